This design comes from an exercise in tuning for small area on the open sky130 flow, not from production work. The RTL was checked by simulation tests, not by an equivalence proof against the original design. Order is by start time. A run may have started before the one above it ended, and the first run may already hold edits. Not every run is shown, and edits may drop behaviour that the tests do not exercise. The clock port is modelled as an ideal driver; clocking choices that lean on that would not hold on a real chip.

===== config.mk =====
export PLATFORM = sky130hd
export DESIGN_NAME = pwm_gen
export DESIGN_NICKNAME = pwm_gen
export VERILOG_FILES = /design/flow/design.v
export SDC_FILE = /design/flow/constraint.sdc
export NUM_CORES = 8
export LEC_CHECK = 0
export CAP_MARGIN = 20
export CORE_MARGIN = 2
export CORE_UTILIZATION = 40
export SLEW_MARGIN = 20

===== constraint.sdc =====
create_clock -name core_clock -period 30.0 [get_ports {clk}]
set_input_delay 6.0000 -clock core_clock [delete_from_list [all_inputs] [get_ports {clk}]]
set_output_delay 6.0000 -clock core_clock [all_outputs]
set_load 0.01 [all_outputs]

===== design.v =====
module pwm_chan #(
    parameter LP     = 1,    
    parameter FORCED = 1     
) (
    input             clk,
    input             rst,
    input             key_load,
    input             wr,
    input             rd,
    input      [3:0]  regsel,
    input      [31:0] wdata,
    output reg [31:0] rval,
    input             dbg_halt,
    input             fence,
    input             inline_ok,
    input             flt_hold,
    input             flt_trip,
    input             g3_clear,
    input      [15:0] isense,
    input      [15:0] vsense,
    input             swn,
    input      [3:0]  ton_all,
    output reg        gh,
    output reg        gl,
    output reg        ton,
    output reg        fault_req
);
    localparam [3:0] R_CTRL = 4'h0, R_STATUS = 4'h1, R_PER = 4'h2, R_RISE = 4'h3,
                     R_FALL = 4'h4, R_DT = 4'h5, R_LIM = 4'h6, R_DUTY = 4'h7,
                     R_SLEW = 4'h8, R_SENSE = 4'h9, R_ILIM = 4'ha, R_VLIM = 4'hb,
                     R_COUNT = 4'hc, R_COUNT1 = 4'hd;
    reg        arm, stretch, adapt;
    reg [1:0]  mode;
    reg [28:0] per_r, rise_r, fall_r;
    reg [23:0] sh_per, sh_rise, sh_fall;
    reg [23:0] lt_per, lt_rise, lt_fall;
    reg        lt_v;
    reg [7:0]  dt_rise, dt_fall, dt_margin, dt_last;
    reg [7:0]  dt_min, min_pulse;
    reg [1:0]  safe;
    reg [2:0]  blank_src;
    reg        blank_en;
    reg [15:0] max_duty, fw_max_duty, duty_slew;
    reg [9:0]  blank;
    reg [8:0]  filt;
    reg [15:0] i_lim, fw_i_lim, v_lim, fw_v_lim;
    reg [15:0] short_cnt, late_cnt, swn_miss, g3_trips;
    reg        st_late, st_clamp, st_oc, st_ov, st_mref;
    reg        running;
    reg [23:0] cnt, p_cur, hs, he;
    reg        full_q, soft_q;
    reg [16:0] dstate;
    reg        g3_hold;
    wire hold = ~arm | g3_hold | flt_hold | fence | (LP != 0 && !inline_ok) |
                dbg_halt | key_load;
    wire run_ok = ~hold;
    wire period_end = running && (cnt == p_cur - 24'd1);
    wire reload     = run_ok && (!running || period_end);
    wire commit     = wr && regsel == R_FALL;
    wire late       = running && ({1'b0, cnt} + 25'd5 >= {1'b0, p_cur});
    wire [23:0] P  = (sh_per < 24'd16) ? 24'd16 : sh_per;
    wire [23:0] R  = sh_rise;
    wire [23:0] F  = sh_fall;
    wire [1:0]  m  = (mode == 2'd3) ? 2'd0 : mode;
    reg        full;
    reg [23:0] cs, con;
    always @(*) begin
        case (m)
            2'd1: begin
                full = (F >= P);
                cs   = 24'd0;
                con  = full ? P : F;
            end
            2'd2: begin
                full = (F == 24'd0);
                cs   = 24'd0;
                con  = full ? P : ((F >= P) ? 24'd0 : P - F);
            end
            default: begin
                full = (R >= P) || (F >= P);
                cs   = full ? 24'd0 : R;
                con  = full ? P : ((F > R) ? F - R : 24'd0);
            end
        endcase
    end
    wire [15:0] cd     = (fw_max_duty < max_duty) ? fw_max_duty : max_duty;
    wire [39:0] prod_c = cd * P;
    wire [23:0] lim_c  = (cd == 16'hffff) ? P : prod_c[39:16];
    wire [16:0] sl     = (duty_slew == 16'd0)    ? 17'd1 :
                         (duty_slew == 16'hffff) ? 17'h10000 : {1'b0, duty_slew};
    wire [17:0] dsum   = (running ? {1'b0, dstate} : 18'd0) + {1'b0, sl};
    wire [16:0] dn     = (dsum >= 18'h10000) ? 17'h10000 : dsum[16:0];
    wire [39:0] prod_s = dn[15:0] * P;
    wire [23:0] lim_s  = dn[16] ? P : prod_s[39:16];
    wire [23:0] lim_cs = (lim_c < lim_s) ? lim_c : lim_s;
    wire [23:0] on0    = (con < lim_cs) ? con : lim_cs;
    wire        clamp  = (lim_c < con);
    wire        slew_cut   = (lim_s < con);
    wire [7:0]  dtr    = (dt_rise < dt_min) ? dt_min : dt_rise;
    wire [7:0]  dtf    = (dt_fall < dt_min) ? dt_min : dt_fall;
    wire [7:0]  mp1    = (min_pulse == 8'd0) ? 8'd1 : min_pulse;
    wire [24:0] ghlen  = {1'b0, on0} - {17'd0, dtr};
    wire        is_short = (on0 != 24'd0) &&
                           ((on0 <= {16'd0, dtr}) || (ghlen < {17'd0, min_pulse}));
    wire [24:0] st_on  = {17'd0, dtr} + {17'd0, mp1};
    wire        can_stretch = stretch && (st_on <= {1'b0, lim_cs}) &&
                              ({1'b0, cs} + st_on <= {1'b0, P});
    wire [23:0] on_n   = !is_short ? on0 : (can_stretch ? st_on[23:0] : 24'd0);
    wire H = running && (cnt >= hs) && (cnt < he);
    reg       h_q;
    reg [7:0] re_q, fe_q, xe_q;
    reg       xing_q, miss_q, fph_q;
    wire       h_rise  = H && !h_q;
    wire       h_fall  = !H && h_q;
    wire [7:0] re_cur  = h_rise ? 8'd0 : ((re_q == 8'hff) ? re_q : re_q + 8'd1);
    wire [7:0] fe_cur  = h_fall ? 8'd0 : ((fe_q == 8'hff) ? fe_q : fe_q + 8'd1);
    wire       fph_cur  = h_fall ? 1'b1 : (H ? 1'b0 : fph_q);
    wire       adapt_en = (LP != 0) && adapt && fph_cur;
    wire       xing_prev = h_fall ? 1'b0 : xing_q;
    wire       miss_prev = h_fall ? 1'b0 : miss_q;
    wire       xing_new = adapt_en && !H && swn && !xing_prev && !miss_prev &&
                          (fe_cur < dtf);
    wire       xing_cur = xing_prev || xing_new;
    wire [7:0] xe_cur   = xing_new ? fe_cur : xe_q;
    wire [8:0] xm       = {1'b0, xe_cur} + {1'b0, dt_margin};
    wire [7:0] xm_hi    = (xm > {1'b0, dtf}) ? dtf : xm[7:0];
    wire [7:0] tgt      = (adapt_en && xing_cur) ?
                          ((xm_hi < dt_min) ? dt_min : xm_hi) : dtf;
    wire       miss_new = adapt_en && !H && !xing_cur && !miss_prev && (fe_cur == dtf);
    wire gh_run = H && (re_cur >= dtr);
    wire gl_run = !H && (fe_cur >= tgt);
    wire       gh_safe = (FORCED == 0) && (safe == 2'd2);
    wire       gl_safe = (FORCED == 0) && (safe == 2'd1);
    wire       gh_n    = key_load ? 1'b0 : (hold ? gh_safe : gh_run);
    wire       gl_n    = key_load ? 1'b0 : (hold ? gl_safe : gl_run);
    wire [15:0] ithr = ((fw_i_lim < i_lim) ? fw_i_lim : i_lim) & 16'hfff0;
    wire [15:0] vthr = ((fw_v_lim < v_lim) ? fw_v_lim : v_lim) & 16'hfff0;
    wire        ci   = (LP != 0) && (isense >= ithr);
    wire        cv   = (LP != 0) && (vsense >= vthr);
    reg  [9:0] bc, ho;
    reg  [8:0] fci, fcv;
    wire [9:0] blank_eff = (blank > 10'd800) ? 10'd800 : blank;
    wire [8:0] filt_eff  = (filt == 9'd0) ? 9'd1 : ((filt > 9'd400) ? 9'd400 : filt);
    wire       src_ton   = !blank_src[2] && ton_all[blank_src[1:0]];
    wire       start_win = (LP != 0) && blank_en && src_ton && (bc == 10'd0) &&
                           (ho == 10'd0) && (blank_eff != 10'd0);
    wire       blanked   = start_win || (bc != 10'd0);
    wire       det_i     = ci && !blanked && (fci + 9'd1 == filt_eff);
    wire       det_v     = cv && !blanked && (fcv + 9'd1 == filt_eff);
    wire       trip      = det_i || det_v || flt_trip;
    wire       first_trip = trip && !g3_hold && !flt_hold;
    wire we_ctrl  = wr && regsel == R_CTRL;
    wire we_stat  = wr && regsel == R_STATUS;
    wire we_dt    = wr && regsel == R_DT;
    wire kl_we    = wr && key_load;
    wire we_duty  = wr && regsel == R_DUTY;
    wire we_ilim  = wr && regsel == R_ILIM && LP != 0;
    wire we_vlim  = wr && regsel == R_VLIM && LP != 0;
    wire [15:0] max_duty_w = (kl_we && regsel == R_DUTY) ? wdata[15:0] : max_duty;
    wire [15:0] i_lim_w    = (kl_we && regsel == R_ILIM) ? wdata[15:0] : i_lim;
    wire [15:0] v_lim_w    = (kl_we && regsel == R_VLIM) ? wdata[15:0] : v_lim;
    wire fw_duty_over = we_duty && (wdata[31:16] > max_duty_w);
    wire fw_i_over    = we_ilim && (wdata[31:16] > i_lim_w);
    wire fw_v_over    = we_vlim && (wdata[31:16] > v_lim_w);
    wire rd_count  = rd && regsel == R_COUNT;
    wire rd_count1 = rd && regsel == R_COUNT1 && LP != 0;
    wire inc_short = reload && is_short;
    wire inc_late  = commit && late;
    wire inc_miss  = run_ok && miss_new;
    wire inc_trips = (LP != 0) && first_trip;
    always @(posedge clk) begin
        if (rst) begin
            arm <= 1'b0; mode <= 2'd0; stretch <= 1'b0; adapt <= 1'b0;
            per_r <= 29'd0; rise_r <= 29'd0; fall_r <= 29'd0;
            sh_per <= 24'd0; sh_rise <= 24'd0; sh_fall <= 24'd0;
            lt_per <= 24'd0; lt_rise <= 24'd0; lt_fall <= 24'd0; lt_v <= 1'b0;
            dt_rise <= 8'd0; dt_fall <= 8'd0; dt_margin <= 8'd0; dt_last <= 8'd0;
            dt_min <= 8'd0; min_pulse <= 8'd0; safe <= 2'd0;
            blank_src <= 3'd0; blank_en <= 1'b0;
            max_duty <= 16'd0; fw_max_duty <= 16'd0; duty_slew <= 16'd0;
            blank <= 10'd0; filt <= 9'd0;
            i_lim <= 16'd0; fw_i_lim <= 16'd0; v_lim <= 16'd0; fw_v_lim <= 16'd0;
            short_cnt <= 16'd0; late_cnt <= 16'd0; swn_miss <= 16'd0; g3_trips <= 16'd0;
            st_late <= 1'b0; st_clamp <= 1'b0; st_oc <= 1'b0; st_ov <= 1'b0; st_mref <= 1'b0;
        end else begin
            if (we_ctrl) begin
                arm     <= wdata[0];
                stretch <= wdata[3];
                adapt   <= (LP != 0) ? wdata[4] : 1'b0;
                if (!arm) mode <= wdata[2:1];
            end
            if (dbg_halt) arm <= 1'b0;
            if (wr && regsel == R_PER)  per_r  <= wdata[28:0];
            if (wr && regsel == R_RISE) rise_r <= wdata[28:0];
            if (commit) fall_r <= wdata[28:0];
            if (reload && lt_v) begin
                sh_per <= lt_per; sh_rise <= lt_rise; sh_fall <= lt_fall;
                lt_v   <= 1'b0;
            end
            if (commit) begin
                if (late) begin
                    lt_per <= per_r[23:0]; lt_rise <= rise_r[23:0]; lt_fall <= wdata[23:0];
                    lt_v   <= 1'b1;
                end else begin
                    sh_per <= per_r[23:0]; sh_rise <= rise_r[23:0]; sh_fall <= wdata[23:0];
                    lt_v   <= 1'b0;
                end
            end
            if (we_dt) begin
                dt_rise   <= wdata[7:0];
                dt_fall   <= wdata[15:8];
                dt_margin <= (LP != 0) ? wdata[23:16] : 8'd0;
            end
            if (LP != 0 && run_ok) begin
                if (xing_new) dt_last <= fe_cur;
                else if (miss_new) dt_last <= 8'hff;
            end
            if (kl_we) begin
                case (regsel)
                    R_LIM: begin
                        dt_min    <= wdata[7:0];
                        min_pulse <= wdata[15:8];
                        safe      <= wdata[17:16];
                        blank_src <= (LP != 0) ? wdata[22:20] : 3'd0;
                        blank_en  <= (LP != 0) ? wdata[23] : 1'b0;
                    end
                    R_DUTY:  max_duty  <= wdata[15:0];
                    R_SLEW:  duty_slew <= wdata[15:0];
                    R_SENSE: if (LP != 0) begin
                        blank <= wdata[9:0];
                        filt  <= wdata[24:16];
                    end
                    R_ILIM:  if (LP != 0) i_lim <= wdata[15:0];
                    R_VLIM:  if (LP != 0) v_lim <= wdata[15:0];
                    default: ;
                endcase
            end
            if (we_duty) fw_max_duty <= fw_duty_over ? max_duty_w : wdata[31:16];
            if (we_ilim) fw_i_lim    <= fw_i_over    ? i_lim_w    : wdata[31:16];
            if (we_vlim) fw_v_lim    <= fw_v_over    ? v_lim_w    : wdata[31:16];
            if (we_stat) begin
                if (wdata[2])  st_late  <= 1'b0;
                if (wdata[4])  st_clamp <= 1'b0;
                if (wdata[8])  st_oc    <= 1'b0;
                if (wdata[9])  st_ov    <= 1'b0;
                if (wdata[10]) st_mref  <= 1'b0;
            end
            if (inc_late) st_late <= 1'b1;
            if ((reload && clamp) || fw_duty_over || fw_i_over || fw_v_over) st_clamp <= 1'b1;
            if (LP != 0 && det_i) st_oc <= 1'b1;
            if (LP != 0 && det_v) st_ov <= 1'b1;
            if (we_ctrl && arm && wdata[2:1] != mode) st_mref <= 1'b1;
            if (rd_count) begin
                short_cnt <= {15'd0, inc_short};
                late_cnt  <= {15'd0, inc_late};
            end else begin
                if (inc_short && short_cnt != 16'hffff) short_cnt <= short_cnt + 16'd1;
                if (inc_late  && late_cnt  != 16'hffff) late_cnt  <= late_cnt + 16'd1;
            end
            if (rd_count1) begin
                swn_miss <= {15'd0, inc_miss};
                g3_trips <= {15'd0, inc_trips};
            end else begin
                if (inc_miss  && swn_miss != 16'hffff) swn_miss <= swn_miss + 16'd1;
                if (inc_trips && g3_trips != 16'hffff) g3_trips <= g3_trips + 16'd1;
            end
        end
    end
    always @(posedge clk) begin
        if (rst) begin
            running <= 1'b0; cnt <= 24'd0; p_cur <= 24'd16; hs <= 24'd0; he <= 24'd0;
            full_q <= 1'b0; soft_q <= 1'b0; dstate <= 17'd0;
            h_q <= 1'b0; re_q <= 8'd0; fe_q <= 8'd0; xe_q <= 8'd0;
            xing_q <= 1'b0; miss_q <= 1'b0; fph_q <= 1'b0;
            gh <= 1'b0; gl <= 1'b0; ton <= 1'b0; fault_req <= 1'b0;
            bc <= 10'd0; ho <= 10'd0; fci <= 9'd0; fcv <= 9'd0; g3_hold <= 1'b0;
        end else begin
            if (hold) begin
                running <= 1'b0;
                cnt     <= 24'd0;
                dstate  <= 17'd0;
                full_q  <= 1'b0;
                soft_q  <= 1'b0;
            end else if (reload) begin
                running <= 1'b1;
                cnt     <= 24'd0;
                p_cur   <= P;
                hs      <= cs;
                he      <= cs + on_n;
                full_q  <= full;
                soft_q  <= slew_cut;
                dstate  <= dn;
            end else begin
                cnt <= cnt + 24'd1;
            end
            if (hold) begin
                h_q <= 1'b0; re_q <= 8'd0; fe_q <= 8'd0; xe_q <= 8'd0;
                xing_q <= 1'b0; miss_q <= 1'b0; fph_q <= 1'b0;
                ton <= 1'b0;
            end else begin
                h_q    <= H;
                re_q   <= re_cur;
                fe_q   <= fe_cur;
                xe_q   <= xe_cur;
                xing_q <= xing_cur;
                miss_q <= miss_prev || miss_new;
                fph_q  <= fph_cur;
                ton    <= (gh_n && !gh) || (gl_n && !gl);
            end
            gh <= gh_n;
            gl <= gl_n;
            fault_req <= first_trip;
            if (LP != 0) begin
                if (start_win) begin
                    bc <= blank_eff - 10'd1;
                    if (blank_eff == 10'd1) ho <= 10'd800;
                end else if (bc != 10'd0) begin
                    bc <= bc - 10'd1;
                    if (bc == 10'd1) ho <= 10'd800;
                end else if (ho != 10'd0) begin
                    ho <= ho - 10'd1;
                end
                if (ci && !blanked) begin
                    if (fci != filt_eff) fci <= fci + 9'd1;
                end else begin
                    fci <= 9'd0;
                end
                if (cv && !blanked) begin
                    if (fcv != filt_eff) fcv <= fcv + 9'd1;
                end else begin
                    fcv <= 9'd0;
                end
                if (det_i || det_v) g3_hold <= 1'b1;
                else if (g3_clear) g3_hold <= 1'b0;
            end
        end
    end
    wire [1:0] state = !arm ? 2'd0 : (hold ? 2'd1 : ((running && soft_q) ? 2'd2 : 2'd3));
    wire       h_g3  = g3_hold || flt_hold;
    always @(*) begin
        case (regsel)
            R_CTRL:   rval = {27'd0, adapt, stretch, mode, arm};
            R_STATUS: rval = {21'd0, st_mref, st_ov, st_oc,
                              (LP != 0) && !inline_ok, fence, h_g3,
                              st_clamp, running && full_q, st_late, state};
            R_PER:    rval = {3'd0, per_r};
            R_RISE:   rval = {3'd0, rise_r};
            R_FALL:   rval = {3'd0, fall_r};
            R_DT:     rval = {dt_last, dt_margin, dt_fall, dt_rise};
            R_LIM:    rval = {8'd0, blank_en, blank_src, 2'd0, safe, min_pulse, dt_min};
            R_DUTY:   rval = {fw_max_duty, max_duty};
            R_SLEW:   rval = {16'd0, duty_slew};
            R_SENSE:  rval = {7'd0, filt, 6'd0, blank};
            R_ILIM:   rval = {fw_i_lim, i_lim};
            R_VLIM:   rval = {fw_v_lim, v_lim};
            R_COUNT:  rval = {late_cnt, short_cnt};
            R_COUNT1: rval = {g3_trips, swn_miss};
            default:  rval = 32'd0;
        endcase
    end
endmodule
module pwm_gen (
    input             clk,
    input             rst,
    input             key_load,      
    input             wr,
    input             rd,
    input      [9:0]  addr,
    input      [31:0] wdata,
    output reg [31:0] rdata,         
    input             dbg_halt,
    input      [3:0]  fence,
    input      [3:0]  inline_ok,
    input      [3:0]  g3_clear,
    input      [63:0] isense,        
    input      [63:0] vsense,
    input      [3:0]  swn,
    input      [3:0]  flt_in,
    output     [3:0]  gh,
    output     [3:0]  gl,
    output     [3:0]  fault_req
);
    wire       in_chan = (addr[9:8] == 2'b00);
    wire [2:0] ch      = addr[8:6];
    wire [3:0] regsel  = addr[5:2];
    wire       g_map   = (addr[9:2] == 8'h80);
    wire       g_flt   = (addr[9:2] == 8'h81);
    wire       g_glob  = (addr[9:2] == 8'h82);
    reg [15:0] flt_map;      
    reg [3:0]  pol, act, latch;
    reg [5:0]  fcnt [0:3];
    reg [15:0] flt_events;
    reg        dbg_safe;
    reg [3:0]  act_n, activ;
    integer i;
    always @(*) begin
        for (i = 0; i < 4; i = i + 1) begin
            act_n[i] = act[i];
            if ((flt_in[i] == pol[i]) != act[i] && fcnt[i] == 6'd31)
                act_n[i] = ~act[i];
            activ[i] = act_n[i] && !act[i];
        end
    end
    wire [2:0] n_activ = {2'd0, activ[0]} + {2'd0, activ[1]} +
                         {2'd0, activ[2]} + {2'd0, activ[3]};
    wire [16:0] ev_sum = {1'b0, flt_events} + {14'd0, n_activ};
    wire        rd_flt = rd && g_flt;
    always @(posedge clk) begin
        if (rst) begin
            flt_map <= 16'd0; pol <= 4'd0; act <= 4'd0; latch <= 4'd0;
            flt_events <= 16'd0; dbg_safe <= 1'b0;
            for (i = 0; i < 4; i = i + 1) fcnt[i] <= 6'd0;
        end else begin
            for (i = 0; i < 4; i = i + 1) begin
                if ((flt_in[i] == pol[i]) != act[i] && fcnt[i] != 6'd31)
                    fcnt[i] <= fcnt[i] + 6'd1;
                else
                    fcnt[i] <= 6'd0;
            end
            act <= act_n;
            if (wr && key_load && g_map)
                flt_map <= {wdata[27:24], wdata[19:16], wdata[11:8], wdata[3:0]};
            if (wr && key_load && g_flt) pol <= wdata[3:0];
            latch <= (wr && g_flt) ? ((latch & ~(wdata[11:8] & ~act)) | activ)
                                   : (latch | activ);
            if (rd_flt)
                flt_events <= {13'd0, n_activ};
            else
                flt_events <= ev_sum[16] ? 16'hffff : ev_sum[15:0];
            if (wr && g_glob && wdata[3]) dbg_safe <= 1'b0;
            if (dbg_halt) dbg_safe <= 1'b1;
        end
    end
    wire [3:0] fhold_src = latch | act;
    reg  [3:0] flt_hold, flt_trip;
    always @(*) begin
        flt_hold = 4'd0;
        flt_trip = 4'd0;
        for (i = 0; i < 4; i = i + 1) begin
            if (fhold_src[i]) flt_hold = flt_hold | flt_map[4*i +: 4];
            if (activ[i])     flt_trip = flt_trip | flt_map[4*i +: 4];
        end
    end
    wire [31:0] rval [0:3];
    wire [3:0]  ton;
    genvar k;
    generate
        for (k = 0; k < 4; k = k + 1) begin : g_ch
            pwm_chan u_ch (
                .clk       (clk),
                .rst       (rst),
                .key_load  (key_load),
                .wr        (wr && in_chan && ch[1:0] == k),
                .rd        (rd && in_chan && ch[1:0] == k),
                .regsel    (regsel),
                .wdata     (wdata),
                .rval      (rval[k]),
                .dbg_halt  (dbg_halt),
                .fence     (fence[k]),
                .inline_ok (inline_ok[k]),
                .flt_hold  (flt_hold[k]),
                .flt_trip  (flt_trip[k]),
                .g3_clear  (g3_clear[k]),
                .isense    (isense[16*k +: 16]),
                .vsense    (vsense[16*k +: 16]),
                .swn       (swn[k]),
                .ton_all   (ton),
                .gh        (gh[k]),
                .gl        (gl[k]),
                .ton       (ton[k]),
                .fault_req (fault_req[k])
            );
        end
    endgenerate
    always @(posedge clk) begin
        if (rst) begin
            rdata <= 32'd0;
        end else if (rd) begin
            if (in_chan)
                rdata <= (regsel <= 4'hd) ? rval[ch[1:0]] : 32'd0;
            else if (g_map)
                rdata <= {4'd0, flt_map[15:12], 4'd0, flt_map[11:8], 4'd0, flt_map[7:4], 4'd0, flt_map[3:0]};
            else if (g_flt)
                rdata <= {flt_events, 4'd0, latch, act, pol};
            else if (g_glob)
                rdata <= {28'd0, dbg_safe, 3'd0};
            else
                rdata <= 32'd0;
        end
    end
endmodule

===== run.sh =====
#!/bin/bash
# synth_recipe.tcl (not shown) runs the flow's synth.tcl, then flattens the netlist and writes it again
# the make line also repeats each setting of config.mk as NAME=value (left out here)
make -C /OpenROAD-flow-scripts/flow DESIGN_CONFIG=/design/flow/config.mk WORK_HOME=/design/flow/orfs CLKGATE_MAP_FILE= SYNTH_SCRIPT=/design/flow/synth_recipe.tcl finish

==> results of run 1 <==
metrics by stage:
stage / setup slack (ns) / instance area [um^2] / hold WS (ns) / utilization (%)
floorplan: 6.02 / 298000 / 0.418 / -
global placement: 2.19 / 310000 / 0.429 / 41.8
detailed placement: 1.85 / 310000 / 0.436 / 41.8
CTS: 1.77 / 321000 / 0.446 / 43.3
global route: 0.0687 / 321000 / 0.452 / 43.4
finish: 1.70 / 321000 / 0.445 / 43.4
worst register-to-register path, delay by kind of cell, from the launching register on:
kind / cells / cell delay [ns]
and+or+nand+nor: 29 / 6.73
muxes: 3 / 1.12
DFF: 1 / 0.71
xor gates and xnor gates: 1 / 0.26
adders and majority gates: 16 / 6.39
buffers and inverters: 9 / 1.29
AOI/OAI and AO/OA: 50 / 11.65
routing by layer:
layer | global-route usage [%] | routed length [um]
met1 | 42.8 | 507000
met2 | 49.1 | 534000
met3 | 7.37 | 135000
met4 | 19.2 | 91500
met5 | 0 | 279
cell type report:
type | instances | area share [%]
Multi-Input combinational cell | 28700 | 67.7
Clock inverter | 118 | 0.517
Antenna cell | 63 | 0.0491
Inverter | 4243 | 4.96
Timing Repair Buffer | 956 | 2.44
Clock buffer | 474 | 2.95
Sequential cell | 2813 | 17.5
Tap cell | 9858 | 3.84
synth_stat cells (all sizes together), types with 39 or more instances:
cell and instances:
nand3 801, o21ai 1134, xnor2 803, mux2 115
nor2 3448, a211oi 225, and3 563, a311oi 310
ha 3001, or3 109, o22ai 59, and2 415
a2111oi 45, nor2b 432, and4 64, a31oi 142
a21boi 84, o31ai 96, nand2b 443, dfxtp 2813
o21a 183, mux2i 780, a22oi 322, xor2 556
a21o 594, fa 2474, clkbuf 2137, a22o 145
o31a 39, or2 91, nand4 559, nor3 621
inv 4219, o2111ai 41, nor4 241, buf 203
o211ai 91, nand3b 45, or4 58, o21bai 146
a222oi 70, nand2 5725, a221oi 361, a21oi 2778
cells by family (layout without fill, tap and decap cells):
group / Yosys count / in the layout / synth area share, %
buffers and inverters: 6583 / 5791 / 8.34
multiplexers: 899 / 899 / 3.09
XOR/XNOR: 1359 / 1359 / 4.00
flip-flops: 2813 / 2813 / 18.9
adder cells (fa/ha/maj): 5480 / 5480 / 29.3
AND/OR/NAND/NOR: 13700 / 13700 / 20.8
other: 0 / 63 / 0
AO/OA/AOI/OAI: 7229 / 7229 / 15.6
timing repair:
| item | CTS | global route |
|---|---|---|
| endpoints found under the hold margin | 0 | 0 |
| setup endpoints to repair | 0 | 5 |
| resized for setup | 0 | 5 |
placed cells by master, fill, tap and decap left out, types with 552 or more instances in the layout:
| master | netlist | final |
|---|---|---|
| mux2i_1 | 778 | 771 |
| a21o_1 | 594 | 594 |
| xor2_1 | 556 | 552 |
| fa_1 | 2474 | 2474 |
| buf_4 | 18 | 729 |
| nor2_1 | 3447 | 3401 |
| nand3_1 | 801 | 798 |
| and3_1 | 563 | 562 |
| nor3_1 | 621 | 606 |
| dfxtp_1 | 2813 | 2758 |
| a21oi_1 | 2775 | 2753 |
| nand4_1 | 558 | 558 |
| nand2_1 | 5725 | 5703 |
| xnor2_1 | 801 | 796 |
| o21ai_0 | 1074 | 1058 |
| inv_1 | 4211 | 4204 |
| ha_1 | 3001 | 3001 |
final timing paths:
path,start,end,slack [ns],cells after the start
max,g_ch[0].u_ch.duty_slew[15]$_SDFFE_PP0P_,g_ch[0].u_ch.he[22]$_SDFFE_PP0P_,1.70,108
min,fcnt[2][0]$_SDFF_PP0_,fcnt[2][0]$_SDFF_PP0_,0.45,1
max reg2reg,g_ch[0].u_ch.duty_slew[15]$_SDFFE_PP0P_,g_ch[0].u_ch.he[22]$_SDFFE_PP0P_,1.70,108
min reg2reg,fcnt[2][0]$_SDFF_PP0_,fcnt[2][0]$_SDFF_PP0_,0.45,1
==> results_dict.tcl, run 1 <==
set metrics [dict create \
    status "finished clean" \
    final.fill_count 74600 \
    fp.coreArea_um2 741000 \
    setup_tns_ns 0 \
    synth_cells 38100 \
    wl_per_cell_um 26.8 \
    gp_congestion 1.01 \
    synth-edff-count 0 \
    ys_async_sr_fraction_pct 0 \
    crit_family "compound AO/OA/AOI/OAI gates" \
    holdBufCountCts 0 \
    routed_wl_um 1270000 \
    drive_gt1_share_pct 4.92 \
    max_freq_ghz 0.0353 \
    worst_slew_pin_slew_ns 1.34 \
    grt_pass1_wl_um 1840000 \
    cp-start-kind "flop" \
    cpPeakStageDelay_ns 0.88 \
    required_ns 30.83 \
    grt_max_degree 186 \
    clk_latency_ns 1.05 \
    instances_no_fill 47200 \
    endpoint_kind "flop" \
    io_pins 240 \
    grtUsageTotal_pct 32.6 \
    synth_area_um2 298000 \
    die_h_um 867 \
    finalMaxSlewViolations 0 \
    cts_root_buffer "clkbuf_16" \
    cts_sinks 2813 \
    ys_warn_count 4 \
    ant_nets 0 \
    worst-setup-path-type "reg -> reg" \
    fin_crit_ns 28.30 \
    top_regs "g_ch.u_ch.fall_r (116), g_ch.u_ch.per_r (116), g_ch.u_ch.rise_r (116)" \
    path_buf_inv 9 \
    ys_seq_area_share_pct 18.9 \
    initial_core_util_pct 40.2 \
    clock_skew_ns 0.0825 \
    yosys.area.top_type_share_pct 18.9 \
    dp_hpwl_um 952000 \
    synth_flop_cell "dfxtp_1" \
    area_growth_pct 7.99 \
    layout.nets 42700 \
    std_cell_rows 316 \
    antenna_found_initial 131 \
    cts.path.max_buffers 4 \
    dieArea_um2 751000 \
    cpMostUsedCell "o21ai_0" \
    dp_cells 46600 \
    ys_ff_latch 2813 \
    drc 0 \
    drv_cap 0 \
    cts_buffers 326 \
    synth_top_area_cell "dfxtp_1" \
    setup_viol 0 \
    portBuffers 237 \
    synth_cell_types 115 \
    critPathSlowestCell "and2_1" \
    cts_tree "built" \
    path_max_fanout 36 \
    first_pass_iters 9 \
    min_period_over_period_pct 94.3 \
    multiInputGateArea_um2 218000 \
    hold_violations 0 \
    synth.area.top_cells "dfxtp_1, fa_1, ha_1" \
    routed_via_density 5.97 \
    grt_overflow 0 \
    vias 282000 \
    hp-class "reg -> reg" \
    regArea_um2 56400 \
    fp.dieW_um 867 \
    drt_iter0_drc 32500 \
    cp.arrival_ns 29.13 \
    path_clk_slew_ns 0.06 \
    rsz0062_at_grt "false" \
    grt_pass1_vias 271000 \
    postCtsSetupRepairBufs 0 \
    relSlewSlack_pct 9.58 \
    htree_levels 5 \
    syn-num-nets 43800 \
    avgSynthCellArea_um2 7.81 \
]
Power of run 1 is not shown: the default activity estimate is doubtful for this run.
==> run 2, diff against run 1 <==
--- a/design.v
+++ b/design.v
@@ -1,5 +1,2 @@
-module pwm_chan #(
-    parameter LP     = 1,    
-    parameter FORCED = 1     
-) (
+module pwm_chan (
     input             clk,
@@ -11,3 +8,14 @@
     input      [31:0] wdata,
+    input      [15:0] fw_new,      
+    input             fw_over,     
     output reg [31:0] rval,
+    output     [15:0] hard,        
+    output     [15:0] o_cd,
+    output     [15:0] o_sl,
+    output     [23:0] o_per,
+    output     [23:0] o_psh,
+    output     [23:0] o_plt,
+    output            o_late,
+    input      [23:0] m1,
+    input      [23:0] m2,
     input             dbg_halt,
@@ -34,5 +42,2 @@
     reg [28:0] per_r, rise_r, fall_r;
-    reg [23:0] sh_per, sh_rise, sh_fall;
-    reg [23:0] lt_per, lt_rise, lt_fall;
-    reg        lt_v;
     reg [7:0]  dt_rise, dt_fall, dt_margin, dt_last;
@@ -48,4 +53,10 @@
     reg        st_late, st_clamp, st_oc, st_ov, st_mref;
+    reg [23:0] sh_p, sh_rise, alt_fall;
+    reg [23:0] lt_p, lt_rise;
+    reg        lt_v;
+    reg [23:0] a_sh, s_sh, a_lt, s_lt, b_acc;
+    reg [2:0]  b_st;
     reg        running;
-    reg [23:0] cnt, p_cur, hs, he;
+    reg [23:0] rem, tq, on_pend;
+    reg [1:0]  phase;            
     reg        full_q, soft_q;
@@ -53,13 +64,19 @@
     reg        g3_hold;
-    wire hold = ~arm | g3_hold | flt_hold | fence | (LP != 0 && !inline_ok) |
-                dbg_halt | key_load;
+    wire hold   = ~arm | g3_hold | flt_hold | fence | ~inline_ok | dbg_halt | key_load;
     wire run_ok = ~hold;
-    wire period_end = running && (cnt == p_cur - 24'd1);
+    wire period_end = running && (rem == 24'd1);
     wire reload     = run_ok && (!running || period_end);
     wire commit     = wr && regsel == R_FALL;
-    wire late       = running && ({1'b0, cnt} + 25'd5 >= {1'b0, p_cur});
-    wire [23:0] P  = (sh_per < 24'd16) ? 24'd16 : sh_per;
+    wire late       = running && (rem <= 24'd5);
+    wire xfer       = reload && lt_v;
+    wire [23:0] P  = sh_p;
     wire [23:0] R  = sh_rise;
-    wire [23:0] F  = sh_fall;
+    wire [23:0] F  = lt_v ? alt_fall : fall_r[23:0];
     wire [1:0]  m  = (mode == 2'd3) ? 2'd0 : mode;
+    wire        f_ge_p = (F >= P);
+    wire        r_ge_p = (R >= P);
+    wire [23:0] sub_a  = (m == 2'd2) ? P : F;
+    wire [23:0] sub_b  = (m == 2'd2) ? F : R;
+    wire [24:0] sub_d  = {1'b0, sub_a} - {1'b0, sub_b};
+    wire [23:0] con_d  = sub_d[24] ? 24'd0 : sub_d[23:0];
     reg        full;
@@ -69,3 +86,3 @@
             2'd1: begin
-                full = (F >= P);
+                full = f_ge_p;
                 cs   = 24'd0;
@@ -76,8 +93,8 @@
                 cs   = 24'd0;
-                con  = full ? P : ((F >= P) ? 24'd0 : P - F);
+                con  = full ? P : con_d;
             end
             default: begin
-                full = (R >= P) || (F >= P);
+                full = r_ge_p || f_ge_p;
                 cs   = full ? 24'd0 : R;
-                con  = full ? P : ((F > R) ? F - R : 24'd0);
+                con  = full ? P : con_d;
             end
@@ -85,5 +102,2 @@
     end
-    wire [15:0] cd     = (fw_max_duty < max_duty) ? fw_max_duty : max_duty;
-    wire [39:0] prod_c = cd * P;
-    wire [23:0] lim_c  = (cd == 16'hffff) ? P : prod_c[39:16];
     wire [16:0] sl     = (duty_slew == 16'd0)    ? 17'd1 :
@@ -92,8 +106,13 @@
     wire [16:0] dn     = (dsum >= 18'h10000) ? 17'h10000 : dsum[16:0];
-    wire [39:0] prod_s = dn[15:0] * P;
-    wire [23:0] lim_s  = dn[16] ? P : prod_s[39:16];
-    wire [23:0] lim_cs = (lim_c < lim_s) ? lim_c : lim_s;
-    wire [23:0] on0    = (con < lim_cs) ? con : lim_cs;
-    wire        clamp  = (lim_c < con);
-    wire        slew_cut   = (lim_s < con);
+    wire [17:0] dnx    = {1'b0, dstate} + {1'b0, sl};       
+    wire        dnx_full = dnx[17] | dnx[16];
+    wire [23:0] lim_a  = a_sh;
+    wire [23:0] lim_b  = running ? (dnx_full ? P : b_acc) : s_sh;
+    wire        a_lt_c = (lim_a < con);
+    wire        b_lt_c = (lim_b < con);
+    wire        a_lt_b = (lim_a < lim_b);
+    wire [23:0] lim_cs = a_lt_b ? lim_a : lim_b;
+    wire [23:0] on0    = (a_lt_c || b_lt_c) ? lim_cs : con;
+    wire        clamp  = a_lt_c;
+    wire        slew_cut = b_lt_c;
     wire [7:0]  dtr    = (dt_rise < dt_min) ? dt_min : dt_rise;
@@ -101,10 +120,12 @@
     wire [7:0]  mp1    = (min_pulse == 8'd0) ? 8'd1 : min_pulse;
-    wire [24:0] ghlen  = {1'b0, on0} - {17'd0, dtr};
-    wire        is_short = (on0 != 24'd0) &&
-                           ((on0 <= {16'd0, dtr}) || (ghlen < {17'd0, min_pulse}));
-    wire [24:0] st_on  = {17'd0, dtr} + {17'd0, mp1};
-    wire        can_stretch = stretch && (st_on <= {1'b0, lim_cs}) &&
-                              ({1'b0, cs} + st_on <= {1'b0, P});
-    wire [23:0] on_n   = !is_short ? on0 : (can_stretch ? st_on[23:0] : 24'd0);
-    wire H = running && (cnt >= hs) && (cnt < he);
+    wire [8:0]  st_on  = {1'b0, dtr} + {1'b0, mp1};
+    wire        on0_z  = (on0 == 24'd0);
+    wire        is_short = !on0_z && (on0 < {15'd0, st_on});
+    wire [24:0] cs_st  = {1'b0, cs} + {16'd0, st_on};
+    wire        can_stretch = stretch && ({15'd0, st_on} <= lim_cs) &&
+                              (cs_st <= {1'b0, P});
+    wire [23:0] on_n   = !is_short ? on0 : (can_stretch ? {15'd0, st_on} : 24'd0);
+    wire        on_z   = on0_z || (is_short && !can_stretch);
+    wire        cs_z   = (m != 2'd0) || full || (R == 24'd0);
+    wire H = phase[1];
     reg       h_q;
@@ -117,3 +138,3 @@
     wire       fph_cur  = h_fall ? 1'b1 : (H ? 1'b0 : fph_q);
-    wire       adapt_en = (LP != 0) && adapt && fph_cur;
+    wire       adapt_en = adapt && fph_cur;
     wire       xing_prev = h_fall ? 1'b0 : xing_q;
@@ -129,12 +150,6 @@
     wire       miss_new = adapt_en && !H && !xing_cur && !miss_prev && (fe_cur == dtf);
-    wire gh_run = H && (re_cur >= dtr);
-    wire gl_run = !H && (fe_cur >= tgt);
-    wire       gh_safe = (FORCED == 0) && (safe == 2'd2);
-    wire       gl_safe = (FORCED == 0) && (safe == 2'd1);
-    wire       gh_n    = key_load ? 1'b0 : (hold ? gh_safe : gh_run);
-    wire       gl_n    = key_load ? 1'b0 : (hold ? gl_safe : gl_run);
-    wire [15:0] ithr = ((fw_i_lim < i_lim) ? fw_i_lim : i_lim) & 16'hfff0;
-    wire [15:0] vthr = ((fw_v_lim < v_lim) ? fw_v_lim : v_lim) & 16'hfff0;
-    wire        ci   = (LP != 0) && (isense >= ithr);
-    wire        cv   = (LP != 0) && (vsense >= vthr);
+    wire gh_n = run_ok && H && (re_cur >= dtr);
+    wire gl_n = run_ok && !H && (fe_cur >= tgt);
+    wire        ci   = (isense[15:4] >= fw_i_lim[15:4]);
+    wire        cv   = (vsense[15:4] >= fw_v_lim[15:4]);
     reg  [9:0] bc, ho;
@@ -144,3 +159,3 @@
     wire       src_ton   = !blank_src[2] && ton_all[blank_src[1:0]];
-    wire       start_win = (LP != 0) && blank_en && src_ton && (bc == 10'd0) &&
+    wire       start_win = blank_en && src_ton && (bc == 10'd0) &&
                            (ho == 10'd0) && (blank_eff != 10'd0);
@@ -156,12 +171,7 @@
     wire we_duty  = wr && regsel == R_DUTY;
-    wire we_ilim  = wr && regsel == R_ILIM && LP != 0;
-    wire we_vlim  = wr && regsel == R_VLIM && LP != 0;
-    wire [15:0] max_duty_w = (kl_we && regsel == R_DUTY) ? wdata[15:0] : max_duty;
-    wire [15:0] i_lim_w    = (kl_we && regsel == R_ILIM) ? wdata[15:0] : i_lim;
-    wire [15:0] v_lim_w    = (kl_we && regsel == R_VLIM) ? wdata[15:0] : v_lim;
-    wire fw_duty_over = we_duty && (wdata[31:16] > max_duty_w);
-    wire fw_i_over    = we_ilim && (wdata[31:16] > i_lim_w);
-    wire fw_v_over    = we_vlim && (wdata[31:16] > v_lim_w);
+    wire we_ilim  = wr && regsel == R_ILIM;
+    wire we_vlim  = wr && regsel == R_VLIM;
+    wire we_slew  = kl_we && regsel == R_SLEW;
     wire rd_count  = rd && regsel == R_COUNT;
-    wire rd_count1 = rd && regsel == R_COUNT1 && LP != 0;
+    wire rd_count1 = rd && regsel == R_COUNT1;
     wire inc_short = reload && is_short;
@@ -169,3 +179,10 @@
     wire inc_miss  = run_ok && miss_new;
-    wire inc_trips = (LP != 0) && first_trip;
+    wire inc_trips = first_trip;
+    assign hard  = (regsel == R_DUTY) ? max_duty : ((regsel == R_ILIM) ? i_lim : v_lim);
+    assign o_cd  = fw_max_duty;
+    assign o_sl  = duty_slew;
+    assign o_per = per_r[23:0];
+    assign o_psh = xfer ? lt_p : sh_p;
+    assign o_plt = lt_p;
+    assign o_late = late;
     always @(posedge clk) begin
@@ -174,4 +191,3 @@
             per_r <= 29'd0; rise_r <= 29'd0; fall_r <= 29'd0;
-            sh_per <= 24'd0; sh_rise <= 24'd0; sh_fall <= 24'd0;
-            lt_per <= 24'd0; lt_rise <= 24'd0; lt_fall <= 24'd0; lt_v <= 1'b0;
+            sh_p <= 24'd16; sh_rise <= 24'd0; lt_v <= 1'b0;
             dt_rise <= 8'd0; dt_fall <= 8'd0; dt_margin <= 8'd0; dt_last <= 8'd0;
@@ -184,2 +200,3 @@
             st_late <= 1'b0; st_clamp <= 1'b0; st_oc <= 1'b0; st_ov <= 1'b0; st_mref <= 1'b0;
+            a_sh <= 24'd0; s_sh <= 24'd0;
         end else begin
@@ -188,3 +205,3 @@
                 stretch <= wdata[3];
-                adapt   <= (LP != 0) ? wdata[4] : 1'b0;
+                adapt   <= wdata[4];
                 if (!arm) mode <= wdata[2:1];
@@ -195,15 +212,19 @@
             if (commit) fall_r <= wdata[28:0];
-            if (reload && lt_v) begin
-                sh_per <= lt_per; sh_rise <= lt_rise; sh_fall <= lt_fall;
-                lt_v   <= 1'b0;
-            end
-            if (commit) begin
-                if (late) begin
-                    lt_per <= per_r[23:0]; lt_rise <= rise_r[23:0]; lt_fall <= wdata[23:0];
-                    lt_v   <= 1'b1;
-                end else begin
-                    sh_per <= per_r[23:0]; sh_rise <= rise_r[23:0]; sh_fall <= wdata[23:0];
-                    lt_v   <= 1'b0;
-                end
-            end
+            if (commit && !late) begin
+                sh_p    <= (per_r[23:4] == 20'd0) ? 24'd16 : per_r[23:0];
+                sh_rise <= rise_r[23:0];
+                lt_v    <= 1'b0;
+            end else if (xfer) begin
+                sh_p    <= lt_p;
+                sh_rise <= lt_rise;
+                lt_v    <= commit;
+            end else if (commit) begin
+                lt_v    <= 1'b1;
+            end
+            if (commit && !late)  a_sh <= m1;
+            else if (we_duty)     a_sh <= m1;
+            else if (xfer)        a_sh <= a_lt;
+            if (commit && !late)  s_sh <= m2;
+            else if (we_slew)     s_sh <= m1;
+            else if (xfer)        s_sh <= s_lt;
             if (we_dt) begin
@@ -211,5 +232,5 @@
                 dt_fall   <= wdata[15:8];
-                dt_margin <= (LP != 0) ? wdata[23:16] : 8'd0;
+                dt_margin <= wdata[23:16];
             end
-            if (LP != 0 && run_ok) begin
+            if (run_ok) begin
                 if (xing_new) dt_last <= fe_cur;
@@ -223,4 +244,4 @@
                         safe      <= wdata[17:16];
-                        blank_src <= (LP != 0) ? wdata[22:20] : 3'd0;
-                        blank_en  <= (LP != 0) ? wdata[23] : 1'b0;
+                        blank_src <= wdata[22:20];
+                        blank_en  <= wdata[23];
                     end
@@ -228,3 +249,3 @@
                     R_SLEW:  duty_slew <= wdata[15:0];
-                    R_SENSE: if (LP != 0) begin
+                    R_SENSE: begin
                         blank <= wdata[9:0];
@@ -232,4 +253,4 @@
                     end
-                    R_ILIM:  if (LP != 0) i_lim <= wdata[15:0];
-                    R_VLIM:  if (LP != 0) v_lim <= wdata[15:0];
+                    R_ILIM:  i_lim <= wdata[15:0];
+                    R_VLIM:  v_lim <= wdata[15:0];
                     default: ;
@@ -237,5 +258,5 @@
             end
-            if (we_duty) fw_max_duty <= fw_duty_over ? max_duty_w : wdata[31:16];
-            if (we_ilim) fw_i_lim    <= fw_i_over    ? i_lim_w    : wdata[31:16];
-            if (we_vlim) fw_v_lim    <= fw_v_over    ? v_lim_w    : wdata[31:16];
+            if (we_duty) fw_max_duty <= fw_new;
+            if (we_ilim) fw_i_lim    <= fw_new;
+            if (we_vlim) fw_v_lim    <= fw_new;
             if (we_stat) begin
@@ -248,5 +269,5 @@
             if (inc_late) st_late <= 1'b1;
-            if ((reload && clamp) || fw_duty_over || fw_i_over || fw_v_over) st_clamp <= 1'b1;
-            if (LP != 0 && det_i) st_oc <= 1'b1;
-            if (LP != 0 && det_v) st_ov <= 1'b1;
+            if ((reload && clamp) || ((we_duty || we_ilim || we_vlim) && fw_over)) st_clamp <= 1'b1;
+            if (det_i) st_oc <= 1'b1;
+            if (det_v) st_ov <= 1'b1;
             if (we_ctrl && arm && wdata[2:1] != mode) st_mref <= 1'b1;
@@ -269,7 +290,66 @@
     always @(posedge clk) begin
+        if (commit && late) begin
+            lt_p     <= (per_r[23:4] == 20'd0) ? 24'd16 : per_r[23:0];
+            lt_rise  <= rise_r[23:0];
+            alt_fall <= (lt_v && !reload) ? alt_fall : fall_r[23:0];
+            a_lt     <= m1;
+            s_lt     <= m2;
+        end else begin
+            if (we_duty) a_lt <= m2;
+            if (we_slew) s_lt <= m2;
+        end
+    end
+    wire [3:0]  b_nib = (b_st[1:0] == 2'd0) ? dnx[3:0] :
+                        (b_st[1:0] == 2'd1) ? dnx[7:4] :
+                        (b_st[1:0] == 2'd2) ? dnx[11:8] : dnx[15:12];
+    wire [27:0] b_sum = {4'd0, b_acc} + {4'd0, sh_p} * b_nib;
+    always @(posedge clk) begin
+        if (reload || (commit && !late)) begin
+            b_st  <= 3'd0;
+            b_acc <= 24'd0;
+        end else if (!b_st[2]) begin
+            b_st  <= b_st + 3'd1;
+            b_acc <= b_sum[27:4];
+        end
+    end
+    always @(posedge clk) begin
+        if (hold) begin
+            dstate  <= 17'd0;
+            full_q  <= 1'b0;
+            soft_q  <= 1'b0;
+            phase   <= 2'd0;
+        end else if (reload) begin
+            rem     <= P;
+            full_q  <= full;
+            soft_q  <= slew_cut;
+            dstate  <= dn;
+            if (on_z) begin
+                phase <= 2'd0;
+            end else if (cs_z) begin
+                phase <= 2'd2;
+                tq    <= on_n;
+            end else begin
+                phase   <= 2'd1;
+                tq      <= cs;
+                on_pend <= on_n;
+            end
+        end else begin
+            rem <= rem - 24'd1;
+            if (phase == 2'd1) begin
+                if (tq == 24'd1) begin
+                    phase <= 2'd2;
+                    tq    <= on_pend;
+                end else begin
+                    tq    <= tq - 24'd1;
+                end
+            end else if (phase == 2'd2) begin
+                if (tq == 24'd1) phase <= 2'd0;
+                else             tq    <= tq - 24'd1;
+            end
+        end
+        if (rst) phase <= 2'd0;
+    end
+    always @(posedge clk) begin
         if (rst) begin
-            running <= 1'b0; cnt <= 24'd0; p_cur <= 24'd16; hs <= 24'd0; he <= 24'd0;
-            full_q <= 1'b0; soft_q <= 1'b0; dstate <= 17'd0;
-            h_q <= 1'b0; re_q <= 8'd0; fe_q <= 8'd0; xe_q <= 8'd0;
-            xing_q <= 1'b0; miss_q <= 1'b0; fph_q <= 1'b0;
+            running <= 1'b0;
             gh <= 1'b0; gl <= 1'b0; ton <= 1'b0; fault_req <= 1'b0;
@@ -277,60 +357,43 @@
         end else begin
-            if (hold) begin
-                running <= 1'b0;
-                cnt     <= 24'd0;
-                dstate  <= 17'd0;
-                full_q  <= 1'b0;
-                soft_q  <= 1'b0;
-            end else if (reload) begin
-                running <= 1'b1;
-                cnt     <= 24'd0;
-                p_cur   <= P;
-                hs      <= cs;
-                he      <= cs + on_n;
-                full_q  <= full;
-                soft_q  <= slew_cut;
-                dstate  <= dn;
-            end else begin
-                cnt <= cnt + 24'd1;
+            if (hold)        running <= 1'b0;
+            else if (reload) running <= 1'b1;
+            gh  <= gh_n;
+            gl  <= gl_n;
+            ton <= (gh_n && !gh) || (gl_n && !gl);
+            fault_req <= first_trip;
+            if (start_win) begin
+                bc <= blank_eff - 10'd1;
+                if (blank_eff == 10'd1) ho <= 10'd800;
+            end else if (bc != 10'd0) begin
+                bc <= bc - 10'd1;
+                if (bc == 10'd1) ho <= 10'd800;
+            end else if (ho != 10'd0) begin
+                ho <= ho - 10'd1;
             end
-            if (hold) begin
-                h_q <= 1'b0; re_q <= 8'd0; fe_q <= 8'd0; xe_q <= 8'd0;
-                xing_q <= 1'b0; miss_q <= 1'b0; fph_q <= 1'b0;
-                ton <= 1'b0;
+            if (ci && !blanked) begin
+                if (fci != filt_eff) fci <= fci + 9'd1;
             end else begin
-                h_q    <= H;
-                re_q   <= re_cur;
-                fe_q   <= fe_cur;
-                xe_q   <= xe_cur;
-                xing_q <= xing_cur;
-                miss_q <= miss_prev || miss_new;
-                fph_q  <= fph_cur;
-                ton    <= (gh_n && !gh) || (gl_n && !gl);
+                fci <= 9'd0;
             end
-            gh <= gh_n;
-            gl <= gl_n;
-            fault_req <= first_trip;
-            if (LP != 0) begin
-                if (start_win) begin
-                    bc <= blank_eff - 10'd1;
-                    if (blank_eff == 10'd1) ho <= 10'd800;
-                end else if (bc != 10'd0) begin
-                    bc <= bc - 10'd1;
-                    if (bc == 10'd1) ho <= 10'd800;
-                end else if (ho != 10'd0) begin
-                    ho <= ho - 10'd1;
-                end
-                if (ci && !blanked) begin
-                    if (fci != filt_eff) fci <= fci + 9'd1;
-                end else begin
-                    fci <= 9'd0;
-                end
-                if (cv && !blanked) begin
-                    if (fcv != filt_eff) fcv <= fcv + 9'd1;
-                end else begin
-                    fcv <= 9'd0;
-                end
-                if (det_i || det_v) g3_hold <= 1'b1;
-                else if (g3_clear) g3_hold <= 1'b0;
+            if (cv && !blanked) begin
+                if (fcv != filt_eff) fcv <= fcv + 9'd1;
+            end else begin
+                fcv <= 9'd0;
             end
+            if (det_i || det_v) g3_hold <= 1'b1;
+            else if (g3_clear) g3_hold <= 1'b0;
+        end
+    end
+    always @(posedge clk) begin
+        if (hold) begin
+            h_q <= 1'b0; re_q <= 8'd0; fe_q <= 8'd0; xe_q <= 8'd0;
+            xing_q <= 1'b0; miss_q <= 1'b0; fph_q <= 1'b0;
+        end else begin
+            h_q    <= H;
+            re_q   <= re_cur;
+            fe_q   <= fe_cur;
+            xe_q   <= xe_cur;
+            xing_q <= xing_cur;
+            miss_q <= miss_prev || miss_new;
+            fph_q  <= fph_cur;
         end
@@ -343,3 +406,3 @@
             R_STATUS: rval = {21'd0, st_mref, st_ov, st_oc,
-                              (LP != 0) && !inline_ok, fence, h_g3,
+                              !inline_ok, fence, h_g3,
                               st_clamp, running && full_q, st_late, state};
@@ -390,3 +453,3 @@
     reg [3:0]  pol, act, latch;
-    reg [5:0]  fcnt [0:3];
+    reg [4:0]  fcnt [0:3];
     reg [15:0] flt_events;
@@ -398,3 +461,3 @@
             act_n[i] = act[i];
-            if ((flt_in[i] == pol[i]) != act[i] && fcnt[i] == 6'd31)
+            if ((flt_in[i] == pol[i]) != act[i] && fcnt[i] == 5'd31)
                 act_n[i] = ~act[i];
@@ -411,9 +474,9 @@
             flt_events <= 16'd0; dbg_safe <= 1'b0;
-            for (i = 0; i < 4; i = i + 1) fcnt[i] <= 6'd0;
+            for (i = 0; i < 4; i = i + 1) fcnt[i] <= 5'd0;
         end else begin
             for (i = 0; i < 4; i = i + 1) begin
-                if ((flt_in[i] == pol[i]) != act[i] && fcnt[i] != 6'd31)
-                    fcnt[i] <= fcnt[i] + 6'd1;
+                if ((flt_in[i] == pol[i]) != act[i] && fcnt[i] != 5'd31)
+                    fcnt[i] <= fcnt[i] + 5'd1;
                 else
-                    fcnt[i] <= 6'd0;
+                    fcnt[i] <= 5'd0;
             end
@@ -443,2 +506,29 @@
     end
+    wire [1:0]  w      = ch[1:0];
+    wire        cw     = wr && in_chan;
+    wire        is_commit = cw && regsel == 4'h4;
+    wire        is_duty   = cw && regsel == 4'h7;
+    wire [15:0] hard   [0:3];
+    wire [15:0] o_cd   [0:3];
+    wire [15:0] o_sl   [0:3];
+    wire [23:0] o_per  [0:3];
+    wire [23:0] o_psh  [0:3];
+    wire [23:0] o_plt  [0:3];
+    wire [3:0]  o_late;
+    wire [15:0] hard_w  = key_load ? wdata[15:0] : hard[w];
+    wire        fw_over = (wdata[31:16] > hard_w);
+    wire [15:0] fw_new  = fw_over ? hard_w : wdata[31:16];
+    wire [15:0] sl_w    = o_sl[w];
+    wire [15:0] sl_wm   = (sl_w == 16'd0) ? 16'd1 : sl_w;
+    wire [15:0] sl_d    = (wdata[15:0] == 16'd0) ? 16'd1 : wdata[15:0];
+    wire [23:0] per_w   = o_per[w];
+    wire [23:0] p_new   = (per_w[23:4] == 20'd0) ? 24'd16 : per_w;
+    wire [15:0] x1 = is_commit ? o_cd[w] : (is_duty ? fw_new : sl_d);
+    wire [15:0] x2 = is_commit ? sl_wm   : (is_duty ? fw_new : sl_d);
+    wire [23:0] y1 = is_commit ? p_new : o_psh[w];
+    wire [23:0] y2 = is_commit ? p_new : o_plt[w];
+    wire [39:0] pr1 = x1 * y1;
+    wire [39:0] pr2 = x2 * y2;
+    wire [23:0] m1 = (x1 == 16'hffff) ? y1 : pr1[39:16];
+    wire [23:0] m2 = (x2 == 16'hffff) ? y2 : pr2[39:16];
     wire [31:0] rval [0:3];
@@ -452,7 +542,18 @@
                 .key_load  (key_load),
-                .wr        (wr && in_chan && ch[1:0] == k),
-                .rd        (rd && in_chan && ch[1:0] == k),
+                .wr        (cw && w == k),
+                .rd        (rd && in_chan && w == k),
                 .regsel    (regsel),
                 .wdata     (wdata),
+                .fw_new    (fw_new),
+                .fw_over   (fw_over),
                 .rval      (rval[k]),
+                .hard      (hard[k]),
+                .o_cd      (o_cd[k]),
+                .o_sl      (o_sl[k]),
+                .o_per     (o_per[k]),
+                .o_psh     (o_psh[k]),
+                .o_plt     (o_plt[k]),
+                .o_late    (o_late[k]),
+                .m1        (m1),
+                .m2        (m2),
                 .dbg_halt  (dbg_halt),
==> run 2 against run 1 <==
Compared with the run above:
- still clean
- register-to-register slack better by 13 ns
- synthesized cell count fell by 26%
- die area shrank 22%
- critical path depth is 59 lower
- routed wire length decreased by 6.5%
- via count decreased by 19%
- sequential cell count increased by 304
- core utilization rose by 1.1 points
==> results_dict.tcl, run 2 <==
set metrics [dict create \
    mostFrequentLayoutCells "nand2_1, a21oi_1, nor2_1" \
    placed_cell_area_um2 243000 \
    rrSetupSlack_ns 14.66 \
    cp.arrival_ns 23.11 \
    drc 0 \
    antenna_found_initial 163 \
    grt_overflow 0 \
    yosys.area.top_type_share_pct 20.3 \
    ys_async_sr_fraction_pct 0 \
    ys_warn_count 4 \
    endpoint_kind "flop" \
    std_cell_rows 279 \
    grt_pass1_vias 209000 \
    routed_wl_um 1190000 \
    grtUsageTotal_pct 39.0 \
    ff2ff_path_depth 44 \
    clk_latency_ns 1.10 \
    setup_viol 0 \
    top_regs "g_ch.u_ch.fall_r (116), g_ch.u_ch.per_r (116), g_ch.u_ch.rise_r (116)" \
    final.fill_count 57400 \
    vias 228000 \
    critPathSlowestCell "a211oi_1" \
    status "finished clean" \
    gp_congestion 1.09 \
    min_period_over_period_pct 74.1 \
    dp_hpwl_um 898000 \
    synth_cells 28200 \
    synth_flop_cell "dfxtp_1" \
    synth_top_area_cell "dfxtp_1" \
    postCtsSetupRepairBufs 0 \
    setup_tns_ns 0 \
    drv_cap 0 \
    relSlewSlack_pct 8.64 \
    whs_path_depth 2 \
    ant_nets 0 \
    regToRegEndpoint "g_ch[0].u_ch.a_lt[22]$_DFFE_PP_" \
    required_ns 30.88 \
    layout.nets 30700 \
    fin_area_um2 256000 \
    pre_cts_slack_ns 7.39 \
    hold_violations 0 \
    reg2reg_from "g_ch[1].u_ch.max_duty[0]$_SDFFE_PP0P_" \
    cts_tree "built" \
    drive_gt1_share_pct 7.72 \
    ys_seq_area_share_pct 30.3 \
    max_freq_ghz 0.0450 \
    fin_crit_ns 22.23 \
    synth_cell_types 117 \
    area_growth_pct 11.0 \
    hold_ws_ns 0.453 \
    drt_iter0_drc 34700 \
    routed_via_density 6.35 \
    synth_area_um2 231000 \
    fp.dieW_um 764 \
    clock_skew_ns 0.131 \
    dieArea_um2 584000 \
    cpMostUsedCell "inv_1" \
    path_max_fanout 40 \
    synth-edff-count 768 \
    mostFrequentLayoutCell "nand2_1" \
    grt_pass1_wl_um 1630000 \
    path_buf_inv 12 \
    worst-setup-path-type "in -> reg" \
    worstHoldStart "g_ch[2].u_ch.i_lim[0]$_SDFFE_PP0P_" \
    grt_max_degree 153 \
    portBuffers 205 \
    cts_root_buffer "clkbuf_16" \
    syn-num-nets 31100 \
    initial_core_util_pct 40.1 \
    cts_buffers 362 \
    htree_levels 5 \
    crit_family "compound AO/OA/AOI/OAI gates" \
    worst_slew_pin_slew_ns 1.36 \
    io_pins 240 \
    fp.coreArea_um2 576000 \
    setup_slack_ns 7.77 \
    holdBufCountCts 0 \
    wl_per_cell_um 33.0 \
    avgSynthCellArea_um2 8.18 \
    path_clk_slew_ns 0.06 \
    first_pass_iters 8 \
    yosysMostFrequentCell "nand2_1" \
    cp-start-kind "input pin" \
    cpPeakStageDelay_ns 1.07 \
    hp-class "reg -> reg" \
    ys_ff_latch 3117 \
    die_h_um 764 \
    cts.path.max_buffers 4 \
    cts_resized 0 \
    holdPathEnd "g_ch[2].u_ch.i_lim[0]$_SDFFE_PP0P_" \
    ys_top_cells_by_count "nand2_1, nor2_1, a21oi_1, dfxtp_1, ha_1" \
    finalMaxSlewViolations 0 \
    cts_sinks 3117 \
    synth.area.top_cells "dfxtp_1, edfxtp_1, ha_1" \
    rsz0062_at_grt "false" \
]
[run 2: layer usage]
| metal | part of all wire, % | vias to the layer above | global-route usage [%] |
|---|---|---|---|
| li1 | - | 98100 | - |
| met1 | 39 | 111000 | 51.1 |
| met2 | 39 | 15400 | 53.3 |
| met3 | 14 | 3427 | 14.0 |
| met4 | 8.3 | 56 | 26.3 |
| met5 | 0.088 | - | 0.828 |
[run 2: worst max-delay path by stage]
stage             from                         endpoint  cells past startpoint
6_report       addr[3]  g_ch[0].u_ch.a_lt[22]$_DFFE_PP_                     49
5_1_grt        addr[3]  g_ch[3].u_ch.a_lt[22]$_DFFE_PP_                     49
4_1_cts        addr[3]  g_ch[1].u_ch.a_lt[22]$_DFFE_PP_                     50
3_5_place_dp   addr[3]  g_ch[1].u_ch.a_lt[22]$_DFFE_PP_                     50
3_3_place_gp   addr[3]  g_ch[1].u_ch.a_lt[22]$_DFFE_PP_                     48
2_1_floorplan  addr[3]  g_ch[0].u_ch.a_lt[23]$_DFFE_PP_                     49
[run 2: final cells by class]
type / count / area, um^2 / area share, %
clock inverter: 150 / 2010 / 0.783
timing repair buffer: 1040 / 8390 / 3.27
tap: 7727 / 9670 / 3.77
inverter: 1764 / 6630 / 2.58
multi-input combinational: 21500 / 149000 / 58.0
antenna: 99 / 248 / 0.0966
clock buffer: 525 / 10600 / 4.13
sequential: 3117 / 70100 / 27.3
[run 2: cell families after synthesis]
kind of cell | share of synthesized area, %
buf+inv | 5.88
flops | 30.3
xor+xnor | 3.88
simple gates | 20.3
mux | 3.86
fa+ha+maj | 17.3
compound gates | 18.4
[run 2: worst min-delay path: stages (launching register included)]
cell and delay (ns):
dfxtp_1 0.31, nand2_1 0.05, a21oi_1 0.05
[run 2: per-stage QoR]
stage | cells | util, %
floorplan | 28200 | -
detailed placement | 35200 | 42.2
CTS | 35900 | 44.4
finish | 36000 | 44.5
global route | 35900 | 44.5
global placement | 35200 | 42.2
Power of run 2 is not shown: the default activity estimate is doubtful for this run.
==> run 3, diff against run 2 <==
--- a/design.v
+++ b/design.v
@@ -11,3 +11,2 @@
     output reg [31:0] rval,
-    output     [15:0] hard,        
     output     [15:0] o_cd,
@@ -17,2 +16,3 @@
     output     [23:0] o_plt,
+    output     [23:0] o_rise,
     output            o_late,
@@ -20,2 +20,3 @@
     input      [23:0] m2,
+    input      [12:0] cfl,         
     input             dbg_halt,
@@ -39,2 +40,26 @@
                      R_COUNT = 4'hc, R_COUNT1 = 4'hd;
+    function automatic [32:0] radd(input [31:0] a, input [31:0] b, input ci);
+        integer i;
+        reg c;
+        reg [32:0] r;
+        begin
+            c = ci;
+            for (i = 0; i < 32; i = i + 1) begin
+                r[i] = a[i] ^ b[i] ^ c;
+                c    = (a[i] & b[i]) | (a[i] & c) | (b[i] & c);
+            end
+            r[32] = c;
+            radd  = r;
+        end
+    endfunction
+    function automatic rge(input [31:0] a, input [31:0] b);
+        integer i;
+        reg c;
+        begin
+            c = 1'b1;
+            for (i = 0; i < 32; i = i + 1)
+                c = (a[i] & ~b[i]) | (a[i] & c) | (~b[i] & c);
+            rge = c;
+        end
+    endfunction
     reg        arm, stretch, adapt;
@@ -56,2 +81,3 @@
     reg        lt_v;
+    reg [12:0] sh_fl, lt_fl;
     reg [23:0] a_sh, s_sh, a_lt, s_lt, b_acc;
@@ -69,3 +95,3 @@
     wire commit     = wr && regsel == R_FALL;
-    wire late       = running && (rem <= 24'd5);
+    wire late       = running && (rem[23:3] == 21'd0) && !(rem[2] && rem[1]);
     wire xfer       = reload && lt_v;
@@ -75,7 +101,8 @@
     wire [1:0]  m  = (mode == 2'd3) ? 2'd0 : mode;
-    wire        f_ge_p = (F >= P);
-    wire        r_ge_p = (R >= P);
+    wire        f_ge_p = sh_fl[0];
+    wire        r_ge_p = sh_fl[1];
     wire [23:0] sub_a  = (m == 2'd2) ? P : F;
     wire [23:0] sub_b  = (m == 2'd2) ? F : R;
-    wire [24:0] sub_d  = {1'b0, sub_a} - {1'b0, sub_b};
+    wire [32:0] sub_r  = radd({8'd0, sub_a}, {8'd0, ~sub_b}, 1'b1);
+    wire [24:0] sub_d  = {~sub_r[24], sub_r[23:0]};
     wire [23:0] con_d  = sub_d[24] ? 24'd0 : sub_d[23:0];
@@ -91,3 +118,3 @@
             2'd2: begin
-                full = (F == 24'd0);
+                full = sh_fl[2];
                 cs   = 24'd0;
@@ -104,11 +131,12 @@
                          (duty_slew == 16'hffff) ? 17'h10000 : {1'b0, duty_slew};
-    wire [17:0] dsum   = (running ? {1'b0, dstate} : 18'd0) + {1'b0, sl};
-    wire [16:0] dn     = (dsum >= 18'h10000) ? 17'h10000 : dsum[16:0];
-    wire [17:0] dnx    = {1'b0, dstate} + {1'b0, sl};       
+    wire [32:0] dnx_r  = radd({15'd0, dstate}, {15'd0, sl}, 1'b0);
+    wire [17:0] dnx    = dnx_r[17:0];       
     wire        dnx_full = dnx[17] | dnx[16];
+    wire [16:0] dn     = !running ? sl : (dnx_full ? 17'h10000 : dnx[16:0]);
     wire [23:0] lim_a  = a_sh;
-    wire [23:0] lim_b  = running ? (dnx_full ? P : b_acc) : s_sh;
-    wire        a_lt_c = (lim_a < con);
-    wire        b_lt_c = (lim_b < con);
-    wire        a_lt_b = (lim_a < lim_b);
+    wire [23:0] lim_b  = running ? b_acc : s_sh;
+    wire        a_lt_c = !rge(lim_a, con);
+    wire        b_lt_c = !rge(lim_b, con);
+    wire [16:0] cd_d   = (fw_max_duty == 16'hffff) ? 17'h10000 : {1'b0, fw_max_duty};
+    wire        a_lt_b = rge(dn, cd_d);
     wire [23:0] lim_cs = a_lt_b ? lim_a : lim_b;
@@ -117,11 +145,13 @@
     wire        slew_cut = b_lt_c;
-    wire [7:0]  dtr    = (dt_rise < dt_min) ? dt_min : dt_rise;
-    wire [7:0]  dtf    = (dt_fall < dt_min) ? dt_min : dt_fall;
+    wire [7:0]  dtr    = rge(dt_rise, dt_min) ? dt_rise : dt_min;
+    wire [7:0]  dtf    = rge(dt_fall, dt_min) ? dt_fall : dt_min;
     wire [7:0]  mp1    = (min_pulse == 8'd0) ? 8'd1 : min_pulse;
-    wire [8:0]  st_on  = {1'b0, dtr} + {1'b0, mp1};
+    wire [32:0] st_r   = radd(dtr, mp1, 1'b0);
+    wire [8:0]  st_on  = st_r[8:0];
     wire        on0_z  = (on0 == 24'd0);
-    wire        is_short = !on0_z && (on0 < {15'd0, st_on});
-    wire [24:0] cs_st  = {1'b0, cs} + {16'd0, st_on};
-    wire        can_stretch = stretch && ({15'd0, st_on} <= lim_cs) &&
-                              (cs_st <= {1'b0, P});
+    wire        is_short = !on0_z && !rge(on0, st_on);
+    wire        st_le_p  = (P[23:9] != 15'd0) || rge(P[8:0], st_on);
+    wire        st_le_rm = sh_fl[3] || rge(sh_fl[12:4], st_on);
+    wire        can_stretch = stretch && rge(lim_cs, st_on) &&
+                              (cs_z ? st_le_p : st_le_rm);
     wire [23:0] on_n   = !is_short ? on0 : (can_stretch ? {15'd0, st_on} : 24'd0);
@@ -135,4 +165,6 @@
     wire       h_fall  = !H && h_q;
-    wire [7:0] re_cur  = h_rise ? 8'd0 : ((re_q == 8'hff) ? re_q : re_q + 8'd1);
-    wire [7:0] fe_cur  = h_fall ? 8'd0 : ((fe_q == 8'hff) ? fe_q : fe_q + 8'd1);
+    wire [32:0] re_inc = radd(re_q, 0, 1'b1);
+    wire [32:0] fe_inc = radd(fe_q, 0, 1'b1);
+    wire [7:0] re_cur  = h_rise ? 8'd0 : ((re_q == 8'hff) ? re_q : re_inc[7:0]);
+    wire [7:0] fe_cur  = h_fall ? 8'd0 : ((fe_q == 8'hff) ? fe_q : fe_inc[7:0]);
     wire       fph_cur  = h_fall ? 1'b1 : (H ? 1'b0 : fph_q);
@@ -142,18 +174,19 @@
     wire       xing_new = adapt_en && !H && swn && !xing_prev && !miss_prev &&
-                          (fe_cur < dtf);
+                          !rge(fe_cur, dtf);
     wire       xing_cur = xing_prev || xing_new;
     wire [7:0] xe_cur   = xing_new ? fe_cur : xe_q;
-    wire [8:0] xm       = {1'b0, xe_cur} + {1'b0, dt_margin};
-    wire [7:0] xm_hi    = (xm > {1'b0, dtf}) ? dtf : xm[7:0];
+    wire [32:0] xm_r    = radd(xe_cur, dt_margin, 1'b0);
+    wire [8:0] xm       = xm_r[8:0];
+    wire [7:0] xm_hi    = rge(dtf, xm) ? xm[7:0] : dtf;
     wire [7:0] tgt      = (adapt_en && xing_cur) ?
-                          ((xm_hi < dt_min) ? dt_min : xm_hi) : dtf;
+                          (rge(xm_hi, dt_min) ? xm_hi : dt_min) : dtf;
     wire       miss_new = adapt_en && !H && !xing_cur && !miss_prev && (fe_cur == dtf);
-    wire gh_n = run_ok && H && (re_cur >= dtr);
-    wire gl_n = run_ok && !H && (fe_cur >= tgt);
-    wire        ci   = (isense[15:4] >= fw_i_lim[15:4]);
-    wire        cv   = (vsense[15:4] >= fw_v_lim[15:4]);
+    wire gh_n = run_ok && H && rge(re_cur, dtr);
+    wire gl_n = run_ok && !H && rge(fe_cur, tgt);
+    wire        ci   = rge(isense[15:4], fw_i_lim[15:4]);
+    wire        cv   = rge(vsense[15:4], fw_v_lim[15:4]);
     reg  [9:0] bc, ho;
     reg  [8:0] fci, fcv;
-    wire [9:0] blank_eff = (blank > 10'd800) ? 10'd800 : blank;
-    wire [8:0] filt_eff  = (filt == 9'd0) ? 9'd1 : ((filt > 9'd400) ? 9'd400 : filt);
+    wire [9:0] blank_eff = rge(10'd800, blank) ? blank : 10'd800;
+    wire [8:0] filt_eff  = (filt == 9'd0) ? 9'd1 : (rge(9'd400, filt) ? filt : 9'd400);
     wire       src_ton   = !blank_src[2] && ton_all[blank_src[1:0]];
@@ -162,4 +195,6 @@
     wire       blanked   = start_win || (bc != 10'd0);
-    wire       det_i     = ci && !blanked && (fci + 9'd1 == filt_eff);
-    wire       det_v     = cv && !blanked && (fcv + 9'd1 == filt_eff);
+    wire [32:0] fci_r    = radd(fci, 0, 1'b1);
+    wire [32:0] fcv_r    = radd(fcv, 0, 1'b1);
+    wire       det_i     = ci && !blanked && (fci_r[8:0] == filt_eff);
+    wire       det_v     = cv && !blanked && (fcv_r[8:0] == filt_eff);
     wire       trip      = det_i || det_v || flt_trip;
@@ -176,2 +211,6 @@
     wire rd_count1 = rd && regsel == R_COUNT1;
+    wire [32:0] short_cnt_inc = radd(short_cnt, 0, 1'b1);
+    wire [32:0] late_cnt_inc  = radd(late_cnt, 0, 1'b1);
+    wire [32:0] swn_miss_inc  = radd(swn_miss, 0, 1'b1);
+    wire [32:0] g3_trips_inc  = radd(g3_trips, 0, 1'b1);
     wire inc_short = reload && is_short;
@@ -180,3 +219,2 @@
     wire inc_trips = first_trip;
-    assign hard  = (regsel == R_DUTY) ? max_duty : ((regsel == R_ILIM) ? i_lim : v_lim);
     assign o_cd  = fw_max_duty;
@@ -186,31 +224,57 @@
     assign o_plt = lt_p;
+    assign o_rise = rise_r[23:0];
     assign o_late = late;
+    wire commit_nl = commit && !late;
+    wire xfer_g    = xfer && !rst;
+    wire [23:0] p_new = (per_r[23:4] == 20'd0) ? 24'd16 : per_r[23:0];
+    always @(posedge clk) begin
+        if (rst || we_ctrl || dbg_halt) arm <= we_ctrl && wdata[0] && !dbg_halt;
+        if (rst || we_ctrl) begin
+            stretch <= wdata[3];
+            adapt   <= wdata[4];
+        end
+        if (rst || (we_ctrl && !arm)) mode <= wdata[2:1];
+        if (rst || (wr && regsel == R_PER))  per_r  <= wdata[28:0];
+        if (rst || (wr && regsel == R_RISE)) rise_r <= wdata[28:0];
+        if (rst || commit)                   fall_r <= wdata[28:0];
+        if (rst || we_dt) begin
+            dt_rise   <= wdata[7:0];
+            dt_fall   <= wdata[15:8];
+            dt_margin <= wdata[23:16];
+        end
+        if (rst || (kl_we && regsel == R_LIM)) begin
+            dt_min    <= wdata[7:0];
+            min_pulse <= wdata[15:8];
+            safe      <= wdata[17:16];
+            blank_src <= wdata[22:20];
+            blank_en  <= wdata[23];
+        end
+        if (rst || (kl_we && regsel == R_DUTY))  max_duty  <= wdata[15:0];
+        if (rst || we_slew)                      duty_slew <= wdata[15:0];
+        if (rst || (kl_we && regsel == R_SENSE)) begin
+            blank <= wdata[9:0];
+            filt  <= wdata[24:16];
+        end
+        if (rst || (kl_we && regsel == R_ILIM))  i_lim <= wdata[15:0];
+        if (rst || (kl_we && regsel == R_VLIM))  v_lim <= wdata[15:0];
+        if (rst || we_duty) fw_max_duty <= fw_new;
+        if (rst || we_ilim) fw_i_lim    <= fw_new;
+        if (rst || we_vlim) fw_v_lim    <= fw_new;
+        if (rst || commit_nl || we_duty || xfer)
+            a_sh <= (commit_nl || we_duty || !xfer_g) ? m1 : a_lt;
+        if (rst || commit_nl || we_slew || xfer)
+            s_sh <= (commit_nl || we_slew || !xfer_g) ? (we_slew ? m1 : m2) : s_lt;
+    end
     always @(posedge clk) begin
         if (rst) begin
-            arm <= 1'b0; mode <= 2'd0; stretch <= 1'b0; adapt <= 1'b0;
-            per_r <= 29'd0; rise_r <= 29'd0; fall_r <= 29'd0;
             sh_p <= 24'd16; sh_rise <= 24'd0; lt_v <= 1'b0;
-            dt_rise <= 8'd0; dt_fall <= 8'd0; dt_margin <= 8'd0; dt_last <= 8'd0;
-            dt_min <= 8'd0; min_pulse <= 8'd0; safe <= 2'd0;
-            blank_src <= 3'd0; blank_en <= 1'b0;
-            max_duty <= 16'd0; fw_max_duty <= 16'd0; duty_slew <= 16'd0;
-            blank <= 10'd0; filt <= 9'd0;
-            i_lim <= 16'd0; fw_i_lim <= 16'd0; v_lim <= 16'd0; fw_v_lim <= 16'd0;
+            sh_fl <= {9'd16, 4'b0100};
+            dt_last <= 8'd0;
             short_cnt <= 16'd0; late_cnt <= 16'd0; swn_miss <= 16'd0; g3_trips <= 16'd0;
             st_late <= 1'b0; st_clamp <= 1'b0; st_oc <= 1'b0; st_ov <= 1'b0; st_mref <= 1'b0;
-            a_sh <= 24'd0; s_sh <= 24'd0;
         end else begin
-            if (we_ctrl) begin
-                arm     <= wdata[0];
-                stretch <= wdata[3];
-                adapt   <= wdata[4];
-                if (!arm) mode <= wdata[2:1];
-            end
-            if (dbg_halt) arm <= 1'b0;
-            if (wr && regsel == R_PER)  per_r  <= wdata[28:0];
-            if (wr && regsel == R_RISE) rise_r <= wdata[28:0];
-            if (commit) fall_r <= wdata[28:0];
-            if (commit && !late) begin
-                sh_p    <= (per_r[23:4] == 20'd0) ? 24'd16 : per_r[23:0];
+            if (commit_nl) begin
+                sh_p    <= p_new;
                 sh_rise <= rise_r[23:0];
+                sh_fl   <= cfl;
                 lt_v    <= 1'b0;
@@ -219,2 +283,3 @@
                 sh_rise <= lt_rise;
+                sh_fl   <= lt_fl;
                 lt_v    <= commit;
@@ -223,13 +288,2 @@
             end
-            if (commit && !late)  a_sh <= m1;
-            else if (we_duty)     a_sh <= m1;
-            else if (xfer)        a_sh <= a_lt;
-            if (commit && !late)  s_sh <= m2;
-            else if (we_slew)     s_sh <= m1;
-            else if (xfer)        s_sh <= s_lt;
-            if (we_dt) begin
-                dt_rise   <= wdata[7:0];
-                dt_fall   <= wdata[15:8];
-                dt_margin <= wdata[23:16];
-            end
             if (run_ok) begin
@@ -238,25 +292,2 @@
             end
-            if (kl_we) begin
-                case (regsel)
-                    R_LIM: begin
-                        dt_min    <= wdata[7:0];
-                        min_pulse <= wdata[15:8];
-                        safe      <= wdata[17:16];
-                        blank_src <= wdata[22:20];
-                        blank_en  <= wdata[23];
-                    end
-                    R_DUTY:  max_duty  <= wdata[15:0];
-                    R_SLEW:  duty_slew <= wdata[15:0];
-                    R_SENSE: begin
-                        blank <= wdata[9:0];
-                        filt  <= wdata[24:16];
-                    end
-                    R_ILIM:  i_lim <= wdata[15:0];
-                    R_VLIM:  v_lim <= wdata[15:0];
-                    default: ;
-                endcase
-            end
-            if (we_duty) fw_max_duty <= fw_new;
-            if (we_ilim) fw_i_lim    <= fw_new;
-            if (we_vlim) fw_v_lim    <= fw_new;
             if (we_stat) begin
@@ -277,4 +308,4 @@
             end else begin
-                if (inc_short && short_cnt != 16'hffff) short_cnt <= short_cnt + 16'd1;
-                if (inc_late  && late_cnt  != 16'hffff) late_cnt  <= late_cnt + 16'd1;
+                if (inc_short && short_cnt != 16'hffff) short_cnt <= short_cnt_inc[15:0];
+                if (inc_late  && late_cnt  != 16'hffff) late_cnt  <= late_cnt_inc[15:0];
             end
@@ -284,4 +315,4 @@
             end else begin
-                if (inc_miss  && swn_miss != 16'hffff) swn_miss <= swn_miss + 16'd1;
-                if (inc_trips && g3_trips != 16'hffff) g3_trips <= g3_trips + 16'd1;
+                if (inc_miss  && swn_miss != 16'hffff) swn_miss <= swn_miss_inc[15:0];
+                if (inc_trips && g3_trips != 16'hffff) g3_trips <= g3_trips_inc[15:0];
             end
@@ -291,5 +322,6 @@
         if (commit && late) begin
-            lt_p     <= (per_r[23:4] == 20'd0) ? 24'd16 : per_r[23:0];
+            lt_p     <= p_new;
             lt_rise  <= rise_r[23:0];
             alt_fall <= (lt_v && !reload) ? alt_fall : fall_r[23:0];
+            lt_fl    <= cfl;
             a_lt     <= m1;
@@ -304,3 +336,7 @@
                         (b_st[1:0] == 2'd2) ? dnx[11:8] : dnx[15:12];
-    wire [27:0] b_sum = {4'd0, b_acc} + {4'd0, sh_p} * b_nib;
+    wire [32:0] b_s1  = radd({4'd0, b_acc}, {4'd0, sh_p & {24{b_nib[0]}}}, 1'b0);
+    wire [32:0] b_s2  = radd(b_s1[27:0], {3'd0, sh_p & {24{b_nib[1]}}, 1'b0}, 1'b0);
+    wire [32:0] b_s3  = radd(b_s2[27:0], {2'd0, sh_p & {24{b_nib[2]}}, 2'b0}, 1'b0);
+    wire [32:0] b_s4  = radd(b_s3[27:0], {1'd0, sh_p & {24{b_nib[3]}}, 3'b0}, 1'b0);
+    wire [27:0] b_sum = b_s4[27:0];
     always @(posedge clk) begin
@@ -310,6 +346,10 @@
         end else if (!b_st[2]) begin
-            b_st  <= b_st + 3'd1;
-            b_acc <= b_sum[27:4];
+            b_st  <= dnx_full ? 3'd4 : b_st + 3'd1;
+            b_acc <= dnx_full ? sh_p : b_sum[27:4];
         end
     end
+    wire [32:0] rem_dec = radd(rem, 24'hffffff, 1'b0);
+    wire [32:0] tq_dec  = radd(tq, 24'hffffff, 1'b0);
+    wire [32:0] bc_dec  = radd(start_win ? blank_eff : bc, 10'h3ff, 1'b0);
+    wire [32:0] ho_dec  = radd(ho, 10'h3ff, 1'b0);
     always @(posedge clk) begin
@@ -336,3 +376,3 @@
         end else begin
-            rem <= rem - 24'd1;
+            rem <= rem_dec[23:0];
             if (phase == 2'd1) begin
@@ -342,3 +382,3 @@
                 end else begin
-                    tq    <= tq - 24'd1;
+                    tq    <= tq_dec[23:0];
                 end
@@ -346,3 +386,3 @@
                 if (tq == 24'd1) phase <= 2'd0;
-                else             tq    <= tq - 24'd1;
+                else             tq    <= tq_dec[23:0];
             end
@@ -364,12 +404,12 @@
             if (start_win) begin
-                bc <= blank_eff - 10'd1;
+                bc <= bc_dec[9:0];
                 if (blank_eff == 10'd1) ho <= 10'd800;
             end else if (bc != 10'd0) begin
-                bc <= bc - 10'd1;
+                bc <= bc_dec[9:0];
                 if (bc == 10'd1) ho <= 10'd800;
             end else if (ho != 10'd0) begin
-                ho <= ho - 10'd1;
+                ho <= ho_dec[9:0];
             end
             if (ci && !blanked) begin
-                if (fci != filt_eff) fci <= fci + 9'd1;
+                if (fci != filt_eff) fci <= fci_r[8:0];
             end else begin
@@ -378,3 +418,3 @@
             if (cv && !blanked) begin
-                if (fcv != filt_eff) fcv <= fcv + 9'd1;
+                if (fcv != filt_eff) fcv <= fcv_r[8:0];
             end else begin
@@ -445,2 +485,49 @@
 );
+    function automatic [32:0] radd(input [31:0] a, input [31:0] b, input ci);
+        integer i;
+        reg c;
+        reg [32:0] r;
+        begin
+            c = ci;
+            for (i = 0; i < 32; i = i + 1) begin
+                r[i] = a[i] ^ b[i] ^ c;
+                c    = (a[i] & b[i]) | (a[i] & c) | (b[i] & c);
+            end
+            r[32] = c;
+            radd  = r;
+        end
+    endfunction
+    function automatic rge(input [31:0] a, input [31:0] b);
+        integer i;
+        reg c;
+        begin
+            c = 1'b1;
+            for (i = 0; i < 32; i = i + 1)
+                c = (a[i] & ~b[i]) | (a[i] & c) | (~b[i] & c);
+            rge = c;
+        end
+    endfunction
+    function automatic [47:0] mulcs(input [15:0] x, input [23:0] y);
+        integer i, j;
+        reg [40:0] sv, cv, nsv, ncv;
+        reg pp, a, b;
+        begin
+            sv = {17'd0, y & {24{x[0]}}};
+            cv = 41'd0;
+            for (i = 1; i < 16; i = i + 1) begin
+                nsv = sv;
+                ncv = 41'd0;
+                for (j = i; j < i + 24; j = j + 1) begin
+                    pp = y[j-i] & x[i];
+                    a  = sv[j];
+                    b  = cv[j];
+                    nsv[j]   = a ^ b ^ pp;
+                    ncv[j+1] = (a & b) | (a & pp) | (b & pp);
+                end
+                sv = nsv;
+                cv = ncv;
+            end
+            mulcs = {cv[39:16], sv[39:16]};
+        end
+    endfunction
     wire       in_chan = (addr[9:8] == 2'b00);
@@ -468,3 +555,4 @@
                          {2'd0, activ[2]} + {2'd0, activ[3]};
-    wire [16:0] ev_sum = {1'b0, flt_events} + {14'd0, n_activ};
+    wire [32:0] ev_r   = radd(flt_events, n_activ, 1'b0);
+    wire [16:0] ev_sum = ev_r[16:0];
     wire        rd_flt = rd && g_flt;
@@ -506,2 +594,3 @@
     end
+    wire [31:0] rval [0:3];
     wire [1:0]  w      = ch[1:0];
@@ -510,3 +599,2 @@
     wire        is_duty   = cw && regsel == 4'h7;
-    wire [15:0] hard   [0:3];
     wire [15:0] o_cd   [0:3];
@@ -516,4 +604,6 @@
     wire [23:0] o_plt  [0:3];
+    wire [23:0] o_rise [0:3];
     wire [3:0]  o_late;
-    wire [15:0] hard_w  = key_load ? wdata[15:0] : hard[w];
+    wire [31:0] rval_w  = rval[w];
+    wire [15:0] hard_w  = key_load ? wdata[15:0] : rval_w[15:0];
     wire        fw_over = (wdata[31:16] > hard_w);
@@ -529,7 +619,16 @@
     wire [23:0] y2 = is_commit ? p_new : o_plt[w];
-    wire [39:0] pr1 = x1 * y1;
-    wire [39:0] pr2 = x2 * y2;
-    wire [23:0] m1 = (x1 == 16'hffff) ? y1 : pr1[39:16];
-    wire [23:0] m2 = (x2 == 16'hffff) ? y2 : pr2[39:16];
-    wire [31:0] rval [0:3];
+    wire [23:0] rise_w  = o_rise[w];
+    wire [23:0] fall_w  = wdata[23:0];
+    wire [32:0] room_r  = radd(p_new, ~rise_w & 24'hffffff, 1'b1);
+    wire [24:0] room    = {~room_r[24], room_r[23:0]};
+    wire [12:0] cfl     = {room[8:0], room[23:9] != 15'd0, fall_w == 24'd0,
+                           room[24] || room[23:0] == 24'd0, rge(fall_w, p_new)};
+    wire [47:0] cs1 = mulcs(x1, y1);
+    wire [47:0] cs2 = mulcs(x2, y2);
+    wire [23:0] pr1 = cs1[47:24] + cs1[23:0];
+    wire [23:0] pr2 = cs2[47:24] + cs2[23:0];
+    wire [23:0] m1 = rst ? 24'd0 : ((x1 == 16'hffff) ? y1 : pr1);
+    wire [23:0] m2 = rst ? 24'd0 : ((x2 == 16'hffff) ? y2 : pr2);
+    wire [31:0] wdm    = rst ? 32'd0 : wdata;
+    wire [15:0] fw_nm  = rst ? 16'd0 : fw_new;
     wire [3:0]  ton;
@@ -545,7 +644,6 @@
                 .regsel    (regsel),
-                .wdata     (wdata),
-                .fw_new    (fw_new),
+                .wdata     (wdm),
+                .fw_new    (fw_nm),
                 .fw_over   (fw_over),
                 .rval      (rval[k]),
-                .hard      (hard[k]),
                 .o_cd      (o_cd[k]),
@@ -555,2 +653,4 @@
                 .o_plt     (o_plt[k]),
+                .o_rise    (o_rise[k]),
+                .cfl       (cfl),
                 .o_late    (o_late[k]),
@@ -580,3 +680,3 @@
             if (in_chan)
-                rdata <= (regsel <= 4'hd) ? rval[ch[1:0]] : 32'd0;
+                rdata <= (regsel <= 4'hd) ? rval_w : 32'd0;
             else if (g_map)
--- a/config.mk
+++ b/config.mk
@@ -10,2 +10,4 @@
 export CORE_UTILIZATION = 40
+export CTS_CLUSTER_DIAMETER = 80
+export CTS_CLUSTER_SIZE = 24
 export SLEW_MARGIN = 20
==> run 3 against run 2 <==
Compared with the run above:
- design area decreased by 11%
- largest cell class unchanged
- setup slack lost 4.8 ns
- clock-buffer cell count fell by 259
- routed wire length is 10% lower
- non-clock buffer count down 84
- first-iteration DRC count fell by 16%
- still clean on timing, DRC and antenna
- critical path type unchanged
- critical endpoint is now g_ch[2].u_ch.s_sh[22]$_DFFE_PP_
- register-to-register slack got worse by 6.9 ns
- sequential cell count grew 104
==> results_dict.tcl, run 3 <==
set metrics [dict create \
    yosys.area.top_type_share_pct 30.1 \
    grtUsageTotal_pct 39.3 \
    wl_per_cell_um 38.8 \
    antenna_found_initial 195 \
    syn-num-nets 22600 \
    min_period_over_period_pct 90.0 \
    drive_gt1_share_pct 10.1 \
    synth_area_um2 208000 \
    drt_iter0_drc 29200 \
    fin_crit_ns 27.00 \
    worst-setup-path-type "in -> reg" \
    holdBufCountCts 0 \
    pre_cts_slack_ns 2.53 \
    ys_top_cells_by_count "nand2_1, edfxtp_1, nor2_1, inv_1, fa_1" \
    placed_cell_area_um2 220000 \
    cpMostUsedCell "fa_1" \
    routed_wl_um 1070000 \
    max_freq_ghz 0.0370 \
    required_ns 30.67 \
    cp-start-kind "input pin" \
    worst_slew_pin_slew_ns 1.35 \
    synth_cells 20400 \
    dr.max_layer_used "met5" \
    clk_latency_ns 1.08 \
    drc 0 \
    cts_resized 0 \
    htree_levels 4 \
    cts_buffers 217 \
    cts_tree "built" \
    setup_tns_ns 0 \
    grt_max_degree 107 \
    io_pins 240 \
    postCtsSetupRepairBufs 0 \
    first_pass_iters 10 \
    synth-edff-count 2088 \
    m1WireLength_um 394000 \
    avgSynthCellArea_um2 10.2 \
    synth_cell_types 142 \
    met2_wirelength_um 429000 \
    clock_skew_ns 0.159 \
    path_max_fanout 44 \
    area_growth_pct 9.73 \
    hp-class "reg -> reg" \
    hold_ws_ns 0.454 \
    die_h_um 726 \
    ys_seq_area_share_pct 41.0 \
    layout.nets 22400 \
    ys_ff_latch 3221 \
    grt_overflow 0 \
    cts_root_buffer "clkbuf_16" \
    critPathSlowestCell "o2111ai_1" \
    rsz0062_at_grt "false" \
    routed_via_density 6.48 \
    dieArea_um2 527000 \
    cp.arrival_ns 27.67 \
    status "finished clean" \
    endpoint_kind "flop" \
    std_cell_rows 265 \
    fp.coreArea_um2 520000 \
    finalMaxSlewViolations 0 \
    ys_warn_count 4 \
    hold_violations 0 \
    grt_pass1_vias 163000 \
    vias 178000 \
    fp.dieW_um 726 \
    path_clk_slew_ns 0.10 \
    mostFrequentLayoutCells "nand2_1, edfxtp_1, nor2_1" \
    dp_hpwl_um 824000 \
    final.fill_count 50000 \
    yosysMostFrequentCell "nand2_1" \
    mostFrequentLayoutCell "nand2_1" \
    relSlewSlack_pct 9.11 \
    cpPeakStageDelay_ns 1.06 \
    gp_congestion 1.11 \
    setup_viol 0 \
    fin_area_um2 229000 \
    ys_async_sr_fraction_pct 0 \
    met3_length_um 142000 \
    initial_core_util_pct 40.1 \
    grt_pass1_wl_um 1420000 \
    cts.path.max_buffers 4 \
    portBuffers 205 \
    setup_slack_ns 3.00 \
    top_regs "g_ch.u_ch.fall_r (116), g_ch.u_ch.per_r (116), g_ch.u_ch.rise_r (116)" \
    synth.area.top_cells "edfxtp_1, fa_1, dfxtp_1" \
    ant_nets 0 \
    synth_flop_cell "edfxtp_1" \
    synth_top_area_cell "edfxtp_1" \
    drv_cap 0 \
    cts_sinks 3221 \
]
-- run 3: changes by cell type in the layout (fill, tap and decap cells not counted), moves of 432 or more --
cell,change
a21oi_1,-1384
dfxtp_1,-1219
nor2_1,-575
a21o_1,-432
edfxtp_1,+1320
ha_1,-962
nand2_1,-2494
-- run 3: through the flow --
stage / util [%] / cells
2_1_floorplan: - / 20400
3_3_place_gp: 42.3 / 26900
3_5_place_dp: 42.3 / 26900
4_1_cts: 43.9 / 27300
5_1_grt: 43.9 / 27400
6_report: 44.0 / 27500
-- run 3: layer usage --
layer  GRT usage [%]  vias up
met4            30.1       70
met5         0.00907        -
met3            13.2     2945
li1                -    72900
met2            54.8    13100
met1            50.0    89300
-- run 3: worst max-delay path: cells and delay by family --
family | cells | cell delay, ns
AOI/OAI and AO/OA | 29 | 8.93
adders and majority gates | 18 | 8.38
and+or+nand+nor | 6 | 2.36
buffers and inverters | 7 | 1.83
-- run 3: worst paths after layout --
path / from / endpoint / slack [ns] / cells past startpoint
hold / removal: fcnt[0][0]$_SDFF_PP0_ / fcnt[0][0]$_SDFF_PP0_ / 0.45 / 1
setup reg to reg: g_ch[0].u_ch.duty_slew[12]$_DFFE_PP_ / g_ch[0].u_ch.b_acc[22]$_SDFFE_PP0N_ / 7.79 / 57
setup / recovery: addr[5] / g_ch[2].u_ch.s_sh[22]$_DFFE_PP_ / 3.00 / 60
hold reg to reg: fcnt[0][0]$_SDFF_PP0_ / fcnt[0][0]$_SDFF_PP0_ / 0.45 / 1
-- run 3: kinds of logic after synthesis --
| kind of cell | synth area share, % |
|---|---|
| buffers and inverters | 5.50 |
| AOI/OAI and AO/OA | 14.2 |
| adders and majority gates | 17.9 |
| and+or+nand+nor | 13.3 |
| DFF | 41.0 |
| muxes | 7.19 |
| xor gates and xnor gates | 0.917 |
-- run 3: cell type report --
cell class | instances | area, um^2 | share of cell area [%]
antenna | 170 | 425 | 0.186
inverter | 1526 | 5740 | 2.51
sequential | 3221 | 85400 | 37.4
tap | 6942 | 8690 | 3.80
multi-input combinational | 14300 | 113000 | 49.3
clock buffer | 266 | 5790 | 2.53
timing repair buffer | 956 | 7880 | 3.45
clock inverter | 140 | 2030 | 0.886
Power of run 3 is not shown: default switching activity piles up to over one toggle a cycle in this logic, so the estimate is an artifact.
==> run 4, diff against run 3 <==
--- a/config.mk
+++ b/config.mk
@@ -10,4 +10,2 @@
 export CORE_UTILIZATION = 40
-export CTS_CLUSTER_DIAMETER = 80
-export CTS_CLUSTER_SIZE = 24
 export SLEW_MARGIN = 20
==> run 4 against run 3 <==
Compared with the run above:
- now fails the layout checks on antenna violations
- core utilization grew 0.94 points
- worst hold slack got worse by 0.0037 ns
- setup slack got worse by 0.030 ns
- largest cell class unchanged
- sequential share of layout area is 0.78 points lower
- register-to-register slack is essentially flat
==> results_dict.tcl, run 4 <==
set metrics [dict create \
    cts_sinks 3221 \
    cts_buffers 372 \
    wl_per_cell_um 38.6 \
    ant_nets 2 \
    vias 180000 \
    finalMaxSlewViolations 0 \
    fin_area_um2 233000 \
    ys_warn_count 4 \
    portBuffers 205 \
    dieArea_um2 527000 \
    critPathSlowestCell "o2111ai_1" \
    cp.arrival_ns 27.79 \
    synth.area.top_cells "edfxtp_1, fa_1, dfxtp_1" \
    dp_hpwl_um 824000 \
    check.faults "antenna violations" \
    antenna_found_initial 191 \
    hp-class "reg -> reg" \
    fp.dieW_um 726 \
    first_pass_iters 9 \
    worst_slew_pin_slew_ns 1.35 \
    mostFrequentLayoutCell "nand2_1" \
    path_max_fanout 44 \
    postCtsSetupRepairBufs 0 \
    ys_async_sr_fraction_pct 0 \
    avgSynthCellArea_um2 10.2 \
    std_cell_rows 265 \
    ys_seq_area_share_pct 41.0 \
    rsz0062_at_grt "false" \
    initial_core_util_pct 40.1 \
    io_pins 240 \
    cp-start-kind "input pin" \
    routed_wl_um 1070000 \
    area_growth_pct 12.1 \
    required_ns 30.76 \
    cts_resized 0 \
    relSlewSlack_pct 8.95 \
    synth-edff-count 2088 \
    drc 0 \
    synth_cell_types 142 \
    gp_congestion 1.11 \
    cpPeakStageDelay_ns 1.03 \
    worst-setup-path-type "in -> reg" \
    cts_tree "built" \
    endpoint_kind "flop" \
    holdBufCountCts 0 \
    ys_top_cells_by_count "nand2_1, edfxtp_1, nor2_1, inv_1, fa_1" \
    setup_tns_ns 0 \
    grt_pass1_vias 165000 \
    grt_pass1_wl_um 1430000 \
    drv_cap 0 \
    path_clk_slew_ns 0.06 \
    top_regs "g_ch.u_ch.fall_r (116), g_ch.u_ch.per_r (116), g_ch.u_ch.rise_r (116)" \
    synth_cells 20400 \
    ys_ff_latch 3221 \
    fp.coreArea_um2 520000 \
    cts.path.max_buffers 4 \
    setup_viol 0 \
    final.fill_count 49600 \
    max_freq_ghz 0.0370 \
    clk_latency_ns 1.10 \
    synth_flop_cell "edfxtp_1" \
    hold_ws_ns 0.450 \
    synth_top_area_cell "edfxtp_1" \
    syn-num-nets 22600 \
    synth_area_um2 208000 \
    drive_gt1_share_pct 11.0 \
    grt_overflow 0 \
    min_period_over_period_pct 90.1 \
    layout.nets 22600 \
    htree_levels 5 \
    cpMostUsedCell "fa_1" \
    fin_crit_ns 27.03 \
    status "complete, but fails checks" \
    hold_violations 0 \
    drt_iter0_drc 29200 \
    die_h_um 726 \
    cts_root_buffer "clkbuf_16" \
    placed_cell_area_um2 220000 \
    mostFrequentLayoutCells "nand2_1, edfxtp_1, nor2_1" \
    yosysMostFrequentCell "nand2_1" \
    yosys.area.top_type_share_pct 30.1 \
    clock_skew_ns 0.108 \
    grtUsageTotal_pct 39.5 \
    routed_via_density 6.48 \
    grt_max_degree 107 \
]
run 4: cell types whose count changed in the layout (fill, tap and decap cells not counted), moves of 19 or more:
cell | before | now
clkbuf_16 | 225 | 378
clkbuf_1 | 40 | 84
clkinv_2 | 13 | 56
clkinv_1 | 8 | 49
bufinv_16 | 8 | 40
clkbuf_8 | 4 | 32
clkinv_8 | 31 | 4
clkinvlp_4 | 2 | 23
inv_8 | 21 | 2
run 4: metal layers:
metal	global-route usage, %	share of wire, %	up-vias
met5	0.00907	0.028	-
met4	30.5	9.2	42
met3	13.2	13	3164
met2	54.9	40	13500
met1	50.4	37	90100
li1	-	-	73300
run 4: cells by family (layout without fill, tap and decap cells):
logic type,count (synthesis),after routing,share of synthesized area [%]
AND/OR/NAND/NOR,6134,6134,13.3
flip-flops,3221,3221,41.0
adder cells (fa/ha/maj),2297,2297,17.9
AO/OA/AOI/OAI,4345,4345,14.2
multiplexers,1284,1284,7.19
XOR/XNOR,218,218,0.917
other,0,186,0
buffers and inverters,2918,3183,5.50
run 4: path summary, 6_finish.rpt:
path,end,from,cells after the start,slack [ns]
worst max-delay path,g_ch[1].u_ch.s_sh[22]$_DFFE_PP_,addr[5],60,2.97
worst min-delay path,fcnt[2][0]$_SDFF_PP0_,fcnt[2][0]$_SDFF_PP0_,1,0.45
worst max register to register,g_ch[0].u_ch.b_acc[22]$_SDFFE_PP0N_,g_ch[0].u_ch.duty_slew[12]$_DFFE_PP_,57,7.79
worst min register to register,fcnt[2][0]$_SDFF_PP0_,fcnt[2][0]$_SDFF_PP0_,1,0.45
run 4: metrics by stage:
| step | utilization (%) | setup slack, ns | instances |
|---|---|---|---|
| floorplan | - | 7.30 | 20400 |
| global placement | 42.3 | 2.64 | 26900 |
| detailed placement | 42.3 | 2.53 | 26900 |
| CTS | 44.8 | 3.62 | 27600 |
| global route | 44.8 | 2.54 | 27700 |
| finish | 44.9 | 2.97 | 27800 |
run 4: area by class of cell:
type | instances | area, um^2 | share of cell area, %
Multi-Input combinational cell | 14300 | 113000 | 48.2
Inverter | 1526 | 5740 | 2.46
Timing Repair Buffer | 960 | 7940 | 3.40
Clock buffer | 490 | 10100 | 4.35
Clock inverter | 207 | 2470 | 1.06
Sequential cell | 3221 | 85400 | 36.6
Antenna cell | 186 | 465 | 0.199
Tap cell | 6942 | 8690 | 3.72
run 4: critical path, delay by kind of cell:
family                     cells  cell delay, ns
AOI/OAI and AO/OA             29            8.92
adders and majority gates     18            8.37
buffers and inverters          7            1.82
and+or+nand+nor                6            2.50
Power of run 4 is left out for the same reason.
==> run 5, diff against run 4 <==
--- a/design.v
+++ b/design.v
@@ -103,28 +103,11 @@
     wire        r_ge_p = sh_fl[1];
-    wire [23:0] sub_a  = (m == 2'd2) ? P : F;
-    wire [23:0] sub_b  = (m == 2'd2) ? F : R;
+    wire        full   = (m == 2'd1) ? f_ge_p :
+                         (m == 2'd2) ? sh_fl[2] : (r_ge_p || f_ge_p);
+    wire        use_r  = (m == 2'd0) && !full;
+    wire        use_f  = (m == 2'd2) && !full;
+    wire [23:0] sub_a  = (full || m == 2'd2) ? P : F;
+    wire [23:0] sub_b  = (R & {24{use_r}}) | (F & {24{use_f}});
     wire [32:0] sub_r  = radd({8'd0, sub_a}, {8'd0, ~sub_b}, 1'b1);
-    wire [24:0] sub_d  = {~sub_r[24], sub_r[23:0]};
-    wire [23:0] con_d  = sub_d[24] ? 24'd0 : sub_d[23:0];
-    reg        full;
-    reg [23:0] cs, con;
-    always @(*) begin
-        case (m)
-            2'd1: begin
-                full = f_ge_p;
-                cs   = 24'd0;
-                con  = full ? P : F;
-            end
-            2'd2: begin
-                full = sh_fl[2];
-                cs   = 24'd0;
-                con  = full ? P : con_d;
-            end
-            default: begin
-                full = r_ge_p || f_ge_p;
-                cs   = full ? 24'd0 : R;
-                con  = full ? P : con_d;
-            end
-        endcase
-    end
+    wire [23:0] con    = sub_r[24] ? sub_r[23:0] : 24'd0;
+    wire [23:0] cs     = R & {24{use_r}};
     wire [16:0] sl     = (duty_slew == 16'd0)    ? 17'd1 :
--- a/config.mk
+++ b/config.mk
@@ -7,5 +7,8 @@
 export LEC_CHECK = 0
+export ABC_AREA = 1
 export CAP_MARGIN = 20
 export CORE_MARGIN = 2
-export CORE_UTILIZATION = 40
+export CORE_UTILIZATION = 60
+export CTS_CLUSTER_DIAMETER = 80
+export CTS_CLUSTER_SIZE = 24
 export SLEW_MARGIN = 20
==> run 5 against run 4 <==
Compared with the run above:
- the layout fails its checks (max-capacitance violations, max-slew violations)
- design area fell by 7.7%
- first-iteration DRC count rose by 21%
- routed wire length fell by 11%
- fmax fell by 4.5%
- cell count fell by 2.8%
- worst hold slack got worse by 0.0060 ns
- critical endpoint is now g_ch[3].u_ch.s_sh[22]$_DFFE_PP_
- highest routed layer unchanged
==> results_dict.tcl, run 5 <==
set metrics [dict create \
    status "complete, but fails checks" \
    check.faults "max-capacitance violations, max-slew violations" \
    instances_no_fill 27000 \
    ys_async_sr_fraction_pct 0 \
    cts_sinks 3221 \
    syn-num-nets 24800 \
    portBuffers 205 \
    dp_hpwl_um 734000 \
    final.fill_count 27600 \
    routed_wl_um 959000 \
    regArea_um2 85400 \
    io_pins 240 \
    die_h_um 583 \
    synth_cell_types 77 \
    yosysMostFrequentCell "nand2_1" \
    dp_cells 26500 \
    met2_wirelength_um 365000 \
    synth_area_um2 201000 \
    ys_seq_area_share_pct 42.4 \
    fin_crit_ns 28.31 \
    synth_flop_cell "edfxtp_1" \
    synth_fa_ha_area_share_pct 17.2 \
    dr.max_layer_used "met5" \
    grt_overflow 0 \
    finalMaxSlewViolations 10 \
    cts_resized 0 \
    layout.nets 24600 \
    m1WireLength_um 314000 \
    synth.area.top_cells "edfxtp_1, fa_1, dfxtp_1" \
    required_ns 30.79 \
    max_freq_ghz 0.0353 \
    hold_violations 0 \
    synthMuxAreaShare_pct 0.0498 \
    grtUsageTotal_pct 55.3 \
    met3_length_um 174000 \
    yosys.area.top_type_share_pct 31.2 \
    clock_skew_ns 0.0794 \
    synth-xor-area-share_pct 0.810 \
    synth-compound-area-share_pct 15.6 \
    worst-setup-path-type "in -> reg" \
    htree_levels 4 \
    clk_latency_ns 1.07 \
    std_cell_rows 212 \
    synth_cells 22600 \
    ys_top_cells_by_count "nand2_1, inv_1, edfxtp_1, o21ai_0, nor2_1" \
    synth_comb_area_leader "adder cells" \
    vias 186000 \
    grt_pass1_wl_um 1300000 \
    grt_max_degree 114 \
    critPathSlowestCell "o41ai_1" \
    drt_iter0_drc 35400 \
    antenna_found_initial 136 \
    top_regs "g_ch.u_ch.fall_r (116), g_ch.u_ch.per_r (116), g_ch.u_ch.rise_r (116)" \
    relSlewSlack_pct -9.40 \
    ys_warn_count 4 \
    worst_slew_pin_slew_ns 1.64 \
    hp-class "reg -> reg" \
    setup_tns_ns 0 \
    grt_pass1_vias 169000 \
    drv_cap 1 \
    min_period_over_period_pct 94.4 \
    path_clk_slew_ns 0.10 \
    multiInputGateArea_um2 99700 \
    path_max_fanout 35 \
    synth_top_area_cell "edfxtp_1" \
    initial_core_util_pct 60.3 \
    ys_ff_latch 3221 \
    cp.arrival_ns 29.11 \
    ant_nets 0 \
    rsz0062_at_grt "false" \
    cpPeakStageDelay_ns 1.07 \
    cts_tree "built" \
    setup_viol 0 \
    wl_per_cell_um 35.5 \
    first_pass_iters 13 \
    gp_congestion 1.15 \
    cpMostUsedCell "fa_1" \
    holdBufCountCts 0 \
    postCtsSetupRepairBufs 0 \
    routed_via_density 6.88 \
    area_growth_pct 7.19 \
    mostFrequentLayoutCells "nand2_1, inv_1, edfxtp_1" \
    synth_simple_gate_area_share_pct 15.4 \
    cts_root_buffer "clkbuf_16" \
    dieArea_um2 340000 \
    drive_gt1_share_pct 5.26 \
    cp-start-kind "input pin" \
    drc 0 \
    fp.coreArea_um2 334000 \
    synth-edff-count 2088 \
    cts_buffers 187 \
    cts.path.max_buffers 4 \
    avgSynthCellArea_um2 8.89 \
    fp.dieW_um 583 \
    mostFrequentLayoutCell "nand2_1" \
    endpoint_kind "flop" \
]
[run 5: changes by cell type after synthesis, moves of 231 or more]
cell / change
o221ai_1: +240
nand2_1: +2273
and2_1: -304
inv_1: +1747
a21oi_1: -231
maj3_1: -241
o22ai_1: +357
o21ai_0: +1237
a22oi_1: -337
mux2_2: -367
mux2i_1: -766
[run 5: area by class of cell]
| cell class | instances | share of cell area (%) |
|---|---|---|
| Antenna cell | 119 | 0.138 |
| Inverter | 3340 | 5.82 |
| Tap cell | 4387 | 2.55 |
| Clock inverter | 83 | 0.490 |
| Multi-Input combinational cell | 14900 | 46.3 |
| Timing Repair Buffer | 706 | 2.77 |
| Sequential cell | 3221 | 39.6 |
| Clock buffer | 263 | 2.37 |
[run 5: through the flow]
step           utilization, %  worst slack [ns]  hold WS [ns]  area, um^2
6_report                 64.6              1.69         0.444      216000
5_1_grt                  64.5              1.99         0.461      215000
4_1_cts                  64.4              3.56         0.447      215000
3_5_place_dp             62.6              2.62         0.432      209000
3_3_place_gp             62.6              2.73         0.427      209000
2_1_floorplan               -              8.63         0.418      201000
[run 5: path summary, 6_finish.rpt]
kind                                     start                                   to  slack [ns]  cells after the start
max                                    addr[4]      g_ch[3].u_ch.s_sh[22]$_DFFE_PP_        1.69                     64
min          g_ch[0].u_ch.fall_r[21]$_DFFE_PP_  g_ch[0].u_ch.alt_fall[21]$_DFFE_PP_        0.44                      0
max reg2reg   g_ch[2].u_ch.rise_r[5]$_DFFE_PP_      g_ch[3].u_ch.s_sh[22]$_DFFE_PP_        7.96                     60
min reg2reg  g_ch[0].u_ch.fall_r[21]$_DFFE_PP_  g_ch[0].u_ch.alt_fall[21]$_DFFE_PP_        0.44                      0
[run 5: cells by family (layout without fill, tap and decap cells)]
family / count (synthesis) / count (layout)
simple gates: 7572 / 7572
compound gates: 5105 / 5105
buf+inv: 4509 / 4392
flops: 3221 / 3221
fa+ha+maj: 2029 / 2029
xor+xnor: 186 / 186
mux: 10 / 10
other cells: 0 / 119
[run 5: metal layers]
metal	vias to the layer above	GRT usage (%)
li1	76200	-
met5	-	3.49
met2	16700	72.8
met1	88900	66.5
met4	67	46.6
met3	4142	27.8
[run 5: critical path, delay by kind of cell]
kind | cells | cell delay (ns)
compound gates | 24 | 7.58
xor+xnor | 1 | 0.15
fa+ha+maj | 17 | 8.33
buf+inv | 8 | 3.72
simple gates | 14 | 3.19
Power of run 5 is not shown: the default activity estimate is doubtful for this run.
==> run 6, diff against run 5 <==
--- a/config.mk
+++ b/config.mk
@@ -10,3 +10,3 @@
 export CORE_MARGIN = 2
-export CORE_UTILIZATION = 60
+export CORE_UTILIZATION = 40
 export CTS_CLUSTER_DIAMETER = 80
==> run 6 against run 5 <==
Compared with the run above:
- still fails the layout checks on max-capacitance violations, max-slew violations
- sequential share of layout area decreased by 0.49 points
- critical path depth grew 5
- worst hold slack lost 0.0060 ns
- first-iteration DRC count fell by 16%
- setup slack gained 1.3 ns
- clock-buffer cell count increased by 2
- die area increased by 50%
- cell count rose by 8.3%
- synthesized cell count stayed put
- global-route usage decreased by 19 points
==> results_dict.tcl, run 6 <==
set metrics [dict create \
    cts.path.max_buffers 4 \
    cp-startpoint "addr[4]" \
    rrSetupSlack_ns 8.53 \
    grtUsageTotal_pct 36.3 \
    worstHoldStart "g_ch[1].u_ch.fall_r[1]$_DFFE_PP_" \
    grt_pass1_vias 163000 \
    holdPathEnd "g_ch[1].u_ch.alt_fall[1]$_DFFE_PP_" \
    cpMostUsedCell "fa_1" \
    grt_max_degree 91 \
    grt_pass1_wl_um 1290000 \
    drt_iter0_drc 29600 \
    clock_skew_ns 0.112 \
    finalMaxSlewViolations 2 \
    regToRegEndpoint "g_ch[1].u_ch.b_acc[22]$_SDFFE_PP0N_" \
    reg2reg_from "g_ch[1].u_ch.duty_slew[1]$_DFFE_PP_" \
    postCtsSetupRepairBufs 0 \
    routed_wl_um 952000 \
    cts_sinks 3221 \
    synth_flop_cell "edfxtp_1" \
    synth_cells 22600 \
    drive_gt1_share_pct 5.21 \
    synth_top_area_cell "edfxtp_1" \
    worst_slew_pin_slew_ns 1.52 \
    clk_latency_ns 1.04 \
    io_pins 240 \
    final.fill_count 49600 \
    cp.arrival_ns 27.77 \
    cts_buffers 187 \
    wl_per_cell_um 32.6 \
    yosys.area.top_type_share_pct 31.2 \
    ys_seq_area_share_pct 42.4 \
    yosysMostFrequentCell "nand2_1" \
    max_freq_ghz 0.0370 \
    die_h_um 713 \
    ys_async_sr_fraction_pct 0 \
    min_period_over_period_pct 90.2 \
    synth-edff-count 2088 \
    ys_ff_latch 3221 \
    hold_violations 0 \
    worst-setup-path-type "in -> reg" \
    top_regs "g_ch.u_ch.fall_r (116), g_ch.u_ch.per_r (116), g_ch.u_ch.rise_r (116)" \
    syn-num-nets 24800 \
    antenna_found_initial 141 \
    cpPeakStageDelay_ns 1.11 \
    grt_overflow 0 \
    relSlewSlack_pct -2.61 \
    std_cell_rows 260 \
    mostFrequentLayoutCell "nand2_1" \
    required_ns 30.72 \
    whs_path_depth 0 \
    rsz0062_at_grt "false" \
    endpoint_kind "flop" \
    synth_cell_types 77 \
    cts_tree "built" \
    mostFrequentLayoutCells "nand2_1, inv_1, edfxtp_1" \
    initial_core_util_pct 40.2 \
    fp.coreArea_um2 501000 \
    htree_levels 4 \
    fin_crit_ns 27.05 \
    path_clk_slew_ns 0.11 \
    ys_warn_count 4 \
    check.faults "max-capacitance violations, max-slew violations" \
    fp.dieW_um 713 \
    drv_cap 1 \
    gp_congestion 1.10 \
    drc 0 \
    dp_hpwl_um 739000 \
    setup_viol 0 \
    vias 179000 \
    cts_resized 0 \
    path_max_fanout 29 \
    ff2ff_path_depth 58 \
    layout.nets 24600 \
    routed_via_density 6.12 \
    first_pass_iters 9 \
    hp-class "reg -> reg" \
    cts_root_buffer "clkbuf_16" \
    portBuffers 205 \
    avgSynthCellArea_um2 8.89 \
    holdBufCountCts 0 \
    cp-start-kind "input pin" \
    ys_top_cells_by_count "nand2_1, inv_1, edfxtp_1, o21ai_0, nor2_1" \
    setup_tns_ns 0 \
    synth.area.top_cells "edfxtp_1, fa_1, dfxtp_1" \
    dieArea_um2 509000 \
    area_growth_pct 8.53 \
    ant_nets 0 \
    status "complete, but fails checks" \
    synth_area_um2 201000 \
    critPathSlowestCell "o41ai_1" \
]
==> run 6: how the worst max path moves through the flow <==
stage                                       to  slack, ns  cells after the start
6_report       g_ch[3].u_ch.s_sh[22]$_DFFE_PP_       2.95                     69
5_1_grt        g_ch[3].u_ch.s_sh[19]$_DFFE_PP_       2.61                     75
4_1_cts        g_ch[3].u_ch.s_sh[22]$_DFFE_PP_       3.82                     69
3_5_place_dp   g_ch[3].u_ch.s_sh[22]$_DFFE_PP_       2.88                     69
3_3_place_gp   g_ch[1].u_ch.s_sh[22]$_DFFE_PP_       2.93                     69
2_1_floorplan  g_ch[0].u_ch.s_sh[22]$_DFFE_PP_       8.63                     76
==> run 6: cell type report <==
| cell class | count | area [um^2] | area share (%) |
|---|---|---|---|
| flip-flops and latches | 3221 | 85400 | 39.1 |
| well taps | 6681 | 8360 | 3.83 |
| diodes | 66 | 165 | 0.0756 |
| clock inverters | 78 | 1050 | 0.483 |
| repair buffers | 702 | 5840 | 2.68 |
| clock buffers | 265 | 5200 | 2.38 |
| multi-input cells | 14900 | 99800 | 45.7 |
| inverters | 3340 | 12600 | 5.75 |
==> run 6: worst max-delay path, delay by kind of cell <==
| family | cells | cell delay (ns) |
|---|---|---|
| AO/OA/AOI/OAI | 25 | 6.26 |
| XOR/XNOR | 1 | 0.23 |
| adder cells (fa/ha/maj) | 18 | 8.55 |
| buffers and inverters | 12 | 4.10 |
| AND/OR/NAND/NOR | 13 | 2.54 |
==> run 6: routing by layer <==
| layer | wire (um) | vias up | GRT usage (%) |
|---|---|---|---|
| met2 | 387000 | 12400 | 51.7 |
| met1 | 349000 | 87900 | 46.1 |
| li1 | - | 76100 | - |
| met5 | 415 | - | 0.339 |
| met3 | 133000 | 2574 | 12.4 |
| met4 | 83200 | 48 | 25.3 |
==> run 6: kinds of logic (layout without fill, tap and decap cells) <==
logic type / count (synthesis) / in the layout / synth area share [%]
multiplexers: 10 / 10 / 0.0498
XOR/XNOR: 186 / 186 / 0.810
AO/OA/AOI/OAI: 5105 / 5105 / 15.6
adder cells (fa/ha/maj): 2029 / 2029 / 17.2
AND/OR/NAND/NOR: 7572 / 7572 / 15.4
other: 0 / 66 / 0
buffers and inverters: 4509 / 4385 / 8.51
flip-flops: 3221 / 3221 / 42.4
==> run 6: through the flow <==
stage          worst slack (ns)  util, %  hold slack, ns  area, um^2  cells
2_1_floorplan              8.63        -           0.418      201000  22600
3_3_place_gp               2.93     42.3           0.427      212000  28800
3_5_place_dp               2.88     42.3           0.432      212000  28800
4_1_cts                    3.82     43.5           0.440      218000  29200
5_1_grt                    2.61     43.6           0.449      218000  29200
6_report                   2.95     43.6           0.438      218000  29300
Power of run 6 is not shown: the default activity estimate is doubtful for this run.
==> run 7, diff against run 6 <==
--- a/design.v
+++ b/design.v
@@ -150,4 +150,4 @@
     wire [32:0] fe_inc = radd(fe_q, 0, 1'b1);
-    wire [7:0] re_cur  = h_rise ? 8'd0 : ((re_q == 8'hff) ? re_q : re_inc[7:0]);
-    wire [7:0] fe_cur  = h_fall ? 8'd0 : ((fe_q == 8'hff) ? fe_q : fe_inc[7:0]);
+    wire [7:0] re_cur  = h_rise ? 8'd0 : (re_inc[7:0] | {8{re_inc[8]}});
+    wire [7:0] fe_cur  = h_fall ? 8'd0 : (fe_inc[7:0] | {8{fe_inc[8]}});
     wire       fph_cur  = h_fall ? 1'b1 : (H ? 1'b0 : fph_q);
@@ -291,4 +291,4 @@
             end else begin
-                if (inc_short && short_cnt != 16'hffff) short_cnt <= short_cnt_inc[15:0];
-                if (inc_late  && late_cnt  != 16'hffff) late_cnt  <= late_cnt_inc[15:0];
+                if (inc_short && !short_cnt_inc[16]) short_cnt <= short_cnt_inc[15:0];
+                if (inc_late  && !late_cnt_inc[16]) late_cnt  <= late_cnt_inc[15:0];
             end
@@ -298,4 +298,4 @@
             end else begin
-                if (inc_miss  && swn_miss != 16'hffff) swn_miss <= swn_miss_inc[15:0];
-                if (inc_trips && g3_trips != 16'hffff) g3_trips <= g3_trips_inc[15:0];
+                if (inc_miss  && !swn_miss_inc[16]) swn_miss <= swn_miss_inc[15:0];
+                if (inc_trips && !g3_trips_inc[16]) g3_trips <= g3_trips_inc[15:0];
             end
--- a/config.mk
+++ b/config.mk
@@ -8,7 +8,7 @@
 export ABC_AREA = 1
-export CAP_MARGIN = 20
+export CAP_MARGIN = 40
 export CORE_MARGIN = 2
-export CORE_UTILIZATION = 40
+export CORE_UTILIZATION = 50
 export CTS_CLUSTER_DIAMETER = 80
 export CTS_CLUSTER_SIZE = 24
-export SLEW_MARGIN = 20
+export SLEW_MARGIN = 40
==> run 7 against run 6 <==
Compared with the run above:
- the run now finishes clean
- synthesized cell count decreased by 0.19%
- non-clock buffer count increased by 43
- routed wire length increased by 1.5%
- setup slack improved by 0.86 ns
- global-route usage increased by 10 points
- die area decreased by 20%
- via count decreased by 0.40%
- sequential cell count unchanged
- clock skew increased by 0.013 ns
- cell count decreased by 4.7%
- sequential share of layout area increased by 0.10 points
- first-iteration DRC count decreased by 0.66%
==> results_dict.tcl, run 7 <==
set metrics [dict create \
    cts.path.max_buffers 4 \
    ys_async_sr_fraction_pct 0 \
    synth_flop_cell "edfxtp_1" \
    cp.arrival_ns 26.89 \
    htree_levels 4 \
    die_h_um 638 \
    antenna_found_initial 123 \
    top_regs "g_ch.u_ch.fall_r (116), g_ch.u_ch.per_r (116), g_ch.u_ch.rise_r (116)" \
    setup_tns_ns 0 \
    avgSynthCellArea_um2 8.90 \
    io_pins 240 \
    holdBufCountCts 0 \
    synth_area_um2 201000 \
    grtUsageTotal_pct 46.5 \
    drc 0 \
    path_buf_inv 10 \
    synth_cells 22600 \
    cts_tree "built" \
    routed_wl_um 966000 \
    min_period_over_period_pct 87.3 \
    ant_nets 0 \
    crit_family "adder cells" \
    clock_skew_ns 0.126 \
    fin_crit_ns 26.20 \
    synth-edff-count 2088 \
    relSlewSlack_pct 29.7 \
    cpPeakStageDelay_ns 0.90 \
    multiInputGateArea_um2 99900 \
    mostFrequentLayoutCell "nand2_1" \
    hold_violations 0 \
    required_ns 30.69 \
    routed_via_density 6.39 \
    layout.nets 24600 \
    mostFrequentLayoutCells "nand2_1, inv_1, edfxtp_1" \
    vias 178000 \
    cp-start-kind "input pin" \
    status "finished clean" \
    clk_latency_ns 1.04 \
    dieArea_um2 407000 \
    fp.dieW_um 638 \
    yosysMostFrequentCell "nand2_1" \
    drv_cap 0 \
    synth_cell_types 82 \
    dp_hpwl_um 755000 \
    initial_core_util_pct 50.3 \
    fp.coreArea_um2 400000 \
    ys_top_cells_by_count "nand2_1, inv_1, edfxtp_1, o21ai_0, nor2_1" \
    ys_ff_latch 3221 \
    endpoint_kind "flop" \
    rsz0062_at_grt "false" \
    grt_pass1_wl_um 1310000 \
    max_freq_ghz 0.0382 \
    regArea_um2 85400 \
    drt_iter0_drc 29400 \
    synth_top_area_cell "edfxtp_1" \
    critPathSlowestCell "inv_2" \
    setup_viol 0 \
    synth.area.top_cells "edfxtp_1, fa_1, dfxtp_1" \
    grt_max_degree 80 \
    drive_gt1_share_pct 5.95 \
    std_cell_rows 232 \
    cts_root_buffer "clkbuf_16" \
    yosys.area.top_type_share_pct 31.2 \
    cpMostUsedCell "fa_1" \
    syn-num-nets 24800 \
    area_growth_pct 8.32 \
    cts_resized 0 \
    grt_overflow 0 \
    final.fill_count 37400 \
    ys_seq_area_share_pct 42.5 \
    postCtsSetupRepairBufs 0 \
    worst-setup-path-type "in -> reg" \
    cts_sinks 3221 \
    ys_warn_count 4 \
    wl_per_cell_um 34.6 \
    first_pass_iters 7 \
    hp-class "reg -> reg" \
    gp_congestion 1.08 \
    path_clk_slew_ns 0.10 \
    portBuffers 205 \
    path_max_fanout 35 \
    grt_pass1_vias 162000 \
    finalMaxSlewViolations 0 \
    cts_buffers 193 \
    worst_slew_pin_slew_ns 1.05 \
]
run 7: per-stage QoR:
step / cells / instance area (um^2) / util (%) / setup WS, ns / hold WS [ns]
floorplan: 22600 / 201000 / - / 8.50 / 0.418
global placement: 27400 / 210000 / 52.5 / 2.90 / 0.427
detailed placement: 27400 / 211000 / 52.7 / 3.35 / 0.432
CTS: 27800 / 217000 / 54.4 / 4.31 / 0.453
global route: 27800 / 218000 / 54.4 / 3.21 / 0.460
finish: 27900 / 218000 / 54.5 / 3.80 / 0.451
run 7: cell type report:
class                   count  area share (%)
diodes                    100           0.115
repair buffers            745            2.90
inverters                3356            5.80
clock inverters            92           0.581
clock buffers             264            2.47
multi-input cells       14800            45.9
well taps                5265            3.03
flip-flops and latches   3221            39.2
run 7: kinds of logic (layout without fill, tap and decap cells):
logic type / Yosys count / in the layout / share of synthesized area [%]
and+or+nand+nor: 7486 / 7486 / 15.2
AOI/OAI and AO/OA: 5123 / 5123 / 15.6
buffers and inverters: 4520 / 4457 / 8.60
DFF: 3221 / 3221 / 42.5
adders and majority gates: 2041 / 2041 / 17.3
xor gates and xnor gates: 176 / 176 / 0.767
muxes: 21 / 21 / 0.105
other: 0 / 100 / 0
run 7: layer usage:
metal  vias to the layer above  GRT usage, %  share of wire [%]
met5                         -             0              0.017
li1                      75900             -                  -
met1                     87400          61.3                 37
met3                      2507          14.3                 14
met2                     12500          63.7                 40
met4                        22          35.3                9.4
run 7: final timing paths:
path,endpoint,slack (ns),cells past startpoint,start
min,fcnt[1][0]$_SDFF_PP0_,0.45,1,fcnt[1][0]$_SDFF_PP0_
max,g_ch[1].u_ch.s_sh[22]$_DFFE_PP_,3.80,69,addr[3]
max reg2reg,g_ch[0].u_ch.b_acc[22]$_SDFFE_PP0N_,8.38,55,g_ch[0].u_ch.duty_slew[13]$_DFFE_PP_
min reg2reg,fcnt[1][0]$_SDFF_PP0_,0.45,1,fcnt[1][0]$_SDFF_PP0_
run 7: worst register-to-register path: cells and delay by family (launching register included):
kind                       cells  cell delay (ns)
AOI/OAI and AO/OA              5             0.97
adders and majority gates     42            18.29
buffers and inverters          3             0.17
DFF                            1             0.63
and+or+nand+nor                5             1.35
Power of run 7 is not shown: the default activity estimate is doubtful for this run.
==> run 8, diff against run 7 <==
==> flow/run.sh (new file) <==
#!/bin/bash
# Layout flow: the standard ORFS flow (standard.sh), with two changes made
# through ORFS's own variables:
#  - the clock tree is built without dummy loads (clock_tree_synthesis
#    -dont_use_dummy_load), clustering as in config.mk;
#  - the port buffers are sky130_fd_sc_hd__buf_2 instead of the delay cell
#    buffer_ports picks by itself (every port still gets its buffer).
# The full output of the flow goes to standard_flow.log; ORFS keeps each
# step's log under orfs/logs.
set -euo pipefail
export CTS_ARGS="-sink_clustering_enable -repair_clock_nets -dont_use_dummy_load -sink_clustering_size 24 -sink_clustering_max_diameter 80"
export BUFFER_PORTS_ARGS="-inputs -outputs -buffer_cell sky130_fd_sc_hd__buf_2"
bash standard.sh finish > standard_flow.log 2>&1
==> standard.sh (new file) <==
#!/bin/bash
# synth_recipe.tcl (not shown) runs the flow's synth.tcl, then flattens the netlist and writes it again
# the make line also repeats each setting of config.mk as NAME=value (left out here)
make -C /OpenROAD-flow-scripts/flow DESIGN_CONFIG=/design/flow/config.mk WORK_HOME=/design/flow/orfs CLKGATE_MAP_FILE= SYNTH_SCRIPT=/design/flow/synth_recipe.tcl "${@:-finish}"
removed: run.sh
==> run 8 against run 7 <==
Compared with the run above:
- still clean on timing, DRC and antenna
- synthesized area unchanged
- routed wire length up 0.11%
- register-to-register slack better by 0.25 ns
- cell count down 0.56%
- clock-buffer cell count down 72
- global-route usage up 0.054 points
- synthesized cell count unchanged
- fmax up 1.6%
- critical path type unchanged
- largest cell class unchanged
==> results_dict.tcl, run 8 <==
set metrics [dict create \
    status "finished clean" \
    ys_warn_count 4 \
    fin_crit_ns 25.79 \
    synth_top_area_cell "edfxtp_1" \
    syn-num-nets 24800 \
    grt_pass1_vias 162000 \
    grt_overflow 0 \
    routed_via_density 6.40 \
    synth_cell_types 82 \
    initial_core_util_pct 50.3 \
    layout.nets 24600 \
    top_regs "g_ch.u_ch.fall_r (116), g_ch.u_ch.per_r (116), g_ch.u_ch.rise_r (116)" \
    finalMaxSlewViolations 0 \
    synth_cells 22600 \
    io_pins 240 \
    ff2ff_path_depth 58 \
    rsz0062_at_grt "false" \
    synth-edff-count 2088 \
    avgSynthCellArea_um2 8.90 \
    required_ns 30.63 \
    max_freq_ghz 0.0388 \
    worst_slew_pin_slew_ns 1.11 \
    relSlewSlack_pct 25.2 \
    fp.dieW_um 638 \
    gr-max-usage-layer "met2" \
    grt_pass1_wl_um 1310000 \
    grtUsageMet3_pct 15.0 \
    critPathSlowestCell "a2111oi_0" \
    mostFrequentLayoutCells "nand2_1, inv_1, edfxtp_1" \
    gp_congestion 1.08 \
    endpoint_kind "flop" \
    yosys.area.top_type_share_pct 31.2 \
    cts_tree "built" \
    mostFrequentLayoutCell "nand2_1" \
    hold_violations 0 \
    grtUsageTotal_pct 46.5 \
    synth_flop_cell "edfxtp_1" \
    vias 178000 \
    cts_resized 0 \
    ant_nets 0 \
    wl_per_cell_um 34.9 \
    setup_tns_ns 0 \
    worst-setup-path-type "in -> reg" \
    cp.arrival_ns 26.42 \
    cp-startpoint "addr[4]" \
    reg2reg_from "g_ch[2].u_ch.duty_slew[12]$_DFFE_PP_" \
    drive_gt1_share_pct 6.54 \
    rrSetupSlack_ns 8.63 \
    drt_iter0_drc 29700 \
    fp.coreArea_um2 400000 \
    ys_seq_area_share_pct 42.5 \
    die_h_um 638 \
    clk_latency_ns 1.05 \
    yosysMostFrequentCell "nand2_1" \
    drc 0 \
    grtUsageMet2_pct 63.4 \
    area_growth_pct 6.94 \
    ys_async_sr_fraction_pct 0 \
    cts_buffers 192 \
    postCtsSetupRepairBufs 0 \
    grt_use_met1_pct 61.3 \
    ys_ff_latch 3221 \
    min_period_over_period_pct 86.0 \
    clock_skew_ns 0.176 \
    worstSetupEndpoint "g_ch[1].u_ch.s_sh[21]$_DFFE_PP_" \
    ys_top_cells_by_count "nand2_1, inv_1, edfxtp_1, o21ai_0, nor2_1" \
    holdBufCountCts 0 \
    hp-class "reg -> reg" \
    drv_cap 0 \
    dp_hpwl_um 755000 \
    synth.area.top_cells "edfxtp_1, fa_1, dfxtp_1" \
    cp-start-kind "input pin" \
    portBuffers 205 \
    worstHoldStart "g_ch[0].u_ch.rise_r[2]$_DFFE_PP_" \
    antenna_found_initial 145 \
    cpMostUsedCell "fa_1" \
    dieArea_um2 407000 \
    routed_wl_um 967000 \
    grt_max_degree 80 \
    synth_area_um2 201000 \
    cpPeakStageDelay_ns 0.78 \
    first_pass_iters 13 \
    regToRegEndpoint "g_ch[2].u_ch.b_acc[22]$_SDFFE_PP0N_" \
    cts_sinks 3221 \
    setup_viol 0 \
    path_clk_slew_ns 0.10 \
    std_cell_rows 232 \
    path_max_fanout 44 \
]
-- run 8: cell counts after synthesis --
Identical to the previous run, type by type.
-- run 8: worst min-delay path by stage --
stage                                         end  slack, ns  depth (start not counted)
5_1_grt         g_ch[0].u_ch.lt_rise[2]$_DFFE_PP_       0.41                          0
3_3_place_gp   g_ch[1].u_ch.alt_fall[6]$_DFFE_PP_       0.43                          0
4_1_cts         g_ch[0].u_ch.lt_rise[2]$_DFFE_PP_       0.42                          0
2_1_floorplan               fcnt[3][0]$_SDFF_PP0_       0.42                          1
3_5_place_dp   g_ch[1].u_ch.alt_fall[6]$_DFFE_PP_       0.43                          0
6_report        g_ch[0].u_ch.lt_rise[2]$_DFFE_PP_       0.43                          0
-- run 8: cells by family after synthesis --
| family | count (synthesis) | share of synthesized area [%] |
|---|---|---|
| compound gates | 5123 | 15.6 |
| xor+xnor | 176 | 0.767 |
| fa+ha+maj | 2041 | 17.3 |
| buf+inv | 4520 | 8.60 |
| flops | 3221 | 42.5 |
| mux | 21 | 0.105 |
| simple gates | 7486 | 15.2 |
-- run 8: worst max-delay path, delay by kind of cell --
kind                     cells  cell delay [ns]
adder cells (fa/ha/maj)     16             8.12
AO/OA/AOI/OAI               26             5.72
buffers and inverters       14             3.67
AND/OR/NAND/NOR             18             2.57
XOR/XNOR                     1             0.12
-- run 8: metal layers --
layer  vias to the layer above  wire, um
li1                      75700         -
met1                     87100    360000
met2                     12400    381000
met3                      2414    135000
met4                        38     91200
met5                         -       237
-- run 8: area by class of cell --
cell class	instances	area, um^2
multi-input cells	14800	100000
fillers	37700	185000
diodes	105	263
inverters	3356	12600
repair buffers	747	5310
well taps	5265	6590
clock buffers	192	4800
flip-flops and latches	3221	85400
-- run 8: stage by stage --
step / setup slack (ns) / hold WS, ns / instances / utilization, % / area [um^2]
global placement: 3.52 / 0.426 / 27400 / 52.2 / 209000
CTS: 4.63 / 0.415 / 27600 / 53.6 / 214000
global route: 3.70 / 0.411 / 27700 / 53.7 / 215000
floorplan: 8.50 / 0.418 / 22600 / - / 201000
finish: 4.21 / 0.429 / 27700 / 53.8 / 215000
detailed placement: 3.73 / 0.432 / 27400 / 52.4 / 210000
Power of run 8 is not shown: the default activity estimate is doubtful for this run.
==> run 9, diff against run 8 <==
==> flow/run.sh (replaced) <==
#!/bin/bash
# Layout flow: the standard ORFS flow (standard.sh), with three changes:
#  1. After the standard synthesis (standard.sh, unchanged), the logic between
#     the registers and the adder cells is mapped again for area with
#     Yosys/ABC (flow/reopt.ys). Registers, full/half-adder cells and their
#     names stay exactly as the standard synthesis made them; only the
#     combinational gates around them are re-mapped.
#  2. The clock tree is built without dummy loads (clock_tree_synthesis
#     -dont_use_dummy_load); clustering as in config.mk.
#  3. The port buffers are sky130_fd_sc_hd__buf_2 (every port still gets one).
# Each tool's full output goes to a log file of its own in this folder:
# synth_flow.log, reopt.log, layout_flow.log (and ORFS's per-step logs).
set -euo pipefail
WORK="$PWD"
R="$WORK/orfs/results/sky130hd/pwm_gen/base"
export CTS_ARGS="-sink_clustering_enable -repair_clock_nets -dont_use_dummy_load -sink_clustering_size 24 -sink_clustering_max_diameter 80"
export BUFFER_PORTS_ARGS="-inputs -outputs -buffer_cell sky130_fd_sc_hd__buf_2"

# 1. standard synthesis
bash standard.sh "$R/1_2_yosys.v" > synth_flow.log 2>&1
cp "$R/1_2_yosys.v" "$WORK/standard_synth.v"

# 2. area re-mapping of the logic between registers and adder cells
YOSYS=yosys
if [[ -x "$FLOW_HOME/../tools/install/yosys/bin/yosys" ]]; then
  YOSYS="$FLOW_HOME/../tools/install/yosys/bin/yosys"
fi
LIB="$FLOW_HOME/platforms/sky130hd/lib/sky130_fd_sc_hd__tt_025C_1v80.lib"
sed -e "s#@LIB@#$LIB#g" -e "s#@IN@#$WORK/standard_synth.v#g" \
    -e "s#@OUT@#$WORK/reopt.v#g" flow/reopt.ys > reopt_run.ys
"$YOSYS" -s reopt_run.ys > reopt.log 2>&1
cp "$WORK/reopt.v" "$R/1_2_yosys.v"
touch "$R/1_2_yosys.v" "$R/1_2_yosys.sdc"

# 3. the rest of the standard flow, from the re-mapped netlist
bash standard.sh finish > layout_flow.log 2>&1
==> flow/reopt.ys (new file) <==
# Area re-mapping of the standard synthesis netlist. Registers, adder cells
# and tie cells are kept as black boxes; everything else is mapped again.
read_liberty -ignore_miss_func @LIB@
read_verilog @IN@
hierarchy -top pwm_gen
setattr -mod -set keep_hierarchy 1 sky130_fd_sc_hd__dfxtp_1 sky130_fd_sc_hd__edfxtp_1 sky130_fd_sc_hd__fa_1 sky130_fd_sc_hd__ha_1 sky130_fd_sc_hd__conb_1 sky130_fd_sc_hd__maj3_1
flatten
blackbox sky130_fd_sc_hd__dfxtp_1 sky130_fd_sc_hd__edfxtp_1 sky130_fd_sc_hd__fa_1 sky130_fd_sc_hd__ha_1 sky130_fd_sc_hd__conb_1 sky130_fd_sc_hd__maj3_1
opt_clean
abc -liberty @LIB@ -dont_use sky130_fd_sc_hd__lpflow_bleeder_1 -dont_use sky130_fd_sc_hd__lpflow_clkbufkapwr_1 -dont_use sky130_fd_sc_hd__lpflow_clkbufkapwr_16 -dont_use sky130_fd_sc_hd__lpflow_clkbufkapwr_2 -dont_use sky130_fd_sc_hd__lpflow_clkbufkapwr_4 -dont_use sky130_fd_sc_hd__lpflow_clkbufkapwr_8 -dont_use sky130_fd_sc_hd__lpflow_clkinvkapwr_1 -dont_use sky130_fd_sc_hd__lpflow_clkinvkapwr_16 -dont_use sky130_fd_sc_hd__lpflow_clkinvkapwr_2 -dont_use sky130_fd_sc_hd__lpflow_clkinvkapwr_4 -dont_use sky130_fd_sc_hd__lpflow_clkinvkapwr_8 -dont_use sky130_fd_sc_hd__lpflow_decapkapwr_12 -dont_use sky130_fd_sc_hd__lpflow_decapkapwr_3 -dont_use sky130_fd_sc_hd__lpflow_decapkapwr_4 -dont_use sky130_fd_sc_hd__lpflow_decapkapwr_6 -dont_use sky130_fd_sc_hd__lpflow_decapkapwr_8 -dont_use sky130_fd_sc_hd__lpflow_inputiso0n_1 -dont_use sky130_fd_sc_hd__lpflow_inputiso0p_1 -dont_use sky130_fd_sc_hd__lpflow_inputiso1n_1 -dont_use sky130_fd_sc_hd__lpflow_inputiso1p_1 -dont_use sky130_fd_sc_hd__lpflow_inputisolatch_1 -dont_use sky130_fd_sc_hd__lpflow_isobufsrc_1 -dont_use sky130_fd_sc_hd__lpflow_isobufsrc_16 -dont_use sky130_fd_sc_hd__lpflow_isobufsrc_2 -dont_use sky130_fd_sc_hd__lpflow_isobufsrc_4 -dont_use sky130_fd_sc_hd__lpflow_isobufsrc_8 -dont_use sky130_fd_sc_hd__lpflow_isobufsrckapwr_16 -dont_use sky130_fd_sc_hd__lpflow_lsbuf_lh_hl_isowell_tap_1 -dont_use sky130_fd_sc_hd__lpflow_lsbuf_lh_hl_isowell_tap_2 -dont_use sky130_fd_sc_hd__lpflow_lsbuf_lh_hl_isowell_tap_4 -dont_use sky130_fd_sc_hd__lpflow_lsbuf_lh_isowell_4 -dont_use sky130_fd_sc_hd__lpflow_lsbuf_lh_isowell_tap_1 -dont_use sky130_fd_sc_hd__lpflow_lsbuf_lh_isowell_tap_2 -dont_use sky130_fd_sc_hd__lpflow_lsbuf_lh_isowell_tap_4 -dont_use sky130_fd_sc_hd__probe_p_8 -dont_use sky130_fd_sc_hd__probec_p_8  -script +strash;dch,-f;map,-a;mfs2;strash;dch,-f;map,-a;topo;dnsize
opt_clean
splitnets
opt_clean -purge
hilomap -singleton -hicell sky130_fd_sc_hd__conb_1 HI -locell sky130_fd_sc_hd__conb_1 LO
insbuf -buf sky130_fd_sc_hd__buf_4 A X
write_verilog -noattr -nohex -nodec @OUT@
stat -liberty @LIB@
==> run 9 against run 8 <==
Compared with the run above:
- clock skew decreased by 0.027 ns
- clock-buffer cell count is 5 lower
- non-clock buffer count grew 86
- sequential cell count unchanged
- critical path depth shrank 2
- worst hold slack is essentially flat
- first-iteration DRC count is 8.0% higher
- cell count down 6.5%
- design area shrank 2.5%
- fmax is 5.2% lower
- core utilization grew 1.4 points
- sequential share of layout area up 1.0 points
==> results_dict.tcl, run 9 <==
set metrics [dict create \
    cts_resized 0 \
    grt_pass1_vias 158000 \
    finalMaxSlewViolations 0 \
    fp.dieW_um 622 \
    fin_area_um2 210000 \
    setup_slack_ns 2.80 \
    hp-class "reg -> reg" \
    synth_area_um2 191000 \
    crit_family "adder cells" \
    hold_ws_ns 0.429 \
    dp_hpwl_um 762000 \
    path_max_fanout 27 \
    grt_overflow 0 \
    ys_warn_count 4 \
    routed_wl_um 982000 \
    rsz0062_at_grt "false" \
    io_pins 240 \
    grt_pass1_wl_um 1320000 \
    grt_max_degree 106 \
    required_ns 30.72 \
    layout.nets 23000 \
    worst-setup-path-type "in -> reg" \
    worst_slew_pin_slew_ns 1.18 \
    max_freq_ghz 0.0368 \
    vias 176000 \
    fin_crit_ns 27.20 \
    grt_use_met1_pct 63.0 \
    cpPeakStageDelay_ns 1.00 \
    path_clk_slew_ns 0.10 \
    area_growth_pct 9.79 \
    mostFrequentLayoutCell "nand2_1" \
    holdBufCountCts 0 \
    cts_buffers 187 \
    cpMostUsedCell "fa_1" \
    min_period_over_period_pct 90.7 \
    endpoint_kind "flop" \
    relSlewSlack_pct 20.7 \
    syn-num-nets 22000 \
    synth_cells 19800 \
    grtUsageTotal_pct 49.5 \
    status "finished clean" \
    grtUsageMet3_pct 19.6 \
    rrSetupSlack_ns 8.00 \
    grtUsageMet2_pct 66.6 \
    fp.coreArea_um2 379000 \
    clk_latency_ns 1.03 \
    setup_tns_ns 0 \
    placed_cell_area_um2 204000 \
    postCtsSetupRepairBufs 0 \
    gp_congestion 1.14 \
    drt_iter0_drc 32000 \
    mostFrequentLayoutCells "nand2_1, clkinv_1, edfxtp_1" \
    avgSynthCellArea_um2 9.63 \
    setup_viol 0 \
    cp-start-kind "input pin" \
    drv_cap 0 \
    gr-max-usage-layer "met2" \
    clock_skew_ns 0.149 \
    first_pass_iters 10 \
    cts_tree "built" \
    dieArea_um2 387000 \
    cts_sinks 3221 \
    top_regs "g_ch.u_ch.fall_r (116), g_ch.u_ch.per_r (116), g_ch.u_ch.rise_r (116)" \
    pre_cts_slack_ns 2.63 \
    antenna_found_initial 144 \
    initial_core_util_pct 50.3 \
    portBuffers 205 \
    path_buf_inv 12 \
    routed_via_density 6.77 \
    ant_nets 0 \
    drc 0 \
    drive_gt1_share_pct 6.75 \
    hold_violations 0 \
    die_h_um 622 \
    critPathSlowestCell "nor2_4" \
    wl_per_cell_um 37.9 \
    cp.arrival_ns 27.92 \
    std_cell_rows 226 \
]
-- run 9: path summary, 6_finish.rpt --
path | from | to | depth (start not counted)
worst max-delay path | addr[5] | g_ch[1].u_ch.s_sh[20]$_DFFE_PP_ | 73
worst min register to register | g_ch[1].u_ch.per_r[5]$_DFFE_PP_ | g_ch[1].u_ch.lt_p[5]$_DFFE_PP_ | 0
worst min-delay path | g_ch[1].u_ch.per_r[5]$_DFFE_PP_ | g_ch[1].u_ch.lt_p[5]$_DFFE_PP_ | 0
worst max register to register | flop | g_ch[1].u_ch.s_sh[20]$_DFFE_PP_ | 80
-- run 9: final cells by class --
| cell class | instances | area, um^2 |
|---|---|---|
| Clock buffer | 187 | 4680 |
| Sequential cell | 3221 | 85400 |
| Fill cell | 34800 | 170000 |
| Antenna cell | 139 | 348 |
| Inverter | 2807 | 10600 |
| Multi-Input combinational cell | 13700 | 96200 |
| Timing Repair Buffer | 833 | 6130 |
| Tap cell | 5016 | 6280 |
-- run 9: layer usage --
metal	vias to the layer above	part of all wire, %
li1	72300	-
met5	-	0.054
met2	14300	39
met1	86000	36
met3	3135	16
met4	24	9.7
-- run 9: metrics by stage --
step	cells	utilization, %
2_1_floorplan	19800	-
5_1_grt	25800	55.2
4_1_cts	25800	55.1
3_5_place_dp	25600	53.8
3_3_place_gp	25600	53.6
6_report	25900	55.2
-- run 9: worst register-to-register path: cells and delay by family (launching register included) --
kind	cells	cell delay (ns)
adder cells (fa/ha/maj)	17	8.24
AO/OA/AOI/OAI	26	4.76
AND/OR/NAND/NOR	22	4.50
buffers and inverters	15	3.90
flip-flops	1	0.39
Power of run 9 is not shown: the default activity estimate is doubtful for this run.
==> run 10, diff against run 9 <==
==> flow/run.sh (replaced) <==
#!/bin/bash
# Layout flow: the standard ORFS flow (standard.sh), with two changes made
# through ORFS's own variables:
#  - the clock tree is built without dummy loads (clock_tree_synthesis
#    -dont_use_dummy_load), clustering as in config.mk;
#  - the port buffers are sky130_fd_sc_hd__buf_2 instead of the delay cell
#    buffer_ports picks by itself (every port still gets its buffer).
# The full output of the flow goes to standard_flow.log; ORFS keeps each
# step's log under orfs/logs.
set -euo pipefail
export CTS_ARGS="-sink_clustering_enable -repair_clock_nets -dont_use_dummy_load -sink_clustering_size 24 -sink_clustering_max_diameter 80"
export BUFFER_PORTS_ARGS="-inputs -outputs -buffer_cell sky130_fd_sc_hd__buf_2"
bash standard.sh finish > standard_flow.log 2>&1
--- a/config.mk
+++ b/config.mk
@@ -10,3 +10,3 @@
 export CORE_MARGIN = 2
-export CORE_UTILIZATION = 50
+export CORE_UTILIZATION = 60
 export CTS_CLUSTER_DIAMETER = 80
removed: flow/reopt.ys
==> run 10 against run 9 <==
Compared with the run above:
- still clean on timing, DRC and antenna
- die area shrank 12%
- cell count is 3.5% higher
- clock skew is 0.025 ns higher
- largest cell class unchanged
==> results_dict.tcl, run 10 <==
set metrics [dict create \
    min_period_over_period_pct 86.3 \
    yosys.area.top_type_share_pct 31.2 \
    max_freq_ghz 0.0386 \
    cts_sinks 3221 \
    cts_tree "built" \
    area_growth_pct 6.11 \
    synth_cell_types 82 \
    hold_violations 0 \
    drc 0 \
    required_ns 30.68 \
    cts_resized 0 \
    synth-xor-area-share_pct 0.767 \
    holdBufCountCts 0 \
    path_buf_inv 11 \
    synth_cells 22600 \
    grt_pass1_wl_um 1250000 \
    ant_nets 0 \
    cpMostUsedCell "fa_1" \
    worst-setup-path-type "in -> reg" \
    crit_family "adder cells" \
    grtUsageTotal_pct 52.9 \
    vias 181000 \
    synth_comb_area_leader "adder cells" \
    initial_core_util_pct 60.3 \
    cts_buffers 186 \
    path_max_fanout 38 \
    drive_gt1_share_pct 6.24 \
    grt_overflow 0 \
    status "finished clean" \
    synthMuxAreaShare_pct 0.105 \
    layout.nets 24500 \
    portBuffers 205 \
    antenna_found_initial 134 \
    yosysMostFrequentCell "nand2_1" \
    cpPeakStageDelay_ns 0.74 \
    synth_area_um2 201000 \
    critPathSlowestCell "a2111oi_0" \
    pre_cts_slack_ns 3.77 \
    cp-start-kind "input pin" \
    routed_via_density 6.76 \
    rsz0062_at_grt "false" \
    ys_warn_count 4 \
    fp.coreArea_um2 333000 \
    mostFrequentLayoutCell "nand2_1" \
    worst_slew_pin_slew_ns 1.12 \
    avgSynthCellArea_um2 8.90 \
    fin_crit_ns 25.90 \
    top_regs "g_ch.u_ch.fall_r (116), g_ch.u_ch.per_r (116), g_ch.u_ch.rise_r (116)" \
    ys_async_sr_fraction_pct 0 \
    synth_simple_gate_area_share_pct 15.2 \
    fp.dieW_um 583 \
    synth_top_area_cell "edfxtp_1" \
    grt_pass1_vias 164000 \
    drv_cap 0 \
    dieArea_um2 340000 \
    postCtsSetupRepairBufs 0 \
    synth-compound-area-share_pct 15.6 \
    clk_latency_ns 1.04 \
    setup_tns_ns 0 \
    endpoint_kind "flop" \
    dp_hpwl_um 710000 \
    final.fill_count 28200 \
    rrSetupSlack_ns 8.29 \
    dp_cells 26500 \
    ys_top_cells_by_count "nand2_1, inv_1, edfxtp_1, o21ai_0, nor2_1" \
    clock_skew_ns 0.174 \
    synth_fa_ha_area_share_pct 17.3 \
    setup_slack_ns 4.10 \
    die_h_um 583 \
    io_pins 240 \
    routed_wl_um 916000 \
    std_cell_rows 212 \
    ys_ff_latch 3221 \
    grt_max_degree 90 \
    wl_per_cell_um 34.1 \
    finalMaxSlewViolations 0 \
    gp_congestion 1.12 \
    path_clk_slew_ns 0.09 \
    instances_no_fill 26800 \
    first_pass_iters 12 \
    hp-class "reg -> reg" \
    drt_iter0_drc 33800 \
    synth.area.top_cells "edfxtp_1, fa_1, dfxtp_1" \
    synth-edff-count 2088 \
    setup_viol 0 \
    relSlewSlack_pct 24.7 \
    cp.arrival_ns 26.58 \
    ys_seq_area_share_pct 42.5 \
    synth_flop_cell "edfxtp_1" \
    mostFrequentLayoutCells "nand2_1, inv_1, edfxtp_1" \
    syn-num-nets 24800 \
]
## run 10: logic make-up after synthesis
family | count (synthesis)
AOI/OAI and AO/OA | 5123
xor gates and xnor gates | 176
adders and majority gates | 2041
buffers and inverters | 4520
DFF | 3221
muxes | 21
and+or+nand+nor | 7486
## run 10: worst paths after layout
check                                                          from                             endpoint  depth (start not counted)
worst max-delay path                                        addr[5]      g_ch[0].u_ch.s_sh[22]$_DFFE_PP_                         74
worst min-delay path              g_ch[3].u_ch.fall_r[21]$_DFFE_PP_  g_ch[3].u_ch.alt_fall[21]$_DFFE_PP_                          0
worst max register to register  g_ch[0].u_ch.duty_slew[9]$_DFFE_PP_  g_ch[0].u_ch.b_acc[22]$_SDFFE_PP0N_                         56
worst min register to register    g_ch[3].u_ch.fall_r[21]$_DFFE_PP_  g_ch[3].u_ch.alt_fall[21]$_DFFE_PP_                          0
## run 10: layout make-up
class | count | area [um^2] | area share, %
antenna | 132 | 330 | 0.155
clock buffer | 186 | 4650 | 2.18
inverter | 3356 | 12600 | 5.92
multi-input combinational | 14800 | 99900 | 46.8
sequential | 3221 | 85400 | 40.0
tap | 4387 | 5490 | 2.57
timing repair buffer | 712 | 4930 | 2.31
## run 10: through the flow
stage               cell area [um^2]  hold slack (ns)  util, %
floorplan                     201000            0.418        -
global placement              207000            0.427     62.2
detailed placement            208000            0.432     62.4
CTS                           213000            0.423     63.8
global route                  213000            0.449     63.9
finish                        213000            0.422     64.0
## run 10: worst register-to-register path: cells and delay by family (launching register included)
kind / cells / cell delay, ns
buffers and inverters: 4 / 0.52
adders and majority gates: 42 / 18.40
and+or+nand+nor: 5 / 0.88
AOI/OAI and AO/OA: 5 / 1.03
DFF: 1 / 0.63
## run 10: per-layer routing
layer / vias up / GRT usage [%] / wire length, um
met2: 15600 / 70.0 / 350000
li1: 75700 / - / -
met4: 65 / 43.9 / 98000
met1: 86600 / 65.9 / 308000
met3: 3540 / 23.2 / 159000
met5: - / 1.43 / 1070
Power of run 10 is not shown: the default activity estimate is doubtful for this run.
==> run 11, diff against run 10 <==
==> flow/run.sh (replaced) <==
#!/bin/bash
# Layout flow: the standard ORFS flow (standard.sh), with three changes:
#  1. After the standard synthesis (standard.sh, unchanged), the logic between
#     the registers and the full-adder cells is mapped again for area with
#     Yosys/ABC (flow/reopt.ys). Registers, full-adder cells and their
#     names stay exactly as the standard synthesis made them; only the
#     combinational gates around them are re-mapped.
#  2. The clock tree is built without dummy loads (clock_tree_synthesis
#     -dont_use_dummy_load); clustering as in config.mk.
#  3. The port buffers are sky130_fd_sc_hd__buf_2 (every port still gets one).
# Each tool's full output goes to a log file of its own in this folder:
# synth_flow.log, reopt.log, layout_flow.log (and ORFS's per-step logs).
set -euo pipefail
WORK="$PWD"
R="$WORK/orfs/results/sky130hd/pwm_gen/base"
export CTS_ARGS="-sink_clustering_enable -repair_clock_nets -dont_use_dummy_load -sink_clustering_size 24 -sink_clustering_max_diameter 80"
export BUFFER_PORTS_ARGS="-inputs -outputs -buffer_cell sky130_fd_sc_hd__buf_2"

# 1. standard synthesis
bash standard.sh "$R/1_2_yosys.v" > synth_flow.log 2>&1
cp "$R/1_2_yosys.v" "$WORK/standard_synth.v"

# 2. area re-mapping of the logic between registers and adder cells
YOSYS=yosys
if [[ -x "$FLOW_HOME/../tools/install/yosys/bin/yosys" ]]; then
  YOSYS="$FLOW_HOME/../tools/install/yosys/bin/yosys"
fi
LIB="$FLOW_HOME/platforms/sky130hd/lib/sky130_fd_sc_hd__tt_025C_1v80.lib"
sed -e "s#@LIB@#$LIB#g" -e "s#@IN@#$WORK/standard_synth.v#g" \
    -e "s#@OUT@#$WORK/reopt.v#g" flow/reopt.ys > reopt_run.ys
"$YOSYS" -s reopt_run.ys > reopt.log 2>&1
cp "$WORK/reopt.v" "$R/1_2_yosys.v"
touch "$R/1_2_yosys.v" "$R/1_2_yosys.sdc"

# 3. the rest of the standard flow, from the re-mapped netlist
bash standard.sh finish > layout_flow.log 2>&1
==> flow/reopt.ys (new file) <==
# Area re-mapping of the standard synthesis netlist. Registers, full-adder cells
# and tie cells are kept as black boxes; everything else is mapped again.
read_liberty -ignore_miss_func @LIB@
read_verilog @IN@
hierarchy -top pwm_gen
setattr -mod -set keep_hierarchy 1 sky130_fd_sc_hd__dfxtp_1 sky130_fd_sc_hd__edfxtp_1 sky130_fd_sc_hd__fa_1 sky130_fd_sc_hd__conb_1 sky130_fd_sc_hd__maj3_1
flatten
blackbox sky130_fd_sc_hd__dfxtp_1 sky130_fd_sc_hd__edfxtp_1 sky130_fd_sc_hd__fa_1 sky130_fd_sc_hd__conb_1 sky130_fd_sc_hd__maj3_1
opt_clean
abc -liberty @LIB@ -dont_use sky130_fd_sc_hd__lpflow_bleeder_1 -dont_use sky130_fd_sc_hd__lpflow_clkbufkapwr_1 -dont_use sky130_fd_sc_hd__lpflow_clkbufkapwr_16 -dont_use sky130_fd_sc_hd__lpflow_clkbufkapwr_2 -dont_use sky130_fd_sc_hd__lpflow_clkbufkapwr_4 -dont_use sky130_fd_sc_hd__lpflow_clkbufkapwr_8 -dont_use sky130_fd_sc_hd__lpflow_clkinvkapwr_1 -dont_use sky130_fd_sc_hd__lpflow_clkinvkapwr_16 -dont_use sky130_fd_sc_hd__lpflow_clkinvkapwr_2 -dont_use sky130_fd_sc_hd__lpflow_clkinvkapwr_4 -dont_use sky130_fd_sc_hd__lpflow_clkinvkapwr_8 -dont_use sky130_fd_sc_hd__lpflow_decapkapwr_12 -dont_use sky130_fd_sc_hd__lpflow_decapkapwr_3 -dont_use sky130_fd_sc_hd__lpflow_decapkapwr_4 -dont_use sky130_fd_sc_hd__lpflow_decapkapwr_6 -dont_use sky130_fd_sc_hd__lpflow_decapkapwr_8 -dont_use sky130_fd_sc_hd__lpflow_inputiso0n_1 -dont_use sky130_fd_sc_hd__lpflow_inputiso0p_1 -dont_use sky130_fd_sc_hd__lpflow_inputiso1n_1 -dont_use sky130_fd_sc_hd__lpflow_inputiso1p_1 -dont_use sky130_fd_sc_hd__lpflow_inputisolatch_1 -dont_use sky130_fd_sc_hd__lpflow_isobufsrc_1 -dont_use sky130_fd_sc_hd__lpflow_isobufsrc_16 -dont_use sky130_fd_sc_hd__lpflow_isobufsrc_2 -dont_use sky130_fd_sc_hd__lpflow_isobufsrc_4 -dont_use sky130_fd_sc_hd__lpflow_isobufsrc_8 -dont_use sky130_fd_sc_hd__lpflow_isobufsrckapwr_16 -dont_use sky130_fd_sc_hd__lpflow_lsbuf_lh_hl_isowell_tap_1 -dont_use sky130_fd_sc_hd__lpflow_lsbuf_lh_hl_isowell_tap_2 -dont_use sky130_fd_sc_hd__lpflow_lsbuf_lh_hl_isowell_tap_4 -dont_use sky130_fd_sc_hd__lpflow_lsbuf_lh_isowell_4 -dont_use sky130_fd_sc_hd__lpflow_lsbuf_lh_isowell_tap_1 -dont_use sky130_fd_sc_hd__lpflow_lsbuf_lh_isowell_tap_2 -dont_use sky130_fd_sc_hd__lpflow_lsbuf_lh_isowell_tap_4 -dont_use sky130_fd_sc_hd__probe_p_8 -dont_use sky130_fd_sc_hd__probec_p_8  -script +strash;dch,-f;map,-a;mfs2;strash;dch,-f;map,-a;topo;dnsize
opt_clean
splitnets
opt_clean -purge
hilomap -singleton -hicell sky130_fd_sc_hd__conb_1 HI -locell sky130_fd_sc_hd__conb_1 LO
insbuf -buf sky130_fd_sc_hd__buf_4 A X
write_verilog -noattr -nohex -nodec @OUT@
stat -liberty @LIB@
--- a/config.mk
+++ b/config.mk
@@ -10,3 +10,3 @@
 export CORE_MARGIN = 2
-export CORE_UTILIZATION = 60
+export CORE_UTILIZATION = 50
 export CTS_CLUSTER_DIAMETER = 80
==> run 11 against run 10 <==
Compared with the run above:
- setup slack lost 1.9 ns
- non-clock buffer count grew 116
- first-iteration DRC count grew 2.6%
- sequential share of layout area grew 1.1 points
- routed wire length grew 11%
- cell count is essentially flat
- die area grew 12%
- design area shrank 2.7%
- register-to-register slack lost 0.74 ns
- core utilization shrank 8.7 points
- critical path depth is the same
- global-route usage shrank 0.75 points
==> results_dict.tcl, run 11 <==
set metrics [dict create \
    path_clk_slew_ns 0.11 \
    reg2reg_from "act[0]$_SDFF_PP0_" \
    top_regs "g_ch.u_ch.fall_r (116), g_ch.u_ch.per_r (116), g_ch.u_ch.rise_r (116)" \
    cp.arrival_ns 28.51 \
    avgSynthCellArea_um2 9.11 \
    ff2ff_path_depth 77 \
    clock_skew_ns 0.181 \
    cts_buffers 191 \
    grt_overflow 0 \
    grt_pass1_wl_um 1360000 \
    fp.coreArea_um2 376000 \
    initial_core_util_pct 50.2 \
    ys_warn_count 4 \
    routed_wl_um 1020000 \
    rrSetupSlack_ns 7.55 \
    min_period_over_period_pct 92.7 \
    std_cell_rows 225 \
    syn-num-nets 22100 \
    io_pins 240 \
    cts_tree "built" \
    portBuffers 205 \
    antenna_found_initial 183 \
    dieArea_um2 382000 \
    finalMaxSlewViolations 0 \
    cts_resized 0 \
    worst-setup-path-type "in -> reg" \
    holdPathEnd "g_ch[2].u_ch.lt_rise[19]$_DFFE_PP_" \
    layout.nets 23100 \
    regToRegEndpoint "g_ch[3].u_ch.a_lt[20]$_DFFE_PP_" \
    rsz0062_at_grt "false" \
    drive_gt1_share_pct 6.60 \
    clk_latency_ns 1.10 \
    area_growth_pct 10.1 \
    critPathSlowestCell "nor2_1" \
    setup_viol 0 \
    cts_sinks 3221 \
    drv_cap 0 \
    grtUsageTotal_pct 52.1 \
    fin_crit_ns 27.80 \
    cpMostUsedCell "fa_1" \
    cpPeakStageDelay_ns 0.81 \
    routed_via_density 6.86 \
    max_freq_ghz 0.0360 \
    utilization_pct 55.3 \
    path_buf_inv 10 \
    worst_slew_pin_slew_ns 1.14 \
    wl_per_cell_um 38.0 \
    dp_hpwl_um 788000 \
    synth_cells 20700 \
    grt_max_degree 86 \
    gp_congestion 1.20 \
    die_h_um 618 \
    setup_tns_ns 0 \
    hold_violations 0 \
    drt_iter0_drc 34700 \
    synth_area_um2 189000 \
    cp-start-kind "input pin" \
    endpoint_kind "flop" \
    holdBufCountCts 0 \
    first_pass_iters 7 \
    fp.dieW_um 618 \
    mostFrequentLayoutCells "nand2_1, clkinv_1, nor2_1" \
    worstHoldStart "g_ch[2].u_ch.rise_r[19]$_DFFE_PP_" \
    grt_pass1_vias 163000 \
    crit_family "adder cells" \
    ant_nets 0 \
    path_max_fanout 18 \
    vias 184000 \
    required_ns 30.71 \
    relSlewSlack_pct 23.0 \
    status "finished clean" \
    postCtsSetupRepairBufs 0 \
    mostFrequentLayoutCell "nand2_1" \
    whs_path_depth 0 \
    hp-class "reg -> reg" \
    drc 0 \
]
==> run 11: stage by stage <==
step           hold slack [ns]  std cells  setup slack, ns  area, um^2
2_1_floorplan            0.413      20700             2.22      189000
3_3_place_gp             0.426      26400             2.22      201000
3_5_place_dp             0.431      26500             2.24      202000
4_1_cts                  0.430      26700             3.21      207000
5_1_grt                  0.453      26700             2.02      207000
6_report                 0.418      26800             2.20      208000
==> run 11: layout make-up <==
type                       instances  area [um^2]
timing repair buffer             828         6190
antenna                          149          373
inverter                        3024        11400
multi-input combinational      14400        93200
clock buffer                     191         4780
tap                             4994         6250
fill                           34700       168000
sequential                      3221        85400
==> run 11: routing by layer <==
metal / vias to the layer above / routed length, um / track usage [%]
met2: 16100 / 389000 / 68.7
li1: 75000 / - / -
met5: - / 1190 / 1.82
met4: 74 / 110000 / 44.5
met1: 89100 / 350000 / 64.7
met3: 3724 / 168000 / 22.7
==> run 11: worst max-delay path by stage <==
stage / start / to / slack, ns / depth (start not counted)
floorplan: addr[3] / g_ch[1].u_ch.s_sh[22]$_DFFE_PP_ / 2.22 / 59
global placement: addr[3] / g_ch[3].u_ch.a_lt[20]$_DFFE_PP_ / 2.22 / 73
detailed placement: addr[5] / g_ch[3].u_ch.a_lt[20]$_DFFE_PP_ / 2.24 / 75
CTS: addr[5] / g_ch[3].u_ch.a_lt[20]$_DFFE_PP_ / 3.21 / 75
global route: addr[3] / g_ch[3].u_ch.a_lt[20]$_DFFE_PP_ / 2.02 / 74
finish: addr[3] / g_ch[3].u_ch.a_lt[20]$_DFFE_PP_ / 2.20 / 74
Power of run 11 is not shown: the default activity estimate is doubtful for this run.
==> run 12, diff against run 11 <==
--- a/flow/run.sh
+++ b/flow/run.sh
@@ -15,3 +15,3 @@
 R="$WORK/orfs/results/sky130hd/pwm_gen/base"
-export CTS_ARGS="-sink_clustering_enable -repair_clock_nets -dont_use_dummy_load -sink_clustering_size 24 -sink_clustering_max_diameter 80"
+export CTS_ARGS="-sink_clustering_enable -repair_clock_nets -dont_use_dummy_load -sink_clustering_size 16 -sink_clustering_max_diameter 60 -buf_list sky130_fd_sc_hd__clkbuf_8"
 export BUFFER_PORTS_ARGS="-inputs -outputs -buffer_cell sky130_fd_sc_hd__buf_2"
--- a/config.mk
+++ b/config.mk
@@ -11,4 +11,5 @@
 export CORE_UTILIZATION = 50
-export CTS_CLUSTER_DIAMETER = 80
-export CTS_CLUSTER_SIZE = 24
+export CTS_BUF_LIST = sky130_fd_sc_hd__clkbuf_8
+export CTS_CLUSTER_DIAMETER = 60
+export CTS_CLUSTER_SIZE = 16
 export SLEW_MARGIN = 40
==> run 12 against run 11 <==
Compared with the run above:
- still clean
- critical path depth stayed put
- clock skew decreased by 0.010 ns
- register-to-register slack better by 0.21 ns
- synthesized cell count unchanged
- sequential cell count unchanged
- global-route usage rose by 0.071 points
- synthesized area did not move
- clock-buffer cell count grew 135
- sequential share of layout area is 0.072 points higher
- critical path type unchanged
- highest routed layer unchanged
==> results_dict.tcl, run 12 <==
set metrics [dict create \
    fp.coreArea_um2 376000 \
    max_freq_ghz 0.0364 \
    routed_via_density 6.85 \
    critPathSlowestCell "nor2_4" \
    first_pass_iters 10 \
    routed_wl_um 1020000 \
    clock_skew_ns 0.171 \
    cts_tree "built" \
    drc 0 \
    synth_area_um2 189000 \
    status "finished clean" \
    gp_congestion 1.20 \
    antenna_found_initial 180 \
    grtUsageTotal_pct 52.2 \
    cts_resized 0 \
    ant_nets 0 \
    final.fill_count 34800 \
    fp.dieW_um 618 \
    setup_viol 0 \
    grt_overflow 0 \
    cpMostUsedCell "fa_1" \
    cts_buffers 326 \
    synth_cells 20700 \
    std_cell_rows 225 \
    finalMaxSlewViolations 0 \
    cts_sinks 3221 \
    die_h_um 618 \
    dp_hpwl_um 788000 \
    grt_pass1_wl_um 1360000 \
    worst_slew_pin_slew_ns 1.10 \
    syn-num-nets 22100 \
    setup_tns_ns 0 \
    hp-class "reg -> reg" \
    layout.nets 23200 \
    cp-start-kind "input pin" \
    cp.arrival_ns 28.43 \
    drv_cap 0 \
    drive_gt1_share_pct 7.19 \
    required_ns 30.95 \
    ys_warn_count 4 \
    fin_crit_ns 27.48 \
    grt_pass1_vias 164000 \
    grt_max_degree 86 \
    min_period_over_period_pct 91.6 \
    top_regs "g_ch.u_ch.fall_r (116), g_ch.u_ch.per_r (116), g_ch.u_ch.rise_r (116)" \
    endpoint_kind "flop" \
    rsz0062_at_grt "false" \
    path_max_fanout 18 \
    drt_iter0_drc 34900 \
    clk_latency_ns 1.30 \
    relSlewSlack_pct 26.4 \
    mostFrequentLayoutCell "nand2_1" \
    avgSynthCellArea_um2 9.11 \
    mostFrequentLayoutCells "nand2_1, clkinv_1, nor2_1" \
    utilization_pct 55.2 \
    postCtsSetupRepairBufs 0 \
    dieArea_um2 382000 \
    portBuffers 205 \
    initial_core_util_pct 50.2 \
    io_pins 240 \
    wl_per_cell_um 37.9 \
    hold_violations 0 \
    worst-setup-path-type "in -> reg" \
    cpPeakStageDelay_ns 0.79 \
    vias 184000 \
    area_growth_pct 9.87 \
    holdBufCountCts 0 \
    path_clk_slew_ns 0.10 \
]
-- run 12: per-layer routing --
metal	part of all wire, %	wire length, um	vias to the layer above	GRT usage, %
met5	0.073	741	-	0.492
met1	34	349000	89000	64.3
li1	-	-	75200	-
met3	17	170000	3874	23.6
met2	38	389000	16200	68.6
met4	11	111000	76	45.3
-- run 12: layout make-up --
cell class	count	area, um^2	area share, %
multi-input combinational	14400	93200	45.0
sequential	3221	85400	41.2
inverter	3024	11400	5.50
tap	4994	6250	3.02
timing repair buffer	828	6210	2.99
clock buffer	326	4490	2.17
antenna	120	300	0.145
-- run 12: path summary, 6_finish.rpt --
path | from | to | slack (ns) | cells after the start
max | addr[3] | g_ch[3].u_ch.a_lt[20]$_DFFE_PP_ | 2.52 | 74
min | g_ch[3].u_ch.fall_r[8]$_DFFE_PP_ | g_ch[3].u_ch.alt_fall[8]$_DFFE_PP_ | 0.42 | 0
max reg2reg | flop | g_ch[3].u_ch.a_lt[20]$_DFFE_PP_ | 7.76 | 77
min reg2reg | g_ch[3].u_ch.fall_r[8]$_DFFE_PP_ | g_ch[3].u_ch.alt_fall[8]$_DFFE_PP_ | 0.42 | 0
-- run 12: through the flow --
stage / worst slack, ns / hold WS, ns / instance area [um^2] / instances
after floorplan: 2.22 / 0.413 / 189000 / 20700
after global placement: 2.22 / 0.426 / 201000 / 26400
final: 2.52 / 0.420 / 207000 / 26900
after CTS: 3.42 / 0.424 / 207000 / 26800
after detailed placement: 2.24 / 0.431 / 202000 / 26500
after global routing: 2.40 / 0.431 / 207000 / 26800
-- run 12: worst max-delay path, delay by kind of cell --
kind / cells / cell delay (ns)
buffers and inverters: 10 / 2.36
AO/OA/AOI/OAI: 21 / 5.23
AND/OR/NAND/NOR: 28 / 6.95
adder cells (fa/ha/maj): 15 / 7.77
Power of run 12 is not shown: the default activity estimate is doubtful for this run.
==> run 13, diff against run 12 <==
--- a/design.v
+++ b/design.v
@@ -68,3 +68,3 @@
     reg [7:0]  dt_rise, dt_fall, dt_margin, dt_last;
-    reg [7:0]  dt_min, min_pulse;
+    reg [7:0]  n_dt_min, min_pulse;
     reg [1:0]  safe;
@@ -72,6 +72,12 @@
     reg        blank_en;
-    reg [15:0] max_duty, fw_max_duty, duty_slew;
-    reg [9:0]  blank;
+    reg [15:0] max_duty, n_fw_max_duty, n_duty_slew;
+    reg [9:0]  n_blank;
     reg [8:0]  filt;
-    reg [15:0] i_lim, fw_i_lim, v_lim, fw_v_lim;
+    reg [15:0] i_lim, n_fw_i_lim, v_lim, n_fw_v_lim;
+    wire [7:0]  dt_min      = ~n_dt_min;
+    wire [15:0] fw_max_duty = ~n_fw_max_duty;
+    wire [15:0] duty_slew   = ~n_duty_slew;
+    wire [9:0]  blank       = ~n_blank;
+    wire [15:0] fw_i_lim    = ~n_fw_i_lim;
+    wire [15:0] fw_v_lim    = ~n_fw_v_lim;
     reg [15:0] short_cnt, late_cnt, swn_miss, g3_trips;
@@ -228,3 +234,3 @@
         if (rst || (kl_we && regsel == R_LIM)) begin
-            dt_min    <= wdata[7:0];
+            n_dt_min  <= ~wdata[7:0];
             min_pulse <= wdata[15:8];
@@ -235,5 +241,5 @@
         if (rst || (kl_we && regsel == R_DUTY))  max_duty  <= wdata[15:0];
-        if (rst || we_slew)                      duty_slew <= wdata[15:0];
+        if (rst || we_slew)                      n_duty_slew <= ~wdata[15:0];
         if (rst || (kl_we && regsel == R_SENSE)) begin
-            blank <= wdata[9:0];
+            n_blank <= ~wdata[9:0];
             filt  <= wdata[24:16];
@@ -242,5 +248,5 @@
         if (rst || (kl_we && regsel == R_VLIM))  v_lim <= wdata[15:0];
-        if (rst || we_duty) fw_max_duty <= fw_new;
-        if (rst || we_ilim) fw_i_lim    <= fw_new;
-        if (rst || we_vlim) fw_v_lim    <= fw_new;
+        if (rst || we_duty) n_fw_max_duty <= ~fw_new;
+        if (rst || we_ilim) n_fw_i_lim    <= ~fw_new;
+        if (rst || we_vlim) n_fw_v_lim    <= ~fw_new;
         if (rst || commit_nl || we_duty || xfer)
--- a/flow/run.sh
+++ b/flow/run.sh
@@ -15,3 +15,3 @@
 R="$WORK/orfs/results/sky130hd/pwm_gen/base"
-export CTS_ARGS="-sink_clustering_enable -repair_clock_nets -dont_use_dummy_load -sink_clustering_size 16 -sink_clustering_max_diameter 60 -buf_list sky130_fd_sc_hd__clkbuf_8"
+export CTS_ARGS="-sink_clustering_enable -repair_clock_nets -dont_use_dummy_load -sink_clustering_size 24 -sink_clustering_max_diameter 80"
 export BUFFER_PORTS_ARGS="-inputs -outputs -buffer_cell sky130_fd_sc_hd__buf_2"
--- a/config.mk
+++ b/config.mk
@@ -11,5 +11,4 @@
 export CORE_UTILIZATION = 50
-export CTS_BUF_LIST = sky130_fd_sc_hd__clkbuf_8
-export CTS_CLUSTER_DIAMETER = 60
-export CTS_CLUSTER_SIZE = 16
+export CTS_CLUSTER_DIAMETER = 80
+export CTS_CLUSTER_SIZE = 24
 export SLEW_MARGIN = 40
==> run 13 against run 12 <==
Compared with the run above:
- still clean
- worst hold slack improved by 0.0062 ns
- routed wire length decreased by 0.81%
- global-route usage decreased by 0.15 points
- sequential share of layout area increased by 0.20 points
- cell count decreased by 1.4%
- synthesized cell count decreased by 1.1%
- synthesized area decreased by 0.49%
- die area decreased by 0.49%
- critical path type unchanged
==> results_dict.tcl, run 13 <==
set metrics [dict create \
    status "finished clean" \
    drt_iter0_drc 35600 \
    setup_tns_ns 0 \
    cp.arrival_ns 28.27 \
    grt_overflow 0 \
    cts_resized 0 \
    portBuffers 205 \
    gp_congestion 1.19 \
    grt_pass1_vias 162000 \
    dp_cells 26200 \
    hp-class "reg -> reg" \
    clock_skew_ns 0.125 \
    vias 183000 \
    endpoint_kind "flop" \
    synth_cells 20500 \
    ys_warn_count 4 \
    syn-num-nets 21900 \
    postCtsSetupRepairBufs 0 \
    antenna_found_initial 195 \
    max_freq_ghz 0.0362 \
    final.fill_count 34500 \
    clk_latency_ns 1.05 \
    min_period_over_period_pct 92.2 \
    io_pins 240 \
    routed_via_density 6.90 \
    die_h_um 617 \
    drc 0 \
    dp_hpwl_um 786000 \
    instances_no_fill 26600 \
    layout.nets 22800 \
    worst-setup-path-type "in -> reg" \
    worst_slew_pin_slew_ns 1.13 \
    cts_sinks 3221 \
    initial_core_util_pct 50.3 \
    std_cell_rows 224 \
    avgSynthCellArea_um2 9.16 \
    routed_wl_um 1010000 \
    ant_nets 0 \
    cpMostUsedCell "fa_1" \
    cp-start-kind "input pin" \
    path_clk_slew_ns 0.11 \
    grt_max_degree 133 \
    hold_violations 0 \
    cpPeakStageDelay_ns 0.82 \
    finalMaxSlewViolations 0 \
    required_ns 30.63 \
    critPathSlowestCell "clkinv_1" \
    path_max_fanout 44 \
    cts_buffers 192 \
    grtUsageTotal_pct 52.0 \
    top_regs "g_ch.u_ch.fall_r (116), g_ch.u_ch.per_r (116), g_ch.u_ch.rise_r (116)" \
    drv_cap 0 \
    grt_pass1_wl_um 1350000 \
    setup_viol 0 \
    rsz0062_at_grt "false" \
    fp.dieW_um 617 \
    mostFrequentLayoutCells "nand2_1, clkinv_1, nor2_1" \
    holdBufCountCts 0 \
    dieArea_um2 380000 \
    synth_area_um2 188000 \
    fin_crit_ns 27.65 \
    relSlewSlack_pct 24.9 \
    area_growth_pct 9.88 \
    rrSetupSlack_ns 8.07 \
    drive_gt1_share_pct 6.65 \
    first_pass_iters 8 \
    cts_tree "built" \
    mostFrequentLayoutCell "nand2_1" \
    wl_per_cell_um 38.1 \
    fp.coreArea_um2 373000 \
]
run 13: cell count changes in the layout (fill, tap and decap cells not counted), moves of 70 or more:
cell,delta
o21ai_0,-105
a22oi_1,-110
clkinv_1,-129
nand2_1,-70
clkbuf_16,+192
a211oi_1,+71
o22ai_1,+100
clkbuf_8,-326
run 13: worst paths after layout:
check                           depth (start not counted)                                   to                               from
worst max-delay path                                   71      g_ch[0].u_ch.s_sh[16]$_DFFE_PP_                            addr[2]
worst min-delay path                                    0  g_ch[2].u_ch.alt_fall[13]$_DFFE_PP_  g_ch[2].u_ch.fall_r[13]$_DFFE_PP_
worst max register to register                         68      g_ch[0].u_ch.s_sh[16]$_DFFE_PP_                               flop
worst min register to register                          0  g_ch[2].u_ch.alt_fall[13]$_DFFE_PP_  g_ch[2].u_ch.fall_r[13]$_DFFE_PP_
run 13: stage by stage:
stage / util (%) / hold WS (ns) / setup slack [ns] / instance area [um^2]
6_report: 55.3 / 0.426 / 2.35 / 206000
5_1_grt: 55.2 / 0.430 / 2.46 / 206000
4_1_cts: 55.1 / 0.430 / 3.60 / 205000
3_5_place_dp: 53.8 / 0.429 / 2.69 / 201000
3_3_place_gp: 53.6 / 0.424 / 2.44 / 200000
2_1_floorplan: - / 0.413 / 2.30 / 188000
run 13: per-layer routing:
| layer | GRT usage [%] | vias up | part of all wire, % |
|---|---|---|---|
| met2 | 68.6 | 16400 | 38 |
| met3 | 24.8 | 4112 | 17 |
| li1 | - | 74300 | - |
| met5 | 3.04 | - | 0.21 |
| met1 | 63.3 | 88400 | 34 |
| met4 | 44.2 | 80 | 11 |
run 13: worst max-delay path: cells and delay by family:
family / cells / cell delay (ns)
AND/OR/NAND/NOR: 26 / 4.98
adder cells (fa/ha/maj): 15 / 7.71
AO/OA/AOI/OAI: 18 / 4.16
buffers and inverters: 12 / 5.21
run 13: layout make-up:
cell class                      count  area (um^2)  area share (%)
Multi-Input combinational cell  14300        92900            45.0
Sequential cell                  3221        85400            41.4
Inverter                         2895        10900            5.29
Tap cell                         4972         6220            3.02
Timing Repair Buffer              780         5550            2.69
Clock buffer                      192         4800            2.33
Antenna cell                      182          455           0.221
Power of run 13 is not shown: the default activity estimate is doubtful for this run.
==> run 14, diff against run 13 <==
--- a/flow/run.sh
+++ b/flow/run.sh
@@ -15,3 +15,3 @@
 R="$WORK/orfs/results/sky130hd/pwm_gen/base"
-export CTS_ARGS="-sink_clustering_enable -repair_clock_nets -dont_use_dummy_load -sink_clustering_size 24 -sink_clustering_max_diameter 80"
+export CTS_ARGS="-sink_clustering_enable -repair_clock_nets -dont_use_dummy_load -sink_clustering_size 28 -sink_clustering_max_diameter 80"
 export BUFFER_PORTS_ARGS="-inputs -outputs -buffer_cell sky130_fd_sc_hd__buf_2"
==> flow/reopt.ys (replaced) <==
# Area re-mapping of the standard synthesis netlist. Registers, full-adder cells
# and tie cells are kept as black boxes; everything else is mapped again.
read_liberty -ignore_miss_func @LIB@
read_verilog @IN@
hierarchy -top pwm_gen
setattr -mod -set keep_hierarchy 1 sky130_fd_sc_hd__dfxtp_1 sky130_fd_sc_hd__edfxtp_1 sky130_fd_sc_hd__fa_1 sky130_fd_sc_hd__conb_1 sky130_fd_sc_hd__maj3_1
flatten
blackbox sky130_fd_sc_hd__dfxtp_1 sky130_fd_sc_hd__edfxtp_1 sky130_fd_sc_hd__fa_1 sky130_fd_sc_hd__conb_1 sky130_fd_sc_hd__maj3_1
opt_clean
abc -liberty @LIB@ -dont_use sky130_fd_sc_hd__lpflow_bleeder_1 -dont_use sky130_fd_sc_hd__lpflow_clkbufkapwr_1 -dont_use sky130_fd_sc_hd__lpflow_clkbufkapwr_16 -dont_use sky130_fd_sc_hd__lpflow_clkbufkapwr_2 -dont_use sky130_fd_sc_hd__lpflow_clkbufkapwr_4 -dont_use sky130_fd_sc_hd__lpflow_clkbufkapwr_8 -dont_use sky130_fd_sc_hd__lpflow_clkinvkapwr_1 -dont_use sky130_fd_sc_hd__lpflow_clkinvkapwr_16 -dont_use sky130_fd_sc_hd__lpflow_clkinvkapwr_2 -dont_use sky130_fd_sc_hd__lpflow_clkinvkapwr_4 -dont_use sky130_fd_sc_hd__lpflow_clkinvkapwr_8 -dont_use sky130_fd_sc_hd__lpflow_decapkapwr_12 -dont_use sky130_fd_sc_hd__lpflow_decapkapwr_3 -dont_use sky130_fd_sc_hd__lpflow_decapkapwr_4 -dont_use sky130_fd_sc_hd__lpflow_decapkapwr_6 -dont_use sky130_fd_sc_hd__lpflow_decapkapwr_8 -dont_use sky130_fd_sc_hd__lpflow_inputiso0n_1 -dont_use sky130_fd_sc_hd__lpflow_inputiso0p_1 -dont_use sky130_fd_sc_hd__lpflow_inputiso1n_1 -dont_use sky130_fd_sc_hd__lpflow_inputiso1p_1 -dont_use sky130_fd_sc_hd__lpflow_inputisolatch_1 -dont_use sky130_fd_sc_hd__lpflow_isobufsrc_1 -dont_use sky130_fd_sc_hd__lpflow_isobufsrc_16 -dont_use sky130_fd_sc_hd__lpflow_isobufsrc_2 -dont_use sky130_fd_sc_hd__lpflow_isobufsrc_4 -dont_use sky130_fd_sc_hd__lpflow_isobufsrc_8 -dont_use sky130_fd_sc_hd__lpflow_isobufsrckapwr_16 -dont_use sky130_fd_sc_hd__lpflow_lsbuf_lh_hl_isowell_tap_1 -dont_use sky130_fd_sc_hd__lpflow_lsbuf_lh_hl_isowell_tap_2 -dont_use sky130_fd_sc_hd__lpflow_lsbuf_lh_hl_isowell_tap_4 -dont_use sky130_fd_sc_hd__lpflow_lsbuf_lh_isowell_4 -dont_use sky130_fd_sc_hd__lpflow_lsbuf_lh_isowell_tap_1 -dont_use sky130_fd_sc_hd__lpflow_lsbuf_lh_isowell_tap_2 -dont_use sky130_fd_sc_hd__lpflow_lsbuf_lh_isowell_tap_4 -dont_use sky130_fd_sc_hd__probe_p_8 -dont_use sky130_fd_sc_hd__probec_p_8  -script +strash;dc2;dch,-f;map,-a;mfs2;strash;dc2;dch,-f;map,-a;topo;dnsize
opt_clean
splitnets
opt_clean -purge
hilomap -singleton -hicell sky130_fd_sc_hd__conb_1 HI -locell sky130_fd_sc_hd__conb_1 LO
insbuf -buf sky130_fd_sc_hd__buf_4 A X
write_verilog -noattr -nohex -nodec @OUT@
stat -liberty @LIB@
--- a/config.mk
+++ b/config.mk
@@ -12,3 +12,3 @@
 export CTS_CLUSTER_DIAMETER = 80
-export CTS_CLUSTER_SIZE = 24
+export CTS_CLUSTER_SIZE = 28
 export SLEW_MARGIN = 40
==> run 14 against run 13 <==
Compared with the run above:
- setup slack better by 1.0 ns
- non-clock buffer count up 27
- critical endpoint is now g_ch[2].u_ch.s_sh[22]$_DFFE_PP_
- first-iteration DRC count down 8.8%
- routed wire length down 2.6%
- highest routed layer unchanged
- design area down 0.36%
==> results_dict.tcl, run 14 <==
set metrics [dict create \
    grtUsageTotal_pct 50.7 \
    wl_per_cell_um 37.3 \
    top_regs "g_ch.u_ch.fall_r (116), g_ch.u_ch.per_r (116), g_ch.u_ch.rise_r (116)" \
    area_growth_pct 9.67 \
    final.fill_count 34600 \
    endpoint_kind "flop" \
    ant_nets 0 \
    fp.coreArea_um2 373000 \
    mostFrequentLayoutCells "nand2_1, clkinv_1, nor2_1" \
    initial_core_util_pct 50.3 \
    grt_pass1_wl_um 1320000 \
    worst_slew_pin_slew_ns 1.05 \
    max_freq_ghz 0.0375 \
    io_pins 240 \
    die_h_um 616 \
    dp_hpwl_um 760000 \
    clock_skew_ns 0.167 \
    routed_wl_um 985000 \
    utilization_pct 55.1 \
    grt_max_degree 79 \
    path_max_fanout 12 \
    avgSynthCellArea_um2 9.19 \
    finalMaxSlewViolations 0 \
    status "finished clean" \
    cts_buffers 179 \
    hold_violations 0 \
    fin_area_um2 205000 \
    layout.nets 22800 \
    vias 180000 \
    drt_iter0_drc 32400 \
    regArea_um2 85400 \
    drive_gt1_share_pct 6.69 \
    grt_pass1_vias 161000 \
    min_period_over_period_pct 88.8 \
    cp-start-kind "input pin" \
    path_clk_slew_ns 0.11 \
    dieArea_um2 380000 \
    multiInputGateArea_um2 92200 \
    setup_tns_ns 0 \
    portBuffers 205 \
    drc 0 \
    hp-class "reg -> reg" \
    required_ns 30.78 \
    holdBufCountCts 0 \
    critPathSlowestCell "clkinv_1" \
    cpPeakStageDelay_ns 0.91 \
    fin_crit_ns 26.65 \
    synth_cells 20400 \
    clk_latency_ns 1.06 \
    postCtsSetupRepairBufs 0 \
    relSlewSlack_pct 29.6 \
    fp.dieW_um 616 \
    grt_overflow 0 \
    std_cell_rows 224 \
    mostFrequentLayoutCell "nand2_1" \
    setup_viol 0 \
    gp_congestion 1.13 \
    cts_resized 0 \
    placed_cell_area_um2 200000 \
    cp.arrival_ns 27.42 \
    syn-num-nets 21800 \
    first_pass_iters 8 \
    rsz0062_at_grt "false" \
    antenna_found_initial 118 \
    cts_tree "built" \
    routed_via_density 6.79 \
    cts_sinks 3221 \
    drv_cap 0 \
    worst-setup-path-type "in -> reg" \
    ys_warn_count 4 \
    synth_area_um2 187000 \
    cpMostUsedCell "fa_1" \
]
-- run 14: cell count changes in the layout (fill, tap and decap cells not counted), sizes merged, moves of 32 or more --
cell and delta:
buf +32, a31oi +54, a211oi -85, nor4 +41, a22oi -38, nor3 -54
nor2 -72, diode -63
-- run 14: worst paths after layout --
| check | start | end | slack, ns | depth (start not counted) |
|---|---|---|---|---|
| worst max-delay path | addr[2] | g_ch[2].u_ch.s_sh[22]$_DFFE_PP_ | 3.35 | 76 |
| worst min-delay path | fcnt[3][0]$_SDFF_PP0_ | fcnt[3][0]$_SDFF_PP0_ | 0.44 | 1 |
| worst max register to register | g_ch[0].u_ch.n_duty_slew[6]$_DFFE_PP_ | g_ch[0].u_ch.b_acc[22]$_SDFFE_PP0N_ | 7.59 | 60 |
| worst min register to register | fcnt[3][0]$_SDFF_PP0_ | fcnt[3][0]$_SDFF_PP0_ | 0.44 | 1 |
-- run 14: metal layers --
layer	track usage, %	part of all wire, %	vias up
met1	62.7	35	87100
met5	0.227	0.099	-
met2	67.4	38	14900
li1	-	-	73900
met3	21.9	16	3550
met4	43.4	11	57
-- run 14: stage by stage --
step	hold WS [ns]	setup WS [ns]	instances
finish	0.438	3.35	26400
global placement	0.423	2.77	26100
floorplan	0.413	2.66	20400
detailed placement	0.427	2.88	26100
CTS	0.442	3.84	26300
global route	0.461	3.02	26300
-- run 14: critical path, delay by kind of cell --
| kind | cells | cell delay (ns) |
|---|---|---|
| AO/OA/AOI/OAI | 27 | 5.86 |
| XOR/XNOR | 1 | 0.16 |
| adder cells (fa/ha/maj) | 15 | 7.72 |
| buffers and inverters | 10 | 3.69 |
| AND/OR/NAND/NOR | 23 | 3.92 |
-- run 14: cell type report --
class | count | area share, %
Timing Repair Buffer | 807 | 2.84
Sequential cell | 3221 | 41.6
Tap cell | 4972 | 3.03
Multi-Input combinational cell | 14200 | 44.9
Clock buffer | 179 | 2.18
Inverter | 2916 | 5.36
Antenna cell | 119 | 0.145
Power of run 14 is not shown: the default activity estimate is doubtful for this run.
==> run 15, diff against run 14 <==
--- a/flow/run.sh
+++ b/flow/run.sh
@@ -15,3 +15,3 @@
 R="$WORK/orfs/results/sky130hd/pwm_gen/base"
-export CTS_ARGS="-sink_clustering_enable -repair_clock_nets -dont_use_dummy_load -sink_clustering_size 28 -sink_clustering_max_diameter 80"
+export CTS_ARGS="-sink_clustering_enable -repair_clock_nets -dont_use_dummy_load -sink_clustering_size 24 -sink_clustering_max_diameter 80"
 export BUFFER_PORTS_ARGS="-inputs -outputs -buffer_cell sky130_fd_sc_hd__buf_2"
--- a/config.mk
+++ b/config.mk
@@ -10,5 +10,5 @@
 export CORE_MARGIN = 2
-export CORE_UTILIZATION = 50
+export CORE_UTILIZATION = 55
 export CTS_CLUSTER_DIAMETER = 80
-export CTS_CLUSTER_SIZE = 28
+export CTS_CLUSTER_SIZE = 24
 export SLEW_MARGIN = 40
==> run 15 against run 14 <==
Compared with the run above:
- sequential cell count unchanged
- non-clock buffer count is 27 lower
- clock skew hardly changed
- global-route usage up 3.4 points
- via count is 1.3% higher
- highest routed layer unchanged
==> results_dict.tcl, run 15 <==
set metrics [dict create \
    status "finished clean" \
    worst_slew_pin_slew_ns 1.09 \
    fp.coreArea_um2 340000 \
    hold_violations 0 \
    cts_sinks 3221 \
    worst-setup-path-type "in -> reg" \
    rsz0062_at_grt "false" \
    drive_gt1_share_pct 6.61 \
    max_freq_ghz 0.0370 \
    path_clk_slew_ns 0.10 \
    endpoint_kind "flop" \
    holdPathEnd "g_ch[1].u_ch.lt_p[14]$_DFFE_PP_" \
    dr.max_layer_used "met5" \
    synth_cells 20400 \
    relSlewSlack_pct 27.4 \
    cts_buffers 183 \
    rrSetupSlack_ns 7.65 \
    met2_wirelength_um 361000 \
    min_period_over_period_pct 90.1 \
    layout.nets 22700 \
    final.fill_count 30100 \
    grt_pass1_vias 161000 \
    routed_via_density 6.99 \
    grt_pass1_wl_um 1290000 \
    worstHoldStart "g_ch[1].u_ch.per_r[14]$_DFFE_PP_" \
    dp_cells 25600 \
    ys_warn_count 4 \
    regToRegEndpoint "g_ch[2].u_ch.s_sh[22]$_DFFE_PP_" \
    clock_skew_ns 0.166 \
    std_cell_rows 214 \
    required_ns 30.77 \
    m1WireLength_um 317000 \
    synth_area_um2 187000 \
    dieArea_um2 345000 \
    met3_length_um 166000 \
    clk_latency_ns 1.09 \
    mostFrequentLayoutCells "nand2_1, clkinv_1, nor2_1" \
    postCtsSetupRepairBufs 0 \
    utilization_pct 60.4 \
    top_regs "g_ch.u_ch.fall_r (116), g_ch.u_ch.per_r (116), g_ch.u_ch.rise_r (116)" \
    fin_crit_ns 27.02 \
    cp.arrival_ns 27.79 \
    pre_cts_slack_ns 2.62 \
    grt_max_degree 94 \
    dp_hpwl_um 726000 \
    cpMostUsedCell "fa_1" \
    path_max_fanout 22 \
    holdBufCountCts 0 \
    portBuffers 205 \
    area_growth_pct 9.47 \
    drv_cap 0 \
    syn-num-nets 21800 \
    whs_path_depth 0 \
    initial_core_util_pct 55.2 \
    drt_iter0_drc 34000 \
    setup_slack_ns 2.98 \
    hp-class "reg -> reg" \
    routed_wl_um 954000 \
    ff2ff_path_depth 75 \
    critPathSlowestCell "clkinv_1" \
    cp-startpoint "addr[2]" \
    grt_overflow 0 \
    cts_tree "built" \
    wl_per_cell_um 36.6 \
    drc 0 \
    first_pass_iters 12 \
    cp-start-kind "input pin" \
    setup_viol 0 \
    die_h_um 588 \
    finalMaxSlewViolations 0 \
    cts_resized 0 \
    io_pins 240 \
    cpPeakStageDelay_ns 0.93 \
    vias 182000 \
    ant_nets 0 \
    mostFrequentLayoutCell "nand2_1" \
    fp.dieW_um 588 \
    instances_no_fill 26000 \
    gp_congestion 1.17 \
    grtUsageTotal_pct 54.1 \
    antenna_found_initial 121 \
    setup_tns_ns 0 \
    avgSynthCellArea_um2 9.19 \
]
## run 15: cell count changes in the layout (fill, tap and decap cells not counted), sizes merged
cell    delta
diode     +64
buf       -29
clkinv     -7
inv        +7
clkbuf     +6
## run 15: critical path: cells and delay by family
| family | cells | cell delay [ns] |
|---|---|---|
| adders and majority gates | 15 | 7.67 |
| AOI/OAI and AO/OA | 27 | 5.79 |
| and+or+nand+nor | 23 | 4.87 |
| buffers and inverters | 9 | 3.21 |
| xor gates and xnor gates | 1 | 0.18 |
## run 15: final cells by class
cell class / instances / area (um^2) / area share, %
timing repair buffer: 780 / 5700 / 2.78
multi-input combinational: 14200 / 92300 / 45.0
tap: 4536 / 5680 / 2.77
clock buffer: 183 / 4580 / 2.23
antenna: 183 / 458 / 0.223
sequential: 3221 / 85400 / 41.6
inverter: 2916 / 11000 / 5.36
## run 15: layer usage
layer | global-route usage [%] | vias up
met3 | 27.1 | 4286
met5 | 1.96 | -
li1 | - | 74000
met1 | 65.6 | 86700
met2 | 70.4 | 16800
met4 | 46.7 | 68
## run 15: worst max path at each step
stage,cells past startpoint,endpoint,slack (ns)
floorplan,72,g_ch[0].u_ch.a_lt[20]$_DFFE_PP_,2.66
global placement,68,g_ch[2].u_ch.s_sh[22]$_DFFE_PP_,2.69
detailed placement,68,g_ch[2].u_ch.s_sh[20]$_DFFE_PP_,2.62
CTS,68,g_ch[2].u_ch.s_sh[20]$_DFFE_PP_,3.51
global route,71,g_ch[2].u_ch.s_sh[22]$_DFFE_PP_,2.58
finish,75,g_ch[2].u_ch.s_sh[22]$_DFFE_PP_,2.98
## run 15: metrics by stage
stage	instance area, um^2	hold slack [ns]
2_1_floorplan	187000	0.413
3_3_place_gp	199000	0.423
3_5_place_dp	200000	0.428
4_1_cts	204000	0.382
5_1_grt	205000	0.399
6_report	205000	0.380
Power of run 15 is not shown: the default activity estimate is doubtful for this run.
==> run 16, diff against run 15 <==
--- a/flow/run.sh
+++ b/flow/run.sh
@@ -15,3 +15,3 @@
 R="$WORK/orfs/results/sky130hd/pwm_gen/base"
-export CTS_ARGS="-sink_clustering_enable -repair_clock_nets -dont_use_dummy_load -sink_clustering_size 24 -sink_clustering_max_diameter 80"
+export CTS_ARGS="-sink_clustering_enable -repair_clock_nets -dont_use_dummy_load -sink_clustering_size 26 -sink_clustering_max_diameter 70"
 export BUFFER_PORTS_ARGS="-inputs -outputs -buffer_cell sky130_fd_sc_hd__buf_2"
--- a/config.mk
+++ b/config.mk
@@ -8,7 +8,7 @@
 export ABC_AREA = 1
-export CAP_MARGIN = 40
+export CAP_MARGIN = 30
 export CORE_MARGIN = 2
 export CORE_UTILIZATION = 55
-export CTS_CLUSTER_DIAMETER = 80
-export CTS_CLUSTER_SIZE = 24
-export SLEW_MARGIN = 40
+export CTS_CLUSTER_DIAMETER = 70
+export CTS_CLUSTER_SIZE = 26
+export SLEW_MARGIN = 30
==> run 16 against run 15 <==
Compared with the run above:
- cell count down 0.16%
- worst hold slack better by 0.058 ns
- critical path depth down 7
- synthesized area unchanged
- setup slack worse by 0.68 ns
- clock skew up 0.014 ns
- die area unchanged
- fmax down 2.5%
- synthesized cell count unchanged
- core utilization about the same
==> results_dict.tcl, run 16 <==
set metrics [dict create \
    cts_tree "built" \
    path_buf_inv 8 \
    drc 0 \
    path_clk_slew_ns 0.09 \
    routed_via_density 6.98 \
    dr.max_layer_used "met5" \
    fin_crit_ns 27.70 \
    syn-num-nets 21800 \
    dieArea_um2 345000 \
    synth_cells 20400 \
    worst_slew_pin_slew_ns 1.32 \
    met2_wirelength_um 362000 \
    fp.dieW_um 588 \
    postCtsSetupRepairBufs 0 \
    mostFrequentLayoutCell "nand2_1" \
    antenna_found_initial 111 \
    fin_area_um2 205000 \
    m1WireLength_um 318000 \
    grtUsageTotal_pct 54.0 \
    area_growth_pct 9.40 \
    dp_hpwl_um 726000 \
    cp-start-kind "input pin" \
    vias 182000 \
    cts_resized 0 \
    status "finished clean" \
    required_ns 30.81 \
    cts_buffers 202 \
    ys_warn_count 4 \
    std_cell_rows 214 \
    worst-setup-path-type "in -> reg" \
    drt_iter0_drc 34800 \
    io_pins 240 \
    grt_max_degree 94 \
    die_h_um 588 \
    cp.arrival_ns 28.51 \
    avgSynthCellArea_um2 9.19 \
    layout.nets 22700 \
    rsz0062_at_grt "false" \
    ant_nets 0 \
    grt_pass1_wl_um 1290000 \
    clk_latency_ns 1.13 \
    critPathSlowestCell "nor2_4" \
    fp.coreArea_um2 340000 \
    gp_congestion 1.17 \
    cpPeakStageDelay_ns 0.95 \
    final.fill_count 30200 \
    initial_core_util_pct 55.2 \
    top_regs "g_ch.u_ch.fall_r (116), g_ch.u_ch.per_r (116), g_ch.u_ch.rise_r (116)" \
    endpoint_kind "flop" \
    drive_gt1_share_pct 6.29 \
    holdBufCountCts 0 \
    mostFrequentLayoutCells "nand2_1, clkinv_1, nor2_1" \
    drv_cap 0 \
    path_max_fanout 22 \
    grt_pass1_vias 162000 \
    routed_wl_um 954000 \
    max_freq_ghz 0.0361 \
    utilization_pct 60.4 \
    min_period_over_period_pct 92.3 \
    grt_overflow 0 \
    hp-class "reg -> reg" \
    finalMaxSlewViolations 0 \
    portBuffers 205 \
    setup_viol 0 \
    setup_tns_ns 0 \
    synth_area_um2 187000 \
    cpMostUsedCell "fa_1" \
    clock_skew_ns 0.180 \
    crit_family "adder cells" \
    relSlewSlack_pct 10.9 \
    met3_length_um 166000 \
    wl_per_cell_um 36.7 \
    hold_ws_ns 0.438 \
    hold_violations 0 \
    first_pass_iters 13 \
    placed_cell_area_um2 199000 \
    cts_sinks 3221 \
]
[run 16: cell type report]
cell class | instances | area (um^2) | area share [%]
Sequential cell | 3221 | 85400 | 41.7
Tap cell | 4536 | 5680 | 2.77
Antenna cell | 145 | 363 | 0.177
Timing Repair Buffer | 757 | 5500 | 2.68
Clock buffer | 202 | 5050 | 2.47
Multi-Input combinational cell | 14200 | 92000 | 44.9
Inverter | 2916 | 11000 | 5.35
[run 16: worst paths after layout]
kind / slack, ns / depth (start not counted) / from / end
max: 2.30 / 68 / addr[2] / g_ch[2].u_ch.s_sh[22]$_DFFE_PP_
min: 0.44 / 1 / fcnt[1][0]$_SDFF_PP0_ / fcnt[1][0]$_SDFF_PP0_
max reg2reg: 7.75 / 75 / flop / g_ch[2].u_ch.s_sh[22]$_DFFE_PP_
min reg2reg: 0.44 / 1 / fcnt[1][0]$_SDFF_PP0_ / fcnt[1][0]$_SDFF_PP0_
[run 16: through the flow]
| step | cells | setup slack [ns] |
|---|---|---|
| floorplan | 20400 | 2.66 |
| global placement | 25600 | 2.69 |
| detailed placement | 25600 | 2.69 |
| CTS | 25800 | 3.57 |
| global route | 25900 | 1.94 |
| finish | 26000 | 2.30 |
[run 16: worst register-to-register path, delay by kind of cell, from the launching register on]
family	cells	cell delay, ns
AO/OA/AOI/OAI	26	5.61
XOR/XNOR	1	0.17
adder cells (fa/ha/maj)	15	7.71
buffers and inverters	8	3.19
flip-flops	1	0.41
AND/OR/NAND/NOR	25	4.99
[run 16: metal layers]
layer	up-vias	global-route usage, %
li1	73900	-
met2	16600	70.5
met3	4135	26.7
met5	-	1.60
met4	70	46.6
met1	86900	65.5
Power of run 16 is not shown: the default activity estimate is doubtful for this run.

## static timing again, ports no longer ideal
Ports are ideal in the flow. The routed layouts listed here were re-timed in OpenROAD. Step 1, drivers: a clkbuf_16 drives clk and a buf_2 each remaining input, both assumed. Step 2 moves the port delays by t, midway between the first and last clock arrival at a register: inputs arrive t later, outputs are due t later. That takes back most of the time a late clock gives input paths. a / b / c = no drivers / after step 1 / after step 2; a / b = the first two.
run | t (ns) | slack for setup (ns) | worst hold slack (ns) | worst data-port slew with drivers (ns) | cell pins on the clock port's net
run 1 | 1.166 | 1.702 / 1.702 / 1.702 | 0.445 / 0.445 / 0.445 | 0.36 | 1
run 2 | 1.188 | 7.770 / 7.671 / 6.483 | 0.453 / 0.453 / 0.453 | 0.32 | 1
run 3 | 1.147 | 3.002 / 3.088 / 1.941 | 0.454 / 0.454 / 0.454 | 0.20 | 1
run 4 | 1.174 | 2.972 / 2.954 / 1.780 | 0.450 / 0.450 / 0.450 | 0.20 | 1
run 5 | 1.166 | 1.685 / 1.794 / 0.628 | 0.444 / 0.444 / 0.444 | 0.16 | 1
run 6 | 1.123 | 2.948 / 3.067 / 1.944 | 0.438 / 0.438 / 0.438 | 0.38 | 1
run 7 | 1.105 | 3.803 / 3.910 / 2.806 | 0.451 / 0.451 / 0.451 | 0.19 | 1
run 8 | 1.099 | 4.208 / 4.296 / 3.197 | 0.429 / 0.429 / 0.429 | 0.35 | 1
run 9 | 1.086 | 2.800 / 2.902 / 1.816 | 0.429 / 0.429 / 0.429 | 0.31 | 1
run 10 | 1.086 | 4.104 / 4.200 / 3.114 | 0.422 / 0.422 / 0.422 | 0.35 | 1
run 11 | 1.141 | 2.202 / 2.126 / 0.984 | 0.418 / 0.418 / 0.418 | 0.36 | 1
run 12 | 1.341 | 2.524 / 2.458 / 1.116 | 0.420 / 0.420 / 0.420 | 0.40 | 1
run 13 | 1.120 | 2.354 / 2.462 / 1.341 | 0.426 / 0.426 / 0.426 | 0.42 | 1
run 14 | 1.101 | 3.353 / 3.395 / 2.294 | 0.438 / 0.438 / 0.438 | 0.17 | 1
run 15 | 1.136 | 2.982 / 2.928 / 1.792 | 0.380 / 0.380 / 0.380 | 0.17 | 1
run 16 | 1.163 | 2.301 / 2.238 / 1.075 | 0.438 / 0.438 / 0.438 | 0.18 | 1
The setup slack of run 12, which loses most, moves by -0.066 ns with the drivers and by -1.408 ns with both steps.
